From an optimization exercise on the open Yosys and OpenROAD flow, aimed at small area, a short achievable clock period and few clock cycles; shortcuts taken in it are not production practice.
In this exercise RTL edits were held to simulation tests only and were not proved equivalent to the original.
The runs stand in the order in which they began. Some may have run side by side, so a run need not build on the results above it, and the first need not be the original design.
The series may have gaps, and a smaller design here may also do less where the tests do not look.

$ cat design.v
module clover_chain (
    input  wire         clk,
    input  wire         rst,           
    input  wire         clear,         
    input  wire         start,         
    output wire         ready,
    input  wire [15:0]  in_y,          
    input  wire [15:0]  in_r,          
    input  wire [15:0]  in_f,          
    input  wire [15:0]  in_cout,       
    input  wire         in_fb,         
    input  wire         in_preload,    
    input  wire [2:0]   in_hstage,     
    input  wire         in_slewing,    
    input  wire         in_clamp_pos,  
    input  wire         in_clamp_neg,  
    output wire [2:0]   cfg_sel,       
    input  wire [15:0]  cfg_op,        
    input  wire [255:0] cfg_par,       
    output reg          done,
    output reg  [15:0]  out_b,         
    output reg  [3:0]   out_sat        
);
    reg        busy;
    reg [2:0]  stage;
    reg signed [15:0] r_y, r_r, r_f, r_cout, r_e;
    reg        r_fb, r_preload, r_slewing, r_cpos, r_cneg;
    reg [2:0]  r_hstage;
    reg signed [15:0] prev;    
    reg signed [15:0] b;       
    reg [3:0]  satcnt;
    assign ready   = ~busy;
    assign cfg_sel = stage;
    reg signed [15:0] st_x1 [0:7];
    reg signed [15:0] st_x2 [0:7];
    reg signed [39:0] st_y1 [0:7];
    reg signed [39:0] st_y2 [0:7];
    reg signed [39:0] st_i  [0:7];
    reg signed [39:0] st_d  [0:7];
    reg signed [15:0] last  [0:7];    
    wire [3:0] op  = cfg_op[15:12];
    wire [3:0] sa  = cfg_op[11:8];
    wire [3:0] sb  = cfg_op[7:4];
    wire signed [15:0] p1  = cfg_par[ 15:  0];
    wire signed [15:0] p2  = cfg_par[ 31: 16];
    wire signed [15:0] p3  = cfg_par[ 47: 32];
    wire signed [15:0] p4  = cfg_par[ 63: 48];
    wire signed [15:0] p5  = cfg_par[ 79: 64];
    wire signed [15:0] p6  = cfg_par[ 95: 80];
    wire signed [15:0] p7  = cfg_par[111: 96];
    wire signed [15:0] p8  = cfg_par[127:112];
    wire signed [15:0] p9  = cfg_par[143:128];
    wire signed [15:0] p10 = cfg_par[159:144];
    reg signed [15:0] xa, xb;
    always @* begin
        case (sa)
            4'h0: xa = prev;
            4'h1: xa = r_e;
            4'h2: xa = r_y;
            4'h3: xa = r_r;
            4'h4: xa = r_f;
            4'h8, 4'h9, 4'hA, 4'hB, 4'hC, 4'hD, 4'hE, 4'hF: xa = last[sa[2:0]];
            default: xa = 16'sd0;
        endcase
        case (sb)
            4'h0: xb = prev;
            4'h1: xb = r_e;
            4'h2: xb = r_y;
            4'h3: xb = r_r;
            4'h4: xb = r_f;
            4'h8, 4'h9, 4'hA, 4'hB, 4'hC, 4'hD, 4'hE, 4'hF: xb = last[sb[2:0]];
            default: xb = 16'sd0;
        endcase
    end
    wire signed [15:0] s_x1 = st_x1[stage];
    wire signed [15:0] s_x2 = st_x2[stage];
    wire signed [39:0] s_y1 = st_y1[stage];
    wire signed [39:0] s_y2 = st_y2[stage];
    wire signed [39:0] s_i  = st_i[stage];
    wire signed [39:0] s_d  = st_d[stage];
    wire signed [31:0] gain_prod = p1 * xa;
    wire signed [39:0] gain_acc  = $signed({{8{gain_prod[31]}}, gain_prod}) <<< p2[2:0];
    wire signed [39:0] sum_acc = p1 * xa + p2 * xb;
    wire               pid_pre = r_preload && (stage == r_hstage);
    wire signed [15:0] pid_x1  = pid_pre ? xa : s_x1;
    wire signed [16:0] pid_dx  = xa - pid_x1;
    wire signed [55:0] pid_kfd = p4 * s_d;
    wire signed [41:0] pid_dfull = (pid_kfd >>> 15) + p3 * pid_dx;
    wire signed [39:0] pid_dnew  = pid_dfull[39:0];
    wire signed [31:0] pid_kpx = p1 * xa;
    wire signed [39:0] pid_ilo = p8 <<< 15;
    wire signed [39:0] pid_ihi = p9 <<< 15;
    wire signed [49:0] pid_umin = p6 <<< 15;
    wire signed [49:0] pid_umax = p7 <<< 15;
    wire [2:0]         pid_sh  = p10[2:0];
    wire signed [16:0] pid_cf   = r_cout - r_f;
    wire signed [31:0] pid_cfs  = ($signed({{15{pid_cf[16]}}, pid_cf}) <<< 15) >>> pid_sh;
    wire signed [43:0] pid_ipre = pid_cfs - pid_kpx - pid_dnew;
    reg  signed [39:0] pid_icur;
    always @* begin
        if (!pid_pre)
            pid_icur = s_i;
        else if (pid_ipre < pid_ilo)
            pid_icur = pid_ilo;
        else if (pid_ipre > pid_ihi)
            pid_icur = pid_ihi;
        else
            pid_icur = pid_ipre[39:0];
    end
    wire signed [49:0] pid_u = (pid_kpx + pid_icur + pid_dnew) <<< pid_sh;
    reg  signed [49:0] pid_yv;
    always @* begin
        if (pid_u < pid_umin)
            pid_yv = pid_umin;
        else if (pid_u > pid_umax)
            pid_yv = pid_umax;
        else
            pid_yv = pid_u;
    end
    wire signed [31:0] pid_kix = p2 * xa;
    wire pid_omit = r_slewing || (r_cpos && pid_kix > 0) || (r_cneg && pid_kix < 0);
    wire signed [50:0] pid_ydiff = pid_yv - pid_u;
    wire signed [66:0] pid_kt   = p5 * pid_ydiff;
    wire signed [66:0] pid_aw   = (pid_kt >>> 15) >>> pid_sh;
    wire signed [67:0] pid_inext = pid_icur + (pid_omit ? 32'sd0 : pid_kix) + pid_aw;
    reg  signed [39:0] pid_inew;
    always @* begin
        if (pid_inext < pid_ilo)
            pid_inew = pid_ilo;
        else if (pid_inext > pid_ihi)
            pid_inew = pid_ihi;
        else
            pid_inew = pid_inext[39:0];
    end
    wire signed [33:0] bq_ff  = p1 * xa + p2 * s_x1 + p3 * s_x2;
    wire signed [56:0] bq_fbk = p4 * s_y1 + p5 * s_y2;
    wire signed [43:0] bq_full = (bq_ff <<< 1) - (bq_fbk >>> 14);
    wire signed [39:0] bq_acc = bq_full[39:0];
    wire signed [55:0] ll_fbk  = p3 * s_y1;
    wire signed [41:0] ll_full = p1 * xa + p2 * s_x1 - (ll_fbk >>> 15);
    wire signed [39:0] ll_acc  = ll_full[39:0];
    reg signed [15:0] lim_y;
    always @* begin
        if (xa < p1)
            lim_y = p1;
        else if (xa > p2)
            lim_y = p2;
        else
            lim_y = xa;
    end
    wire signed [40:0] rate_diff = xa - s_y1;
    wire signed [40:0] rate_fall = -p2;
    reg  signed [40:0] rate_step;
    always @* begin
        if (rate_diff < rate_fall)
            rate_step = rate_fall;
        else if (rate_diff > p1)
            rate_step = p1;
        else
            rate_step = rate_diff;
    end
    wire signed [40:0] rate_full = s_y1 + rate_step;
    wire signed [39:0] rate_new  = rate_full[39:0];
    wire [15:0] lut_u   = {~xa[15], xa[14:0]};        
    wire [15:0] lut_q   = lut_u / 16'd4369;
    wire [3:0]  lut_m   = (lut_q > 16'd14) ? 4'd14 : lut_q[3:0];
    wire [15:0] lut_x0  = lut_m * 16'd4369;
    wire [12:0] lut_dx  = lut_u - lut_x0;
    wire signed [15:0] lut_pm  = cfg_par[{lut_m, 4'b0000} +: 16];
    wire signed [15:0] lut_pm1 = cfg_par[{lut_m + 4'd1, 4'b0000} +: 16];
    wire signed [16:0] lut_dp  = lut_pm1 - lut_pm;
    wire signed [31:0] lut_num = 2 * lut_dp * $signed({1'b0, lut_dx}) + 32'sd4369;
    wire [31:0] lut_nofs = lut_num + 32'sd572653568;
    wire [31:0] lut_qofs = lut_nofs / 32'd8738;
    wire signed [31:0] lut_q2 = $signed(lut_qofs) - 32'sd65536;
    wire signed [31:0] lut_full = lut_pm + lut_q2;
    wire signed [15:0] lut_y = lut_full[15:0];
    wire signed [16:0] db_abs = xa[15] ? -xa : xa;
    reg  signed [15:0] db_y;
    always @* begin
        if (db_abs <= p1)
            db_y = 16'sd0;
        else if (xa > p1)
            db_y = xa - p1;
        else
            db_y = xa + p1;
    end
    reg signed [15:0] sel_y;
    always @* begin
        if (p1 == 16'sd0)
            sel_y = (xa < xb) ? xa : xb;
        else if (p1 == 16'sd1)
            sel_y = (xa > xb) ? xa : xb;
        else
            sel_y = r_fb ? xa : xb;
    end
    reg signed [39:0] st_in;
    always @* begin
        case (op)
            4'h1:    st_in = gain_acc;
            4'h2:    st_in = sum_acc;
            4'h3:    st_in = pid_yv[39:0];
            4'h4:    st_in = bq_acc;
            default: st_in = ll_acc;
        endcase
    end
    wire signed [40:0] st_rnd = (st_in + 41'sd16384) >>> 15;
    wire st_hi = st_rnd > 41'sd32767;
    wire st_lo = st_rnd < -41'sd32768;
    wire signed [15:0] st_out = st_hi ? 16'sd32767 : st_lo ? -16'sd32768 : st_rnd[15:0];
    wire uses_store = (op >= 4'h1) && (op <= 4'h5);
    reg signed [15:0] y_out;
    always @* begin
        case (op)
            4'h1, 4'h2, 4'h3, 4'h4, 4'h5: y_out = st_out;
            4'h6:    y_out = lim_y;
            4'h7:    y_out = rate_new[15:0];
            4'h8:    y_out = lut_y;
            4'h9:    y_out = db_y;
            default: y_out = sel_y;
        endcase
    end
    integer k;
    always @(posedge clk) begin
        if (rst) begin
            busy    <= 1'b0;
            stage   <= 3'd0;
            done    <= 1'b0;
            out_b   <= 16'sd0;
            out_sat <= 4'd0;
            for (k = 0; k < 8; k = k + 1) begin
                st_x1[k] <= 16'sd0;
                st_x2[k] <= 16'sd0;
                st_y1[k] <= 40'sd0;
                st_y2[k] <= 40'sd0;
                st_i[k]  <= 40'sd0;
                st_d[k]  <= 40'sd0;
                last[k]  <= 16'sd0;
            end
        end else begin
            done <= 1'b0;
            if (!busy) begin
                if (clear) begin
                    for (k = 0; k < 8; k = k + 1) begin
                        st_x1[k] <= 16'sd0;
                        st_x2[k] <= 16'sd0;
                        st_y1[k] <= 40'sd0;
                        st_y2[k] <= 40'sd0;
                        st_i[k]  <= 40'sd0;
                        st_d[k]  <= 40'sd0;
                        last[k]  <= 16'sd0;
                    end
                end else if (start) begin
                    busy      <= 1'b1;
                    stage     <= 3'd0;
                    r_y       <= in_y;
                    r_r       <= in_r;
                    r_f       <= in_f;
                    r_cout    <= in_cout;
                    r_e       <= in_r - in_y;
                    r_fb      <= in_fb;
                    r_preload <= in_preload;
                    r_hstage  <= in_hstage;
                    r_slewing <= in_slewing;
                    r_cpos    <= in_clamp_pos;
                    r_cneg    <= in_clamp_neg;
                    prev      <= in_r - in_y;
                    b         <= 16'sd0;
                    satcnt    <= 4'd0;
                end
            end else begin
                if (op != 4'h0) begin
                    prev        <= y_out;
                    b           <= y_out;
                    last[stage] <= y_out;
                    if (uses_store && (st_hi || st_lo))
                        satcnt <= satcnt + 4'd1;
                    case (op)
                        4'h3: begin
                            st_x1[stage] <= xa;
                            st_d[stage]  <= pid_dnew;
                            st_i[stage]  <= pid_inew;
                        end
                        4'h4: begin
                            st_x2[stage] <= s_x1;
                            st_x1[stage] <= xa;
                            st_y2[stage] <= s_y1;
                            st_y1[stage] <= bq_acc;
                        end
                        4'h5: begin
                            st_x1[stage] <= xa;
                            st_y1[stage] <= ll_acc;
                        end
                        4'h7: st_y1[stage] <= rate_new;
                        default: ;
                    endcase
                end
                stage <= stage + 3'd1;
                if (stage == 3'd7) begin
                    busy    <= 1'b0;
                    done    <= 1'b1;
                    out_b   <= (op != 4'h0) ? y_out : b;
                    out_sat <= (op != 4'h0 && uses_store && (st_hi || st_lo)) ? satcnt + 4'd1 : satcnt;
                end
            end
        end
    end
endmodule
$ cat config.mk
export PLATFORM = sky130hd
export DESIGN_NAME = clover_chain
export DESIGN_NICKNAME = clover_chain
export VERILOG_FILES = /design/flow/design.v
export SDC_FILE = /design/flow/constraint.sdc
export NUM_CORES = 8
export LEC_CHECK = 0
export CAP_MARGIN = 20
export CORE_MARGIN = 2
export CORE_UTILIZATION = 40
export SLEW_MARGIN = 20
$ cat run.sh
#!/bin/bash
# synth_recipe.tcl (not shown) runs the flow's synth.tcl, then flattens the netlist and writes it again
# the make line also repeats each setting of config.mk as NAME=value (left out here)
make -C /OpenROAD-flow-scripts/flow DESIGN_CONFIG=/design/flow/config.mk WORK_HOME=/design/flow/orfs CLKGATE_MAP_FILE= SYNTH_SCRIPT=/design/flow/synth_recipe.tcl finish
$ cat constraint.sdc
create_clock -name core_clock -period 70.0 [get_ports {clk}]
set_input_delay 14.0000 -clock core_clock [delete_from_list [all_inputs] [get_ports {clk}]]
set_output_delay 14.0000 -clock core_clock [all_outputs]
set_load 0.01 [all_outputs]
==> results.py, run 1 <==
metrics = {
    "outcome": {
        "status": "timing/DRC/antenna clean",
    },
    "drt": {
        "ant_nets": 0,
        "drt-total-wl_um": 1280000,
        "wl_per_cell_um": 27.6,
        "drt-vias-per-instance": 5.53,
        "dr_total_vias": 257000,
        "first_pass_iters": 7,
        "drtIter0Drc": 27800,
        "drc": 0,
    },
    "synth": {
        "yosysWarningCount": 1,
        "synth.avg_cell_area_um2": 9.76,
        "syn-instance-count": 34800,
        "ys_seq_area_share_pct": 16.0,
        "synth_seq_cells": 1816,
        "synth_cell_types": 138,
        "synth_ff_type": "edfxtp_1",
        "synth_edf_count": 1788,
        "netlist_area_mm2": 0.339,
        "synthArstFlopShare_pct": 0,
    },
    "global_route": {
        "grt_max_degree": 112,
        "grt_pass1_vias": 268000,
        "grt_pass1_wl_um": 1860000,
        "grt_usage_pct": 29.9,
        "overflow": 0,
        "antenna_found_initial": 186,
    },
    "critical_path": {
        "timing.critical_path.mode_cell": "o21a_1",
        "cp-end-kind": "flop",
        "crit_type": "input pin to flop",
        "rrSetupSlack_ns": 14.05,
        "arrival_ns": 67.66,
        "cp-endpoint": "st_i[4][31]",
        "cp.buffers_inverters": 31,
        "regToRegEndpoint": "st_i[4][31]",
        "critPathSlowestCell": "clkinv_1",
        "crit_family": "compound AO/OA/AOI/OAI gates",
        "critPathMaxFanout": 15,
        "crit_cells": 267,
        "startpoint": "cfg_par[63]",
        "worst_r2r_path_depth": 280,
        "start_kind": "input pin",
        "cp_slowest_stage_delay_ns": 0.68,
        "critPathRequiredTime_ns": 70.80,
    },
    "sta": {
        "final.period_utilization_pct": 95.5,
        "finalMaxSlewViolations": 0,
        "setup_tns_ns": 0,
        "skew_ns": 0.0984,
        "finalHoldViolCount": 0,
        "worstMarginPinSlew_ns": 1.37,
        "fmax_mhz": 15.0,
        "min_period_ns": 66.85,
        "slew_headroom_pct": 8.89,
        "setup_viol": 0,
    },
    "place": {
        "port_buffers": 368,
        "dp_hpwl_um": 1030000,
        "globalplace.congestion": 1.02,
    },
    "floorplanning": {
        "fp.dieH_um": 925,
        "die_w_um": 925,
        "ioPinCount": 373,
        "core_mm2": 0.846,
        "row_count": 338,
        "dieArea_mm2": 0.856,
        "initial_core_util_pct": 40.1,
    },
    "clock_tree": {
        "cts-buffers-inserted": 196,
        "h-tree-depth": 4,
        "cts.sink_count": 1816,
        "clockBufferDepth": 4,
        "cts_root_buf": "clkbuf_16",
        "tritoncts": "done",
        "clk_latency_ns": 1.01,
        "clk_pin_slew_ns": 0.06,
    },
    "cells_and_area": {
        "post-route-util_pct": 43.5,
        "fillCellCount": 81100,
        "area_growth_syn_to_layout_pct": 8.43,
        "drive_gt1_share_pct": 8.19,
        "finalNetCount": 44000,
    },
    "min_path": {
        "hold_path_class": "flop to flop",
    },
    "job": {
        "maxCapViolCount": 0,
    },
}
stage by stage:
stage / area (µm²) / instances / setup WS (ns) / hold WS, ns
floorplan: 339000 / 34800 / 4.53 / 0.520
global placement: 361000 / 45900 / 0.353 / 0.490
detailed placement: 361000 / 45900 / -0.190 / 0.497
CTS: 367000 / 46200 / 0.524 / 0.506
global route: 368000 / 46300 / -0.140 / 0.525
finish: 368000 / 46400 / 3.15 / 0.502
layer usage:
layer	share of wire, %	routed length [µm]	track usage (%)	vias to the layer above
met1	38	492000	39.3	133000
met2	43	556000	44.9	13100
li1	-	-	-	108000
met3	11	140000	7.39	2754
met4	7.3	93900	17.4	64
met5	0.033	427	0	-
sequential cells by signal (all words and copies together) (netlist names), 3 cells and up, named ones only:
register / flops
last: 128
st_x2: 128
r_cout: 16
st_d: 320
stage: 3
r_f: 16
prev: 16
satcnt: 4
r_y: 16
out_b: 16
st_x1: 128
r_hstage: 3
st_i: 320
st_y1: 320
r_r: 16
b: 16
out_sat: 4
r_e: 16
st_y2: 320
cells in the mapped netlist (288+ instances only):
cell	instances	area share (%)
mux2i_1	515	1.5
ha_1	2277	8.4
o21ai_0	481	0.71
inv_1	7391	8.2
nor3_1	330	0.49
and2_1	1026	1.9
edfxtp_1	1788	16
o21bai_1	304	0.67
nor2_1	3041	3.4
nand2_1	3900	4.3
a21oi_1	1018	1.5
mux4_2	519	3.4
xnor2_1	666	1.7
fa_1	6532	39
clkbuf_1	1421	1.6
a21o_1	351	0.78
o21a_1	288	0.64
area by class of cell:
| class | count | area (µm²) | area share (%) |
|---|---|---|---|
| multi-input cells | 23900 | 253000 | 68.7 |
| flip-flops and latches | 1816 | 54300 | 14.7 |
| inverters | 7440 | 27900 | 7.59 |
| well taps | 11200 | 14000 | 3.81 |
| repair buffers | 1528 | 12500 | 3.39 |
| clock buffers | 257 | 5190 | 1.41 |
| clock inverters | 100 | 878 | 0.239 |
| diodes | 138 | 345 | 0.0938 |
logic make-up after synthesis:
kind of cell | count (synthesis) | share of synthesized area [%]
flip-flops | 1816 | 16.0
buffers and inverters | 9064 | 10.1
multiplexers | 1235 | 5.63
adder cells (fa/ha/maj) | 8822 | 47.0
AND/OR/NAND/NOR | 9574 | 12.4
other | 1 | 0.00110
XOR/XNOR | 953 | 2.48
AO/OA/AOI/OAI | 3304 | 6.45
cells in the final DEF, fill, tap and decap left out, types with 67 or more instances in the layout:
| master | netlist | final |
|---|---|---|
| a211oi_1 | 131 | 130 |
| nor3_1 | 330 | 321 |
| edfxtp_1 | 1788 | 1788 |
| mux4_2 | 519 | 519 |
| o21bai_1 | 304 | 303 |
| and2_1 | 1026 | 1026 |
| nand2_1 | 3900 | 3851 |
| nor2b_1 | 272 | 267 |
| xor2_1 | 278 | 255 |
| o21a_1 | 288 | 288 |
| o21ai_0 | 481 | 459 |
| mux2_2 | 194 | 194 |
| nand2b_1 | 284 | 282 |
| fa_1 | 6532 | 6530 |
| mux2i_1 | 515 | 454 |
| nand4_1 | 119 | 119 |
| nor2_1 | 3041 | 3023 |
| a21o_1 | 351 | 351 |
| clkbuf_16 | 0 | 196 |
| diode_2 | 0 | 138 |
| inv_1 | 7391 | 7373 |
| clkdlybuf4s50_1 | 0 | 295 |
| a21oi_1 | 1018 | 966 |
| or2_2 | 175 | 175 |
| xnor2_1 | 666 | 622 |
| buf_4 | 7 | 1173 |
| clkinv_1 | 19 | 67 |
| ha_1 | 2277 | 2276 |
| nand3_1 | 141 | 140 |
repair_timing:
item / in CTS / in global routing
hold buffers: 0 / 0
endpoints found under the setup margin: 0 / 387
gates resized for setup: 0 / 112
setup buffers: 0 / 17
how the worst min path moves through the flow:
stage	endpoint	depth (start not counted)	slack, ns	from
2_1_floorplan	out_b[0]	2	0.52	out_b[0]
5_1_grt	out_sat[1]	2	0.53	out_sat[1]
4_1_cts	out_b[3]	2	0.51	out_b[3]
3_5_place_dp	out_b[15]	2	0.50	out_b[15]
6_report	out_b[3]	2	0.50	out_b[3]
3_3_place_gp	out_b[4]	2	0.49	out_b[4]
worst register-to-register path: cells and delay by family, from the launching register on:
| family | cells | cell delay (ns) |
|---|---|---|
| mux | 5 | 1.82 |
| fa+ha+maj | 30 | 11.68 |
| buf+inv | 28 | 4.35 |
| xor+xnor | 11 | 2.07 |
| simple gates | 45 | 6.79 |
| flops | 1 | 0.74 |
| compound gates | 161 | 28.30 |
Testbench counts, summed over its fixed seeds: cycles 55,416.
Power of run 1 is left out: the tool's default activity adds up to more than one toggle a clock period on the data nets, which glitch-free logic cannot reach.
==> run 2: changes to the inputs <==
==> design.v (replaced) <==
module clover_chain (
    input  wire         clk,
    input  wire         rst,           
    input  wire         clear,         
    input  wire         start,         
    output wire         ready,
    input  wire [15:0]  in_y,          
    input  wire [15:0]  in_r,          
    input  wire [15:0]  in_f,          
    input  wire [15:0]  in_cout,       
    input  wire         in_fb,         
    input  wire         in_preload,    
    input  wire [2:0]   in_hstage,     
    input  wire         in_slewing,    
    input  wire         in_clamp_pos,  
    input  wire         in_clamp_neg,  
    output wire [2:0]   cfg_sel,       
    input  wire [15:0]  cfg_op,        
    input  wire [255:0] cfg_par,       
    output reg          done,
    output reg  [15:0]  out_b,         
    output reg  [3:0]   out_sat        
);
    reg  [2:0] ph;
    reg        ph7;         
    reg  [2:0] sel;         
    reg        run;         
    reg  [7:0] valid;
    assign ready   = ph7;
    assign cfg_sel = sel;
    wire take = ph7 && start && !clear;
    reg signed [15:0] a_y, a_r, a_f, a_cout;
    reg        a_fb, a_pre, a_slew, a_cp, a_cn;
    reg [2:0]  a_hs;
    wire signed [15:0] a_e = a_r - a_y;
    wire signed [16:0] a_cf = {a_cout[15], a_cout} - {a_f[15], a_f};
    reg [11:0]  c_op;
    reg [255:0] c_par;
    wire [3:0] op = c_op[11:8];
    wire [3:0] sa = c_op[7:4];
    wire [3:0] sb = c_op[3:0];
    wire signed [15:0] p1  = c_par[ 15:  0];
    wire signed [15:0] p2  = c_par[ 31: 16];
    wire signed [15:0] p3  = c_par[ 47: 32];
    wire signed [15:0] p4  = c_par[ 63: 48];
    wire signed [15:0] p5  = c_par[ 79: 64];
    wire signed [15:0] p6  = c_par[ 95: 80];
    wire signed [15:0] p7  = c_par[111: 96];
    wire signed [15:0] p8  = c_par[127:112];
    wire signed [15:0] p9  = c_par[143:128];
    wire signed [15:0] p10 = c_par[159:144];
    wire is_gain = (op == 4'h1);
    wire is_sum  = (op == 4'h2);
    wire is_pid  = (op == 4'h3);
    wire is_bq   = (op == 4'h4);
    wire is_ll   = (op == 4'h5);
    wire is_lim  = (op == 4'h6);
    wire is_rate = (op == 4'h7);
    wire is_lut  = (op == 4'h8);
    wire is_db   = (op == 4'h9);
    wire is_sel  = (op >= 4'hA);
    wire is_st   = is_gain || is_sum || is_bq || is_ll;
    wire act = run && (op != 4'h0);
    reg [95:0] ring [0:6];
    wire       vcur = valid[ph];
    wire [95:0] hw = vcur ? ring[0] : 96'd0;
    wire signed [15:0] h_x = hw[15:0];
    wire signed [39:0] h_b = hw[55:16];
    wire signed [39:0] h_a = hw[95:56];
    reg [15:0] lring [0:7];
    reg signed [15:0] prev;
    reg        anynz;
    reg [3:0]  satcnt;
    wire [2:0] la = sa[2:0] - ph;
    wire [2:0] lb = sb[2:0] - ph;
    reg signed [15:0] x, z;
    always @* begin
        case (sa)
            4'h0: x = anynz ? prev : a_e;
            4'h1: x = a_e;
            4'h2: x = a_y;
            4'h3: x = a_r;
            4'h4: x = a_f;
            4'h8, 4'h9, 4'hA, 4'hB, 4'hC, 4'hD, 4'hE, 4'hF:
                  x = valid[sa[2:0]] ? lring[la] : 16'sd0;
            default: x = 16'sd0;
        endcase
        case (sb)
            4'h0: z = anynz ? prev : a_e;
            4'h1: z = a_e;
            4'h2: z = a_y;
            4'h3: z = a_r;
            4'h4: z = a_f;
            4'h8, 4'h9, 4'hA, 4'hB, 4'hC, 4'hD, 4'hE, 4'hF:
                  z = valid[sb[2:0]] ? lring[lb] : 16'sd0;
            default: z = 16'sd0;
        endcase
    end
    wire [2:0]  shv = is_pid ? p10[2:0] : is_gain ? p2[2:0] : 3'd0;
    wire [3:0]  kk  = 4'd15 - {1'b0, shv};
    wire [42:0] rc  = 43'd1 << (kk - 4'd1);
    wire [15:0] lu = {~x[15], x[14:0]};
    wire [14:1] th;
    genvar gi;
    generate
        for (gi = 1; gi <= 14; gi = gi + 1) begin : lth
            assign th[gi] = (lu >= 4369 * gi);
        end
    endgenerate
    wire [14:0] oh = {th[14], th[13:1] & ~th[14:2], ~th[1]};
    wire [3:0] lm;
    assign lm[3] = th[8];
    assign lm[2] = (th[4] & ~th[8]) | th[12];
    assign lm[1] = (th[2] & ~th[4]) | (th[6] & ~th[8]) | (th[10] & ~th[12]) | th[14];
    assign lm[0] = (th[1] & ~th[2]) | (th[3] & ~th[4]) | (th[5] & ~th[6]) | (th[7] & ~th[8]) |
                   (th[9] & ~th[10]) | (th[11] & ~th[12]) | (th[13] & ~th[14]);
    wire [15:0] lt = {lu[11:0], 4'd0} - lu + {12'd0, lm};
    reg [15:0] lp1, lp2;
    integer li;
    always @* begin
        lp1 = 16'd0;
        lp2 = 16'd0;
        for (li = 0; li < 15; li = li + 1) begin
            lp1 = lp1 | ({16{oh[li]}} & c_par[16*li +: 16]);
            lp2 = lp2 | ({16{oh[li]}} & c_par[16*li+16 +: 16]);
        end
    end
    wire signed [16:0] ldp = {lp2[15], lp2} - {lp1[15], lp1};
    wire pid_pre = a_pre && (a_hs == ph);
    wire signed [15:0] xp = pid_pre ? h_x : x;
    wire [15:0] m1c = (is_st || is_pid) ? p1 : 16'd0;
    wire [16:0] m1m = is_bq ? {x, 1'b0} : {x[15], x};
    wire [17:0] m2c = is_lut ? {2'b00, lt} : is_sum ? {{2{p2[15]}}, p2} : is_pid ? {{2{p3[15]}}, p3} : 18'd0;
    wire [16:0] m2m = is_lut ? ldp : is_sum ? {z[15], z} : {xp[15], xp};
    wire [8*43-1:0] m1r;
    wire [42:0]     m1k;
    cc_booth #(.CW(16), .MW(17), .OW(43), .SH(0)) u_m1 (
        .c(m1c), .m(m1m), .neg(1'b0), .rows(m1r), .corr(m1k));
    wire [9*43-1:0] m2r;
    wire [42:0]     m2k;
    cc_booth #(.CW(18), .MW(17), .OW(43), .SH(0)) u_m2 (
        .c(m2c), .m(m2m), .neg(1'b0), .rows(m2r), .corr(m2k));
    wire signed [31:0] ist = h_b[31:0];
    wire signed [31:0] pil = {p8[15], p8, 15'd0};
    wire signed [31:0] pih = {p9[15], p9, 15'd0};
    wire signed [31:0] icl = !vcur ? 32'sd0 : (ist < pil) ? pil : (ist > pih) ? pih : ist;
    wire signed [31:0] pka = pid_pre ? pil : icl;
    wire [42:0] ydk = is_pid ? {{3{h_a[39]}}, h_a} : (is_bq || is_ll) ? {{3{h_b[39]}}, h_b} : 43'd0;
    wire [42:0] yk1 = is_pid ? {{11{pka[31]}}, pka} : 43'd0;
    wire [42:0] yk2 = is_lut ? 43'd32760 : rc;
    reg [42:0] ysum;
    integer yi;
    always @* begin
        ysum = m1k + m2k + ydk + yk1 + yk2;
        for (yi = 0; yi < 8; yi = yi + 1)
            ysum = ysum + m1r[43*yi +: 43];
        for (yi = 0; yi < 9; yi = yi + 1)
            ysum = ysum + m2r[43*yi +: 43];
    end
    reg [42:0] vsum;
    integer vi;
    always @* begin
        vsum = m2k + {{3{h_a[39]}}, h_a};
        for (vi = 0; vi < 9; vi = vi + 1)
            vsum = vsum + m2r[43*vi +: 43];
    end
    wire        wpos = is_pid && (vsum[40:39] == 2'b01);
    wire        wneg = is_pid && (vsum[40:39] == 2'b10);
    wire [39:0] pdn  = vsum[39:0];
    wire signed [42:0] yv = {ysum[42:40] - {2'b00, wpos} + {2'b00, wneg}, ysum[39:0]};
    wire signed [42:0] pcf  = $signed(a_cf) <<< kk;
    wire signed [42:0] pcfr = pcf | $signed(rc);
    wire signed [16:0] pdi  = {p9[15], p9} - {p8[15], p8};
    wire signed [42:0] pyb  = yv + ($signed(pdi) <<< 15);
    wire pcl = yv > pcfr;                  
    wire pch = pyb < pcfr;                 
    wire signed [42:0] psr = (!pid_pre || pcl) ? yv : pch ? pyb : pcfr;
    wire signed [42:0] phs = ($signed(p7) <<< kk) | $signed(rc);
    wire signed [42:0] pls = ($signed(p6) <<< kk) | $signed(rc);
    wire pdh = psr > phs;
    wire pdl = psr < pls;
    wire signed [31:0] pmid  = pcf[31:0] + pil + rc[31:0] - yv[31:0];
    wire signed [31:0] pip   = !pid_pre ? icl : pcl ? pil : pch ? pih : pmid;
    wire [42:0] shin = is_pid ? psr : yv;
    wire [42:0] shr  = shin >> kk;
    wire [15:0] vr   = shr[15:0];
    wire [42:0] ysx  = yv ^ {43{yv[42]}};
    wire [42:0] ysm  = ysx >> ({1'b0, kk} + 5'd15);
    wire gs_ovf = (ysm != 43'd0);
    wire fq_neg = yv[39] && (yv[38:14] != 25'd0);
    wire fq_hi  = !fq_neg && (yv[39:30] != 10'd0);
    wire fq_lo  = fq_neg && (yv[39:30] != 10'h3FF);
    wire st_hi  = (is_bq || is_ll) ? fq_hi : (gs_ovf && !yv[42]);
    wire st_lo  = (is_bq || is_ll) ? fq_lo : (gs_ovf && yv[42]);
    wire st_sat = is_st && (st_hi || st_lo);
    wire signed [15:0] st_y = st_hi ? 16'sh7FFF : st_lo ? 16'sh8000 : vr;
    wire signed [15:0] pid_y = pdh ? p7 : pdl ? p6 : vr;
    wire signed [17:0] lh = yv[33:16];
    wire signed [18:0] le = {lh[17], lh} + {3'd0, yv[15:0]};
    wire lg_p = (le >= 19'sd65535);
    wire lg_n = le[18];
    wire signed [15:0] lut_y = lp1 + lh[15:0] + {{15{lg_n}}, lg_p | lg_n};
    wire signed [16:0] ryr = h_x + p1;         
    wire signed [16:0] ryf = h_x - p2;         
    wire signed [16:0] q1 = is_rate ? ryr : is_sel ? {z[15], z} : {p1[15], p1};
    wire signed [16:0] q2 = is_rate ? ryf : is_db ? -{p1[15], p1} : {p2[15], p2};
    wire signed [17:0] c1 = {{2{x[15]}}, x} - {q1[16], q1};
    wire signed [17:0] c2 = {{2{x[15]}}, x} - {q2[16], q2};
    wire c1n = c1[17];
    wire c1p = !c1[17] && (c1 != 18'sd0);
    wire c2n = c2[17];
    wire c2p = !c2[17] && (c2 != 18'sd0);
    reg signed [15:0] alu_y;
    always @* begin
        if (is_lim)
            alu_y = c1n ? p1 : c2p ? p2 : x;
        else if (is_db)
            alu_y = c1p ? c1[15:0] : c2n ? c2[15:0] : 16'sd0;
        else if (is_rate)
            alu_y = c1p ? ryr[15:0] : c2n ? ryf[15:0] : x;
        else if (p1 == 16'sd0)
            alu_y = c1n ? x : z;
        else if (p1 == 16'sd1)
            alu_y = c1p ? x : z;
        else
            alu_y = a_fb ? x : z;
    end
    reg signed [15:0] y_out;
    always @* begin
        if (is_st)       y_out = st_y;
        else if (is_pid) y_out = pid_y;
        else if (is_lut) y_out = lut_y;
        else             y_out = alu_y;
    end
    wire ki_nz  = (p2 != 16'sd0) && (x != 16'sd0);
    wire ki_neg = p2[15] ^ x[15];
    wire p_omit = a_slew || (a_cp && ki_nz && !ki_neg) || (a_cn && ki_nz && ki_neg);
    reg        u_bq, u_ll, u_pid, u_rate;
    reg [15:0] u_x;
    reg [39:0] u_a;                   
    reg [42:0] u_b;                   
    reg [31:0] u_i;                   
    reg        u_dh, u_dl;
    reg [15:0] u_c1, u_c2, u_c3, u_c4, u_um;
    reg [2:0]  u_sh;
    wire [39:0] u_acc = u_a - 40'd16384;
    wire [39:0] uma   = u_pid ? u_a : u_acc;
    wire [3:0]  ukk   = 4'd15 - {1'b0, u_sh};
    wire [42:0] urc   = 43'd1 << (ukk - 4'd1);
    wire [42:0] uums  = (({{27{u_um[15]}}, u_um}) << ukk) | urc;
    wire [42:0] udl   = u_b - uums;
    wire [42:0] umb   = u_pid ? udl : u_b;
    wire [15:0] ucb   = (u_pid && !(u_dh || u_dl)) ? 16'd0 : u_c2;
    wire [15:0] usb   = u_pid ? u_x : u_i[15:0];
    wire [8*55-1:0] uar;
    wire [54:0]     uak;
    cc_booth #(.CW(16), .MW(40), .OW(55), .SH(0)) u_ma (
        .c(u_c1), .m(uma), .neg(!u_pid), .rows(uar), .corr(uak));
    wire [8*55-1:0] usr;
    wire [54:0]     usk;
    cc_booth #(.CW(16), .MW(16), .OW(55), .SH(15)) u_sa (
        .c(u_c3), .m(u_x), .neg(u_pid), .rows(usr), .corr(usk));
    reg [54:0] asum;
    integer ai;
    always @* begin
        asum = uak + usk + (u_ll ? 55'd32767 : 55'd0);
        for (ai = 0; ai < 8; ai = ai + 1)
            asum = asum + uar[55*ai +: 55] + usr[55*ai +: 55];
    end
    wire [8*60-1:0] ubr;
    wire [59:0]     ubk;
    cc_booth #(.CW(16), .MW(43), .OW(60), .SH(0)) u_mb (
        .c(ucb), .m(umb), .neg(1'b1), .rows(ubr), .corr(ubk));
    wire [8*60-1:0] utr;
    wire [59:0]     utk;
    cc_booth #(.CW(16), .MW(16), .OW(60), .SH(15)) u_sb (
        .c(u_c4), .m(usb), .neg(1'b0), .rows(utr), .corr(utk));
    wire [59:0] bx1 = u_pid ? {{13{u_i[31]}}, u_i, 15'd0} : 60'd0;
    wire [59:0] bx2 = u_bq ? {{5{asum[54]}}, asum} + 60'd16383 : 60'd0;
    reg [59:0] bsum;
    integer bi;
    always @* begin
        bsum = ubk + utk + bx1 + bx2;
        for (bi = 0; bi < 8; bi = bi + 1)
            bsum = bsum + ubr[60*bi +: 60] + utr[60*bi +: 60];
    end
    wire [44:0] bsh  = bsum[59:15];
    wire        bovf = (bsh[44:31] != {14{bsh[44]}});
    wire [31:0] inew = bovf ? {bsh[44], {31{!bsh[44]}}} : bsh[31:0];
    reg [95:0] u_word;
    always @* begin
        if (u_bq)
            u_word = {u_acc, bsum[53:14], u_x};
        else if (u_ll)
            u_word = {u_a, asum[54:15], u_x};
        else if (u_pid)
            u_word = {asum[54:15], {8{inew[31]}}, inew, u_x};
        else
            u_word = {u_a, u_b[39:0], u_x};
    end
    integer i;
    always @(posedge clk) begin
        c_op  <= cfg_op[15:4];
        c_par <= cfg_par;
        for (i = 0; i < 6; i = i + 1)
            ring[i] <= ring[i + 1];
        ring[6] <= u_word;
        for (i = 0; i < 7; i = i + 1)
            lring[i] <= lring[i + 1];
        lring[7] <= act ? y_out : lring[0];
        u_bq   <= act && is_bq;
        u_ll   <= act && is_ll;
        u_pid  <= act && is_pid;
        u_rate <= act && is_rate;
        u_x    <= (act && is_rate) ? y_out : (act && (is_bq || is_ll || is_pid)) ? x : h_x;
        u_a    <= (act && is_pid) ? pdn : (act && (is_bq || is_ll)) ? yv[39:0] : h_a;
        u_b    <= (act && is_pid) ? psr : (act && is_bq) ? {{3{h_a[39]}}, h_a} : {{3{h_b[39]}}, h_b};
        u_i    <= is_pid ? pip : {{16{h_x[15]}}, h_x};
        u_dh   <= pdh;
        u_dl   <= pdl;
        u_c1   <= is_ll ? p3 : p4;
        u_c2   <= p5;
        u_c3   <= is_pid ? p3 : p2;
        u_c4   <= is_pid ? (p_omit ? 16'd0 : p2) : p3;
        u_um   <= pdh ? p7 : p6;
        u_sh   <= p10[2:0];
        if (take) begin
            a_y <= in_y; a_r <= in_r; a_f <= in_f; a_cout <= in_cout;
            a_fb <= in_fb; a_pre <= in_preload; a_hs <= in_hstage; a_slew <= in_slewing;
            a_cp <= in_clamp_pos; a_cn <= in_clamp_neg;
        end
        done <= 1'b0;
        if (act) begin
            prev   <= y_out;
            anynz  <= 1'b1;
            satcnt <= satcnt + {3'd0, st_sat};
            valid[ph] <= 1'b1;
        end
        if (ph7) begin
            done    <= run;
            out_b   <= act ? y_out : anynz ? prev : 16'sd0;
            out_sat <= satcnt + {3'd0, act && st_sat};
            run     <= take;
            anynz   <= 1'b0;
            satcnt  <= 4'd0;
        end
        ph  <= ph + 3'd1;
        ph7 <= (ph == 3'd6);
        sel <= ph + 3'd2;
        if (clear || rst) begin
            valid <= 8'd0;
            ph    <= 3'd7;
            ph7   <= 1'b1;
            sel   <= 3'd0;
        end
        if (rst) begin
            run  <= 1'b0;
            done <= 1'b0;
        end
    end
endmodule
module cc_booth #(parameter CW = 16, parameter MW = 16, parameter OW = 34, parameter SH = 0) (
    input  wire [CW-1:0]          c,
    input  wire [MW-1:0]          m,
    input  wire                   neg,
    output wire [(CW/2)*OW-1:0]   rows,
    output wire [OW-1:0]          corr
);
    localparam ND = CW / 2;
    wire [CW:0] ce = {c, 1'b0};
    wire [MW:0] m1 = {m[MW-1], m};
    wire [MW:0] m2 = {m, 1'b0};
    wire [ND-1:0] ng;
    genvar i;
    generate
        for (i = 0; i < ND; i = i + 1) begin : dg
            wire [2:0] d = ce[2*i +: 3];
            wire [2:0] e = d ^ {3{neg}};
            reg [MW:0] v;
            always @* begin
                case (e)
                    3'b001, 3'b010: v = m1;
                    3'b011:         v = m2;
                    3'b100:         v = ~m2;
                    3'b101, 3'b110: v = ~m1;
                    default:        v = {(MW+1){1'b0}};
                endcase
            end
            assign ng[i] = e[2] & ~(e[1] & e[0]);
            wire [MW+1:0] r = {~v[MW], v[MW-1:0]};
            wire [OW+MW+2+2*ND+SH:0] rs = {{(OW+2*ND+SH+1){1'b0}}, r} << (2*i + SH);
            assign rows[i*OW +: OW] = rs[OW-1:0];
        end
    endgenerate
    function [OW-1:0] kconst;
        input integer dummy;
        integer j;
        reg [OW+MW+2*ND+SH+2:0] k;
        begin
            k = 0;
            for (j = 0; j < ND; j = j + 1)
                k = k - ({{(OW+MW+2*ND+SH+2){1'b0}}, 1'b1} << (MW + 2*j + SH));
            kconst = k[OW-1:0];
        end
    endfunction
    wire [OW+2*ND+SH+1:0] ngv;
    generate
        for (i = 0; i < ND; i = i + 1) begin : ngb
            assign ngv[2*i+SH] = ng[i];
            assign ngv[2*i+SH+1] = 1'b0;
        end
        if (SH > 0) begin : lo
            assign ngv[SH-1:0] = {SH{1'b0}};
        end
        assign ngv[OW+2*ND+SH+1:2*ND+SH] = {(OW+2){1'b0}};
    endgenerate
    assign corr = kconst(0) | ngv[OW-1:0];
endmodule
==> run 2 against run 1 <==
Clock skew grew 0.0066 ns. Hold slack lost 0.22 ns. Sequential share of layout area grew 2.3 points. Via count shrank 43%. Flip-flop and latch count shrank 399. Non-clock buffer count shrank 434. Final area shrank 53%. First-iteration DRC count shrank 22%. Still clean. Cell count shrank 49%.
==> results.py, run 2 <==
metrics = {
    "sta": {
        "min_period_ns": 33.25,
        "finalMaxSlewViolations": 0,
        "finalHoldViolCount": 0,
        "slew_headroom_pct": 5.94,
        "worstMarginPinSlew_ns": 1.41,
        "final.period_utilization_pct": 47.5,
        "setup_tns_ns": 0,
        "rsz0062_at_grt": "false",
        "setup_viol": 0,
        "skew_ns": 0.105,
        "fmax_mhz": 30.1,
    },
    "clock_tree": {
        "clk_latency_ns": 0.91,
        "cts.sink_count": 1417,
        "cts_root_buf": "clkbuf_16",
        "cts-buffers-inserted": 152,
        "cts_resized": 0,
        "holdBufCountCts": 0,
        "clk_pin_slew_ns": 0.06,
        "clockBufferDepth": 4,
        "postCtsSetupRepairBufs": 0,
        "h-tree-depth": 4,
        "tritoncts": "done",
    },
    "cells_and_area": {
        "largest_reg_flops": 672,
        "drive_gt1_share_pct": 8.42,
        "top_register": "ring",
        "largestRegisters": "ring: 672 flops, c_par: 256 flops, lring: 128 flops",
        "area_growth_syn_to_layout_pct": 11.5,
        "fillCellCount": 38400,
        "layout_commonest_cell": "nand2_1",
        "multi_input_area_mm2": 0.116,
        "finalNetCount": 21200,
        "register_area_mm2": 0.0295,
        "layout_common_cells": "nand2_1, inv_1, nor2_1",
    },
    "synth": {
        "synthArstFlopShare_pct": 0,
        "syn-instance-count": 18300,
        "netlist.area_leader.share_pct": 18.2,
        "synth_common_cells": "nand2_1, inv_1, nor2_1, fa_1, dfxtp_1",
        "yosysWarningCount": 9,
        "synth_edf_count": 108,
        "yosysTopAreaCell": "fa_1",
        "ys_seq_area_share_pct": 19.0,
        "netlist_top_cells_area": "fa_1, dfxtp_1, ha_1, xnor2_1, nand2_1",
        "netlist_area_mm2": 0.155,
        "synth_cell_types": 116,
        "yosysMostFrequentCell": "nand2_1",
        "synth.avg_cell_area_um2": 8.49,
        "synth_seq_cells": 1417,
        "synth_ff_type": "dfxtp_1",
    },
    "floorplanning": {
        "die_w_um": 627,
        "core_mm2": 0.386,
        "initial_core_util_pct": 40.2,
        "row_count": 228,
        "ioPinCount": 373,
        "dieArea_mm2": 0.393,
        "fp.dieH_um": 627,
    },
    "drt": {
        "drt-vias-per-instance": 6.22,
        "ant_nets": 0,
        "drt-total-wl_um": 800000,
        "wl_per_cell_um": 33.8,
        "drtIter0Drc": 21600,
        "first_pass_iters": 13,
        "drc": 0,
        "dr_total_vias": 147000,
    },
    "min_path": {
        "hold_path_class": "flop to flop",
    },
    "critical_path": {
        "timing.critical_path.mode_cell": "buf_4",
        "critPathSlowestCell": "dfxtp_1",
        "critPathRequiredTime_ns": 70.54,
        "start_kind": "flop",
        "cp_slowest_stage_delay_ns": 0.87,
        "cp-end-kind": "flop",
        "arrival_ns": 33.79,
        "crit_type": "flop to flop",
        "critPathMaxFanout": 32,
    },
    "global_route": {
        "grt_pass1_vias": 136000,
        "grt_pass1_wl_um": 1090000,
        "antenna_found_initial": 153,
        "overflow": 0,
        "grt_usage_pct": 39.7,
        "grt_max_degree": 169,
    },
    "place": {
        "port_buffers": 368,
        "globalplace.congestion": 1.09,
        "dp_hpwl_um": 642000,
    },
    "job": {
        "maxCapViolCount": 0,
    },
    "outcome": {
        "status": "timing/DRC/antenna clean",
    },
}
-- run 2: area by class of cell --
type,count,share of cell area [%]
Antenna cell,133,0.193
Clock buffer,203,2.45
Sequential cell,1417,17.1
Tap cell,5175,3.75
Multi-Input combinational cell,13700,66.8
Inverter,1808,3.93
Timing Repair Buffer,1094,5.31
Clock inverter,71,0.493
-- run 2: final timing paths --
check / to / depth (start not counted) / slack, ns / from
worst min register to register: ring[1][63] / 0 / 0.28 / ring[2][63]
worst max register to register: out_b[12] / 102 / 36.75 / c_op[4]
worst max-delay path: out_b[12] / 102 / 36.75 / c_op[4]
worst min-delay path: ring[1][63] / 0 / 0.28 / ring[2][63]
-- run 2: kinds of logic after synthesis --
kind of cell / share of synthesized area [%]
compound gates: 19.9
xor+xnor: 9.34
fa+ha+maj: 28.1
buf+inv: 7.64
flops: 19.0
mux: 2.76
other cells: 0.00484
simple gates: 13.2
-- run 2: worst max-delay path, delay by kind of cell (launching register included) --
family / cells / cell delay (ns)
adders and majority gates: 14 / 5.45
DFF: 1 / 0.87
buffers and inverters: 16 / 5.00
muxes: 1 / 0.36
xor gates and xnor gates: 3 / 0.61
and+or+nand+nor: 22 / 8.10
AOI/OAI and AO/OA: 46 / 12.15
-- run 2: layer usage --
layer,vias to the layer above,global-route usage (%),part of all wire (%)
li1,63200,-,-
met1,72700,51.6,39
met2,9337,55.4,40
met3,1873,14.2,13
met4,68,25.0,7.4
met5,-,0.148,0.067
-- run 2: stage by stage --
| step | area [µm²] | hold WS, ns | std cells | worst slack [ns] | utilization [%] |
|---|---|---|---|---|---|
| 2_1_floorplan | 155000 | 0.310 | 18300 | 47.14 | - |
| 3_3_place_gp | 167000 | 0.309 | 23200 | 38.38 | 43.3 |
| 3_5_place_dp | 167000 | 0.312 | 23200 | 38.28 | 43.4 |
| 4_1_cts | 172000 | 0.273 | 23500 | 38.15 | 44.7 |
| 5_1_grt | 173000 | 0.293 | 23600 | 36.31 | 44.8 |
| 6_report | 173000 | 0.284 | 23600 | 36.75 | 44.8 |
Testbench counts for the RTL of run 2, summed over its fixed seeds: cycles 49,400.
Power of run 2 is left out for the same reason.
==> run 3: changes to the inputs <==
==> design.v (replaced) <==
module clover_chain (
    input  wire         clk,
    input  wire         rst,           
    input  wire         clear,         
    input  wire         start,         
    output wire         ready,
    input  wire [15:0]  in_y,          
    input  wire [15:0]  in_r,          
    input  wire [15:0]  in_f,          
    input  wire [15:0]  in_cout,       
    input  wire         in_fb,         
    input  wire         in_preload,    
    input  wire [2:0]   in_hstage,     
    input  wire         in_slewing,    
    input  wire         in_clamp_pos,  
    input  wire         in_clamp_neg,  
    output wire [2:0]   cfg_sel,       
    input  wire [15:0]  cfg_op,        
    input  wire [255:0] cfg_par,       
    output reg          done,
    output reg  [15:0]  out_b,         
    output reg  [3:0]   out_sat        
);
    reg  [2:0] ph;
    reg        ph7;         
    reg  [2:0] sel;         
    reg        run;         
    reg  [7:0] valid;
    reg        rdy;         
    assign ready   = rdy;
    assign cfg_sel = sel;
    wire take = ph7 && start && !clear;
    reg signed [15:0] a_y, a_r, a_f, a_cout, a_e;
    reg        a_fb, a_pre, a_slew, a_cp, a_cn;
    reg [2:0]  a_hs;
    wire [15:0] in_e = in_r - in_y;
    wire signed [16:0] a_cf = {a_cout[15], a_cout} - {a_f[15], a_f};
    reg [11:0]  c_op;
    reg [255:0] c_par;
    wire [3:0] op = c_op[11:8];
    wire [3:0] sa = c_op[7:4];
    wire [3:0] sb = c_op[3:0];
    wire signed [15:0] p1  = c_par[ 15:  0];
    wire signed [15:0] p2  = c_par[ 31: 16];
    wire signed [15:0] p3  = c_par[ 47: 32];
    wire signed [15:0] p4  = c_par[ 63: 48];
    wire signed [15:0] p5  = c_par[ 79: 64];
    wire signed [15:0] p6  = c_par[ 95: 80];
    wire signed [15:0] p7  = c_par[111: 96];
    wire signed [15:0] p8  = c_par[127:112];
    wire signed [15:0] p9  = c_par[143:128];
    wire signed [15:0] p10 = c_par[159:144];
    reg is_gain, is_sum, is_pid, is_bq, is_ll, is_lim, is_rate, is_lut, is_db, is_sel, is_st, is_nz;
    reg is_alu;                        
    reg pid_pre;                       
    reg [12:0] m1sn, m1sb, m2s;        
    reg        m2pre;                  
    reg [15:0] m1c, m2c, kc;           
    reg [12:0] kxs;                    
    wire [3:0] nop = cfg_op[15:12];
    wire act = run && is_nz;
    reg [95:0] ring [0:6];
    reg        vcur;        
    wire [95:0] hw = vcur ? ring[0] : 96'd0;
    wire signed [15:0] h_x = hw[15:0];
    wire signed [39:0] h_b = hw[55:16];
    wire signed [39:0] h_a = hw[95:56];
    reg [15:0] lring [0:7];
    reg signed [15:0] prev;           
    reg        anynz;
    reg [3:0]  satcnt;
    reg [12:0] xs, zs;
    wire [7:0] vnx = (clear || rst) ? 8'd0 : (valid | ({7'd0, act} << ph));
    function [12:0] srcdec;
        input [3:0] s;
        input [7:0] v;
        input [2:0] hd;                   
        reg [2:0] j;
        begin
            j = s[2:0] - hd;
            srcdec = 13'd0;
            case (s)
                4'h0: srcdec[0] = 1'b1;
                4'h1: srcdec[1] = 1'b1;
                4'h2: srcdec[2] = 1'b1;
                4'h3: srcdec[3] = 1'b1;
                4'h4: srcdec[4] = 1'b1;
                4'h8, 4'h9, 4'hA, 4'hB, 4'hC, 4'hD, 4'hE, 4'hF:
                    srcdec[5 + j] = v[s[2:0]];
                default: ;
            endcase
        end
    endfunction
    function [15:0] srcmux;
        input [12:0] s;
        input        nz;
        input [15:0] pv, e, y, r, f, l0, l1, l2, l3, l4, l5, l6, l7;
        begin
            srcmux = ({16{s[0]}} & pv) | ({16{s[1]}} & e) |
                     ({16{s[2]}} & y) | ({16{s[3]}} & r) | ({16{s[4]}} & f) |
                     ({16{s[5]}} & l0) | ({16{s[6]}} & l1) | ({16{s[7]}} & l2) | ({16{s[8]}} & l3) |
                     ({16{s[9]}} & l4) | ({16{s[10]}} & l5) | ({16{s[11]}} & l6) | ({16{s[12]}} & l7);
        end
    endfunction
    wire signed [15:0] x = srcmux(xs, anynz, prev, a_e, a_y, a_r, a_f,
                                  lring[0], lring[1], lring[2], lring[3], lring[4], lring[5], lring[6], lring[7]);
    wire signed [15:0] z = srcmux(zs, anynz, prev, a_e, a_y, a_r, a_f,
                                  lring[0], lring[1], lring[2], lring[3], lring[4], lring[5], lring[6], lring[7]);
    wire [2:0]  shv = is_pid ? p10[2:0] : is_gain ? p2[2:0] : 3'd0;
    wire [3:0]  kk  = 4'd15 - {1'b0, shv};
    wire [42:0] rc  = 43'd1 << (kk - 4'd1);
    wire [3:0]  ln = {~x[15], x[14:12]};
    wire [11:0] lr = x[11:0];
    wire        lb = (lr < {ln, ln, ln}) || (ln == 4'd15);
    wire [15:0] lbase = {lr, 4'd0} - {4'd0, lr} + {12'd0, ln} - {ln, 12'd0};
    wire        lxm = (x == 16'sh7FFF);
    reg [15:0] lq0, lq1, lq2;
    integer lj;
    always @* begin
        lq0 = 16'd0;
        lq1 = 16'd0;
        lq2 = 16'd0;
        for (lj = 0; lj < 16; lj = lj + 1) begin
            if (lj > 0)  lq0 = lq0 | ({16{ln == lj}} & c_par[16*lj-16 +: 16]);
            lq1 = lq1 | ({16{ln == lj}} & c_par[16*lj +: 16]);
            if (lj < 15) lq2 = lq2 | ({16{ln == lj}} & c_par[16*lj+16 +: 16]);
        end
    end
    wire [15:0] lp1 = lb ? lq0 : lq1;                  
    wire [16:0] lda = {lq1[15], lq1} - {lq0[15], lq0};
    wire [16:0] ldb = {lq2[15], lq2} - {lq1[15], lq1};
    wire [16:0] ldp = lb ? lda : ldb;                  
    wire signed [15:0] xp = pid_pre ? h_x : x;
    wire [15:0] m2x = srcmux(m2s, anynz, prev, a_e, a_y, a_r, a_f,
                             lring[0], lring[1], lring[2], lring[3], lring[4], lring[5], lring[6], lring[7])
                      | ({16{m2pre}} & h_x);
    wire [16:0] m2m = {m2x[15], m2x};
    wire [8*43-1:0] m2r;
    wire [42:0]     m2k;
    cc_booth #(.CW(16), .MW(17), .OW(43), .SH(0)) u_m2 (
        .c(m2c), .m(m2m), .neg(1'b0), .rows(m2r), .corr(m2k));
    wire [42:0] ydk = is_pid ? {{3{h_a[39]}}, h_a} : (is_bq || is_ll) ? {{3{h_b[39]}}, h_b} : 43'd0;
    wire [42:0] vs, vc;
    cc_csa #(.N(10), .W(43)) u_tv (.in({ydk, m2k, m2r}), .s(vs), .c(vc));
    wire [15:0] m1xn = srcmux(m1sn, anynz, prev, a_e, a_y, a_r, a_f,
                              lring[0], lring[1], lring[2], lring[3], lring[4], lring[5], lring[6], lring[7]);
    wire [15:0] m1xb = srcmux(m1sb, anynz, prev, a_e, a_y, a_r, a_f,
                              lring[0], lring[1], lring[2], lring[3], lring[4], lring[5], lring[6], lring[7]);
    wire [16:0] m1m = {m1xb, 1'b0} | {m1xn[15], m1xn};
    wire [8*43-1:0] m1r;
    wire [42:0]     m1k;
    cc_booth #(.CW(16), .MW(17), .OW(43), .SH(0)) u_m1 (
        .c(m1c), .m(m1m), .neg(1'b0), .rows(m1r), .corr(m1k));
    wire [42:0] yrc = rc;
    wire [42:0] ts, tc;
    cc_csa #(.N(20), .W(43)) u_tt (.in({ydk, yrc, m2k, m1k, m2r, m1r}), .s(ts), .c(tc));
    wire [42:0] vsum = vs + vc;
    wire        wpos = is_pid && (vsum[40:39] == 2'b01);
    wire        wneg = is_pid && (vsum[40:39] == 2'b10);
    wire [39:0] pdn  = vsum[39:0];
    wire signed [31:0] ist = h_b[31:0];
    wire signed [31:0] pil = {p8[15], p8, 15'd0};
    wire signed [31:0] pih = {p9[15], p9, 15'd0};
    wire signed [31:0] icl = !vcur ? 32'sd0 : (ist < pil) ? pil : (ist > pih) ? pih : ist;
    wire signed [31:0] pka = pid_pre ? pil : icl;
    wire [42:0] k1 = is_pid ? {{11{pka[31]}}, pka} : 43'd0;
    wire [42:0] k2 = {{11{pih[31]}}, pih};
    wire [42:0] y1s = ts ^ tc ^ k1;
    wire [42:0] y1c = ((ts & tc) | (ts & k1) | (tc & k1)) << 1;
    wire [42:0] y2s = ts ^ tc ^ k2;
    wire [42:0] y2c = ((ts & tc) | (ts & k2) | (tc & k2)) << 1;
    wire [42:0] y1r = y1s + y1c;
    wire [42:0] y2r = y2s + y2c;
    wire [2:0]  wadj = {2'b00, wneg} - {2'b00, wpos};
    wire signed [42:0] y1 = {y1r[42:40] + wadj, y1r[39:0]};
    wire signed [42:0] y2 = {y2r[42:40] + wadj, y2r[39:0]};
    wire signed [42:0] pcf  = $signed(a_cf) <<< kk;
    wire signed [42:0] pcfr = pcf | $signed(rc);
    wire signed [42:0] phs  = ($signed(p7) <<< kk) | $signed(rc);
    wire signed [42:0] pls  = ($signed(p6) <<< kk) | $signed(rc);
    wire [42:0] e1c = y1r + ~pcfr;         
    wire [42:0] e2c = y2r - pcfr;
    wire [42:0] e1h = y1r + ~phs;
    wire [42:0] e1l = y1r - pls;
    wire [42:0] e2h = y2r + ~phs;
    wire [42:0] e2l = y2r - pls;
    wire [2:0]  t1c = e1c[42:40] + wadj;
    wire [2:0]  t2c = e2c[42:40] + wadj;
    wire [2:0]  t1h = e1h[42:40] + wadj;
    wire [2:0]  t1l = e1l[42:40] + wadj;
    wire [2:0]  t2h = e2h[42:40] + wadj;
    wire [2:0]  t2l = e2l[42:40] + wadj;
    wire pc1 = !t1c[2];                    
    wire pc2 = t2c[2];                     
    wire d1h = !t1h[2];
    wire d1l = t1l[2];
    wire d2h = !t2h[2];
    wire d2l = t2l[2];
    wire dch = a_cf > p7;
    wire dcl = a_cf < p6;
    wire ps1 = !pid_pre || pc1;
    wire ps2 = !ps1 && pc2;
    wire pdh = ps1 ? d1h : ps2 ? d2h : dch;
    wire pdl = ps1 ? d1l : ps2 ? d2l : dcl;
    wire [42:0] y1sh = y1r >> kk;
    wire [42:0] y2sh = y2r >> kk;
    wire [15:0] pr   = ps1 ? y1sh[15:0] : ps2 ? y2sh[15:0] : a_cf[15:0];
    wire signed [15:0] pid_y = pdh ? p7 : pdl ? p6 : pr;
    wire signed [42:0] psr = ps1 ? y1 : ps2 ? y2 : pcfr;
    wire signed [31:0] pmid = pcf[31:0] + rc[31:0] + pil - y1r[31:0];
    wire signed [31:0] pip  = !pid_pre ? icl : pc1 ? pil : pc2 ? pih : pmid;
    wire [42:0] y1rsh = y1r >> kk;
    wire [15:0] vr   = y1rsh[15:0];
    wire [42:0] ysx  = y1r ^ {43{y1r[42]}};
    wire [42:0] ysm  = ysx >> ({1'b0, kk} + 5'd15);
    wire gs_ovf = (ysm != 43'd0);
    wire fq_neg = y1r[39] && (y1r[38:14] != 25'd0);
    wire fq_hi  = !fq_neg && (y1r[39:30] != 10'd0);
    wire fq_lo  = fq_neg && (y1r[39:30] != 10'h3FF);
    wire st_hi  = (is_bq || is_ll) ? fq_hi : (gs_ovf && !y1r[42]);
    wire st_lo  = (is_bq || is_ll) ? fq_lo : (gs_ovf && y1r[42]);
    wire st_sat = is_st && (st_hi || st_lo);
    wire signed [15:0] st_y = st_hi ? 16'sh7FFF : st_lo ? 16'sh8000 : vr;
    wire [15:0] kx  = srcmux(kxs, anynz, prev, a_e, a_y, a_r, a_f,
                             lring[0], lring[1], lring[2], lring[3], lring[4], lring[5], lring[6], lring[7])
                      | ({16{is_bq}} & h_x);
    wire [17:0] lmc = is_lut ? {2'b00, lbase} : {{2{kc[15]}}, kc};
    wire [16:0] lmm = is_lut ? ldp : {kx[15], kx};
    wire [9*35-1:0] lmr;
    wire [34:0]     lmk;
    cc_booth #(.CW(18), .MW(17), .OW(35), .SH(0)) u_ml (
        .c(lmc), .m(lmm), .neg(1'b0), .rows(lmr), .corr(lmk));
    wire        lbl = is_lut && lb;
    wire [34:0] lcb = lbl ? ~{{18{ldp[16]}}, ldp} : 35'd0;
    wire [34:0] lcx = (is_lut && lxm) ? {{2{ldp[16]}}, ldp, 16'd0} : 35'd0;
    wire [34:0] lcn = is_lut ? {19'd0, 15'd16380, lbl} : 35'd0;
    wire [34:0] lzs, lzc;
    cc_csa #(.N(13), .W(35)) u_tl (.in({lcx, lcb, lcn, lmk, lmr}), .s(lzs), .c(lzc));
    wire [34:0] lz = lzs + lzc;
    wire signed [17:0] lh = lz[33:16];
    wire [19:0] le0 = {{2{lh[17]}}, lh} + {4'd0, lz[15:0]};
    wire [19:0] le1 = {{2{lh[17]}}, lh} + {4'd0, lz[15:0]} - 20'd65535;
    wire lg_p = !le1[19];
    wire lg_n = le0[19];
    wire [15:0] lph  = lp1 + lh[15:0];
    wire [15:0] lphp = lp1 + lh[15:0] + 16'd1;
    wire [15:0] lphm = lp1 + lh[15:0] - 16'd1;
    wire signed [15:0] lut_y = lg_p ? lphp : lg_n ? lphm : lph;
    wire signed [16:0] ryr = h_x + p1;         
    wire signed [16:0] ryf = h_x - p2;         
    wire signed [16:0] q1 = is_rate ? ryr : is_sel ? {z[15], z} : {p1[15], p1};
    wire signed [16:0] q2 = is_rate ? ryf : is_db ? -{p1[15], p1} : {p2[15], p2};
    wire signed [17:0] c1 = {{2{x[15]}}, x} - {q1[16], q1};
    wire signed [17:0] c2 = {{2{x[15]}}, x} - {q2[16], q2};
    wire c1n = c1[17];
    wire c1p = !c1[17] && (c1 != 18'sd0);
    wire c2n = c2[17];
    wire c2p = !c2[17] && (c2 != 18'sd0);
    reg signed [15:0] alu_y;
    always @* begin
        if (is_lim)
            alu_y = c1n ? p1 : c2p ? p2 : x;
        else if (is_db)
            alu_y = c1p ? c1[15:0] : c2n ? c2[15:0] : 16'sd0;
        else if (is_rate)
            alu_y = c1p ? ryr[15:0] : c2n ? ryf[15:0] : x;
        else if (p1 == 16'sd0)
            alu_y = c1n ? x : z;
        else if (p1 == 16'sd1)
            alu_y = c1p ? x : z;
        else
            alu_y = a_fb ? x : z;
    end
    wire signed [15:0] y_out = ({16{is_st}} & st_y) | ({16{is_pid}} & pid_y) |
                               ({16{is_lut}} & lut_y) | ({16{is_alu}} & alu_y);
    wire ki_nz  = (p2 != 16'sd0) && (x != 16'sd0);
    wire ki_neg = p2[15] ^ x[15];
    wire p_omit = a_slew || (a_cp && ki_nz && !ki_neg) || (a_cn && ki_nz && ki_neg);
    reg        u_bq, u_ll, u_pid, u_rate;
    reg [15:0] u_x;
    reg [39:0] u_a;                   
    reg [42:0] u_b;                   
    reg [31:0] u_i;                   
    reg        u_dh, u_dl;
    reg [15:0] u_c1, u_c2, u_c3, u_um;
    reg [31:0] u_k;                   
    reg        u_om;                  
    reg [2:0]  u_sh;
    wire [39:0] u_acc = u_a - 40'd16384;
    wire [39:0] uma   = u_pid ? u_a : u_acc;
    wire [3:0]  ukk   = 4'd15 - {1'b0, u_sh};
    wire [42:0] urc   = 43'd1 << (ukk - 4'd1);
    wire [42:0] uums  = (({{27{u_um[15]}}, u_um}) << ukk) | urc;
    wire [42:0] udl   = u_b - uums;
    wire [42:0] umb   = u_pid ? udl : u_b;
    wire [15:0] ucb   = (u_pid && !(u_dh || u_dl)) ? 16'd0 : u_c2;
    wire [8*55-1:0] uar;
    wire [54:0]     uak;
    cc_booth #(.CW(16), .MW(40), .OW(55), .SH(0)) u_ma (
        .c(u_c1), .m(uma), .neg(!u_pid), .rows(uar), .corr(uak));
    wire [8*55-1:0] usr;
    wire [54:0]     usk;
    cc_booth #(.CW(16), .MW(16), .OW(55), .SH(15)) u_sa (
        .c(u_c3), .m(u_x), .neg(u_pid), .rows(usr), .corr(usk));
    wire [54:0] ucl = u_ll ? 55'd32767 : 55'd0;
    wire [54:0] uas, uac;
    cc_csa #(.N(19), .W(55)) u_ta (.in({ucl, usk, uak, usr, uar}), .s(uas), .c(uac));
    wire [54:0] asum = uas + uac;
    wire [8*60-1:0] ubr;
    wire [59:0]     ubk;
    cc_booth #(.CW(16), .MW(43), .OW(60), .SH(0)) u_mb (
        .c(ucb), .m(umb), .neg(1'b1), .rows(ubr), .corr(ubk));
    wire [59:0] bxk = (u_pid && u_om) ? 60'd0 : {{13{u_k[31]}}, u_k, 15'd0};
    wire [59:0] bx1 = u_pid ? {{13{u_i[31]}}, u_i, 15'd0} : u_bq ? 60'd16383 : 60'd0;
    wire [59:0] bxs = u_bq ? {5'd0, uas} : 60'd0;
    wire [59:0] bxc = u_bq ? {5'd0, uac} : 60'd0;
    wire [59:0] ubs, ubc;
    cc_csa #(.N(13), .W(60)) u_tb (.in({bxc, bxs, bx1, bxk, ubk, ubr}), .s(ubs), .c(ubc));
    wire [59:0] bsum = ubs + ubc;
    wire [44:0] bsh  = bsum[59:15];
    wire        bovf = (bsh[44:31] != {14{bsh[44]}});
    wire [31:0] inew = bovf ? {bsh[44], {31{!bsh[44]}}} : bsh[31:0];
    reg [95:0] u_word;
    always @* begin
        if (u_bq)
            u_word = {u_acc, bsum[53:14], u_x};
        else if (u_ll)
            u_word = {u_a, asum[54:15], u_x};
        else if (u_pid)
            u_word = {asum[54:15], {8{inew[31]}}, inew, u_x};
        else
            u_word = {u_a, u_b[39:0], u_x};
    end
    wire        nz_nx  = !ph7 && (anynz || act);
    wire [12:0] xs_nx  = srcfix(srcdec(cfg_op[11:8], vnx, sel), nz_nx);
    wire [12:0] zs_nx  = srcfix(srcdec(cfg_op[7:4], vnx, sel), nz_nx);
    wire        pre_nx = ph7 ? (in_preload && (in_hstage == 3'd0)) : (a_pre && (a_hs == sel));
    function [12:0] srcfix;
        input [12:0] s;
        input        nz;
        srcfix = {s[12:2], s[1] | (s[0] & !nz), s[0] & nz};
    endfunction
    integer i;
    always @(posedge clk) begin
        c_op  <= cfg_op[15:4];
        c_par <= cfg_par;
        is_gain <= (nop == 4'h1);
        is_sum  <= (nop == 4'h2);
        is_pid  <= (nop == 4'h3);
        is_bq   <= (nop == 4'h4);
        is_ll   <= (nop == 4'h5);
        is_lim  <= (nop == 4'h6);
        is_rate <= (nop == 4'h7);
        is_lut  <= (nop == 4'h8);
        is_db   <= (nop == 4'h9);
        is_sel  <= (nop >= 4'hA);
        is_st   <= (nop == 4'h1) || (nop == 4'h2) || (nop == 4'h4) || (nop == 4'h5);
        is_alu  <= (nop == 4'h6) || (nop == 4'h7) || (nop >= 4'h9);
        is_nz   <= (nop != 4'h0);
        xs      <= xs_nx;
        pid_pre <= pre_nx;
        m1sn    <= (nop == 4'h4) ? 13'd0 : xs_nx;
        m1sb    <= (nop == 4'h4) ? xs_nx : 13'd0;
        m2s     <= (nop == 4'h2) ? zs_nx : ((nop == 4'h3) && !pre_nx) ? xs_nx : 13'd0;
        m2pre   <= (nop == 4'h3) && pre_nx;
        m1c     <= ((nop >= 4'h1) && (nop <= 4'h5)) ? cfg_par[15:0] : 16'd0;
        m2c     <= (nop == 4'h2) ? cfg_par[31:16] : (nop == 4'h3) ? cfg_par[47:32] : 16'd0;
        kc      <= (nop == 4'h3) ? cfg_par[31:16] : (nop == 4'h4) ? cfg_par[47:32] : 16'd0;
        kxs     <= (nop == 4'h3) ? xs_nx : 13'd0;
        zs      <= zs_nx;
        for (i = 0; i < 6; i = i + 1)
            ring[i] <= ring[i + 1];
        ring[6] <= u_word;
        for (i = 0; i < 7; i = i + 1)
            lring[i] <= lring[i + 1];
        lring[7] <= act ? y_out : lring[0];
        u_bq   <= act && is_bq;
        u_ll   <= act && is_ll;
        u_pid  <= act && is_pid;
        u_rate <= act && is_rate;
        u_x    <= (act && is_rate) ? y_out : (act && (is_bq || is_ll || is_pid)) ? x : h_x;
        u_a    <= (act && is_pid) ? pdn : (act && (is_bq || is_ll)) ? y1[39:0] : h_a;
        u_b    <= (act && is_pid) ? psr : (act && is_bq) ? {{3{h_a[39]}}, h_a} : {{3{h_b[39]}}, h_b};
        u_i    <= is_pid ? pip : {{16{h_x[15]}}, h_x};
        u_dh   <= pdh;
        u_dl   <= pdl;
        u_c1   <= is_ll ? p3 : p4;
        u_c2   <= p5;
        u_c3   <= is_pid ? p3 : p2;
        u_k    <= lz[31:0];
        u_om   <= p_omit;
        u_um   <= pdh ? p7 : p6;
        u_sh   <= p10[2:0];
        if (ph7) begin
            a_y <= in_y; a_r <= in_r; a_f <= in_f; a_cout <= in_cout; a_e <= in_e;
            a_fb <= in_fb; a_pre <= in_preload; a_hs <= in_hstage; a_slew <= in_slewing;
            a_cp <= in_clamp_pos; a_cn <= in_clamp_neg;
        end
        done <= 1'b0;
        if (act) begin
            prev   <= y_out;
            anynz  <= 1'b1;
            satcnt <= satcnt + {3'd0, st_sat};
            valid[ph] <= 1'b1;
        end
        if (ph7) begin
            done    <= run;
            out_b   <= act ? y_out : anynz ? prev : 16'sd0;
            out_sat <= satcnt + {3'd0, act && st_sat};
            run     <= take;
            anynz   <= 1'b0;
            satcnt  <= 4'd0;
        end
        ph  <= ph + 3'd1;
        ph7 <= (ph == 3'd6);
        rdy <= (sel == 3'd7);
        sel <= ph + 3'd2;
        vcur <= vnx[sel];
        if (clear || rst) begin
            valid <= 8'd0;
            ph    <= 3'd7;
            ph7   <= 1'b1;
            rdy   <= 1'b1;
            sel   <= 3'd0;
            vcur  <= 1'b0;
        end
        if (rst) begin
            run  <= 1'b0;
            done <= 1'b0;
        end
    end
endmodule
module cc_booth #(parameter CW = 16, parameter MW = 16, parameter OW = 34, parameter SH = 0) (
    input  wire [CW-1:0]          c,
    input  wire [MW-1:0]          m,
    input  wire                   neg,
    output wire [(CW/2)*OW-1:0]   rows,
    output wire [OW-1:0]          corr
);
    localparam ND = CW / 2;
    wire [CW:0] ce = {c, 1'b0};
    wire [MW:0] m1 = {m[MW-1], m};
    wire [MW:0] m2 = {m, 1'b0};
    wire [ND-1:0] ng;
    genvar i;
    generate
        for (i = 0; i < ND; i = i + 1) begin : dg
            wire [2:0] d = ce[2*i +: 3];
            wire [2:0] e = d ^ {3{neg}};
            reg [MW:0] v;
            always @* begin
                case (e)
                    3'b001, 3'b010: v = m1;
                    3'b011:         v = m2;
                    3'b100:         v = ~m2;
                    3'b101, 3'b110: v = ~m1;
                    default:        v = {(MW+1){1'b0}};
                endcase
            end
            assign ng[i] = e[2] & ~(e[1] & e[0]);
            wire [MW+1:0] r = {~v[MW], v[MW-1:0]};
            wire [OW+MW+2+2*ND+SH:0] rs = {{(OW+2*ND+SH+1){1'b0}}, r} << (2*i + SH);
            assign rows[i*OW +: OW] = rs[OW-1:0];
        end
    endgenerate
    function [OW-1:0] kconst;
        input integer dummy;
        integer j;
        reg [OW+MW+2*ND+SH+2:0] k;
        begin
            k = 0;
            for (j = 0; j < ND; j = j + 1)
                k = k - ({{(OW+MW+2*ND+SH+2){1'b0}}, 1'b1} << (MW + 2*j + SH));
            kconst = k[OW-1:0];
        end
    endfunction
    wire [OW+2*ND+SH+1:0] ngv;
    generate
        for (i = 0; i < ND; i = i + 1) begin : ngb
            assign ngv[2*i+SH] = ng[i];
            assign ngv[2*i+SH+1] = 1'b0;
        end
        if (SH > 0) begin : lo
            assign ngv[SH-1:0] = {SH{1'b0}};
        end
        assign ngv[OW+2*ND+SH+1:2*ND+SH] = {(OW+2){1'b0}};
    endgenerate
    assign corr = kconst(0) | ngv[OW-1:0];
endmodule
module cc_csa #(parameter N = 9, parameter W = 34) (
    input  wire [N*W-1:0] in,
    output wire [W-1:0]   s,
    output wire [W-1:0]   c
);
    function integer rows_at;
        input integer lvl;
        integer i, n;
        begin
            n = N;
            for (i = 0; i < lvl; i = i + 1)
                n = (n / 3) * 2 + (n % 3);
            rows_at = n;
        end
    endfunction
    function integer levels;
        input integer dummy;
        integer n, l;
        begin
            n = N;
            l = 0;
            while (n > 2) begin
                n = (n / 3) * 2 + (n % 3);
                l = l + 1;
            end
            levels = l;
        end
    endfunction
    localparam L = levels(0);
    wire [N*W-1:0] lv [0:L];
    assign lv[0] = in;
    genvar l, g;
    generate
        for (l = 0; l < L; l = l + 1) begin : lev
            localparam NI = rows_at(l);
            localparam NG = NI / 3;
            localparam NR = NI % 3;
            for (g = 0; g < NG; g = g + 1) begin : grp
                wire [W-1:0] a = lv[l][(3*g)*W +: W];
                wire [W-1:0] b = lv[l][(3*g+1)*W +: W];
                wire [W-1:0] d = lv[l][(3*g+2)*W +: W];
                wire [W-1:0] mj = (a & b) | (a & d) | (b & d);
                assign lv[l+1][(2*g)*W +: W] = a ^ b ^ d;
                assign lv[l+1][(2*g+1)*W +: W] = {mj[W-2:0], 1'b0};
            end
            for (g = 0; g < NR; g = g + 1) begin : pas
                assign lv[l+1][(2*NG+g)*W +: W] = lv[l][(3*NG+g)*W +: W];
            end
            if (2*NG+NR < N) begin : fill
                assign lv[l+1][N*W-1:(2*NG+NR)*W] = {((N-2*NG-NR)*W){1'b0}};
            end
        end
    endgenerate
    assign s = lv[L][W-1:0];
    generate
        if (rows_at(L) > 1) begin : two
            assign c = lv[L][2*W-1:W];
        end else begin : one
            assign c = {W{1'b0}};
        end
    endgenerate
endmodule
--- a/config.mk
+++ b/config.mk
@@ -5,7 +5,8 @@
 export SDC_FILE = /design/flow/constraint.sdc
 export NUM_CORES = 8
 export LEC_CHECK = 0
+export ABC_AREA = 1
 export CAP_MARGIN = 20
 export CORE_MARGIN = 2
-export CORE_UTILIZATION = 40
+export CORE_UTILIZATION = 55
 export SLEW_MARGIN = 20
==> run 3 against run 2 <==
The layout now fails its checks (antenna violations, max-capacitance violations, max-slew violations). Setup slack better by 14 ns. Global-route usage is 17 points higher. Utilization grew 15 points. Critical path type unchanged.
==> results.py, run 3 <==
metrics = {
    "synth": {
        "netlist.area_leader.share_pct": 17.5,
        "synth.avg_cell_area_um2": 7.39,
        "synth_ff_type": "dfxtp_1",
        "synth_cell_types": 83,
        "yosysTopAreaCell": "fa_1",
        "syn-instance-count": 23600,
        "ys_seq_area_share_pct": 18.8,
        "yosysWarningCount": 13,
        "synth_seq_cells": 1580,
        "netlist_area_mm2": 0.174,
        "synthArstFlopShare_pct": 0,
        "netlist_top_cells_area": "fa_1, dfxtp_1, ha_1, nand2_1, inv_1",
        "synth_edf_count": 124,
        "synth_common_cells": "nand2_1, inv_1, o21ai_0, fa_1, nor2_1",
        "yosysMostFrequentCell": "nand2_1",
    },
    "floorplanning": {
        "row_count": 206,
        "initial_core_util_pct": 55.3,
        "core_mm2": 0.315,
        "die_w_um": 567,
        "fp.dieH_um": 567,
        "ioPinCount": 373,
        "dieArea_mm2": 0.322,
    },
    "drt": {
        "drtIter0Drc": 38900,
        "drt-total-wl_um": 949000,
        "first_pass_iters": 24,
        "wl_per_cell_um": 34.1,
        "ant_nets": 1,
        "drc": 0,
        "drt-vias-per-instance": 6.90,
        "dr_total_vias": 192000,
    },
    "cells_and_area": {
        "area_growth_syn_to_layout_pct": 8.54,
        "finalNetCount": 26800,
        "layout_commonest_cell": "nand2_1",
        "post-route-util_pct": 60.0,
        "fin_cells": 27800,
        "drive_gt1_share_pct": 4.95,
        "fillCellCount": 28500,
        "multi_input_area_mm2": 0.122,
        "top_register": "ring",
        "largest_reg_flops": 672,
        "layout_common_cells": "nand2_1, inv_1, fa_1",
        "register_area_mm2": 0.0329,
        "largestRegisters": "ring: 672 flops, c_par: 256 flops, lring: 128 flops",
    },
    "sta": {
        "finalHoldViolCount": 0,
        "fin_hold_ws_ns": 0.286,
        "setup_viol": 0,
        "finalMaxSlewViolations": 4,
        "slew_headroom_pct": -15.9,
        "final.period_utilization_pct": 26.8,
        "min_period_ns": 18.78,
        "skew_ns": 0.139,
        "worstMarginPinSlew_ns": 1.72,
        "rsz0062_at_grt": "false",
        "setup_tns_ns": 0,
        "fmax_mhz": 53.2,
    },
    "global_route": {
        "overflow": 0,
        "grt_pass1_wl_um": 1300000,
        "grt_max_degree": 80,
        "grt_use_met2_pct": 74.1,
        "grt_pass1_vias": 177000,
        "met1_usage_pct": 67.4,
        "antenna_found_initial": 101,
        "grt_usage_pct": 56.8,
        "busiest_layer": "met2",
        "met3_usage_pct": 29.8,
    },
    "place": {
        "placed_cells": 27400,
        "globalplace.congestion": 1.19,
        "dp_hpwl_um": 753000,
        "port_buffers": 368,
    },
    "critical_path": {
        "arrival_ns": 19.53,
        "crit_type": "flop to flop",
        "startpoint": "xs[2]",
        "timing.critical_path.mode_cell": "nand2_1",
        "critPathSlowestCell": "clkinv_1",
        "critPathRequiredTime_ns": 70.74,
        "cp_slowest_stage_delay_ns": 0.84,
        "start_kind": "flop",
        "cp-end-kind": "flop",
        "reg2reg_from": "xs[2]",
        "critPathMaxFanout": 35,
    },
    "clock_tree": {
        "h-tree-depth": 4,
        "cts.sink_count": 1580,
        "clockBufferDepth": 4,
        "cts-buffers-inserted": 165,
        "cts_root_buf": "clkbuf_16",
        "postCtsSetupRepairBufs": 0,
        "clk_pin_slew_ns": 0.06,
        "clk_latency_ns": 1.00,
        "cts_resized": 0,
        "tritoncts": "done",
        "holdBufCountCts": 0,
    },
    "job": {
        "maxCapViolCount": 1,
    },
    "min_path": {
        "min_from": "ring[3][86]",
        "hold_path_class": "flop to flop",
    },
    "outcome": {
        "so_faults": "antenna violations, max-capacitance violations, max-slew violations",
        "status": "finished with violations",
    },
}
-- run 3: worst paths after layout --
path,to,slack (ns),cells after the start
setup reg to reg,out_b[6],51.22,66
setup / recovery,out_b[6],51.22,66
hold / removal,ring[2][86],0.29,0
hold reg to reg,ring[2][86],0.29,0
-- run 3: cells by family after synthesis --
family,share of synthesized area [%]
flops,18.8
compound gates,22.3
fa+ha+maj,27.8
buf+inv,11.5
simple gates,17.1
other cells,0.00431
mux,0.172
xor+xnor,2.27
-- run 3: critical path: cells and delay by family (launching register included) --
kind,cells,cell delay [ns]
buffers and inverters,8,2.37
AND/OR/NAND/NOR,33,6.86
AO/OA/AOI/OAI,15,4.11
flip-flops,1,0.70
adder cells (fa/ha/maj),8,3.72
XOR/XNOR,2,0.72
-- run 3: metal layers --
metal	vias up	routed length, µm
met5	-	1060
met4	57	108000
met3	5262	170000
met2	18300	349000
met1	89200	322000
li1	79500	-
-- run 3: final cells by class --
type,instances,share of cell area (%)
multi-input combinational,16700,64.6
sequential,1580,17.4
inverter,4040,8.02
timing repair buffer,932,4.19
tap,4160,2.75
clock buffer,217,2.46
clock inverter,79,0.515
antenna,110,0.145
-- run 3: through the flow --
stage | instance area (µm²) | setup WS [ns]
5_1_grt | 189000 | 51.01
3_3_place_gp | 183000 | 51.91
4_1_cts | 189000 | 52.44
2_1_floorplan | 174000 | 53.56
3_5_place_dp | 183000 | 51.81
6_report | 189000 | 51.22
Testbench counts for the RTL of run 3, summed over its fixed seeds: cycles 49,400.
Power of run 3 is left out for the same reason.
==> run 4: changes to the inputs <==
--- a/design.v
+++ b/design.v
@@ -140,8 +140,10 @@
     cc_booth #(.CW(16), .MW(17), .OW(43), .SH(0)) u_m2 (
         .c(m2c), .m(m2m), .neg(1'b0), .rows(m2r), .corr(m2k));
     wire [42:0] ydk = is_pid ? {{3{h_a[39]}}, h_a} : (is_bq || is_ll) ? {{3{h_b[39]}}, h_b} : 43'd0;
-    wire [42:0] vs, vc;
-    cc_csa #(.N(10), .W(43)) u_tv (.in({ydk, m2k, m2r}), .s(vs), .c(vc));
+    wire [40:0] vs, vc;
+    cc_csa #(.N(10), .W(41)) u_tv (.in({ydk[40:0], m2k[40:0], m2r[7*43 +: 41], m2r[6*43 +: 41],
+        m2r[5*43 +: 41], m2r[4*43 +: 41], m2r[3*43 +: 41], m2r[2*43 +: 41], m2r[43 +: 41], m2r[0 +: 41]}),
+        .s(vs), .c(vc));
     wire [15:0] m1xn = srcmux(m1sn, anynz, prev, a_e, a_y, a_r, a_f,
                               lring[0], lring[1], lring[2], lring[3], lring[4], lring[5], lring[6], lring[7]);
     wire [15:0] m1xb = srcmux(m1sb, anynz, prev, a_e, a_y, a_r, a_f,
@@ -154,7 +156,7 @@
     wire [42:0] yrc = rc;
     wire [42:0] ts, tc;
     cc_csa #(.N(20), .W(43)) u_tt (.in({ydk, yrc, m2k, m1k, m2r, m1r}), .s(ts), .c(tc));
-    wire [42:0] vsum = vs + vc;
+    wire [40:0] vsum = vs + vc;
     wire        wpos = is_pid && (vsum[40:39] == 2'b01);
     wire        wneg = is_pid && (vsum[40:39] == 2'b10);
     wire [39:0] pdn  = vsum[39:0];
@@ -292,7 +294,7 @@
     wire [42:0] urc   = 43'd1 << (ukk - 4'd1);
     wire [42:0] uums  = (({{27{u_um[15]}}, u_um}) << ukk) | urc;
     wire [42:0] udl   = u_b - uums;
-    wire [42:0] umb   = u_pid ? udl : u_b;
+    wire [40:0] umb   = u_pid ? udl[40:0] : u_b[40:0];    
     wire [15:0] ucb   = (u_pid && !(u_dh || u_dl)) ? 16'd0 : u_c2;
     wire [8*55-1:0] uar;
     wire [54:0]     uak;
@@ -306,20 +308,20 @@
     wire [54:0] uas, uac;
     cc_csa #(.N(19), .W(55)) u_ta (.in({ucl, usk, uak, usr, uar}), .s(uas), .c(uac));
     wire [54:0] asum = uas + uac;
-    wire [8*60-1:0] ubr;
-    wire [59:0]     ubk;
-    cc_booth #(.CW(16), .MW(43), .OW(60), .SH(0)) u_mb (
+    wire [8*57-1:0] ubr;
+    wire [56:0]     ubk;
+    cc_booth #(.CW(16), .MW(41), .OW(57), .SH(0)) u_mb (
         .c(ucb), .m(umb), .neg(1'b1), .rows(ubr), .corr(ubk));
-    wire [59:0] bxk = (u_pid && u_om) ? 60'd0 : {{13{u_k[31]}}, u_k, 15'd0};
-    wire [59:0] bx1 = u_pid ? {{13{u_i[31]}}, u_i, 15'd0} : u_bq ? 60'd16383 : 60'd0;
-    wire [59:0] bxs = u_bq ? {5'd0, uas} : 60'd0;
-    wire [59:0] bxc = u_bq ? {5'd0, uac} : 60'd0;
-    wire [59:0] ubs, ubc;
-    cc_csa #(.N(13), .W(60)) u_tb (.in({bxc, bxs, bx1, bxk, ubk, ubr}), .s(ubs), .c(ubc));
-    wire [59:0] bsum = ubs + ubc;
-    wire [44:0] bsh  = bsum[59:15];
-    wire        bovf = (bsh[44:31] != {14{bsh[44]}});
-    wire [31:0] inew = bovf ? {bsh[44], {31{!bsh[44]}}} : bsh[31:0];
+    wire [56:0] bxk = (u_pid && u_om) ? 57'd0 : {{10{u_k[31]}}, u_k, 15'd0};
+    wire [56:0] bx1 = u_pid ? {{10{u_i[31]}}, u_i, 15'd0} : u_bq ? 57'd16383 : 57'd0;
+    wire [56:0] bxs = u_bq ? {2'd0, uas} : 57'd0;
+    wire [56:0] bxc = u_bq ? {2'd0, uac} : 57'd0;
+    wire [56:0] ubs, ubc;
+    cc_csa #(.N(13), .W(57)) u_tb (.in({bxc, bxs, bx1, bxk, ubk, ubr}), .s(ubs), .c(ubc));
+    wire [56:0] bsum = ubs + ubc;
+    wire [41:0] bsh  = bsum[56:15];
+    wire        bovf = (bsh[41:31] != {11{bsh[41]}});
+    wire [31:0] inew = bovf ? {bsh[41], {31{!bsh[41]}}} : bsh[31:0];
     reg [95:0] u_word;
     always @* begin
         if (u_bq)
--- a/config.mk
+++ b/config.mk
@@ -6,7 +6,7 @@
 export NUM_CORES = 8
 export LEC_CHECK = 0
 export ABC_AREA = 1
-export CAP_MARGIN = 20
+export CAP_MARGIN = 40
 export CORE_MARGIN = 2
-export CORE_UTILIZATION = 55
-export SLEW_MARGIN = 20
+export CORE_UTILIZATION = 40
+export SLEW_MARGIN = 30
==> run 4 against run 3 <==
Flip-flop and latch count fell by 2. The run now finishes clean. Sequential share of layout area down 0.33 points. Maximum frequency shrank 0.30%. Critical endpoint is now out_b[8]. Routed wire length increased by 3.4%. Critical path depth decreased by 3. Final area up 1.8%. Via count shrank 4.7%. Highest routed layer unchanged. Register-to-register slack worse by 0.06 ns. Die area grew 37%. First-iteration DRC count decreased by 30%.
==> results.py, run 4 <==
metrics = {
    "outcome": {
        "status": "timing/DRC/antenna clean",
    },
    "critical_path": {
        "critPathMaxFanout": 52,
        "start_kind": "flop",
        "reg2reg_from": "vcur",
        "cp_slowest_stage_delay_ns": 0.82,
        "timing.critical_path.mode_cell": "nand2_1",
        "critPathSlowestCell": "a21oi_1",
        "cp-end-kind": "flop",
        "crit_type": "flop to flop",
        "startpoint": "vcur",
        "critPathRequiredTime_ns": 70.69,
        "arrival_ns": 19.53,
    },
    "clock_tree": {
        "clk_latency_ns": 1.01,
        "h-tree-depth": 4,
        "postCtsSetupRepairBufs": 0,
        "cts_resized": 0,
        "holdBufCountCts": 0,
        "cts.sink_count": 1578,
        "cts_root_buf": "clkbuf_16",
        "tritoncts": "done",
        "cts-buffers-inserted": 174,
        "clk_pin_slew_ns": 0.06,
        "clockBufferDepth": 4,
    },
    "drt": {
        "drc": 0,
        "drt-total-wl_um": 982000,
        "dr_total_vias": 183000,
        "drtIter0Drc": 27200,
        "first_pass_iters": 10,
        "ant_nets": 0,
        "wl_per_cell_um": 33.1,
        "drt-vias-per-instance": 6.18,
    },
    "min_path": {
        "hold_path_class": "flop to flop",
        "min_from": "ring[2][73]",
    },
    "sta": {
        "skew_ns": 0.171,
        "final.period_utilization_pct": 26.9,
        "fmax_mhz": 53.1,
        "worstMarginPinSlew_ns": 1.19,
        "fin_hold_ws_ns": 0.251,
        "min_period_ns": 18.84,
        "slew_headroom_pct": 20.9,
        "setup_viol": 0,
        "rsz0062_at_grt": "false",
        "setup_tns_ns": 0,
        "finalHoldViolCount": 0,
        "finalMaxSlewViolations": 0,
    },
    "global_route": {
        "grt_use_met2_pct": 59.3,
        "grt_max_degree": 85,
        "grt_usage_pct": 43.1,
        "overflow": 0,
        "busiest_layer": "met2",
        "met1_usage_pct": 55.0,
        "met3_usage_pct": 15.4,
        "grt_pass1_vias": 169000,
        "grt_pass1_wl_um": 1340000,
        "antenna_found_initial": 146,
    },
    "cells_and_area": {
        "layout_commonest_cell": "nand2_1",
        "layout_common_cells": "nand2_1, inv_1, fa_1",
        "drive_gt1_share_pct": 6.00,
        "fillCellCount": 45200,
        "largestRegisters": "ring: 672 flops, c_par: 256 flops, lring: 128 flops",
        "area_growth_syn_to_layout_pct": 10.8,
        "finalNetCount": 26900,
        "finalInstanceArea_mm2": 0.193,
        "top_register": "ring",
        "largest_reg_flops": 672,
    },
    "synth": {
        "syn-instance-count": 23500,
        "yosysMostFrequentCell": "nand2_1",
        "ys_seq_area_share_pct": 18.9,
        "synthArstFlopShare_pct": 0,
        "yosysTopAreaCell": "fa_1",
        "synth_ff_type": "dfxtp_1",
        "synth.avg_cell_area_um2": 7.39,
        "synth_edf_count": 124,
        "synth_seq_cells": 1578,
        "netlist.area_leader.share_pct": 17.3,
        "netlist_area_mm2": 0.174,
        "synth_common_cells": "nand2_1, inv_1, o21ai_0, fa_1, dfxtp_1",
        "netlist_top_cells_area": "fa_1, dfxtp_1, ha_1, nand2_1, inv_1",
        "yosysWarningCount": 13,
        "synth_cell_types": 87,
    },
    "floorplanning": {
        "initial_core_util_pct": 40.1,
        "ioPinCount": 373,
        "dieArea_mm2": 0.440,
        "fp.dieH_um": 663,
        "core_mm2": 0.434,
        "die_w_um": 663,
        "row_count": 242,
    },
    "place": {
        "place_area_mm2": 0.186,
        "globalplace.congestion": 1.11,
        "dp_hpwl_um": 795000,
        "port_buffers": 368,
    },
    "job": {
        "maxCapViolCount": 0,
    },
}
-- run 4: cell count changes in the layout (fill, tap and decap cells not counted), sizes merged, moves of 35 or more --
cell,previous run,this run
buf,562,709
diode,110,216
nor2,1525,1447
a221oi,595,538
a221o,217,173
nand4,194,236
o22ai,978,937
nand2,4389,4429
nor3,160,198
nand3,781,816
-- run 4: cell type report --
cell class / instances / area, µm² / area share (%)
Tap cell: 5734 / 7170 / 3.72
Multi-Input combinational cell: 16700 / 122000 / 63.2
Antenna cell: 216 / 541 / 0.280
Inverter: 4028 / 15100 / 7.85
Clock buffer: 234 / 5050 / 2.62
Clock inverter: 80 / 973 / 0.505
Timing Repair Buffer: 1083 / 9280 / 4.81
Sequential cell: 1578 / 32900 / 17.1
-- run 4: worst max-delay path: cells and delay by family (launching register included) --
kind                     cells  cell delay (ns)
flip-flops                   1             0.60
AO/OA/AOI/OAI                8             3.05
buffers and inverters       14             3.54
AND/OR/NAND/NOR             29             5.64
adder cells (fa/ha/maj)     11             5.34
XOR/XNOR                     1             0.16
-- run 4: per-stage QoR --
step	util, %	cells	setup WS, ns
after floorplan	-	23600	53.94
after global placement	42.6	29000	51.32
after detailed placement	42.8	29100	51.64
after CTS	44.2	29400	51.68
after global routing	44.4	29600	50.90
final	44.4	29600	51.16
-- run 4: logic make-up (layout without fill, tap and decap cells) --
| family | after synthesis | count (layout) | synth area share (%) |
|---|---|---|---|
| compound gates | 5905 | 5905 | 21.8 |
| xor+xnor | 442 | 442 | 2.25 |
| fa+ha+maj | 2947 | 2947 | 27.7 |
| buf+inv | 5296 | 5425 | 11.6 |
| flops | 1578 | 1578 | 18.9 |
| mux | 25 | 25 | 0.144 |
| other cells | 2 | 249 | 0.00432 |
| simple gates | 7344 | 7344 | 17.6 |
-- run 4: worst paths after layout --
path	slack [ns]	end	cells after the start
worst min-delay path	0.25	ring[1][73]	0
worst max-delay path	51.16	out_b[8]	63
worst max register to register	51.16	out_b[8]	63
worst min register to register	0.25	ring[1][73]	0
-- run 4: layer usage --
layer  up-vias  wire [µm]
met1     88700     381000
li1      79600          -
met4        72      86400
met3      2509     130000
met5         -        893
met2     12400     384000
Testbench counts for the RTL of run 4, summed over its fixed seeds: cycles 49,400.
Power of run 4 is left out for the same reason.
==> run 5: changes to the inputs <==
--- a/config.mk
+++ b/config.mk
@@ -6,7 +6,7 @@
 export NUM_CORES = 8
 export LEC_CHECK = 0
 export ABC_AREA = 1
-export CAP_MARGIN = 40
+export CAP_MARGIN = 50
 export CORE_MARGIN = 2
 export CORE_UTILIZATION = 40
-export SLEW_MARGIN = 30
+export SLEW_MARGIN = 50
==> run 5 against run 4 <==
Synthesized cell count unchanged. Clock-buffer cell count up 15. Cell count shrank 0.28%. Hold slack better by 0.022 ns. Sequential share of layout area barely moved. Critical endpoint is now out_b[12]. Maximum frequency rose by 3.0%. Setup slack gained 0.54 ns. Via count barely moved. Critical path type unchanged. Routed wire length hardly changed. Clock skew is 0.0037 ns lower. Largest cell class unchanged. Still clean. First-iteration DRC count decreased by 0.44%. Register-to-register slack better by 0.54 ns.
==> results.py, run 5 <==
metrics = {
    "clock_tree": {
        "h-tree-depth": 4,
        "cts.sink_count": 1578,
        "holdBufCountCts": 0,
        "tritoncts": "done",
        "clk_latency_ns": 1.00,
        "clk_pin_slew_ns": 0.06,
        "clockBufferDepth": 4,
        "cts_resized": 0,
        "cts-buffers-inserted": 176,
        "postCtsSetupRepairBufs": 0,
        "cts_root_buf": "clkbuf_16",
    },
    "sta": {
        "final.period_utilization_pct": 26.1,
        "finalMaxSlewViolations": 0,
        "worstMarginPinSlew_ns": 0.929,
        "finalHoldViolCount": 0,
        "setup_viol": 0,
        "min_period_ns": 18.30,
        "slew_headroom_pct": 37.7,
        "setup_tns_ns": 0,
        "fmax_mhz": 54.7,
        "skew_ns": 0.168,
        "rsz0062_at_grt": "false",
    },
    "critical_path": {
        "cp_slowest_stage_delay_ns": 0.66,
        "worst_r2r_path_depth": 60,
        "start_kind": "flop",
        "arrival_ns": 19.09,
        "regToRegEndpoint": "out_b[12]",
        "critPathMaxFanout": 26,
        "rrSetupSlack_ns": 51.70,
        "critPathRequiredTime_ns": 70.79,
        "reg2reg_from": "vcur",
        "cp.buffers_inverters": 9,
        "timing.critical_path.mode_cell": "nand2_1",
        "crit_type": "flop to flop",
        "critPathSlowestCell": "a221oi_1",
        "crit_family": "simple AND/OR/NAND/NOR gates",
        "cp-end-kind": "flop",
    },
    "floorplanning": {
        "initial_core_util_pct": 40.1,
        "row_count": 242,
        "fp.dieH_um": 663,
        "core_mm2": 0.434,
        "die_w_um": 663,
        "dieArea_mm2": 0.440,
        "ioPinCount": 373,
    },
    "global_route": {
        "overflow": 0,
        "grt_usage_pct": 43.0,
        "grt_max_degree": 85,
        "grt_pass1_wl_um": 1340000,
        "grt_pass1_vias": 169000,
        "antenna_found_initial": 156,
    },
    "synth": {
        "synth_seq_cells": 1578,
        "yosysMostFrequentCell": "nand2_1",
        "yosysTopAreaCell": "fa_1",
        "synth.avg_cell_area_um2": 7.39,
        "ys_seq_area_share_pct": 18.9,
        "synth_cell_types": 87,
        "netlist.area_leader.share_pct": 17.3,
        "syn-instance-count": 23500,
        "yosysWarningCount": 13,
        "synth_ff_type": "dfxtp_1",
        "netlist_area_mm2": 0.174,
        "netlist_top_cells_area": "fa_1, dfxtp_1, ha_1, nand2_1, inv_1",
        "synth_edf_count": 124,
        "synth_common_cells": "nand2_1, inv_1, o21ai_0, fa_1, dfxtp_1",
        "synthArstFlopShare_pct": 0,
    },
    "drt": {
        "first_pass_iters": 12,
        "drtIter0Drc": 27100,
        "drt-total-wl_um": 982000,
        "drt-vias-per-instance": 6.20,
        "wl_per_cell_um": 33.2,
        "ant_nets": 0,
        "drc": 0,
        "dr_total_vias": 183000,
    },
    "cells_and_area": {
        "fillCellCount": 45100,
        "drive_gt1_share_pct": 6.42,
        "top_register": "ring",
        "finalNetCount": 26800,
        "register_area_mm2": 0.0329,
        "area_growth_syn_to_layout_pct": 10.9,
        "largest_reg_flops": 672,
        "layout_common_cells": "nand2_1, inv_1, fa_1",
        "largestRegisters": "ring: 672 flops, c_par: 256 flops, lring: 128 flops",
        "layout_commonest_cell": "nand2_1",
        "multi_input_area_mm2": 0.123,
    },
    "outcome": {
        "status": "timing/DRC/antenna clean",
    },
    "min_path": {
        "hold_path_class": "flop to flop",
        "whs_path_depth": 0,
        "holdPathEnd": "ring[1][35]",
        "min_from": "ring[2][35]",
    },
    "place": {
        "globalplace.congestion": 1.11,
        "dp_hpwl_um": 795000,
        "port_buffers": 368,
    },
    "job": {
        "maxCapViolCount": 0,
    },
}
==> run 5: cell counts after synthesis <==
Identical to the previous run, type by type.
==> run 5: final cells by class <==
type | instances | area share (%)
clock buffer | 249 | 2.64
inverter | 4028 | 7.85
antenna | 206 | 0.267
sequential | 1578 | 17.0
clock inverter | 73 | 0.489
multi-input combinational | 16700 | 63.6
timing repair buffer | 1002 | 4.43
tap | 5734 | 3.72
==> run 5: logic make-up after synthesis <==
group / after synthesis / synth area share [%]
other: 2 / 0.00432
AO/OA/AOI/OAI: 5905 / 21.8
AND/OR/NAND/NOR: 7344 / 17.6
adder cells (fa/ha/maj): 2947 / 27.7
flip-flops: 1578 / 18.9
multiplexers: 25 / 0.144
buffers and inverters: 5296 / 11.6
XOR/XNOR: 442 / 2.25
==> run 5: layer usage <==
metal / up-vias / share of wire, % / global-route usage (%)
met2: 12500 / 39 / 59.2
met1: 88800 / 39 / 55.1
li1: 79400 / - / -
met5: - / 0.061 / 0.282
met4: 68 / 8.9 / 32.0
met3: 2476 / 13 / 14.9
==> run 5: worst reg2reg max path, delay by kind of cell, from the launching register on <==
family	cells	cell delay [ns]
AO/OA/AOI/OAI	8	2.54
XOR/XNOR	2	0.81
adder cells (fa/ha/maj)	11	5.29
buffers and inverters	9	3.21
flip-flops	1	0.61
AND/OR/NAND/NOR	30	5.63
==> run 5: through the flow <==
| step | cells | hold slack (ns) | setup slack (ns) | instance area [µm²] | util (%) |
|---|---|---|---|---|---|
| finish | 29600 | 0.272 | 51.70 | 193000 | 44.5 |
| global route | 29500 | 0.291 | 51.49 | 193000 | 44.4 |
| CTS | 29400 | 0.263 | 52.54 | 192000 | 44.3 |
| detailed placement | 29000 | 0.312 | 52.59 | 186000 | 42.9 |
| global placement | 29000 | 0.310 | 51.32 | 185000 | 42.6 |
| floorplan | 23600 | 0.310 | 53.94 | 174000 | - |
==> run 5: how the worst max path moves through the flow <==
stage                 start         to  slack [ns]  cells after the start
detailed placement     vcur  out_b[12]       52.59                     65
global placement       vcur   out_b[8]       51.32                     61
finish                 vcur  out_b[12]       51.70                     60
global route           vcur  out_b[12]       51.49                     64
floorplan           in_r[0]    a_e[14]       53.94                     16
CTS                    vcur  out_b[12]       52.54                     62
Power of run 5 is left out for the same reason.
==> run 6: changes to the inputs <==
--- a/design.v
+++ b/design.v
@@ -57,6 +57,7 @@
     reg        m2pre;                  
     reg [15:0] m1c, m2c, kc;           
     reg [12:0] kxs;                    
+    reg [12:0] lxs;                    
     wire [3:0] nop = cfg_op[15:12];
     wire act = run && is_nz;
     reg [95:0] ring [0:6];
@@ -109,11 +110,13 @@
     wire [2:0]  shv = is_pid ? p10[2:0] : is_gain ? p2[2:0] : 3'd0;
     wire [3:0]  kk  = 4'd15 - {1'b0, shv};
     wire [42:0] rc  = 43'd1 << (kk - 4'd1);
-    wire [3:0]  ln = {~x[15], x[14:12]};
-    wire [11:0] lr = x[11:0];
+    wire [15:0] lx = srcmux(lxs, anynz, prev, a_e, a_y, a_r, a_f,
+                            lring[0], lring[1], lring[2], lring[3], lring[4], lring[5], lring[6], lring[7]);
+    wire [3:0]  ln = {~lx[15], lx[14:12]};
+    wire [11:0] lr = lx[11:0];
     wire        lb = (lr < {ln, ln, ln}) || (ln == 4'd15);
     wire [15:0] lbase = {lr, 4'd0} - {4'd0, lr} + {12'd0, ln} - {ln, 12'd0};
-    wire        lxm = (x == 16'sh7FFF);
+    wire        lxm = (lx == 16'h7FFF);
     reg [15:0] lq0, lq1, lq2;
     integer lj;
     always @* begin
@@ -208,7 +211,7 @@
     wire [42:0] y2sh = y2r >> kk;
     wire [15:0] pr   = ps1 ? y1sh[15:0] : ps2 ? y2sh[15:0] : a_cf[15:0];
     wire signed [15:0] pid_y = pdh ? p7 : pdl ? p6 : pr;
-    wire signed [42:0] psr = ps1 ? y1 : ps2 ? y2 : pcfr;
+    wire signed [16:0] pdi  = {p9[15], p9} - {p8[15], p8};    
     wire signed [31:0] pmid = pcf[31:0] + rc[31:0] + pil - y1r[31:0];
     wire signed [31:0] pip  = !pid_pre ? icl : pc1 ? pil : pc2 ? pih : pmid;
     wire [42:0] y1rsh = y1r >> kk;
@@ -284,7 +287,9 @@
     reg [42:0] u_b;                   
     reg [31:0] u_i;                   
     reg        u_dh, u_dl;
-    reg [15:0] u_c1, u_c2, u_c3, u_um;
+    reg [15:0] u_c1, u_c2, u_c3, u_umx, u_umn;
+    reg        u_s1, u_s2;            
+    reg [16:0] u_cf, u_di;            
     reg [31:0] u_k;                   
     reg        u_om;                  
     reg [2:0]  u_sh;
@@ -292,8 +297,12 @@
     wire [39:0] uma   = u_pid ? u_a : u_acc;
     wire [3:0]  ukk   = 4'd15 - {1'b0, u_sh};
     wire [42:0] urc   = 43'd1 << (ukk - 4'd1);
-    wire [42:0] uums  = (({{27{u_um[15]}}, u_um}) << ukk) | urc;
-    wire [42:0] udl   = u_b - uums;
+    wire [15:0] uum   = u_dh ? u_umx : u_umn;
+    wire [42:0] uums  = (({{27{uum[15]}}, uum}) << ukk) | urc;
+    wire [42:0] ucfr  = (({{26{u_cf[16]}}, u_cf}) << ukk) | urc;
+    wire [42:0] uxa   = (u_s1 || u_s2) ? u_b : ucfr;
+    wire [42:0] uxb   = u_s2 ? {{11{u_di[16]}}, u_di, 15'd0} : 43'd0;
+    wire [42:0] udl   = uxa + uxb - uums;
     wire [40:0] umb   = u_pid ? udl[40:0] : u_b[40:0];    
     wire [15:0] ucb   = (u_pid && !(u_dh || u_dl)) ? 16'd0 : u_c2;
     wire [8*55-1:0] uar;
@@ -369,6 +378,7 @@
         m2c     <= (nop == 4'h2) ? cfg_par[31:16] : (nop == 4'h3) ? cfg_par[47:32] : 16'd0;
         kc      <= (nop == 4'h3) ? cfg_par[31:16] : (nop == 4'h4) ? cfg_par[47:32] : 16'd0;
         kxs     <= (nop == 4'h3) ? xs_nx : 13'd0;
+        lxs     <= (nop == 4'h8) ? xs_nx : 13'd0;
         zs      <= zs_nx;
         for (i = 0; i < 6; i = i + 1)
             ring[i] <= ring[i + 1];
@@ -380,9 +390,9 @@
         u_ll   <= act && is_ll;
         u_pid  <= act && is_pid;
         u_rate <= act && is_rate;
-        u_x    <= (act && is_rate) ? y_out : (act && (is_bq || is_ll || is_pid)) ? x : h_x;
+        u_x    <= (act && is_rate) ? alu_y : (act && (is_bq || is_ll || is_pid)) ? x : h_x;
         u_a    <= (act && is_pid) ? pdn : (act && (is_bq || is_ll)) ? y1[39:0] : h_a;
-        u_b    <= (act && is_pid) ? psr : (act && is_bq) ? {{3{h_a[39]}}, h_a} : {{3{h_b[39]}}, h_b};
+        u_b    <= (act && is_pid) ? y1 : (act && is_bq) ? {{3{h_a[39]}}, h_a} : {{3{h_b[39]}}, h_b};
         u_i    <= is_pid ? pip : {{16{h_x[15]}}, h_x};
         u_dh   <= pdh;
         u_dl   <= pdl;
@@ -391,7 +401,12 @@
         u_c3   <= is_pid ? p3 : p2;
         u_k    <= lz[31:0];
         u_om   <= p_omit;
-        u_um   <= pdh ? p7 : p6;
+        u_umx  <= p7;
+        u_umn  <= p6;
+        u_s1   <= ps1;
+        u_s2   <= ps2;
+        u_cf   <= a_cf;
+        u_di   <= pdi;
         u_sh   <= p10[2:0];
         if (ph7) begin
             a_y <= in_y; a_r <= in_r; a_f <= in_f; a_cout <= in_cout; a_e <= in_e;
--- a/config.mk
+++ b/config.mk
@@ -6,7 +6,7 @@
 export NUM_CORES = 8
 export LEC_CHECK = 0
 export ABC_AREA = 1
-export CAP_MARGIN = 50
+export CAP_MARGIN = 40
 export CORE_MARGIN = 2
 export CORE_UTILIZATION = 40
-export SLEW_MARGIN = 50
+export SLEW_MARGIN = 30
==> run 6 against run 5 <==
Flip-flop and latch count up 65. Final area up 2.3%. Synthesized cell count up 1.4%. Hold slack worse by 0.011 ns. Largest cell class unchanged. First-iteration DRC count up 1.1%. Clock skew down 0.061 ns. Utilization up 0.20 points. Setup slack better by 0.21 ns. Still clean on timing, DRC and antenna. Maximum frequency up 1.2%. Via count up 1.4%. Critical path depth up 10. Register-to-register slack better by 0.21 ns.
==> results.py, run 6 <==
metrics = {
    "outcome": {
        "status": "timing/DRC/antenna clean",
    },
    "global_route": {
        "grt_pass1_vias": 173000,
        "grt_max_degree": 75,
        "overflow": 0,
        "grt_usage_pct": 45.0,
        "grt_pass1_wl_um": 1410000,
        "antenna_found_initial": 131,
    },
    "cells_and_area": {
        "finalNetCount": 27300,
        "area_growth_syn_to_layout_pct": 11.3,
        "layout_commonest_cell": "nand2_1",
        "largestRegisters": "ring: 672 flops, c_par: 256 flops, lring: 128 flops",
        "largest_reg_flops": 672,
        "layout_common_cells": "nand2_1, inv_1, fa_1",
        "drive_gt1_share_pct": 6.14,
        "post-route-util_pct": 44.7,
        "top_register": "ring",
    },
    "critical_path": {
        "critPathSlowestCell": "xor2_1",
        "regToRegEndpoint": "out_b[5]",
        "crit_family": "simple AND/OR/NAND/NOR gates",
        "critPathRequiredTime_ns": 70.69,
        "timing.critical_path.mode_cell": "nand2_1",
        "critPathMaxFanout": 37,
        "rrSetupSlack_ns": 51.92,
        "cp.buffers_inverters": 12,
        "crit_cells": 70,
        "worst_r2r_path_depth": 70,
        "cp-end-kind": "flop",
        "start_kind": "flop",
        "cp_slowest_stage_delay_ns": 0.75,
        "reg2reg_from": "lxs[8]",
        "arrival_ns": 18.77,
        "crit_type": "flop to flop",
    },
    "synth": {
        "netlist_top_cells_area": "fa_1, dfxtp_1, ha_1, nand2_1, inv_1",
        "synthArstFlopShare_pct": 0,
        "yosysWarningCount": 13,
        "syn-instance-count": 23900,
        "netlist_area_mm2": 0.177,
        "synth_cell_types": 86,
        "synth.avg_cell_area_um2": 7.43,
        "synth_ff_type": "dfxtp_1",
        "synth_edf_count": 124,
        "ys_seq_area_share_pct": 19.3,
        "yosysTopAreaCell": "fa_1",
        "yosysMostFrequentCell": "nand2_1",
        "synth_common_cells": "nand2_1, inv_1, fa_1, dfxtp_1, ha_1",
        "synth_seq_cells": 1643,
        "netlist.area_leader.share_pct": 17.3,
    },
    "min_path": {
        "hold_path_class": "flop to flop",
        "holdPathEnd": "ring[1][81]",
        "whs_path_depth": 0,
        "min_from": "ring[2][81]",
    },
    "sta": {
        "rsz0062_at_grt": "false",
        "setup_viol": 0,
        "finalMaxSlewViolations": 0,
        "finalHoldViolCount": 0,
        "final.period_utilization_pct": 25.8,
        "setup_tns_ns": 0,
        "slew_headroom_pct": 20.8,
        "min_period_ns": 18.09,
        "worstMarginPinSlew_ns": 1.19,
        "setup_ws_ns": 51.92,
        "skew_ns": 0.107,
        "fmax_mhz": 55.3,
    },
    "clock_tree": {
        "cts_root_buf": "clkbuf_16",
        "cts-buffers-inserted": 186,
        "cts.sink_count": 1643,
        "h-tree-depth": 4,
        "clk_latency_ns": 0.97,
        "holdBufCountCts": 0,
        "clk_pin_slew_ns": 0.06,
        "postCtsSetupRepairBufs": 0,
        "tritoncts": "done",
        "cts_resized": 0,
        "clockBufferDepth": 4,
    },
    "floorplanning": {
        "initial_core_util_pct": 40.1,
        "core_mm2": 0.441,
        "die_w_um": 670,
        "row_count": 244,
        "ioPinCount": 373,
        "dieArea_mm2": 0.448,
        "fp.dieH_um": 670,
    },
    "drt": {
        "ant_nets": 0,
        "first_pass_iters": 9,
        "dr_total_vias": 186000,
        "wl_per_cell_um": 34.8,
        "drtIter0Drc": 27400,
        "drt-total-wl_um": 1050000,
        "drt-vias-per-instance": 6.18,
        "drc": 0,
    },
    "place": {
        "port_buffers": 368,
        "dp_hpwl_um": 850000,
        "pre_cts_ws_ns": 52.72,
        "globalplace.congestion": 1.10,
    },
    "job": {
        "maxCapViolCount": 0,
    },
}
run 6: changes by cell type after synthesis, moves of 31 or more:
cell	before	now
inv_1	3916	4014
nand2_1	4377	4288
o22ai_1	937	1026
a21oi_1	1263	1333
dfxtp_1	1454	1519
o211ai_1	224	170
o21ai_0	1507	1457
nor3_1	192	157
nand3_1	802	835
a22oi_1	213	244
run 6: kinds of logic after synthesis:
group                      share of synthesized area (%)
and+or+nand+nor                                     16.9
buffers and inverters                               11.6
xor gates and xnor gates                            2.28
AOI/OAI and AO/OA                                   22.2
muxes                                              0.158
adders and majority gates                           27.7
other                                            0.00424
DFF                                                 19.3
run 6: worst max-delay path by stage:
stage | startpoint | endpoint | slack [ns]
3_5_place_dp | in_y[1] | a_e[15] | 52.72
6_report | lxs[8] | out_b[5] | 51.92
2_1_floorplan | in_r[0] | a_e[14] | 53.94
5_1_grt | lxs[11] | out_b[2] | 51.72
3_3_place_gp | lxs[0] | out_b[4] | 51.90
4_1_cts | lxs[10] | out_b[5] | 52.69
run 6: final cells by class:
class / instances / area [µm²]
fillers: 45800 / 244000
clock inverters: 84 / 1150
inverters: 4111 / 15400
multi-input cells: 16800 / 123000
repair buffers: 1151 / 10100
diodes: 89 / 223
well taps: 5904 / 7390
flip-flops and latches: 1643 / 34200
clock buffers: 257 / 5400
run 6: layer usage:
layer  track usage, %  part of all wire [%]
met1             59.2                    40
met2             62.7                    39
met3             13.9                    12
met4             30.9                   8.4
met5                0                 0.033
run 6: worst register-to-register path: cells and delay by family, from the launching register on:
kind,cells,cell delay (ns)
buf+inv,12,2.69
xor+xnor,2,0.96
flops,1,0.50
fa+ha+maj,8,3.68
compound gates,18,4.85
simple gates,30,5.12
run 6: stage by stage:
step	hold slack, ns	instance area, µm²	std cells
after detailed placement	0.312	190000	29600
after CTS	0.248	196000	29900
after global placement	0.310	189000	29500
after global routing	0.272	197000	30000
final	0.261	197000	30100
after floorplan	0.310	177000	23900
Testbench counts for the RTL of run 6, summed over its fixed seeds: cycles 49,400.
Power of run 6 is left out for the same reason.
==> run 7: changes to the inputs <==
--- a/design.v
+++ b/design.v
@@ -55,9 +55,11 @@
     reg pid_pre;                       
     reg [12:0] m1sn, m1sb, m2s;        
     reg        m2pre;                  
+    reg        kbq;                    
     reg [15:0] m1c, m2c, kc;           
     reg [12:0] kxs;                    
     reg [12:0] lxs;                    
+    reg        dka, dkb;               
     wire [3:0] nop = cfg_op[15:12];
     wire act = run && is_nz;
     reg [95:0] ring [0:6];
@@ -136,13 +138,15 @@
     wire signed [15:0] xp = pid_pre ? h_x : x;
     wire [15:0] m2x = srcmux(m2s, anynz, prev, a_e, a_y, a_r, a_f,
                              lring[0], lring[1], lring[2], lring[3], lring[4], lring[5], lring[6], lring[7])
-                      | ({16{m2pre}} & h_x);
+                      | ({16{m2pre}} & ring[0][15:0]);
     wire [16:0] m2m = {m2x[15], m2x};
     wire [8*43-1:0] m2r;
     wire [42:0]     m2k;
     cc_booth #(.CW(16), .MW(17), .OW(43), .SH(0)) u_m2 (
         .c(m2c), .m(m2m), .neg(1'b0), .rows(m2r), .corr(m2k));
-    wire [42:0] ydk = is_pid ? {{3{h_a[39]}}, h_a} : (is_bq || is_ll) ? {{3{h_b[39]}}, h_b} : 43'd0;
+    wire [39:0] r0a = ring[0][95:56];
+    wire [39:0] r0b = ring[0][55:16];
+    wire [42:0] ydk = ({43{dka}} & {{3{r0a[39]}}, r0a}) | ({43{dkb}} & {{3{r0b[39]}}, r0b});
     wire [40:0] vs, vc;
     cc_csa #(.N(10), .W(41)) u_tv (.in({ydk[40:0], m2k[40:0], m2r[7*43 +: 41], m2r[6*43 +: 41],
         m2r[5*43 +: 41], m2r[4*43 +: 41], m2r[3*43 +: 41], m2r[2*43 +: 41], m2r[43 +: 41], m2r[0 +: 41]}),
@@ -213,7 +217,7 @@
     wire signed [15:0] pid_y = pdh ? p7 : pdl ? p6 : pr;
     wire signed [16:0] pdi  = {p9[15], p9} - {p8[15], p8};    
     wire signed [31:0] pmid = pcf[31:0] + rc[31:0] + pil - y1r[31:0];
-    wire signed [31:0] pip  = !pid_pre ? icl : pc1 ? pil : pc2 ? pih : pmid;
+    wire signed [31:0] pip  = !pid_pre ? icl : pmid;    
     wire [42:0] y1rsh = y1r >> kk;
     wire [15:0] vr   = y1rsh[15:0];
     wire [42:0] ysx  = y1r ^ {43{y1r[42]}};
@@ -228,7 +232,7 @@
     wire signed [15:0] st_y = st_hi ? 16'sh7FFF : st_lo ? 16'sh8000 : vr;
     wire [15:0] kx  = srcmux(kxs, anynz, prev, a_e, a_y, a_r, a_f,
                              lring[0], lring[1], lring[2], lring[3], lring[4], lring[5], lring[6], lring[7])
-                      | ({16{is_bq}} & h_x);
+                      | ({16{kbq}} & ring[0][15:0]);
     wire [17:0] lmc = is_lut ? {2'b00, lbase} : {{2{kc[15]}}, kc};
     wire [16:0] lmm = is_lut ? ldp : {kx[15], kx};
     wire [9*35-1:0] lmr;
@@ -290,6 +294,8 @@
     reg [15:0] u_c1, u_c2, u_c3, u_umx, u_umn;
     reg        u_s1, u_s2;            
     reg [16:0] u_cf, u_di;            
+    reg        u_p1, u_p2;            
+    reg [15:0] u_il, u_ih;            
     reg [31:0] u_k;                   
     reg        u_om;                  
     reg [2:0]  u_sh;
@@ -322,7 +328,8 @@
     cc_booth #(.CW(16), .MW(41), .OW(57), .SH(0)) u_mb (
         .c(ucb), .m(umb), .neg(1'b1), .rows(ubr), .corr(ubk));
     wire [56:0] bxk = (u_pid && u_om) ? 57'd0 : {{10{u_k[31]}}, u_k, 15'd0};
-    wire [56:0] bx1 = u_pid ? {{10{u_i[31]}}, u_i, 15'd0} : u_bq ? 57'd16383 : 57'd0;
+    wire [31:0] uip = u_p1 ? {u_il[15], u_il, 15'd0} : u_p2 ? {u_ih[15], u_ih, 15'd0} : u_i;
+    wire [56:0] bx1 = u_pid ? {{10{uip[31]}}, uip, 15'd0} : u_bq ? 57'd16383 : 57'd0;
     wire [56:0] bxs = u_bq ? {2'd0, uas} : 57'd0;
     wire [56:0] bxc = u_bq ? {2'd0, uac} : 57'd0;
     wire [56:0] ubs, ubc;
@@ -373,7 +380,8 @@
         m1sn    <= (nop == 4'h4) ? 13'd0 : xs_nx;
         m1sb    <= (nop == 4'h4) ? xs_nx : 13'd0;
         m2s     <= (nop == 4'h2) ? zs_nx : ((nop == 4'h3) && !pre_nx) ? xs_nx : 13'd0;
-        m2pre   <= (nop == 4'h3) && pre_nx;
+        m2pre   <= (nop == 4'h3) && pre_nx && vnx[sel];
+        kbq     <= (nop == 4'h4) && vnx[sel];
         m1c     <= ((nop >= 4'h1) && (nop <= 4'h5)) ? cfg_par[15:0] : 16'd0;
         m2c     <= (nop == 4'h2) ? cfg_par[31:16] : (nop == 4'h3) ? cfg_par[47:32] : 16'd0;
         kc      <= (nop == 4'h3) ? cfg_par[31:16] : (nop == 4'h4) ? cfg_par[47:32] : 16'd0;
@@ -404,6 +412,10 @@
         u_umx  <= p7;
         u_umn  <= p6;
         u_s1   <= ps1;
+        u_p1   <= pid_pre && pc1;
+        u_p2   <= pid_pre && !pc1 && pc2;
+        u_il   <= p8;
+        u_ih   <= p9;
         u_s2   <= ps2;
         u_cf   <= a_cf;
         u_di   <= pdi;
@@ -433,6 +445,8 @@
         rdy <= (sel == 3'd7);
         sel <= ph + 3'd2;
         vcur <= vnx[sel];
+        dka  <= vnx[sel] && (nop == 4'h3);
+        dkb  <= vnx[sel] && ((nop == 4'h4) || (nop == 4'h5));
         if (clear || rst) begin
             valid <= 8'd0;
             ph    <= 3'd7;
@@ -440,6 +454,8 @@
             rdy   <= 1'b1;
             sel   <= 3'd0;
             vcur  <= 1'b0;
+            dka   <= 1'b0;
+            dkb   <= 1'b0;
         end
         if (rst) begin
             run  <= 1'b0;
--- a/config.mk
+++ b/config.mk
@@ -6,7 +6,7 @@
 export NUM_CORES = 8
 export LEC_CHECK = 0
 export ABC_AREA = 1
-export CAP_MARGIN = 40
+export CAP_MARGIN = 50
 export CORE_MARGIN = 2
 export CORE_UTILIZATION = 40
-export SLEW_MARGIN = 30
+export SLEW_MARGIN = 50
==> run 7 against run 6 <==
Critical path type unchanged. Maximum frequency increased by 1.2%. Routed wire length is 0.56% higher. Synthesized cell count rose by 1.2%. Utilization decreased by 0.11 points. Die area increased by 0.93%. Clock skew grew 0.050 ns. Largest cell class unchanged. Cell count is 0.77% higher. Critical path depth down 13. Final area grew 0.58%. Via count is 0.98% higher. First-iteration DRC count is 2.4% higher. Non-clock buffer count fell by 112.
==> results.py, run 7 <==
metrics = {
    "drt": {
        "wl_per_cell_um": 34.7,
        "drc": 0,
        "drt-vias-per-instance": 6.19,
        "dr_total_vias": 188000,
        "ant_nets": 0,
        "first_pass_iters": 9,
        "drtIter0Drc": 28000,
        "drt-total-wl_um": 1050000,
    },
    "critical_path": {
        "cp-end-kind": "flop",
        "arrival_ns": 18.61,
        "reg2reg_from": "m2s[4]",
        "critPathRequiredTime_ns": 70.74,
        "critPathMaxFanout": 23,
        "worst_r2r_path_depth": 57,
        "rrSetupSlack_ns": 52.13,
        "timing.critical_path.mode_cell": "nand2_1",
        "crit_type": "flop to flop",
        "cp_slowest_stage_delay_ns": 0.79,
        "regToRegEndpoint": "out_b[9]",
        "critPathSlowestCell": "dfxtp_1",
        "startpoint": "m2s[4]",
        "start_kind": "flop",
    },
    "global_route": {
        "overflow": 0,
        "grt_max_degree": 86,
        "grt_usage_pct": 45.0,
        "grt_pass1_vias": 174000,
        "grt_pass1_wl_um": 1420000,
        "antenna_found_initial": 106,
    },
    "place": {
        "dp_hpwl_um": 861000,
        "port_buffers": 368,
        "globalplace.congestion": 1.10,
    },
    "cells_and_area": {
        "top_register": "ring",
        "layout_common_cells": "nand2_1, inv_1, fa_1, dfxtp_1, ha_1",
        "finalNetCount": 27500,
        "largest_reg_flops": 672,
        "largestRegisters": "ring: 672 flops, c_par: 256 flops, lring: 128 flops",
        "drive_gt1_share_pct": 6.51,
        "area_growth_syn_to_layout_pct": 10.9,
        "layout_commonest_cell": "nand2_1",
    },
    "synth": {
        "syn-instance-count": 24100,
        "yosysTopAreaCell": "dfxtp_1",
        "synth_cell_types": 85,
        "synthArstFlopShare_pct": 0,
        "synth_common_cells": "nand2_1, inv_1, dfxtp_1, fa_1, ha_1",
        "synth_seq_cells": 1679,
        "netlist.area_leader.share_pct": 17.4,
        "ys_seq_area_share_pct": 19.5,
        "netlist_area_mm2": 0.179,
        "synth_ff_type": "dfxtp_1",
        "netlist_top_cells_area": "dfxtp_1, fa_1, ha_1, nand2_1, inv_1",
        "synth.avg_cell_area_um2": 7.41,
        "yosysMostFrequentCell": "nand2_1",
        "yosysWarningCount": 13,
        "synth_edf_count": 124,
    },
    "clock_tree": {
        "tritoncts": "done",
        "cts.sink_count": 1679,
        "cts-buffers-inserted": 189,
        "clockBufferDepth": 4,
        "clk_latency_ns": 1.02,
        "cts_resized": 0,
        "postCtsSetupRepairBufs": 0,
        "holdBufCountCts": 0,
        "clk_pin_slew_ns": 0.07,
        "cts_root_buf": "clkbuf_16",
        "h-tree-depth": 4,
    },
    "sta": {
        "finalMaxSlewViolations": 0,
        "fmax_mhz": 56.0,
        "min_period_ns": 17.87,
        "setup_viol": 0,
        "worstMarginPinSlew_ns": 0.954,
        "slew_headroom_pct": 36.2,
        "skew_ns": 0.157,
        "final.period_utilization_pct": 25.5,
        "rsz0062_at_grt": "false",
        "finalHoldViolCount": 0,
        "setup_tns_ns": 0,
    },
    "job": {
        "maxCapViolCount": 0,
    },
    "floorplanning": {
        "dieArea_mm2": 0.452,
        "ioPinCount": 373,
        "row_count": 245,
        "core_mm2": 0.445,
        "die_w_um": 673,
        "fp.dieH_um": 673,
        "initial_core_util_pct": 40.2,
    },
    "min_path": {
        "hold_path_class": "flop to flop",
        "holdPathEnd": "ring[1][9]",
        "min_from": "ring[2][9]",
        "whs_path_depth": 0,
    },
    "outcome": {
        "status": "timing/DRC/antenna clean",
    },
}
## run 7: changes by cell type after synthesis, sizes merged, moves of 29 or more
cell	previous run	this run
o22ai	1026	994
nor3	162	209
nand2	4321	4598
nand3	851	944
a22oi	244	215
a21oi	1333	1287
inv	4046	4113
dfxtp	1519	1555
o211ai	170	224
nor2	1458	1399
o21ai	1531	1486
## run 7: cell families after synthesis
logic type / synth area share (%)
buffers and inverters: 11.6
XOR/XNOR: 2.08
AO/OA/AOI/OAI: 21.4
multiplexers: 0.146
other: 0.00420
adder cells (fa/ha/maj): 27.4
flip-flops: 19.5
AND/OR/NAND/NOR: 17.8
## run 7: worst max-delay path by stage
| stage | end | slack (ns) | cells past startpoint |
|---|---|---|---|
| after CTS | out_b[9] | 52.93 | 74 |
| after global routing | out_b[9] | 51.85 | 76 |
| after floorplan | a_e[14] | 53.94 | 16 |
| after global placement | out_b[9] | 52.48 | 70 |
| final | out_b[9] | 52.13 | 57 |
| after detailed placement | m2s[7] | 52.73 | 14 |
## run 7: routing by layer
| metal | up-vias | wire [µm] | GRT usage (%) | part of all wire, % |
|---|---|---|---|---|
| li1 | 81400 | - | - | - |
| met1 | 91500 | 430000 | 60.5 | 41 |
| met2 | 12500 | 410000 | 61.5 | 39 |
| met3 | 2206 | 130000 | 14.1 | 12 |
| met4 | 42 | 83400 | 29.6 | 7.9 |
| met5 | - | 305 | 0 | 0.029 |
## run 7: cell type report
| cell class | instances | area [µm²] |
|---|---|---|
| fillers | 46100 | 247000 |
| clock inverters | 110 | 1300 |
| diodes | 106 | 265 |
| flip-flops and latches | 1679 | 34900 |
| multi-input cells | 17000 | 125000 |
| clock buffers | 236 | 5320 |
| well taps | 5928 | 7420 |
| inverters | 4182 | 15700 |
| repair buffers | 1039 | 8850 |
## run 7: through the flow
| step | hold WS [ns] | std cells | worst slack, ns | cell area (µm²) | utilization (%) |
|---|---|---|---|---|---|
| floorplan | 0.310 | 24200 | 53.94 | 179000 | - |
| global placement | 0.310 | 29800 | 52.48 | 190000 | 42.7 |
| detailed placement | 0.312 | 29900 | 52.73 | 191000 | 43.0 |
| CTS | 0.267 | 30200 | 52.93 | 198000 | 44.5 |
| global route | 0.260 | 30200 | 51.85 | 198000 | 44.5 |
| finish | 0.238 | 30300 | 52.13 | 198000 | 44.6 |
## run 7: critical path, delay by kind of cell, from the launching register on
| kind | cells | cell delay [ns] |
|---|---|---|
| simple gates | 23 | 4.59 |
| compound gates | 12 | 3.42 |
| buf+inv | 10 | 3.02 |
| xor+xnor | 2 | 0.55 |
| flops | 1 | 0.79 |
| fa+ha+maj | 10 | 5.04 |
Testbench counts for the RTL of run 7, summed over its fixed seeds: cycles 49,400.
Power of run 7 is left out for the same reason.
==> run 8: changes to the inputs <==
--- a/config.mk
+++ b/config.mk
@@ -8,5 +8,5 @@
 export ABC_AREA = 1
 export CAP_MARGIN = 50
 export CORE_MARGIN = 2
-export CORE_UTILIZATION = 40
+export CORE_UTILIZATION = 45
 export SLEW_MARGIN = 50
==> run 8 against run 7 <==
Critical path depth down 5. Highest routed layer unchanged. Largest cell class unchanged. Sequential share of layout area increased by 0.12 points. Synthesized cell count unchanged. Area after synthesis unchanged. Maximum frequency increased by 0.93%. Setup slack improved by 0.16 ns.
==> results.py, run 8 <==
metrics = {
    "outcome": {
        "status": "timing/DRC/antenna clean",
    },
    "synth": {
        "synth_common_cells": "nand2_1, inv_1, dfxtp_1, fa_1, ha_1",
        "netlist.area_leader.share_pct": 17.4,
        "synth_cell_types": 85,
        "synth_ff_type": "dfxtp_1",
        "netlist_area_mm2": 0.179,
        "yosysWarningCount": 13,
        "synth.avg_cell_area_um2": 7.41,
        "yosysMostFrequentCell": "nand2_1",
        "synth_seq_cells": 1679,
        "ys_seq_area_share_pct": 19.5,
        "synth_edf_count": 124,
        "syn-instance-count": 24100,
        "synthArstFlopShare_pct": 0,
        "yosysTopAreaCell": "dfxtp_1",
        "netlist_top_cells_area": "dfxtp_1, fa_1, ha_1, nand2_1, inv_1",
    },
    "floorplanning": {
        "die_w_um": 634,
        "core_mm2": 0.396,
        "initial_core_util_pct": 45.2,
        "fp.dieH_um": 634,
        "row_count": 231,
        "dieArea_mm2": 0.402,
        "ioPinCount": 373,
    },
    "cells_and_area": {
        "finalInstanceArea_mm2": 0.197,
        "top_register": "ring",
        "layout_commonest_cell": "nand2_1",
        "drive_gt1_share_pct": 6.25,
        "multi_input_area_mm2": 0.125,
        "fillCellCount": 40000,
        "largestRegisters": "ring: 672 flops, c_par: 256 flops, lring: 128 flops",
        "register_area_mm2": 0.0349,
        "largest_reg_flops": 672,
        "layout_common_cells": "nand2_1, inv_1, dfxtp_1",
        "finalNetCount": 27400,
        "area_growth_syn_to_layout_pct": 10.1,
    },
    "global_route": {
        "grt_pass1_vias": 171000,
        "grt_usage_pct": 47.7,
        "grt_max_degree": 86,
        "grt_pass1_wl_um": 1340000,
        "overflow": 0,
        "antenna_found_initial": 107,
    },
    "drt": {
        "drtIter0Drc": 31200,
        "drt-vias-per-instance": 6.36,
        "wl_per_cell_um": 33.5,
        "drc": 0,
        "dr_total_vias": 188000,
        "ant_nets": 0,
        "first_pass_iters": 14,
        "drt-total-wl_um": 992000,
    },
    "sta": {
        "fmax_mhz": 56.5,
        "finalMaxSlewViolations": 0,
        "worstMarginPinSlew_ns": 0.906,
        "final.period_utilization_pct": 25.3,
        "setup_tns_ns": 0,
        "rsz0062_at_grt": "false",
        "setup_viol": 0,
        "min_period_ns": 17.70,
        "slew_headroom_pct": 39.0,
        "skew_ns": 0.165,
        "finalHoldViolCount": 0,
    },
    "clock_tree": {
        "clk_latency_ns": 1.02,
        "cts-buffers-inserted": 181,
        "postCtsSetupRepairBufs": 0,
        "holdBufCountCts": 0,
        "cts.sink_count": 1679,
        "h-tree-depth": 4,
        "cts_root_buf": "clkbuf_16",
        "cts_resized": 0,
        "tritoncts": "done",
        "clockBufferDepth": 4,
        "clk_pin_slew_ns": 0.06,
    },
    "critical_path": {
        "critPathMaxFanout": 23,
        "worst_r2r_path_depth": 52,
        "start_kind": "flop",
        "arrival_ns": 18.37,
        "cp_slowest_stage_delay_ns": 0.77,
        "critPathSlowestCell": "fa_1",
        "crit_type": "flop to flop",
        "critPathRequiredTime_ns": 70.66,
        "cp-end-kind": "flop",
    },
    "place": {
        "dp_hpwl_um": 802000,
        "globalplace.congestion": 1.12,
        "place_area_mm2": 0.190,
        "port_buffers": 368,
    },
    "job": {
        "maxCapViolCount": 0,
    },
    "min_path": {
        "whs_path_depth": 0,
        "hold_path_class": "flop to flop",
    },
}
-- run 8: cell types whose count changed in the layout (fill, tap and decap cells not counted), moves of 13 or more --
| cell | before | now |
|---|---|---|
| clkbuf_1 | 12 | 25 |
| nor2_2 | 46 | 62 |
| buf_4 | 632 | 618 |
| o21ai_1 | 125 | 105 |
| nor2_1 | 1324 | 1308 |
| o21ai_0 | 1308 | 1327 |
-- run 8: worst max-delay path, delay by kind of cell, from the launching register on --
kind	cells	cell delay, ns
xor gates and xnor gates	2	0.79
adders and majority gates	11	5.24
and+or+nand+nor	20	4.55
AOI/OAI and AO/OA	10	2.85
buffers and inverters	9	3.19
DFF	1	0.55
-- run 8: routing by layer --
layer | track usage [%] | up-vias | part of all wire, %
li1 | - | 81300 | -
met1 | 62.3 | 90500 | 39
met2 | 64.2 | 13500 | 38
met3 | 18.1 | 2574 | 14
met4 | 32.7 | 58 | 8.4
met5 | 0.543 | - | 0.060
-- run 8: path summary, 6_finish.rpt --
path                  to   startpoint  slack (ns)
min reg2reg  ring[0][21]  ring[1][21]        0.27
min          ring[0][21]  ring[1][21]        0.27
max reg2reg     out_b[9]     m1sb[11]       52.30
max             out_b[9]     m1sb[11]       52.30
-- run 8: cell families after synthesis --
family / share of synthesized area (%)
flops: 19.5
xor+xnor: 2.08
buf+inv: 11.6
simple gates: 17.8
fa+ha+maj: 27.4
compound gates: 21.4
other cells: 0.00420
mux: 0.146
-- run 8: cell type report --
cell class | instances | share of cell area (%)
multi-input cells | 17000 | 63.3
flip-flops and latches | 1679 | 17.7
inverters | 4182 | 7.98
repair buffers | 1021 | 4.41
well taps | 5242 | 3.33
clock buffers | 236 | 2.59
clock inverters | 92 | 0.586
diodes | 94 | 0.119
-- run 8: through the flow --
| step | instances | worst slack, ns | hold slack, ns | util (%) |
|---|---|---|---|---|
| global route | 29500 | 52.26 | 0.305 | 49.7 |
| CTS | 29500 | 53.14 | 0.274 | 49.6 |
| finish | 29600 | 52.30 | 0.272 | 49.8 |
| global placement | 29100 | 51.98 | 0.310 | 47.8 |
| detailed placement | 29100 | 52.67 | 0.312 | 48.0 |
| floorplan | 24200 | 53.94 | 0.310 | - |
Power of run 8 is left out for the same reason.
==> run 9: changes to the inputs <==
==> design.v: back to that of run 4 <==
==> run 9 against run 8 <==
Clock skew rose by 0.0044 ns. Critical path depth rose by 11. Die area fell by 2.7%. Area after synthesis fell by 2.8%. First-iteration DRC count fell by 9.5%. Maximum frequency fell by 2.8%. Synthesized cell count fell by 2.5%. Utilization barely moved. Via count fell by 2.5%. Hold slack got worse by 0.0073 ns. Routed wire length fell by 2.7%.
==> results.py, run 9 <==
metrics = {
    "cells_and_area": {
        "drive_gt1_share_pct": 6.50,
        "layout_commonest_cell": "nand2_1",
        "largest_reg_flops": 672,
        "area_growth_syn_to_layout_pct": 10.3,
        "finalInstanceArea_mm2": 0.192,
        "top_register": "ring",
        "finalNetCount": 26800,
        "largestRegisters": "ring: 672 flops, c_par: 256 flops, lring: 128 flops",
        "layout_common_cells": "nand2_1, inv_1, fa_1",
    },
    "sta": {
        "finalHoldViolCount": 0,
        "finalMaxSlewViolations": 0,
        "setup_tns_ns": 0,
        "skew_ns": 0.169,
        "rsz0062_at_grt": "false",
        "setup_viol": 0,
        "final.period_utilization_pct": 26.0,
        "fmax_mhz": 54.9,
        "worstMarginPinSlew_ns": 0.945,
        "min_period_ns": 18.22,
        "slew_headroom_pct": 37.0,
    },
    "clock_tree": {
        "tritoncts": "done",
        "cts_root_buf": "clkbuf_16",
        "cts-buffers-inserted": 176,
        "cts_resized": 0,
        "postCtsSetupRepairBufs": 0,
        "holdBufCountCts": 0,
        "clockBufferDepth": 4,
        "clk_pin_slew_ns": 0.07,
        "h-tree-depth": 4,
        "cts.sink_count": 1578,
        "clk_latency_ns": 1.02,
    },
    "floorplanning": {
        "die_w_um": 626,
        "core_mm2": 0.385,
        "initial_core_util_pct": 45.2,
        "dieArea_mm2": 0.391,
        "row_count": 228,
        "ioPinCount": 373,
        "fp.dieH_um": 626,
    },
    "synth": {
        "ys_seq_area_share_pct": 18.9,
        "yosysTopAreaCell": "fa_1",
        "netlist_top_cells_area": "fa_1, dfxtp_1, ha_1, nand2_1, inv_1",
        "synth_common_cells": "nand2_1, inv_1, o21ai_0, fa_1, dfxtp_1",
        "synth_edf_count": 124,
        "synth_ff_type": "dfxtp_1",
        "yosysWarningCount": 13,
        "synth.avg_cell_area_um2": 7.39,
        "synth_seq_cells": 1578,
        "synth_cell_types": 87,
        "synthArstFlopShare_pct": 0,
        "yosysMostFrequentCell": "nand2_1",
        "netlist_area_mm2": 0.174,
        "netlist.area_leader.share_pct": 17.3,
        "syn-instance-count": 23500,
    },
    "global_route": {
        "grt_pass1_vias": 168000,
        "grt_max_degree": 89,
        "grt_pass1_wl_um": 1320000,
        "grt_usage_pct": 47.9,
        "overflow": 0,
        "antenna_found_initial": 121,
    },
    "critical_path": {
        "crit_type": "flop to flop",
        "critPathSlowestCell": "fa_1",
        "critPathMaxFanout": 43,
        "crit_family": "simple AND/OR/NAND/NOR gates",
        "critPathRequiredTime_ns": 70.76,
        "cp-end-kind": "flop",
        "timing.critical_path.mode_cell": "nand2_1",
        "cp.buffers_inverters": 12,
        "cp_slowest_stage_delay_ns": 0.64,
        "start_kind": "flop",
        "arrival_ns": 18.98,
    },
    "min_path": {
        "hold_path_class": "flop to flop",
    },
    "drt": {
        "ant_nets": 0,
        "first_pass_iters": 10,
        "wl_per_cell_um": 33.6,
        "drc": 0,
        "dr_total_vias": 183000,
        "drt-total-wl_um": 965000,
        "drt-vias-per-instance": 6.37,
        "drtIter0Drc": 28200,
    },
    "outcome": {
        "status": "timing/DRC/antenna clean",
    },
    "place": {
        "globalplace.congestion": 1.14,
        "dp_hpwl_um": 778000,
        "port_buffers": 368,
        "place_area_mm2": 0.185,
    },
    "job": {
        "maxCapViolCount": 0,
    },
}
## run 9: cell type report
class	count	area (µm²)
diodes	96	240
clock buffers	239	5060
clock inverters	82	1060
fillers	39000	193000
inverters	4028	15100
multi-input cells	16700	123000
flip-flops and latches	1578	32900
well taps	5060	6330
repair buffers	984	8450
## run 9: per-layer routing
layer | vias to the layer above | GRT usage, % | part of all wire [%]
li1 | 79300 | - | -
met1 | 88100 | 61.2 | 38
met2 | 13000 | 64.3 | 38
met3 | 2763 | 19.3 | 15
met4 | 62 | 35.1 | 9.0
met5 | - | 0.0247 | 0.044
## run 9: path summary, 6_finish.rpt
kind	from	slack (ns)	endpoint	cells past startpoint
max	vcur	51.78	u_x[13]	63
min	ring[1][76]	0.26	ring[0][76]	0
max reg2reg	vcur	51.78	u_x[13]	63
min reg2reg	ring[1][76]	0.26	ring[0][76]	0
## run 9: cell families (layout without fill, tap and decap cells)
logic type / count (synthesis) / in the layout / synth area share (%)
compound gates: 5905 / 5905 / 21.8
xor+xnor: 442 / 442 / 2.25
fa+ha+maj: 2947 / 2947 / 27.7
buf+inv: 5296 / 5333 / 11.6
flops: 1578 / 1578 / 18.9
mux: 25 / 25 / 0.144
other cells: 2 / 129 / 0.00432
simple gates: 7344 / 7344 / 17.6
## run 9: per-stage QoR
| stage | setup slack (ns) | hold slack, ns | util, % | std cells |
|---|---|---|---|---|
| 6_report | 51.78 | 0.265 | 49.8 | 28800 |
| 5_1_grt | 51.52 | 0.287 | 49.8 | 28700 |
| 2_1_floorplan | 53.94 | 0.310 | - | 23600 |
| 4_1_cts | 52.73 | 0.268 | 49.6 | 28600 |
| 3_5_place_dp | 52.81 | 0.312 | 48.0 | 28300 |
| 3_3_place_gp | 52.37 | 0.309 | 47.7 | 28300 |
Testbench counts for the RTL of run 9, summed over its fixed seeds: cycles 49,400.
Power of run 9 is left out for the same reason.
==> run 10: changes to the inputs <==
--- a/design.v
+++ b/design.v
@@ -53,10 +53,10 @@
     reg is_gain, is_sum, is_pid, is_bq, is_ll, is_lim, is_rate, is_lut, is_db, is_sel, is_st, is_nz;
     reg is_alu;                        
     reg pid_pre;                       
-    reg [12:0] m1sn, m1sb, m2s;        
     reg        m2pre;                  
+    reg        kbq;                    
     reg [15:0] m1c, m2c, kc;           
-    reg [12:0] kxs;                    
+    reg        dka, dkb;               
     wire [3:0] nop = cfg_op[15:12];
     wire act = run && is_nz;
     reg [95:0] ring [0:6];
@@ -131,24 +131,20 @@
     wire [16:0] ldb = {lq2[15], lq2} - {lq1[15], lq1};
     wire [16:0] ldp = lb ? lda : ldb;                  
     wire signed [15:0] xp = pid_pre ? h_x : x;
-    wire [15:0] m2x = srcmux(m2s, anynz, prev, a_e, a_y, a_r, a_f,
-                             lring[0], lring[1], lring[2], lring[3], lring[4], lring[5], lring[6], lring[7])
-                      | ({16{m2pre}} & h_x);
-    wire [16:0] m2m = {m2x[15], m2x};
+    wire [16:0] m2m = is_sum ? {z[15], z} : !pid_pre ? {x[15], x} :
+                      m2pre ? {ring[0][15], ring[0][15:0]} : 17'd0;
     wire [8*43-1:0] m2r;
     wire [42:0]     m2k;
     cc_booth #(.CW(16), .MW(17), .OW(43), .SH(0)) u_m2 (
         .c(m2c), .m(m2m), .neg(1'b0), .rows(m2r), .corr(m2k));
-    wire [42:0] ydk = is_pid ? {{3{h_a[39]}}, h_a} : (is_bq || is_ll) ? {{3{h_b[39]}}, h_b} : 43'd0;
+    wire [39:0] r0a = ring[0][95:56];
+    wire [39:0] r0b = ring[0][55:16];
+    wire [42:0] ydk = ({43{dka}} & {{3{r0a[39]}}, r0a}) | ({43{dkb}} & {{3{r0b[39]}}, r0b});
     wire [40:0] vs, vc;
     cc_csa #(.N(10), .W(41)) u_tv (.in({ydk[40:0], m2k[40:0], m2r[7*43 +: 41], m2r[6*43 +: 41],
         m2r[5*43 +: 41], m2r[4*43 +: 41], m2r[3*43 +: 41], m2r[2*43 +: 41], m2r[43 +: 41], m2r[0 +: 41]}),
         .s(vs), .c(vc));
-    wire [15:0] m1xn = srcmux(m1sn, anynz, prev, a_e, a_y, a_r, a_f,
-                              lring[0], lring[1], lring[2], lring[3], lring[4], lring[5], lring[6], lring[7]);
-    wire [15:0] m1xb = srcmux(m1sb, anynz, prev, a_e, a_y, a_r, a_f,
-                              lring[0], lring[1], lring[2], lring[3], lring[4], lring[5], lring[6], lring[7]);
-    wire [16:0] m1m = {m1xb, 1'b0} | {m1xn[15], m1xn};
+    wire [16:0] m1m = is_bq ? {x, 1'b0} : {x[15], x};
     wire [8*43-1:0] m1r;
     wire [42:0]     m1k;
     cc_booth #(.CW(16), .MW(17), .OW(43), .SH(0)) u_m1 (
@@ -208,9 +204,9 @@
     wire [42:0] y2sh = y2r >> kk;
     wire [15:0] pr   = ps1 ? y1sh[15:0] : ps2 ? y2sh[15:0] : a_cf[15:0];
     wire signed [15:0] pid_y = pdh ? p7 : pdl ? p6 : pr;
-    wire signed [42:0] psr = ps1 ? y1 : ps2 ? y2 : pcfr;
+    wire signed [16:0] pdi  = {p9[15], p9} - {p8[15], p8};    
     wire signed [31:0] pmid = pcf[31:0] + rc[31:0] + pil - y1r[31:0];
-    wire signed [31:0] pip  = !pid_pre ? icl : pc1 ? pil : pc2 ? pih : pmid;
+    wire signed [31:0] pip  = !pid_pre ? icl : pmid;    
     wire [42:0] y1rsh = y1r >> kk;
     wire [15:0] vr   = y1rsh[15:0];
     wire [42:0] ysx  = y1r ^ {43{y1r[42]}};
@@ -223,11 +219,9 @@
     wire st_lo  = (is_bq || is_ll) ? fq_lo : (gs_ovf && y1r[42]);
     wire st_sat = is_st && (st_hi || st_lo);
     wire signed [15:0] st_y = st_hi ? 16'sh7FFF : st_lo ? 16'sh8000 : vr;
-    wire [15:0] kx  = srcmux(kxs, anynz, prev, a_e, a_y, a_r, a_f,
-                             lring[0], lring[1], lring[2], lring[3], lring[4], lring[5], lring[6], lring[7])
-                      | ({16{is_bq}} & h_x);
     wire [17:0] lmc = is_lut ? {2'b00, lbase} : {{2{kc[15]}}, kc};
-    wire [16:0] lmm = is_lut ? ldp : {kx[15], kx};
+    wire [16:0] lmm = is_lut ? ldp : !is_bq ? {x[15], x} :
+                      kbq ? {ring[0][15], ring[0][15:0]} : 17'd0;
     wire [9*35-1:0] lmr;
     wire [34:0]     lmk;
     cc_booth #(.CW(18), .MW(17), .OW(35), .SH(0)) u_ml (
@@ -284,7 +278,11 @@
     reg [42:0] u_b;                   
     reg [31:0] u_i;                   
     reg        u_dh, u_dl;
-    reg [15:0] u_c1, u_c2, u_c3, u_um;
+    reg [15:0] u_c1, u_c2, u_c3, u_umx, u_umn;
+    reg        u_s1, u_s2;            
+    reg [16:0] u_cf, u_di;            
+    reg        u_p1, u_p2;            
+    reg [15:0] u_il, u_ih;            
     reg [31:0] u_k;                   
     reg        u_om;                  
     reg [2:0]  u_sh;
@@ -292,8 +290,12 @@
     wire [39:0] uma   = u_pid ? u_a : u_acc;
     wire [3:0]  ukk   = 4'd15 - {1'b0, u_sh};
     wire [42:0] urc   = 43'd1 << (ukk - 4'd1);
-    wire [42:0] uums  = (({{27{u_um[15]}}, u_um}) << ukk) | urc;
-    wire [42:0] udl   = u_b - uums;
+    wire [15:0] uum   = u_dh ? u_umx : u_umn;
+    wire [42:0] uums  = (({{27{uum[15]}}, uum}) << ukk) | urc;
+    wire [42:0] ucfr  = (({{26{u_cf[16]}}, u_cf}) << ukk) | urc;
+    wire [42:0] uxa   = (u_s1 || u_s2) ? u_b : ucfr;
+    wire [42:0] uxb   = u_s2 ? {{11{u_di[16]}}, u_di, 15'd0} : 43'd0;
+    wire [42:0] udl   = uxa + uxb - uums;
     wire [40:0] umb   = u_pid ? udl[40:0] : u_b[40:0];    
     wire [15:0] ucb   = (u_pid && !(u_dh || u_dl)) ? 16'd0 : u_c2;
     wire [8*55-1:0] uar;
@@ -313,7 +315,8 @@
     cc_booth #(.CW(16), .MW(41), .OW(57), .SH(0)) u_mb (
         .c(ucb), .m(umb), .neg(1'b1), .rows(ubr), .corr(ubk));
     wire [56:0] bxk = (u_pid && u_om) ? 57'd0 : {{10{u_k[31]}}, u_k, 15'd0};
-    wire [56:0] bx1 = u_pid ? {{10{u_i[31]}}, u_i, 15'd0} : u_bq ? 57'd16383 : 57'd0;
+    wire [31:0] uip = u_p1 ? {u_il[15], u_il, 15'd0} : u_p2 ? {u_ih[15], u_ih, 15'd0} : u_i;
+    wire [56:0] bx1 = u_pid ? {{10{uip[31]}}, uip, 15'd0} : u_bq ? 57'd16383 : 57'd0;
     wire [56:0] bxs = u_bq ? {2'd0, uas} : 57'd0;
     wire [56:0] bxc = u_bq ? {2'd0, uac} : 57'd0;
     wire [56:0] ubs, ubc;
@@ -361,14 +364,11 @@
         is_nz   <= (nop != 4'h0);
         xs      <= xs_nx;
         pid_pre <= pre_nx;
-        m1sn    <= (nop == 4'h4) ? 13'd0 : xs_nx;
-        m1sb    <= (nop == 4'h4) ? xs_nx : 13'd0;
-        m2s     <= (nop == 4'h2) ? zs_nx : ((nop == 4'h3) && !pre_nx) ? xs_nx : 13'd0;
-        m2pre   <= (nop == 4'h3) && pre_nx;
+        m2pre   <= (nop == 4'h3) && pre_nx && vnx[sel];
+        kbq     <= (nop == 4'h4) && vnx[sel];
         m1c     <= ((nop >= 4'h1) && (nop <= 4'h5)) ? cfg_par[15:0] : 16'd0;
         m2c     <= (nop == 4'h2) ? cfg_par[31:16] : (nop == 4'h3) ? cfg_par[47:32] : 16'd0;
         kc      <= (nop == 4'h3) ? cfg_par[31:16] : (nop == 4'h4) ? cfg_par[47:32] : 16'd0;
-        kxs     <= (nop == 4'h3) ? xs_nx : 13'd0;
         zs      <= zs_nx;
         for (i = 0; i < 6; i = i + 1)
             ring[i] <= ring[i + 1];
@@ -380,9 +380,9 @@
         u_ll   <= act && is_ll;
         u_pid  <= act && is_pid;
         u_rate <= act && is_rate;
-        u_x    <= (act && is_rate) ? y_out : (act && (is_bq || is_ll || is_pid)) ? x : h_x;
+        u_x    <= (act && is_rate) ? alu_y : (act && (is_bq || is_ll || is_pid)) ? x : h_x;
         u_a    <= (act && is_pid) ? pdn : (act && (is_bq || is_ll)) ? y1[39:0] : h_a;
-        u_b    <= (act && is_pid) ? psr : (act && is_bq) ? {{3{h_a[39]}}, h_a} : {{3{h_b[39]}}, h_b};
+        u_b    <= (act && is_pid) ? y1 : (act && is_bq) ? {{3{h_a[39]}}, h_a} : {{3{h_b[39]}}, h_b};
         u_i    <= is_pid ? pip : {{16{h_x[15]}}, h_x};
         u_dh   <= pdh;
         u_dl   <= pdl;
@@ -391,7 +391,16 @@
         u_c3   <= is_pid ? p3 : p2;
         u_k    <= lz[31:0];
         u_om   <= p_omit;
-        u_um   <= pdh ? p7 : p6;
+        u_umx  <= p7;
+        u_umn  <= p6;
+        u_s1   <= ps1;
+        u_p1   <= pid_pre && pc1;
+        u_p2   <= pid_pre && !pc1 && pc2;
+        u_il   <= p8;
+        u_ih   <= p9;
+        u_s2   <= ps2;
+        u_cf   <= a_cf;
+        u_di   <= pdi;
         u_sh   <= p10[2:0];
         if (ph7) begin
             a_y <= in_y; a_r <= in_r; a_f <= in_f; a_cout <= in_cout; a_e <= in_e;
@@ -418,6 +427,8 @@
         rdy <= (sel == 3'd7);
         sel <= ph + 3'd2;
         vcur <= vnx[sel];
+        dka  <= vnx[sel] && (nop == 4'h3);
+        dkb  <= vnx[sel] && ((nop == 4'h4) || (nop == 4'h5));
         if (clear || rst) begin
             valid <= 8'd0;
             ph    <= 3'd7;
@@ -425,6 +436,8 @@
             rdy   <= 1'b1;
             sel   <= 3'd0;
             vcur  <= 1'b0;
+            dka   <= 1'b0;
+            dkb   <= 1'b0;
         end
         if (rst) begin
             run  <= 1'b0;
--- a/config.mk
+++ b/config.mk
@@ -8,5 +8,5 @@
 export ABC_AREA = 1
 export CAP_MARGIN = 50
 export CORE_MARGIN = 2
-export CORE_UTILIZATION = 45
+export CORE_UTILIZATION = 40
 export SLEW_MARGIN = 50
==> run 10 against run 9 <==
Still clean on timing, DRC and antenna. Sequential share of layout area up 0.65 points. Die area grew 9.8%. Clock-buffer cell count rose by 6. Via count shrank 5.9%. Critical path depth rose by 6. Setup slack better by 0.48 ns. Global-route usage is 5.2 points lower. Register-to-register slack improved by 0.48 ns. Final area shrank 1.5%. Synthesized cell count decreased by 5.2%. Cell count is 1.8% lower. Maximum frequency grew 2.7%. Critical endpoint is now out_b[1].
==> results.py, run 10 <==
metrics = {
    "place": {
        "port_buffers": 368,
        "pre_cts_ws_ns": 52.75,
        "dp_hpwl_um": 791000,
        "globalplace.congestion": 1.09,
    },
    "critical_path": {
        "reg2reg_from": "a_f[15]",
        "start_kind": "flop",
        "timing.critical_path.mode_cell": "nand2_1",
        "rrSetupSlack_ns": 52.26,
        "regToRegEndpoint": "out_b[1]",
        "cp.buffers_inverters": 9,
        "cp-end-kind": "flop",
        "cp_slowest_stage_delay_ns": 0.64,
        "critPathMaxFanout": 22,
        "crit_type": "flop to flop",
        "critPathSlowestCell": "edfxtp_1",
        "arrival_ns": 18.44,
        "critPathRequiredTime_ns": 70.69,
        "crit_cells": 69,
        "crit_family": "compound AO/OA/AOI/OAI gates",
        "worst_r2r_path_depth": 69,
    },
    "clock_tree": {
        "tritoncts": "done",
        "holdBufCountCts": 0,
        "h-tree-depth": 4,
        "cts-buffers-inserted": 180,
        "clk_pin_slew_ns": 0.06,
        "cts.sink_count": 1615,
        "clk_latency_ns": 0.96,
        "cts_resized": 0,
        "postCtsSetupRepairBufs": 0,
        "clockBufferDepth": 4,
        "cts_root_buf": "clkbuf_16",
    },
    "cells_and_area": {
        "largest_reg_flops": 672,
        "fillCellCount": 43500,
        "largestRegisters": "ring: 672 flops, c_par: 256 flops, lring: 128 flops",
        "layout_commonest_cell": "inv_1",
        "top_register": "ring",
        "drive_gt1_share_pct": 6.55,
        "area_growth_syn_to_layout_pct": 11.3,
        "layout_common_cells": "inv_1, nand2_1, fa_1",
        "finalNetCount": 25700,
    },
    "synth": {
        "synth_common_cells": "inv_1, nand2_1, fa_1, dfxtp_1, ha_1",
        "synth_cell_types": 89,
        "yosysMostFrequentCell": "inv_1",
        "syn-instance-count": 22300,
        "yosysTopAreaCell": "fa_1",
        "netlist_top_cells_area": "fa_1, dfxtp_1, ha_1, inv_1, nand2_1",
        "synth_seq_cells": 1615,
        "netlist_area_mm2": 0.170,
        "synth_edf_count": 124,
        "netlist.area_leader.share_pct": 18.1,
        "synth_ff_type": "dfxtp_1",
        "synth.avg_cell_area_um2": 7.61,
        "ys_seq_area_share_pct": 19.8,
        "yosysWarningCount": 13,
        "synthArstFlopShare_pct": 0,
    },
    "drt": {
        "drt-vias-per-instance": 6.11,
        "drt-total-wl_um": 952000,
        "drc": 0,
        "dr_total_vias": 172000,
        "ant_nets": 0,
        "first_pass_iters": 9,
        "wl_per_cell_um": 33.7,
        "drtIter0Drc": 25300,
    },
    "sta": {
        "setup_viol": 0,
        "finalMaxSlewViolations": 0,
        "skew_ns": 0.130,
        "rsz0062_at_grt": "false",
        "setup_tns_ns": 0,
        "finalHoldViolCount": 0,
        "fmax_mhz": 56.4,
        "setup_ws_ns": 52.26,
        "min_period_ns": 17.74,
        "slew_headroom_pct": 36.6,
        "final.period_utilization_pct": 25.3,
        "worstMarginPinSlew_ns": 0.948,
    },
    "floorplanning": {
        "row_count": 239,
        "initial_core_util_pct": 40.1,
        "dieArea_mm2": 0.430,
        "ioPinCount": 373,
        "fp.dieH_um": 656,
        "core_mm2": 0.423,
        "die_w_um": 656,
    },
    "global_route": {
        "grt_pass1_wl_um": 1290000,
        "grt_max_degree": 75,
        "grt_usage_pct": 42.7,
        "grt_pass1_vias": 159000,
        "antenna_found_initial": 127,
        "overflow": 0,
    },
    "min_path": {
        "holdPathEnd": "ring[2][13]",
        "hold_path_class": "flop to flop",
        "min_from": "ring[3][13]",
        "whs_path_depth": 0,
    },
    "job": {
        "maxCapViolCount": 0,
    },
    "outcome": {
        "status": "timing/DRC/antenna clean",
    },
}
[run 10: worst reg2reg max path, delay by kind of cell, from the launching register on]
| kind | cells | cell delay (ns) |
|---|---|---|
| fa+ha+maj | 8 | 3.61 |
| xor+xnor | 2 | 0.62 |
| compound gates | 27 | 6.78 |
| flops | 1 | 0.64 |
| simple gates | 23 | 4.07 |
| buf+inv | 9 | 1.75 |
[run 10: routing by layer]
layer	share of wire [%]	GRT usage [%]	wire [µm]
met2	39	58.9	373000
met1	41	58.0	392000
met3	12	13.4	119000
met5	0.057	0	540
met4	7.2	24.8	68800
[run 10: final cells by class]
type                            instances  area [µm²]  area share (%)
Sequential cell                      1615       33600            17.8
Tap cell                             5663        7090            3.75
Antenna cell                           65         163          0.0861
Clock buffer                          245        5220            2.76
Inverter                             4102       15400            8.16
Clock inverter                         86         888           0.470
Multi-Input combinational cell      15500      118000            62.6
Timing Repair Buffer                  953        8270            4.38
[run 10: how the worst max path moves through the flow]
| stage | startpoint | end | slack (ns) |
|---|---|---|---|
| 5_1_grt | a_f[15] | out_b[12] | 51.45 |
| 6_report | a_f[15] | out_b[1] | 52.26 |
| 2_1_floorplan | in_r[0] | a_e[14] | 53.94 |
| 3_3_place_gp | a_f[15] | out_b[1] | 52.37 |
| 3_5_place_dp | a_f[15] | out_b[12] | 52.75 |
| 4_1_cts | a_f[15] | out_b[1] | 52.70 |
[run 10: kinds of logic (layout without fill, tap and decap cells)]
kind of cell | count (synthesis) | in the layout | synth area share (%)
multiplexers | 35 | 35 | 0.206
AO/OA/AOI/OAI | 5713 | 5713 | 21.7
XOR/XNOR | 471 | 471 | 2.46
other | 2 | 98 | 0.00442
AND/OR/NAND/NOR | 6250 | 6250 | 15.3
flip-flops | 1615 | 1615 | 19.8
adder cells (fa/ha/maj) | 3001 | 3001 | 28.9
buffers and inverters | 5235 | 5386 | 11.7
[run 10: metrics by stage]
stage | instances | instance area, µm² | hold WS (ns) | util (%)
2_1_floorplan | 22400 | 170000 | 0.310 | -
3_3_place_gp | 27800 | 181000 | 0.310 | 42.8
3_5_place_dp | 27800 | 182000 | 0.312 | 43.1
4_1_cts | 28100 | 188000 | 0.309 | 44.5
5_1_grt | 28200 | 189000 | 0.318 | 44.6
6_report | 28200 | 189000 | 0.302 | 44.7
Testbench counts for the RTL of run 10, summed over its fixed seeds: cycles 49,400.
Power of run 10 is left out for the same reason.
==> run 11: changes to the inputs <==
--- a/config.mk
+++ b/config.mk
@@ -8,5 +8,5 @@
 export ABC_AREA = 1
 export CAP_MARGIN = 50
 export CORE_MARGIN = 2
-export CORE_UTILIZATION = 40
+export CORE_UTILIZATION = 45
 export SLEW_MARGIN = 50
==> run 11 against run 10 <==
Still clean on timing, DRC and antenna. Register-to-register slack got worse by 0.51 ns. Setup slack worse by 0.51 ns. Sequential share of layout area is 0.070 points higher. Area after synthesis unchanged. Critical path depth down 10. Critical path type unchanged.
==> results.py, run 11 <==
metrics = {
    "outcome": {
        "status": "timing/DRC/antenna clean",
    },
    "cells_and_area": {
        "area_growth_syn_to_layout_pct": 10.8,
        "finalNetCount": 25700,
        "fin_cells": 27500,
        "layout_commonest_cell": "inv_1",
        "drive_gt1_share_pct": 6.49,
        "layout_common_cells": "inv_1, nand2_1, fa_1",
        "largest_reg_flops": 672,
        "largestRegisters": "ring: 672 flops, c_par: 256 flops, lring: 128 flops",
        "top_register": "ring",
    },
    "job": {
        "maxCapViolCount": 0,
    },
    "sta": {
        "final.period_utilization_pct": 26.1,
        "min_period_ns": 18.25,
        "finalHoldViolCount": 0,
        "skew_ns": 0.0868,
        "setup_tns_ns": 0,
        "worstMarginPinSlew_ns": 0.988,
        "rsz0062_at_grt": "false",
        "setup_viol": 0,
        "finalMaxSlewViolations": 0,
        "slew_headroom_pct": 33.5,
        "fmax_mhz": 54.8,
        "setup_ws_ns": 51.75,
    },
    "global_route": {
        "grt_max_degree": 81,
        "overflow": 0,
        "antenna_found_initial": 105,
        "grt_pass1_vias": 159000,
        "grt_pass1_wl_um": 1250000,
        "grt_usage_pct": 46.7,
    },
    "floorplanning": {
        "row_count": 225,
        "initial_core_util_pct": 45.2,
        "die_w_um": 618,
        "dieArea_mm2": 0.382,
        "fp.dieH_um": 618,
        "core_mm2": 0.376,
        "ioPinCount": 373,
    },
    "clock_tree": {
        "clockBufferDepth": 4,
        "clk_latency_ns": 0.98,
        "cts-buffers-inserted": 178,
        "tritoncts": "done",
        "clk_pin_slew_ns": 0.07,
        "cts_resized": 0,
        "postCtsSetupRepairBufs": 0,
        "holdBufCountCts": 0,
        "h-tree-depth": 4,
        "cts_root_buf": "clkbuf_16",
        "cts.sink_count": 1615,
    },
    "synth": {
        "synth.avg_cell_area_um2": 7.61,
        "synthAdderAreaFrac_pct": 28.9,
        "yosysWarningCount": 13,
        "muxShareOfSynthArea_pct": 0.206,
        "synthArstFlopShare_pct": 0,
        "synth_edf_count": 124,
        "synth_seq_cells": 1615,
        "synth_xor_xnor_area_share_pct": 2.46,
        "ys_seq_area_share_pct": 19.8,
        "netlist_top_cells_area": "fa_1, dfxtp_1, ha_1, inv_1, nand2_1",
        "synth_comb_area_leader": "adder cells",
        "synth-simple-area-share_pct": 15.3,
        "yosysMostFrequentCell": "inv_1",
        "synth_ff_type": "dfxtp_1",
        "syn-instance-count": 22300,
        "synth_common_cells": "inv_1, nand2_1, fa_1, dfxtp_1, ha_1",
        "yosysTopAreaCell": "fa_1",
        "netlist_area_mm2": 0.170,
        "synth_cell_types": 89,
        "synth_compound_area_share_pct": 21.7,
        "netlist.area_leader.share_pct": 18.1,
    },
    "place": {
        "pre_cts_ws_ns": 52.69,
        "placed_cells": 27100,
        "dp_hpwl_um": 756000,
        "globalplace.congestion": 1.12,
        "port_buffers": 368,
    },
    "critical_path": {
        "rrSetupSlack_ns": 51.75,
        "cp-end-kind": "flop",
        "start_kind": "flop",
        "arrival_ns": 18.94,
        "critPathSlowestCell": "dfxtp_1",
        "crit_type": "flop to flop",
        "cp.buffers_inverters": 11,
        "cp_slowest_stage_delay_ns": 0.80,
        "critPathMaxFanout": 29,
        "critPathRequiredTime_ns": 70.69,
        "crit_family": "adder cells",
        "timing.critical_path.mode_cell": "nand2_1",
    },
    "drt": {
        "drt-total-wl_um": 921000,
        "dr_total_vias": 175000,
        "wl_per_cell_um": 33.4,
        "drtIter0Drc": 28300,
        "drt-vias-per-instance": 6.35,
        "first_pass_iters": 22,
        "drc": 0,
        "ant_nets": 0,
    },
    "min_path": {
        "hold_path_class": "flop to flop",
    },
}
## run 11: cell counts after synthesis
No cell type changed its count.
## run 11: path summary, 6_finish.rpt
check | from | to | cells past startpoint
worst min register to register | ring[5][71] | ring[4][71] | 0
worst max register to register | xs[0] | out_b[15] | 59
worst min-delay path | ring[5][71] | ring[4][71] | 0
worst max-delay path | xs[0] | out_b[15] | 59
## run 11: per-layer routing
metal	wire, µm	GRT usage (%)
met1	359000	62.2
met2	351000	62.8
met3	136000	17.4
met4	74100	30.1
met5	642	0.682
## run 11: logic make-up after synthesis
group | after synthesis
buf+inv | 5235
xor+xnor | 471
fa+ha+maj | 3001
compound gates | 5713
mux | 35
simple gates | 6250
flops | 1615
other cells | 2
## run 11: worst reg2reg max path, delay by kind of cell, from the launching register on
| family | cells | cell delay, ns |
|---|---|---|
| xor gates and xnor gates | 3 | 0.92 |
| adders and majority gates | 10 | 5.24 |
| buffers and inverters | 11 | 2.84 |
| AOI/OAI and AO/OA | 12 | 3.14 |
| DFF | 1 | 0.80 |
| and+or+nand+nor | 23 | 5.04 |
## run 11: stage by stage
step / hold WS (ns) / area, µm² / util [%]
6_report: 0.292 / 188000 / 50.1
3_5_place_dp: 0.312 / 181000 / 48.3
2_1_floorplan: 0.310 / 170000 / -
4_1_cts: 0.259 / 188000 / 50.0
3_3_place_gp: 0.310 / 180000 / 47.9
5_1_grt: 0.295 / 188000 / 50.1
## run 11: final cells by class
cell class                      count  area, µm²
Fill cell                       37600     187000
Multi-Input combinational cell  15500     118000
Sequential cell                  1615      33600
Inverter                         4102      15400
Timing Repair Buffer              937       8130
Tap cell                         4994       6250
Clock buffer                      226       4960
Clock inverter                     98       1300
Antenna cell                       59        148
Power of run 11 is left out for the same reason.
==> run 12: changes to the inputs <==
--- a/config.mk
+++ b/config.mk
@@ -6,7 +6,7 @@
 export NUM_CORES = 8
 export LEC_CHECK = 0
 export ABC_AREA = 1
-export CAP_MARGIN = 50
+export CAP_MARGIN = 70
 export CORE_MARGIN = 2
 export CORE_UTILIZATION = 45
-export SLEW_MARGIN = 50
+export SLEW_MARGIN = 70
==> run 12 against run 11 <==
Global-route usage grew 0.21 points. Flip-flop and latch count stayed put. Setup slack better by 1.1 ns. Largest cell class unchanged. Non-clock buffer count up 189. Area after synthesis unchanged. Synthesized cell count unchanged. Clock-buffer cell count grew 7.
==> results.py, run 12 <==
metrics = {
    "outcome": {
        "status": "timing/DRC/antenna clean",
    },
    "cells_and_area": {
        "layout_common_cells": "inv_1, nand2_1, fa_1",
        "largest_reg_flops": 672,
        "layout_commonest_cell": "inv_1",
        "drive_gt1_share_pct": 11.0,
        "finalNetCount": 25900,
        "top_register": "ring",
        "area_growth_syn_to_layout_pct": 14.7,
        "finalInstanceArea_mm2": 0.195,
        "largestRegisters": "ring: 672 flops, c_par: 256 flops, lring: 128 flops",
    },
    "critical_path": {
        "cp_slowest_stage_delay_ns": 0.68,
        "critPathRequiredTime_ns": 70.72,
        "arrival_ns": 17.89,
        "start_kind": "flop",
        "cp-end-kind": "flop",
        "critPathSlowestCell": "fa_1",
        "timing.critical_path.mode_cell": "nand2_1",
        "crit_type": "flop to flop",
        "critPathMaxFanout": 26,
    },
    "drt": {
        "drt-total-wl_um": 923000,
        "wl_per_cell_um": 33.3,
        "wl_met1_um": 360000,
        "met3_length_um": 135000,
        "dr_total_vias": 176000,
        "met2_length_um": 352000,
        "first_pass_iters": 11,
        "routed.top_layer": "met5",
        "drtIter0Drc": 27400,
        "ant_nets": 0,
        "drt-vias-per-instance": 6.33,
        "drc": 0,
    },
    "sta": {
        "min_period_ns": 17.17,
        "rsz0062_at_grt": "false",
        "fmax_mhz": 58.2,
        "setup_viol": 0,
        "fin_hold_ws_ns": 0.299,
        "skew_ns": 0.149,
        "final.period_utilization_pct": 24.5,
        "slew_headroom_pct": 62.3,
        "setup_tns_ns": 0,
        "finalHoldViolCount": 0,
        "finalMaxSlewViolations": 0,
        "setup_ws_ns": 52.83,
        "worstMarginPinSlew_ns": 0.562,
    },
    "place": {
        "pre_cts_ws_ns": 53.03,
        "port_buffers": 368,
        "globalplace.congestion": 1.12,
        "place_area_mm2": 0.187,
        "dp_hpwl_um": 759000,
    },
    "global_route": {
        "grt_max_degree": 65,
        "grt_usage_pct": 46.9,
        "overflow": 0,
        "grt_pass1_wl_um": 1260000,
        "antenna_found_initial": 98,
        "grt_pass1_vias": 161000,
    },
    "synth": {
        "synth_ff_type": "dfxtp_1",
        "synth_common_cells": "inv_1, nand2_1, fa_1, dfxtp_1, ha_1",
        "synth_xor_xnor_area_share_pct": 2.46,
        "synth_edf_count": 124,
        "netlist_area_mm2": 0.170,
        "synthAdderAreaFrac_pct": 28.9,
        "synth_compound_area_share_pct": 21.7,
        "synth.avg_cell_area_um2": 7.61,
        "muxShareOfSynthArea_pct": 0.206,
        "yosysWarningCount": 13,
        "synth_comb_area_leader": "adder cells",
        "netlist_top_cells_area": "fa_1, dfxtp_1, ha_1, inv_1, nand2_1",
        "yosysMostFrequentCell": "inv_1",
        "ys_seq_area_share_pct": 19.8,
        "synth-simple-area-share_pct": 15.3,
        "netlist.area_leader.share_pct": 18.1,
        "synth_cell_types": 89,
        "yosysTopAreaCell": "fa_1",
        "synthArstFlopShare_pct": 0,
        "syn-instance-count": 22300,
        "synth_seq_cells": 1615,
    },
    "clock_tree": {
        "holdBufCountCts": 0,
        "cts_resized": 0,
        "postCtsSetupRepairBufs": 0,
        "cts.sink_count": 1615,
        "tritoncts": "done",
        "cts-buffers-inserted": 177,
        "clk_pin_slew_ns": 0.06,
        "clk_latency_ns": 0.97,
        "h-tree-depth": 4,
        "clockBufferDepth": 4,
        "cts_root_buf": "clkbuf_16",
    },
    "floorplanning": {
        "die_w_um": 618,
        "fp.dieH_um": 618,
        "ioPinCount": 373,
        "dieArea_mm2": 0.382,
        "initial_core_util_pct": 45.2,
        "row_count": 225,
        "core_mm2": 0.376,
    },
    "job": {
        "maxCapViolCount": 0,
    },
    "min_path": {
        "hold_path_class": "flop to flop",
    },
}
==> run 12: final cells by class <==
cell class                      instances  area (µm²)
Sequential cell                      1615       33800
Inverter                             4102       15500
Multi-Input combinational cell      15500      123000
Fill cell                           37000      181000
Antenna cell                           58         145
Clock buffer                          233        4880
Tap cell                             4994        6250
Clock inverter                         91        1160
Timing Repair Buffer                 1126       10200
==> run 12: worst max-delay path: cells and delay by family (launching register included) <==
kind | cells | cell delay, ns
simple gates | 38 | 5.91
fa+ha+maj | 10 | 5.12
buf+inv | 15 | 3.38
compound gates | 5 | 1.22
xor+xnor | 3 | 0.77
flops | 1 | 0.39
==> run 12: worst paths after layout <==
path | startpoint | end | slack, ns | cells after the start
max reg2reg | xs[8] | out_b[15] | 52.83 | 71
max | xs[8] | out_b[15] | 52.83 | 71
min reg2reg | ring[4][73] | ring[3][73] | 0.30 | 0
min | ring[4][73] | ring[3][73] | 0.30 | 0
==> run 12: metal layers <==
layer,vias up,track usage [%]
met5,-,0
met4,38,30.9
met1,85100,62.5
met2,12400,63.0
met3,2396,17.3
li1,75700,-
==> run 12: through the flow <==
step | utilization (%) | instances
after floorplan | - | 22400
after global placement | 47.9 | 27100
after detailed placement | 49.9 | 27300
after CTS | 51.5 | 27600
after global routing | 51.8 | 27700
final | 51.9 | 27700
==> run 12: cells by family after synthesis <==
kind of cell | after synthesis
AND/OR/NAND/NOR | 6250
AO/OA/AOI/OAI | 5713
XOR/XNOR | 471
buffers and inverters | 5235
multiplexers | 35
adder cells (fa/ha/maj) | 3001
other | 2
flip-flops | 1615
Power of run 12 is left out for the same reason.
==> run 13: changes to the inputs <==
--- a/design.v
+++ b/design.v
@@ -127,8 +127,9 @@
         end
     end
     wire [15:0] lp1 = lb ? lq0 : lq1;                  
-    wire [16:0] lda = {lq1[15], lq1} - {lq0[15], lq0};
-    wire [16:0] ldb = {lq2[15], lq2} - {lq1[15], lq1};
+    wire [16:0] lda, ldb;
+    cc_add #(.N(17)) u_lda (.a({lq1[15], lq1}), .b(~{lq0[15], lq0}), .ci(1'b1), .s(lda));
+    cc_add #(.N(17)) u_ldb (.a({lq2[15], lq2}), .b(~{lq1[15], lq1}), .ci(1'b1), .s(ldb));
     wire [16:0] ldp = lb ? lda : ldb;                  
     wire signed [15:0] xp = pid_pre ? h_x : x;
     wire [16:0] m2m = is_sum ? {z[15], z} : !pid_pre ? {x[15], x} :
@@ -564,3 +565,29 @@
         end
     endgenerate
 endmodule
+module cc_add #(parameter N = 43) (input [N-1:0] a, input [N-1:0] b, input ci, output [N-1:0] s);
+    function integer clog2; input integer v; integer i; begin clog2 = 0; for (i = 1; i < v; i = i * 2) clog2 = clog2 + 1; end endfunction
+    localparam L = clog2(N);
+    wire [N-1:0] g0 = a & b;
+    wire [N-1:0] p0 = a ^ b;
+    wire [N-1:0] gl [0:L];
+    wire [N-1:0] pl [0:L];
+    assign gl[0] = {g0[N-1:1], g0[0] | (p0[0] & ci)};
+    assign pl[0] = p0;
+    genvar l, i;
+    generate
+        for (l = 0; l < L; l = l + 1) begin : lv
+            for (i = 0; i < N; i = i + 1) begin : bt
+                if ((i >> l) & 1) begin : cmb
+                    localparam integer J = ((i >> l) << l) - 1;
+                    assign gl[l+1][i] = gl[l][i] | (pl[l][i] & gl[l][J]);
+                    assign pl[l+1][i] = pl[l][i] & pl[l][J];
+                end else begin : pas
+                    assign gl[l+1][i] = gl[l][i];
+                    assign pl[l+1][i] = pl[l][i];
+                end
+            end
+        end
+    endgenerate
+    assign s = p0 ^ {gl[L][N-2:0], ci};
+endmodule
--- a/config.mk
+++ b/config.mk
@@ -6,7 +6,7 @@
 export NUM_CORES = 8
 export LEC_CHECK = 0
 export ABC_AREA = 1
-export CAP_MARGIN = 70
+export CAP_MARGIN = 50
 export CORE_MARGIN = 2
-export CORE_UTILIZATION = 45
-export SLEW_MARGIN = 70
+export CORE_UTILIZATION = 40
+export SLEW_MARGIN = 50
==> run 13 against run 12 <==
Synthesized cell count rose by 1.2%. Die area rose by 13%. Clock skew fell by 0.025 ns. Utilization fell by 7.1 points. Flip-flop and latch count did not move. Hold slack got worse by 0.017 ns. Area after synthesis rose by 0.46%. Global-route usage fell by 5.0 points. Critical path type unchanged.
==> results.py, run 13 <==
metrics = {
    "synth": {
        "synth_edf_count": 124,
        "synthAdderAreaFrac_pct": 28.8,
        "synth_common_cells": "nand2_1, inv_1, fa_1, dfxtp_1, ha_1",
        "synth_comb_area_leader": "adder cells",
        "yosysWarningCount": 14,
        "netlist_area_mm2": 0.171,
        "synth.avg_cell_area_um2": 7.55,
        "yosysMostFrequentCell": "nand2_1",
        "synth_cell_types": 86,
        "synth_xor_xnor_area_share_pct": 2.24,
        "synth-simple-area-share_pct": 16.7,
        "synth_ff_type": "dfxtp_1",
        "synth_compound_area_share_pct": 20.9,
        "synth_seq_cells": 1615,
        "netlist.area_leader.share_pct": 18.0,
        "muxShareOfSynthArea_pct": 0.158,
        "synthArstFlopShare_pct": 0,
        "syn-instance-count": 22600,
        "netlist_top_cells_area": "fa_1, dfxtp_1, ha_1, nand2_1, inv_1",
        "yosysTopAreaCell": "fa_1",
        "ys_seq_area_share_pct": 19.7,
    },
    "floorplanning": {
        "row_count": 239,
        "die_w_um": 657,
        "initial_core_util_pct": 40.2,
        "fp.dieH_um": 657,
        "ioPinCount": 373,
        "dieArea_mm2": 0.432,
        "core_mm2": 0.424,
    },
    "place": {
        "globalplace.congestion": 1.10,
        "pre_cts_ws_ns": 52.41,
        "port_buffers": 368,
        "dp_hpwl_um": 784000,
    },
    "sta": {
        "worstMarginPinSlew_ns": 0.879,
        "skew_ns": 0.124,
        "setup_viol": 0,
        "slew_headroom_pct": 41.1,
        "min_period_ns": 17.80,
        "setup_tns_ns": 0,
        "final.period_utilization_pct": 25.4,
        "setup_ws_ns": 52.20,
        "rsz0062_at_grt": "false",
        "fin_hold_ws_ns": 0.283,
        "finalMaxSlewViolations": 0,
        "fmax_mhz": 56.2,
        "finalHoldViolCount": 0,
    },
    "clock_tree": {
        "postCtsSetupRepairBufs": 0,
        "h-tree-depth": 4,
        "cts.sink_count": 1615,
        "cts_root_buf": "clkbuf_16",
        "clk_pin_slew_ns": 0.07,
        "cts-buffers-inserted": 182,
        "clockBufferDepth": 4,
        "cts_resized": 0,
        "clk_latency_ns": 0.97,
        "tritoncts": "done",
        "holdBufCountCts": 0,
    },
    "drt": {
        "dr_total_vias": 173000,
        "drt-vias-per-instance": 6.07,
        "wl_per_cell_um": 32.9,
        "first_pass_iters": 8,
        "drtIter0Drc": 25800,
        "drt-total-wl_um": 938000,
        "drc": 0,
        "ant_nets": 0,
    },
    "cells_and_area": {
        "drive_gt1_share_pct": 6.57,
        "largestRegisters": "ring: 672 flops, c_par: 256 flops, lring: 128 flops",
        "largest_reg_flops": 672,
        "finalNetCount": 26000,
        "layout_common_cells": "nand2_1, inv_1, fa_1",
        "area_growth_syn_to_layout_pct": 11.2,
        "top_register": "ring",
        "layout_commonest_cell": "nand2_1",
    },
    "min_path": {
        "hold_path_class": "flop to flop",
    },
    "global_route": {
        "grt_pass1_vias": 160000,
        "antenna_found_initial": 109,
        "grt_max_degree": 87,
        "overflow": 0,
        "grt_pass1_wl_um": 1270000,
        "grt_usage_pct": 42.0,
    },
    "critical_path": {
        "critPathSlowestCell": "fa_1",
        "critPathMaxFanout": 23,
        "critPathRequiredTime_ns": 70.70,
        "start_kind": "flop",
        "crit_type": "flop to flop",
        "arrival_ns": 18.50,
        "cp-end-kind": "flop",
        "timing.critical_path.mode_cell": "nand2_1",
        "cp_slowest_stage_delay_ns": 0.77,
    },
    "job": {
        "maxCapViolCount": 0,
    },
    "outcome": {
        "status": "timing/DRC/antenna clean",
    },
}
## run 13: metal layers
layer  global-route usage (%)  wire length [µm]
met5                        0               356
met4                     26.1             70300
met3                     11.5            112000
met2                     58.5            371000
met1                     57.1            384000
## run 13: final timing paths
check / cells after the start / from / endpoint / slack (ns)
setup / recovery: 61 / xs[0] / out_b[15] / 52.20
hold reg to reg: 0 / ring[6][12] / ring[5][12] / 0.28
hold / removal: 0 / ring[6][12] / ring[5][12] / 0.28
setup reg to reg: 61 / xs[0] / out_b[15] / 52.20
## run 13: critical path: cells and delay by family (launching register included)
| kind | cells | cell delay, ns |
|---|---|---|
| AO/OA/AOI/OAI | 13 | 3.38 |
| XOR/XNOR | 3 | 0.96 |
| adder cells (fa/ha/maj) | 11 | 5.46 |
| buffers and inverters | 12 | 2.83 |
| flip-flops | 1 | 0.31 |
| AND/OR/NAND/NOR | 22 | 4.48 |
## run 13: area by class of cell
class,count,area (µm²)
Clock inverter,94,1060
Fill cell,43800,234000
Tap cell,5663,7090
Clock buffer,238,5240
Multi-Input combinational cell,15800,119000
Sequential cell,1615,33600
Timing Repair Buffer,950,8220
Inverter,4055,15200
Antenna cell,57,143
## run 13: metrics by stage
step                cells  utilization (%)  instance area, µm²
global route        28400             44.7              190000
global placement    28100             42.8              182000
detailed placement  28100             43.2              183000
CTS                 28400             44.6              189000
finish              28500             44.7              190000
floorplan           22600                -              171000
## run 13: logic make-up after synthesis
kind of cell / after synthesis
compound gates: 5507
xor+xnor: 437
fa+ha+maj: 3000
buf+inv: 5194
flops: 1615
mux: 27
other cells: 2
simple gates: 6802
Testbench counts for the RTL of run 13, summed over its fixed seeds: cycles 49,400.
Power of run 13 is left out for the same reason.
==> run 14: changes to the inputs <==
--- a/design.v
+++ b/design.v
@@ -127,9 +127,8 @@
         end
     end
     wire [15:0] lp1 = lb ? lq0 : lq1;                  
-    wire [16:0] lda, ldb;
-    cc_add #(.N(17)) u_lda (.a({lq1[15], lq1}), .b(~{lq0[15], lq0}), .ci(1'b1), .s(lda));
-    cc_add #(.N(17)) u_ldb (.a({lq2[15], lq2}), .b(~{lq1[15], lq1}), .ci(1'b1), .s(ldb));
+    wire [16:0] lda = {lq1[15], lq1} - {lq0[15], lq0};
+    wire [16:0] ldb = {lq2[15], lq2} - {lq1[15], lq1};
     wire [16:0] ldp = lb ? lda : ldb;                  
     wire signed [15:0] xp = pid_pre ? h_x : x;
     wire [16:0] m2m = is_sum ? {z[15], z} : !pid_pre ? {x[15], x} :
@@ -565,29 +564,3 @@
         end
     endgenerate
 endmodule
-module cc_add #(parameter N = 43) (input [N-1:0] a, input [N-1:0] b, input ci, output [N-1:0] s);
-    function integer clog2; input integer v; integer i; begin clog2 = 0; for (i = 1; i < v; i = i * 2) clog2 = clog2 + 1; end endfunction
-    localparam L = clog2(N);
-    wire [N-1:0] g0 = a & b;
-    wire [N-1:0] p0 = a ^ b;
-    wire [N-1:0] gl [0:L];
-    wire [N-1:0] pl [0:L];
-    assign gl[0] = {g0[N-1:1], g0[0] | (p0[0] & ci)};
-    assign pl[0] = p0;
-    genvar l, i;
-    generate
-        for (l = 0; l < L; l = l + 1) begin : lv
-            for (i = 0; i < N; i = i + 1) begin : bt
-                if ((i >> l) & 1) begin : cmb
-                    localparam integer J = ((i >> l) << l) - 1;
-                    assign gl[l+1][i] = gl[l][i] | (pl[l][i] & gl[l][J]);
-                    assign pl[l+1][i] = pl[l][i] & pl[l][J];
-                end else begin : pas
-                    assign gl[l+1][i] = gl[l][i];
-                    assign pl[l+1][i] = pl[l][i];
-                end
-            end
-        end
-    endgenerate
-    assign s = p0 ^ {gl[L][N-2:0], ci};
-endmodule
--- a/config.mk
+++ b/config.mk
@@ -6,7 +6,7 @@
 export NUM_CORES = 8
 export LEC_CHECK = 0
 export ABC_AREA = 1
-export CAP_MARGIN = 50
+export CAP_MARGIN = 70
 export CORE_MARGIN = 2
 export CORE_UTILIZATION = 40
-export SLEW_MARGIN = 50
+export SLEW_MARGIN = 70
==> run 14 against run 13 <==
Register-to-register slack gained 0.85 ns. Global-route usage rose by 0.85 points. Maximum frequency up 5.0%. Flip-flop and latch count stayed put. Via count rose by 0.45%. Routed wire length increased by 1.8%. Setup slack improved by 0.85 ns. Critical endpoint is now out_b[7]. Sequential share of layout area down 0.50 points. Hold slack improved by 0.0046 ns. Die area down 0.45%. Critical path type unchanged. Utilization grew 1.6 points. First-iteration DRC count fell by 0.47%.
==> results.py, run 14 <==
metrics = {
    "place": {
        "placed_cells": 28000,
        "pre_cts_ws_ns": 52.98,
        "port_buffers": 368,
        "globalplace.congestion": 1.09,
        "dp_hpwl_um": 794000,
    },
    "synth": {
        "synthArstFlopShare_pct": 0,
        "synth_ff_type": "dfxtp_1",
        "synth_seq_cells": 1615,
        "yosysTopAreaCell": "fa_1",
        "netlist_top_cells_area": "fa_1, dfxtp_1, ha_1, inv_1, nand2_1",
        "synth_edf_count": 124,
        "yosysMostFrequentCell": "inv_1",
        "yosysWarningCount": 13,
        "netlist.area_leader.share_pct": 18.1,
        "synth_cell_types": 89,
        "syn-instance-count": 22300,
        "netlist_area_mm2": 0.170,
        "synth.avg_cell_area_um2": 7.61,
        "synth_common_cells": "inv_1, nand2_1, fa_1, dfxtp_1, ha_1",
        "ys_seq_area_share_pct": 19.8,
    },
    "sta": {
        "setup_ws_ns": 53.05,
        "skew_ns": 0.154,
        "setup_viol": 0,
        "rsz0062_at_grt": "false",
        "min_period_ns": 16.95,
        "finalMaxSlewViolations": 0,
        "finalHoldViolCount": 0,
        "final.period_utilization_pct": 24.2,
        "setup_tns_ns": 0,
        "worstMarginPinSlew_ns": 0.550,
        "slew_headroom_pct": 63.4,
        "fmax_mhz": 59.0,
    },
    "critical_path": {
        "worst_r2r_path_depth": 72,
        "critPathMaxFanout": 29,
        "timing.critical_path.mode_cell": "a21oi_1",
        "cp-end-kind": "flop",
        "regToRegEndpoint": "out_b[7]",
        "cp_slowest_stage_delay_ns": 0.63,
        "reg2reg_from": "a_f[15]",
        "arrival_ns": 17.67,
        "critPathSlowestCell": "fa_1",
        "critPathRequiredTime_ns": 70.73,
        "crit_type": "flop to flop",
        "start_kind": "flop",
        "rrSetupSlack_ns": 53.05,
    },
    "drt": {
        "dr_total_vias": 174000,
        "drt-vias-per-instance": 6.11,
        "first_pass_iters": 10,
        "drt-total-wl_um": 954000,
        "wl_per_cell_um": 33.6,
        "drtIter0Drc": 25700,
        "ant_nets": 0,
        "drc": 0,
    },
    "cells_and_area": {
        "finalNetCount": 25900,
        "layout_commonest_cell": "inv_1",
        "top_register": "ring",
        "fin_cells": 28400,
        "largestRegisters": "ring: 672 flops, c_par: 256 flops, lring: 128 flops",
        "largest_reg_flops": 672,
        "area_growth_syn_to_layout_pct": 15.5,
        "layout_common_cells": "inv_1, nand2_1, fa_1",
        "fillCellCount": 43000,
        "drive_gt1_share_pct": 11.1,
    },
    "clock_tree": {
        "cts-buffers-inserted": 182,
        "cts_resized": 0,
        "cts.sink_count": 1615,
        "holdBufCountCts": 0,
        "clk_pin_slew_ns": 0.06,
        "clk_latency_ns": 0.98,
        "cts_root_buf": "clkbuf_16",
        "clockBufferDepth": 4,
        "h-tree-depth": 4,
        "tritoncts": "done",
        "postCtsSetupRepairBufs": 0,
    },
    "floorplanning": {
        "dieArea_mm2": 0.430,
        "fp.dieH_um": 656,
        "die_w_um": 656,
        "ioPinCount": 373,
        "initial_core_util_pct": 40.1,
        "row_count": 239,
        "core_mm2": 0.423,
    },
    "global_route": {
        "grt_pass1_vias": 160000,
        "overflow": 0,
        "antenna_found_initial": 114,
        "grt_usage_pct": 42.8,
        "grt_max_degree": 68,
        "grt_pass1_wl_um": 1300000,
    },
    "job": {
        "maxCapViolCount": 0,
    },
    "min_path": {
        "whs_path_depth": 0,
        "min_from": "ring[4][72]",
        "holdPathEnd": "ring[3][72]",
        "hold_path_class": "flop to flop",
    },
    "outcome": {
        "status": "timing/DRC/antenna clean",
    },
}
run 14: cell count changes in the layout (fill, tap and decap cells not counted), sizes merged, moves of 47 or more:
cell and delta:
o22ai +65, nor2 -47, nand3 -79, a21oi +86
buf +150, nand2 -420, o21ai +65
run 14: layout make-up:
class	instances	area (µm²)	area share, %
inverter	4102	15500	7.92
clock inverter	91	1020	0.518
sequential	1615	33800	17.2
antenna	81	203	0.103
tap	5663	7090	3.61
clock buffer	239	5190	2.64
timing repair buffer	1149	10600	5.42
multi-input combinational	15500	123000	62.6
run 14: cell families (layout without fill, tap and decap cells):
logic type      after synthesis  in the layout  synth area share, %
compound gates             5713           5713                 21.7
xor+xnor                    471            471                 2.46
fa+ha+maj                  3001           3001                 28.9
buf+inv                    5235           5581                 11.7
flops                      1615           1615                 19.8
mux                          35             35                0.206
other cells                   2            114              0.00442
simple gates               6250           6250                 15.3
run 14: through the flow:
step / hold slack (ns) / instance area [µm²] / util [%]
2_1_floorplan: 0.310 / 170000 / -
3_3_place_gp: 0.310 / 181000 / 42.8
3_5_place_dp: 0.312 / 188000 / 44.4
4_1_cts: 0.292 / 194000 / 45.9
5_1_grt: 0.298 / 196000 / 46.3
6_report: 0.287 / 196000 / 46.4
run 14: worst max-delay path by stage:
stage,startpoint,to
final,a_f[15],out_b[7]
after global routing,xs[7],out_b[12]
after detailed placement,in_y[1],a_e[15]
after floorplan,in_r[0],a_e[14]
after CTS,xs[1],out_b[7]
after global placement,a_f[15],out_b[1]
run 14: layer usage:
layer,wire length (µm),GRT usage (%),up-vias,part of all wire [%]
li1,-,-,75800,-
met1,389000,58.2,84800,41
met2,374000,58.6,11100,39
met3,121000,13.7,1929,13
met4,69400,25.8,64,7.3
met5,685,0.233,-,0.072
run 14: critical path, delay by kind of cell (launching register included):
kind | cells | cell delay [ns]
adder cells (fa/ha/maj) | 8 | 3.73
AND/OR/NAND/NOR | 24 | 3.56
XOR/XNOR | 1 | 0.36
flip-flops | 1 | 0.44
buffers and inverters | 13 | 2.94
AO/OA/AOI/OAI | 26 | 5.60
Testbench counts for the RTL of run 14, summed over its fixed seeds: cycles 49,400.
Power of run 14 is left out for the same reason.
==> run 15: changes to the inputs <==
--- a/config.mk
+++ b/config.mk
@@ -8,5 +8,5 @@
 export ABC_AREA = 1
 export CAP_MARGIN = 70
 export CORE_MARGIN = 2
-export CORE_UTILIZATION = 40
+export CORE_UTILIZATION = 50
 export SLEW_MARGIN = 70
==> run 15 against run 14 <==
Clock skew grew 0.0088 ns. Clock-buffer cell count down 16. Critical path depth rose by 9. Register-to-register slack worse by 0.35 ns. Non-clock buffer count fell by 74. Setup slack got worse by 0.35 ns. Cell count is 4.4% lower. Via count rose by 2.2%. Utilization rose by 11 points. Area after synthesis unchanged.
==> results.py, run 15 <==
metrics = {
    "outcome": {
        "status": "timing/DRC/antenna clean",
    },
    "floorplanning": {
        "initial_core_util_pct": 50.3,
        "ioPinCount": 373,
        "dieArea_mm2": 0.344,
        "core_mm2": 0.337,
        "fp.dieH_um": 587,
        "die_w_um": 587,
        "row_count": 213,
    },
    "place": {
        "globalplace.congestion": 1.14,
        "port_buffers": 368,
        "dp_hpwl_um": 742000,
    },
    "synth": {
        "synth_xor_xnor_area_share_pct": 2.46,
        "synth_cell_types": 89,
        "synth_common_cells": "inv_1, nand2_1, fa_1, dfxtp_1, ha_1",
        "synth_edf_count": 124,
        "synth_seq_cells": 1615,
        "yosysTopAreaCell": "fa_1",
        "netlist.area_leader.share_pct": 18.1,
        "ys_seq_area_share_pct": 19.8,
        "yosysWarningCount": 13,
        "netlist_area_mm2": 0.170,
        "muxShareOfSynthArea_pct": 0.206,
        "synth.avg_cell_area_um2": 7.61,
        "synth-simple-area-share_pct": 15.3,
        "synthArstFlopShare_pct": 0,
        "netlist_top_cells_area": "fa_1, dfxtp_1, ha_1, inv_1, nand2_1",
        "synth_ff_type": "dfxtp_1",
        "synthAdderAreaFrac_pct": 28.9,
        "yosysMostFrequentCell": "inv_1",
        "syn-instance-count": 22300,
        "synth_compound_area_share_pct": 21.7,
        "synth_comb_area_leader": "adder cells",
    },
    "drt": {
        "drtIter0Drc": 29900,
        "first_pass_iters": 12,
        "ant_nets": 0,
        "drc": 0,
        "wl_per_cell_um": 33.4,
        "dr_total_vias": 177000,
        "drt-vias-per-instance": 6.53,
        "drt-total-wl_um": 908000,
    },
    "sta": {
        "min_period_ns": 17.30,
        "finalMaxSlewViolations": 0,
        "setup_viol": 0,
        "finalHoldViolCount": 0,
        "skew_ns": 0.163,
        "worstMarginPinSlew_ns": 0.544,
        "rsz0062_at_grt": "false",
        "fmax_mhz": 57.8,
        "slew_headroom_pct": 63.3,
        "setup_tns_ns": 0,
        "final.period_utilization_pct": 24.7,
    },
    "cells_and_area": {
        "area_growth_syn_to_layout_pct": 14.1,
        "layout_common_cells": "inv_1, nand2_1, fa_1",
        "layout_commonest_cell": "inv_1",
        "finalNetCount": 25800,
        "top_register": "ring",
        "register_area_mm2": 0.0338,
        "drive_gt1_share_pct": 10.8,
        "largest_reg_flops": 672,
        "largestRegisters": "ring: 672 flops, c_par: 256 flops, lring: 128 flops",
        "fillCellCount": 31600,
        "multi_input_area_mm2": 0.123,
    },
    "critical_path": {
        "cp_slowest_stage_delay_ns": 0.55,
        "critPathMaxFanout": 23,
        "crit_type": "flop to flop",
        "cp-end-kind": "flop",
        "critPathRequiredTime_ns": 70.74,
        "start_kind": "flop",
        "timing.critical_path.mode_cell": "nand2_1",
        "critPathSlowestCell": "fa_1",
        "arrival_ns": 18.03,
    },
    "clock_tree": {
        "postCtsSetupRepairBufs": 0,
        "clockBufferDepth": 4,
        "cts-buffers-inserted": 173,
        "cts.sink_count": 1615,
        "clk_pin_slew_ns": 0.06,
        "holdBufCountCts": 0,
        "cts_root_buf": "clkbuf_16",
        "cts_resized": 0,
        "h-tree-depth": 4,
        "clk_latency_ns": 0.99,
        "tritoncts": "done",
    },
    "global_route": {
        "grt_pass1_vias": 164000,
        "grt_usage_pct": 50.9,
        "antenna_found_initial": 109,
        "grt_pass1_wl_um": 1240000,
        "grt_max_degree": 75,
        "overflow": 0,
    },
    "job": {
        "maxCapViolCount": 0,
    },
    "min_path": {
        "hold_path_class": "flop to flop",
    },
}
run 15: cell count changes in the layout (fill, tap and decap cells not counted), moves of 12 or more:
| cell | delta |
|---|---|
| buf_4 | -56 |
| o21ai_2 | +30 |
| o21ai_1 | -22 |
| inv_2 | -20 |
| inv_1 | +18 |
| nor2_4 | +17 |
| nor2_1 | -12 |
run 15: worst paths after layout:
path / end / slack [ns] / start / cells past startpoint
hold reg to reg: ring[5][68] / 0.24 / ring[6][68] / 0
setup reg to reg: out_b[8] / 52.70 / a_f[15] / 81
setup / recovery: out_b[8] / 52.70 / a_f[15] / 81
hold / removal: ring[5][68] / 0.24 / ring[6][68] / 0
run 15: layout make-up:
type / count / area share (%)
multi-input combinational: 15500 / 63.4
clock buffer: 223 / 2.53
antenna: 73 / 0.0943
tap: 4515 / 2.92
sequential: 1615 / 17.4
timing repair buffer: 1075 / 5.15
inverter: 4102 / 8.02
clock inverter: 91 / 0.511
run 15: cell families after synthesis:
family,count (synthesis)
other,2
multiplexers,35
AO/OA/AOI/OAI,5713
buffers and inverters,5235
flip-flops,1615
adder cells (fa/ha/maj),3001
XOR/XNOR,471
AND/OR/NAND/NOR,6250
run 15: metrics by stage:
stage | hold slack, ns | setup WS [ns] | utilization (%) | instances | cell area [µm²]
after detailed placement | 0.312 | 53.01 | 55.1 | 26700 | 186000
after floorplan | 0.310 | 53.94 | - | 22400 | 170000
after global routing | 0.254 | 52.16 | 57.4 | 27100 | 194000
after CTS | 0.254 | 53.41 | 56.9 | 27100 | 192000
after global placement | 0.310 | 52.52 | 53.1 | 26600 | 179000
final | 0.244 | 52.70 | 57.4 | 27200 | 194000
run 15: worst max-delay path: cells and delay by family, from the launching register on:
kind / cells / cell delay, ns
AOI/OAI and AO/OA: 21 / 4.67
xor gates and xnor gates: 1 / 0.33
adders and majority gates: 8 / 3.76
buffers and inverters: 12 / 2.27
DFF: 1 / 0.42
and+or+nand+nor: 39 / 5.54
run 15: per-layer routing:
layer | track usage (%) | part of all wire [%]
met4 | 36.2 | 9.1
met2 | 66.5 | 37
met5 | 0.844 | 0.12
met3 | 24.2 | 17
met1 | 64.7 | 37
Power of run 15 is left out for the same reason.
==> run 16: changes to the inputs <==
--- a/config.mk
+++ b/config.mk
@@ -6,7 +6,7 @@
 export NUM_CORES = 8
 export LEC_CHECK = 0
 export ABC_AREA = 1
-export CAP_MARGIN = 70
+export CAP_MARGIN = 90
 export CORE_MARGIN = 2
-export CORE_UTILIZATION = 50
-export SLEW_MARGIN = 70
+export CORE_UTILIZATION = 40
+export SLEW_MARGIN = 90
==> run 16 against run 15 <==
The flow now stops in global routing (5_1_grt). Area after synthesis unchanged. Synthesized cell count unchanged.
==> results.py, run 16 <==
metrics = {
    "outcome": {
        "status": "stopped before the end",
        "haltStage": "global routing (5_1_grt)",
        "run.stop_error": "[ERROR GRT-0116] Global routing finished with congestion. Check the congestion regions in the DRC Viewer.",
    },
    "place": {
        "placed_cells": 39300,
        "globalplace.congestion": 1.09,
        "port_buffers": 368,
        "pre_cts_ws_ns": 13.20,
        "dp_hpwl_um": 1430000,
    },
    "synth": {
        "synth_edf_count": 124,
        "netlist_top_cells_area": "fa_1, dfxtp_1, ha_1, inv_1, nand2_1",
        "ys_seq_area_share_pct": 19.8,
        "synthArstFlopShare_pct": 0,
        "netlist.area_leader.share_pct": 18.1,
        "synth_ff_type": "dfxtp_1",
        "netlist_area_mm2": 0.170,
        "yosysMostFrequentCell": "inv_1",
        "synth_cell_types": 89,
        "syn-instance-count": 22300,
        "synth_seq_cells": 1615,
        "synth_common_cells": "inv_1, nand2_1, fa_1, dfxtp_1, ha_1",
        "synth.avg_cell_area_um2": 7.61,
        "yosysWarningCount": 13,
        "yosysTopAreaCell": "fa_1",
    },
    "floorplanning": {
        "ioPinCount": 373,
        "die_w_um": 656,
        "fp.dieH_um": 656,
        "initial_core_util_pct": 40.1,
        "row_count": 239,
    },
    "clock_tree": {
        "cts-buffers-inserted": 183,
        "holdBufCountCts": 0,
        "postCtsSetupRepairBufs": 0,
        "cts.sink_count": 1615,
        "cts_resized": 0,
        "clockBufferDepth": 4,
        "cts_root_buf": "clkbuf_16",
        "h-tree-depth": 4,
    },
    "global_route": {
        "overflow": 33600,
        "grt_pass1_wl_um": 3180000,
        "grt_max_degree": 19,
        "grt_pass1_vias": 352000,
        "grt_usage_pct": 103,
    },
}
-- run 16: cell families after synthesis --
group,synth area share [%]
muxes,0.206
buffers and inverters,11.7
other,0.00442
xor gates and xnor gates,2.46
AOI/OAI and AO/OA,21.7
DFF,19.8
adders and majority gates,28.9
and+or+nand+nor,15.3
-- run 16: routing by layer --
layer  overflow  global-route usage, %
met5        187                   83.0
met1       3147                   95.0
met3       2484                   92.1
met2      22000                    123
met4       5690                    106
-- run 16: metrics by stage --
step	cell area [µm²]	utilization (%)
4_1_cts	376000	89.0
3_5_place_dp	370000	87.5
3_3_place_gp	181000	42.8
2_1_floorplan	170000	-
-- run 16: worst min-delay path by stage --
stage / start / to / cells after the start / slack (ns)
floorplan: ring[1][0] / ring[0][0] / 0 / 0.31
global placement: ring[3][41] / ring[2][41] / 0 / 0.31
detailed placement: ring[1][66] / ring[0][66] / 0 / 0.31
CTS: ring[3][65] / ring[2][65] / 0 / 0.29

## afterwards: timing with drivers on the ports
The flow's constraints put no driver on any port. The routed layouts listed below were extracted and timed again, unchanged, in two steps.
Step 1 (the two cells are an assumption about what drives the block):
set clk [get_ports {clk}]
set_driving_cell -lib_cell sky130_fd_sc_hd__clkbuf_16 $clk
set_driving_cell -lib_cell sky130_fd_sc_hd__buf_2 [delete_from_list [all_inputs] $clk]
Step 2 also shifts input and output timing later by t, the mid clock arrival at the registers, as if the neighbouring blocks saw the same clock.
Slacks: ideal ports / drivers / drivers and shift; pairs: ideal ports / drivers.
run	t, ns	setup WS [ns]	hold slack, ns	slew at the worst register clock pin (ns)	pins driven straight from the clock port
run 1	1.075	3.146 / 3.240 / 2.165	0.502 / 0.502 / 0.502	0.07 / 0.07	1
run 2	0.970	36.750 / 36.750 / 36.750	0.284 / 0.284 / 0.284	0.08 / 0.08	1
run 3	1.059	51.216 / 51.216 / 51.216	0.286 / 0.286 / 0.286	0.10 / 0.10	1
run 4	1.067	51.160 / 51.160 / 51.160	0.251 / 0.251 / 0.251	0.09 / 0.09	1
run 5	1.054	51.704 / 51.704 / 51.704	0.272 / 0.272 / 0.272	0.09 / 0.09	1
run 6	1.047	51.915 / 51.915 / 51.915	0.261 / 0.261 / 0.261	0.09 / 0.09	1
run 7	1.069	52.132 / 52.132 / 52.132	0.238 / 0.238 / 0.238	0.09 / 0.09	1
run 8	1.070	52.297 / 52.297 / 52.297	0.272 / 0.272 / 0.272	0.07 / 0.07	1
run 9	1.075	51.783 / 51.783 / 51.783	0.265 / 0.265 / 0.265	0.08 / 0.08	1
run 10	1.032	52.259 / 52.259 / 52.259	0.302 / 0.302 / 0.302	0.08 / 0.08	1
run 11	1.067	51.749 / 51.749 / 51.749	0.292 / 0.292 / 0.292	0.09 / 0.09	1
run 12	1.024	52.825 / 52.825 / 52.825	0.299 / 0.299 / 0.299	0.09 / 0.09	1
run 13	1.042	52.202 / 52.202 / 52.202	0.283 / 0.283 / 0.283	0.10 / 0.10	1
run 14	1.039	53.053 / 53.053 / 53.053	0.287 / 0.287 / 0.287	0.08 / 0.08	1
run 15	1.034	52.702 / 52.702 / 52.702	0.244 / 0.244 / 0.244	0.08 / 0.08	1
For run 1, which loses most, drivers alone change the setup slack by +0.094 ns; drivers and shift together by -0.981 ns.
